From an optimization exercise on the open Yosys and OpenROAD flow, aimed at small area, a short achievable clock period and few clock cycles per item; shortcuts taken in it are not production practice. Function was checked by simulation only, so behaviour that the tests miss may differ from the original. Order is by start time. A run may have started before the one above it ended, and the first run may already hold edits. The series may have gaps, and a smaller design here may also do less where the tests do not look. Power is estimated from default activity; no workload was simulated.

==> flow/design.v <==
module t4_block_enc (
    input  wire         clk,
    input  wire         rst,           
    input  wire         in_valid,
    output wire         in_ready,
    input  wire [63:0]  in_data,       
    input  wire         in_sat,        
    output wire         out_valid,
    input  wire         out_ready,
    output wire [15:0]  out_header,    
    output wire [127:0] out_codes,     
    output wire         out_flush,     
    output wire [5:0]   out_clipped    
);
    function [5:0] ceilf;
        input [5:0] p;
        input [4:0] m;
        input       st;
        input [5:0] k;
        reg signed [7:0] sh;
        reg [4:0] mq;
        reg       rnz;
        begin
            sh = $signed({2'b00, k}) + 8'sd4 - $signed({2'b00, p});
            if (sh < 0) begin
                ceilf = 6'd63;
            end else if (sh >= 5) begin
                ceilf = {5'd0, (|m) | st};
            end else begin
                mq  = m >> sh[2:0];
                rnz = st | (|(m & ~(5'h1f << sh[2:0])));
                ceilf = {1'b0, mq} + {5'd0, rnz};
            end
        end
    endfunction
    function [4:0] codef;
        input [10:0] ent;     
        input [5:0]  km1;     
        input [3:0]  zz;
        reg signed [7:0] t;
        reg [4:0] w;
        reg [4:0] q;
        reg signed [6:0] raw;
        begin
            t = $signed({2'b00, ent[9:4]}) - $signed({2'b00, km1});
            if (t < 0) w = 5'd0;
            else w = {1'b1, ent[3:0]} >> (3'd4 - t[2:0]);
            q = ({1'b0, w[4:1]}) + {4'd0, w[0]};        
            if (t >= 5) begin
                codef = {1'b1, ent[10] ? 4'd0 : 4'd15};
            end else begin
                raw = ent[10] ? ($signed({3'b000, zz}) - $signed({2'b00, q}))
                              : ($signed({3'b000, zz}) + $signed({2'b00, q}));
                if (raw < 0)       codef = {1'b1, 4'd0};
                else if (raw > 15) codef = {1'b1, 4'd15};
                else               codef = {1'b0, raw[3:0]};
            end
        end
    endfunction
    reg         in_ready_q;
    reg  [4:0]  cnt;             
    reg         big_acc;         
    reg  [2:0]  bigstall;        
    reg         pend;            
    reg         sweeping;
    reg         out_valid_q;
    reg         kz_ready;
    wire take   = in_valid & in_ready_q;
    wire x_big  = ($signed(in_data) >= $signed(64'h0003_8000_0000_0000)) ||
                  ($signed(in_data) <= $signed(64'hfffc_8000_0000_0000));
    wire blk_end = take & (cnt == 5'd31);
    reg  [63:0] x0;
    reg         v0, f0, l0, s0, bg0;
    always @(posedge clk) begin
        x0  <= in_data;
        s0  <= in_sat;
        f0  <= (cnt == 5'd0);
        l0  <= (cnt == 5'd31);
        bg0 <= big_acc | x_big;
        v0  <= take & ~rst;
    end
    reg  [64:0] V;               
    reg  [69:0] L;               
    reg  [2:0]  dstep;           
    reg  [4:0]  dq;              
    reg         smark;
    reg         blk_smark;
    reg         blk_big;
    wire        neg0 = x0[63];
    wire [62:0] mag0 = neg0 ? (~x0[62:0] + 63'd1) : x0[62:0];
    wire        gtV  = $signed(x0) > $signed({1'b0, V[62:0]});
    wire        ltL  = $signed(x0) < $signed(L[63:0]);
    reg  [69:0] opA, opB;
    always @* begin
        case (dstep)
        3'd1:    begin opA = {5'd0, V};           opB = ~L; end                
        3'd2:    begin opA = L;                   opB = ~{L[65:0], 4'd0}; end  
        default: begin opA = L;                   opB = ~{2'b00, V, 3'd0}; end  
        endcase
    end
    wire [69:0] dsum = opA + opB + 70'd1;
    always @(posedge clk) begin
        if (rst) begin
            dstep <= 3'd0;
        end else if (dstep != 3'd0) begin
            case (dstep)
            3'd1: V <= dsum[64:0];
            3'd2: L <= dsum;
            default: begin
                if (!dsum[69]) L <= {dsum[68:0], 1'b0};
                else           L <= {L[68:0], 1'b0};
                dq <= {dq[3:0], ~dsum[69]};
            end
            endcase
            dstep <= (dstep == 3'd7) ? 3'd0 : dstep + 3'd1;
        end else if (v0) begin
            if (f0) begin
                V <= neg0 ? 65'd0 : {2'b00, x0[62:0]};
                L <= neg0 ? {{6{1'b1}}, x0} : 70'd0;
            end else begin
                if (gtV) V <= {2'b00, x0[62:0]};
                if (ltL) L <= {{6{x0[63]}}, x0};
            end
            if (l0 && bg0) dstep <= 3'd1;
        end
        if (v0) begin
            smark <= f0 ? s0 : (smark | s0);
            if (l0) begin
                blk_smark <= f0 ? s0 : (smark | s0);
                blk_big   <= bg0;
            end
        end
    end
    reg  [62:0] mag1;
    reg         neg1, v1, f1, l1;
    always @(posedge clk) begin
        mag1 <= mag0;
        neg1 <= neg0;
        f1   <= f0;
        l1   <= l0;
        v1   <= v0 & ~rst;
    end
    reg  [5:0]  fp;
    integer     ii;
    always @* begin
        fp = 6'd4;
        for (ii = 5; ii < 63; ii = ii + 1)
            if (mag1[ii]) fp = ii[5:0];
    end
    wire [5:0]  fsh  = fp - 6'd4;
    wire [62:0] fshd = mag1 >> fsh;
    wire [4:0]  fm5  = fshd[4:0];
    wire        fst  = |(mag1 & ~({63{1'b1}} << fsh));
    reg  [5:0]  p2;
    reg  [4:0]  m2;
    reg         st2, neg2, v2, f2, l2;
    always @(posedge clk) begin
        p2   <= fp;
        m2   <= fm5;
        st2  <= fst;
        neg2 <= neg1;
        f2   <= f1;
        l2   <= l1;
        v2   <= v1 & ~rst;
    end
    reg  [11:0] FP, FN;          
    wire [11:0] fcur = {p2, m2, st2};
    wire [11:0] fzero = {6'd4, 5'd0, 1'b0};
    reg         lk1;
    always @(posedge clk) begin
        if (v2) begin
            if (f2) begin
                FP <= neg2 ? fzero : fcur;
                FN <= neg2 ? fcur : fzero;
            end else begin
                if (!neg2 && fcur > FP) FP <= fcur;
                if ( neg2 && fcur > FN) FN <= fcur;
            end
        end
        lk1 <= v2 & l2 & ~rst;
    end
    wire [10:0] ent2 = {neg2, (p2 >= 6'd8) ? p2 : 6'd0, m2[3:0]};
    reg  [10:0] ed1, ed2;
    reg         vd1, vd2;
    reg  [4:0]  wcnt;
    reg  [10:0] bufm [0:31];
    always @(posedge clk) begin
        ed1 <= ent2;
        ed2 <= ed1;
        vd1 <= v2 & ~rst;
        vd2 <= vd1 & ~rst;
        if (rst) wcnt <= 5'd0;
        else if (vd2) wcnt <= wcnt + 5'd1;
        if (vd2) bufm[wcnt] <= ed2;
    end
    wire [5:0]  pP = FP[11:6], pN = FN[11:6];
    wire [4:0]  mP = FP[5:1],  mN = FN[5:1];
    wire        sP = FP[0],    sN = FN[0];
    wire [5:0]  pm = (pP > pN) ? pP : pN;
    wire [5:0]  k0 = (pm > 6'd12) ? (pm - 6'd3) : 6'd9;
    reg  [5:0]  c_p0, c_n0, c_p1, c_n1, c_p2, c_n2;
    reg  [5:0]  k0r;
    reg         c8ok, zblk, allz, lk2;
    wire [5:0]  c8p = ceilf(pP, mP, sP, 6'd8);
    wire [5:0]  c8n = ceilf(pN, mN, sN, 6'd8);
    always @(posedge clk) begin
        c_p0 <= ceilf(pP, mP, sP, k0);
        c_n0 <= ceilf(pN, mN, sN, k0);
        c_p1 <= ceilf(pP, mP, sP, k0 + 6'd1);
        c_n1 <= ceilf(pN, mN, sN, k0 + 6'd1);
        c_p2 <= ceilf(pP, mP, sP, k0 + 6'd2);
        c_n2 <= ceilf(pN, mN, sN, k0 + 6'd2);
        c8ok <= ({1'b0, c8p} + {1'b0, c8n}) <= 7'd15;
        k0r  <= k0;
        zblk <= (pP <= 6'd7) && (pN <= 6'd7);
        allz <= (mP == 5'd0) && (mN == 5'd0);
        lk2  <= lk1 & ~rst;
    end
    wire        fit0 = ({1'b0, c_p0} + {1'b0, c_n0}) <= 7'd15;
    wire        fit1 = ({1'b0, c_p1} + {1'b0, c_n1}) <= 7'd15;
    wire [5:0]  ksel = fit0 ? k0r : (fit1 ? k0r + 6'd1 : k0r + 6'd2);
    wire [3:0]  cps  = fit0 ? c_p0[3:0] : (fit1 ? c_p1[3:0] : c_p2[3:0]);
    wire [3:0]  cns  = fit0 ? c_n0[3:0] : (fit1 ? c_n1[3:0] : c_n2[3:0]);
    wire [3:0]  zfit = cns + ((4'd15 - cps - cns) >> 1);
    wire        ksat = ksel > 6'd47;
    reg  [5:0]  d_km1;
    reg  [3:0]  d_z;
    reg  [5:0]  d_eb;
    reg         d_zero, d_flush, d_sat, d_satz;
    wire        sweep_start = kz_ready & ~sweeping & ~out_valid_q;
    wire [3:0]  zsat = dq[3:0] + {3'd0, ~dsum[69]};    
    always @(posedge clk) begin
        if (rst) begin
            kz_ready <= 1'b0;
        end else begin
            if (lk2) begin
                d_zero  <= zblk;
                d_flush <= zblk ? ~allz : ((ksel == 6'd9) && c8ok);
                d_km1   <= ksat ? 6'd46 : (ksel - 6'd1);
                d_eb    <= zblk ? 6'b100000 : (ksat ? 6'd7 : (ksel - 6'd40));
                d_z     <= zblk ? 4'd0 : zfit;
                d_satz  <= ksat & ~zblk;
                d_sat   <= ksat | blk_smark;
                if (!blk_big) kz_ready <= 1'b1;
            end else if (dstep == 3'd7) begin
                if (d_satz) d_z <= zsat;
                kz_ready <= 1'b1;
            end else if (sweep_start) begin
                kz_ready <= 1'b0;
            end
        end
    end
    reg  [3:0]   sp;
    reg  [127:0] codes;
    reg  [5:0]   clipped;
    reg  [5:0]   h_eb;
    reg  [3:0]   h_z;
    reg          h_sat, h_flush;
    wire         act = sweeping | sweep_start;
    wire [10:0]  ea  = bufm[{sp, 1'b0}];
    wire [10:0]  eb  = bufm[{sp, 1'b1}];
    wire [4:0]   ca  = codef(ea, d_km1, d_z);
    wire [4:0]   cb  = codef(eb, d_km1, d_z);
    always @(posedge clk) begin
        if (rst) begin
            sweeping    <= 1'b0;
            out_valid_q <= 1'b0;
            sp          <= 4'd0;
        end else begin
            if (act) begin
                codes[{sp, 3'b000} +: 8] <= {cb[3:0], ca[3:0]};
                clipped <= (sweep_start ? 6'd0 : clipped) + {5'd0, ca[4]} + {5'd0, cb[4]};
                sp      <= sp + 4'd1;
                sweeping <= (sp != 4'd15);
                if (sp == 4'd15) out_valid_q <= 1'b1;
            end
            if (sweep_start) begin
                h_eb    <= d_eb;
                h_z     <= d_z;
                h_sat   <= d_sat;
                h_flush <= d_flush;
            end
            if (out_valid_q && out_ready) out_valid_q <= 1'b0;
        end
    end
    wire [4:0] cnt_n   = take ? cnt + 5'd1 : cnt;
    wire       pend_n  = (pend & ~sweep_start) | blk_end;
    wire       swp_n   = act & (sp != 4'd15);
    wire       ov_n    = (out_valid_q & ~out_ready) | (act & (sp == 4'd15));
    wire [2:0] bs_n    = (blk_end & (big_acc | x_big)) ? 3'd7 :
                         (bigstall != 3'd0 ? bigstall - 3'd1 : 3'd0);
    always @(posedge clk) begin
        if (rst) begin
            cnt        <= 5'd0;
            big_acc    <= 1'b0;
            bigstall   <= 3'd0;
            pend       <= 1'b0;
            in_ready_q <= 1'b1;
        end else begin
            cnt        <= cnt_n;
            if (take) big_acc <= (cnt == 5'd31) ? 1'b0 : (big_acc | x_big);
            bigstall   <= bs_n;
            pend       <= pend_n;
            in_ready_q <= ~((cnt_n == 5'd0) & pend_n & (swp_n | ov_n)) & (bs_n == 3'd0);
        end
    end
    assign in_ready    = in_ready_q;
    assign out_valid   = out_valid_q;
    assign out_header  = {4'b0000, h_sat, 1'b0, h_z, h_eb};
    assign out_codes   = codes;
    assign out_flush   = h_flush;
    assign out_clipped = clipped;
endmodule
==> flow/run.sh <==
#!/bin/bash
# synth_recipe.tcl (not shown) runs the flow's synth.tcl, then flattens the netlist and writes it again
# the make line also repeats each setting of config.mk as NAME=value (left out here)
make -C /OpenROAD-flow-scripts/flow DESIGN_CONFIG=/design/flow/config.mk WORK_HOME=/design/flow/orfs CLKGATE_MAP_FILE= SYNTH_SCRIPT=/design/flow/synth_recipe.tcl finish
==> flow/config.mk <==
export PLATFORM = sky130hd
export DESIGN_NAME = t4_block_enc
export DESIGN_NICKNAME = t4_block_enc
export VERILOG_FILES = /design/flow/design.v
export SDC_FILE = /design/flow/constraint.sdc
export NUM_CORES = 4
export LEC_CHECK = 0
export CAP_MARGIN = 20
export CORE_MARGIN = 2
export CORE_UTILIZATION = 40
export PLACE_DENSITY = 0.6
export SLEW_MARGIN = 20
==> flow/constraint.sdc <==
create_clock -name core_clock -period 14.0 [get_ports {clk}]
set_input_delay 2.8000 -clock core_clock [delete_from_list [all_inputs] [get_ports {clk}]]
set_output_delay 2.8000 -clock core_clock [all_outputs]
set_load 0.01 [all_outputs]
==> results.sh, run 1 <==
export IMPL_outcome="finished clean"
export IMPL_grt_max_degree=99
export IMPL_rsz0062_at_grt="no"
export IMPL_avgSynthCellArea_um2=10.3
export IMPL_num_fill_cells=12900
export IMPL_die_h_um=377
export IMPL_max_stage_delay_ns=0.72
export IMPL_dp_hpwl_um=119000
export IMPL_ys_warn_count=1
export IMPL_antennaDiodeCount=0
export IMPL_max_vdd_ir_drop_v=0.000158
export IMPL_ios=222
export IMPL_cts_sinks=932
export IMPL_worstSkewPairLatency_ns=0.73
export IMPL_max_freq_mhz=132
export IMPL_cp_num_buf_inv=4
export IMPL_ant_nets=0
export IMPL_post_cts_buffers=0
export IMPL_core_area_um2=138000
export IMPL_arrival_ns=8.07
export IMPL_required_ns=14.48
export IMPL_drtIter0Drc=4221
export IMPL_intPower_mw=6.57
export IMPL_yosysTopAreaCell="edfxtp_1"
export IMPL_skew_ns=0.0388
export IMPL_ys_types=100
export IMPL_cts_root_buf="clkbuf_16"
export IMPL_leakagePower_nw=23.2
export IMPL_synth_seq_cells=932
export IMPL_final_common_cell="edfxtp_1"
export IMPL_antenna_found_initial=5
export IMPL_switchingPower_mw=4.58
export IMPL_die_area_um2=142000
export IMPL_max_slew_margin_rel_pct=16.8
export IMPL_critPathSlowestCell="buf_4"
export IMPL_drc=0
export IMPL_post_cts_resized=0
export IMPL_async_flop_share_pct=0
export IMPL_first_pass_iters=7
export IMPL_synthTopCellsByArea="edfxtp_1, dfxtp_1, ha_1, mux4_2, o21ai_0"
export IMPL_grt_pass1_vias=41700
export IMPL_drt_wl_total_um=168000
export IMPL_fin_crit_ns=7.60
export IMPL_clkPwrFrac_pct=24.3
export IMPL_switching_share_pct=41.1
export IMPL_cts_clk_slew_worst_paths_ns=0.06
export IMPL_finalSetupViolCount=0
export IMPL_vias=43500
export IMPL_final_cell_mix="edfxtp_1, o21ai_0, nand2_1, ha_1, inv_1"
export IMPL_power_frac_comb_pct=44.9
export IMPL_area_growth_pct=13.4
export IMPL_synthesis_instances=5398
export IMPL_worstHoldPathType="reg2reg"
export IMPL_wl_per_cell_um=22.7
export IMPL_h_tree_depth=3
export IMPL_crit_type="reg2reg"
export IMPL_multi_input_area_um2=27900
export IMPL_cts_buffers=100
export IMPL_fin_tns_setup_ns=0
export IMPL_fin_crit_sh_pct=54.3
export IMPL_seqPwrFrac_pct=30.8
export IMPL_place_congestion=0.939
export IMPL_cts_hold_buffers_added=0
export IMPL_pwr_density_cell_nw_per_um2=177
export IMPL_register_area_um2=25500
export IMPL_grtUsageTotal_pct=23.1
export IMPL_maxCapViolations=0
export IMPL_crit_fanout=44
export IMPL_min_from="ed1[0]"
export IMPL_cts_tree="done"
export IMPL_overflow=0
export IMPL_start_util_pct=40.4
export IMPL_worst_slew_pin_slew_ns=1.24
export IMPL_num_rows=136
export IMPL_synth_edf_count=683
export IMPL_power_mw=11.2
export IMPL_clockBufferDepth=3
export IMPL_synth_top_area_share_pct=36.9
export IMPL_port_buffers=216
export IMPL_start_kind="flop"
export IMPL_grt_pass1_wl_um=255000
export IMPL_syn_cell_area_um2=55600
export IMPL_report_final_slew_viol_count=0
export IMPL_cp_top_family="adder cells"
export IMPL_drive_gt1_share_pct=7.96
export IMPL_whs_ns=0.302
export IMPL_cp_end_kind="flop"
export IMPL_die_width_um=377
export IMPL_ys_flop_type="edfxtp_1"
export IMPL_drt_vias_per_instance=5.88
export IMPL_ys_seq_area_share_pct=45.8
export IMPL_hold_viol=0
export IMPL_fin_nets=6002
==> cells in the mapped netlist, types with 35 or more instances <==
master	count
nand4_1	76
o21a_1	35
nand2b_1	69
inv_1	341
a22o_1	62
ha_1	383
o21ai_0	511
o31ai_1	36
and2_1	41
xnor2_1	150
o211ai_1	36
mux4_2	115
dfxtp_1	249
xor2_1	64
mux2i_1	127
a21oi_1	308
nand2_1	505
a211oi_1	49
nor3_1	92
edfxtp_1	683
a22oi_1	91
nor4_1	52
nand3_1	102
a31oi_1	49
clkbuf_1	196
nor2b_1	73
a21o_1	102
nor2_1	311
==> routing by layer <==
layer	up-vias	routed length [um]	track usage, %
li1	20400	-	-
met1	21200	72100	30.8
met2	1665	79800	38.6
met3	323	11000	3.43
met4	4	5020	7.04
met5	-	29	0
==> final cells by class <==
class	count	share of cell area, %
multi-input combinational	3858	44.2
sequential	932	40.4
clock buffer	136	4.46
timing repair buffer	295	4.39
tap	1794	3.56
inverter	344	2.06
clock inverter	52	0.892
==> power by group through the flow <==
stage	Sequential, mW	Clock (mW)	Combinational, mW
after floorplan	3.41	0	3.64
after global placement	3.49	0	4.84
after detailed placement	3.50	0	4.88
after CTS	3.44	2.75	4.91
after global routing	3.46	2.86	5.50
final	3.44	2.71	5.01
==> cell families (layout without fill, tap and decap cells) <==
family,Yosys count,count (layout),synth area share [%]
other,1,5,0.00674
adder cells (fa/ha/maj),405,405,9.35
AND/OR/NAND/NOR,1448,1448,12.4
flip-flops,932,932,45.8
multiplexers,259,259,7.28
AO/OA/AOI/OAI,1527,1527,17.5
buffers and inverters,612,827,4.28
XOR/XNOR,214,214,3.37
==> stage by stage <==
step                      worst slack [ns]  cells  cell area [um2]  util [%]
after global routing                  5.77   7411            63100      45.8
final                                 6.40   7411            63100      45.8
after CTS                             6.35   7410            63100      45.8
after floorplan                       4.57   5402            55700         -
after detailed placement              6.36   7222            59700      43.3
after global placement                6.39   7222            59700      43.3
==> flip-flops by register name, summed over array words and instances, names as in the netlist, 6 cells and up, named ones only <==
name     count
FN          12
FP          12
L           70
V           65
bufm       352
c_n0         6
c_n1         6
c_p0         6
c_p1         6
clipped      6
codes      128
d_eb         6
d_km1        6
ed1         11
ed2         11
h_eb         6
k0r          6
mag1        63
p2           6
x0          64
==> final timing paths <==
check                     to  slack [ns]  cells past startpoint
hold / removal        ed2[0]        0.30                      0
setup reg to reg  clipped[5]        6.40                     31
hold reg to reg       ed2[0]        0.30                      0
setup / recovery  clipped[5]        6.40                     31
Testbench counts, summed over its fixed seeds: cycles 17,410, items 512.
==> run 2, diff against run 1 <==
--- a/flow/design.v
+++ b/flow/design.v
@@ -65,2 +65,3 @@
     reg         sweeping;
+    reg         wv, xv;          
     reg         out_valid_q;
@@ -90,13 +91,15 @@
     wire [62:0] mag0 = neg0 ? (~x0[62:0] + 63'd1) : x0[62:0];
-    wire        gtV  = $signed(x0) > $signed({1'b0, V[62:0]});
-    wire        ltL  = $signed(x0) < $signed(L[63:0]);
     reg  [69:0] opA, opB;
+    reg         cin;
     always @* begin
         case (dstep)
-        3'd1:    begin opA = {5'd0, V};           opB = ~L; end                
-        3'd2:    begin opA = L;                   opB = ~{L[65:0], 4'd0}; end  
-        default: begin opA = L;                   opB = ~{2'b00, V, 3'd0}; end  
+        3'd0:    begin opA = neg0 ? L : {5'd0, V}; opB = ~{{6{x0[63]}}, x0}; cin = ~neg0; end
+        3'd1:    begin opA = {5'd0, V};  opB = ~L;                   cin = 1'b1; end  
+        3'd2:    begin opA = L;          opB = ~{L[65:0], 4'd0};     cin = 1'b1; end  
+        default: begin opA = L;          opB = ~{2'b00, V, 3'd0};    cin = 1'b1; end  
         endcase
     end
-    wire [69:0] dsum = opA + opB + 70'd1;
+    wire [69:0] dsum = opA + opB + {69'd0, cin};
+    wire        gtV  = ~neg0 &  dsum[69];
+    wire        ltL  =  neg0 & ~dsum[69];
     always @(posedge clk) begin
@@ -199,26 +202,29 @@
     wire [5:0]  pm = (pP > pN) ? pP : pN;
-    wire [5:0]  k0 = (pm > 6'd12) ? (pm - 6'd3) : 6'd9;
-    reg  [5:0]  c_p0, c_n0, c_p1, c_n1, c_p2, c_n2;
-    reg  [5:0]  k0r;
-    reg         c8ok, zblk, allz, lk2;
-    wire [5:0]  c8p = ceilf(pP, mP, sP, 6'd8);
-    wire [5:0]  c8n = ceilf(pN, mN, sN, 6'd8);
-    always @(posedge clk) begin
-        c_p0 <= ceilf(pP, mP, sP, k0);
-        c_n0 <= ceilf(pN, mN, sN, k0);
-        c_p1 <= ceilf(pP, mP, sP, k0 + 6'd1);
-        c_n1 <= ceilf(pN, mN, sN, k0 + 6'd1);
-        c_p2 <= ceilf(pP, mP, sP, k0 + 6'd2);
-        c_n2 <= ceilf(pN, mN, sN, k0 + 6'd2);
-        c8ok <= ({1'b0, c8p} + {1'b0, c8n}) <= 7'd15;
-        k0r  <= k0;
-        zblk <= (pP <= 6'd7) && (pN <= 6'd7);
-        allz <= (mP == 5'd0) && (mN == 5'd0);
-        lk2  <= lk1 & ~rst;
-    end
-    wire        fit0 = ({1'b0, c_p0} + {1'b0, c_n0}) <= 7'd15;
-    wire        fit1 = ({1'b0, c_p1} + {1'b0, c_n1}) <= 7'd15;
+    wire        smallk = (pm <= 6'd12);
+    wire [5:0]  kb = smallk ? 6'd8 : (pm - 6'd3);
+    reg  [5:0]  c_pb, c_nb;
+    reg  [5:0]  kbr;
+    reg         smallr, zblk, allz, lk2;
+    always @(posedge clk) begin
+        c_pb   <= ceilf(pP, mP, sP, kb);
+        c_nb   <= ceilf(pN, mN, sN, kb);
+        kbr    <= kb;
+        smallr <= smallk;
+        zblk   <= (pP <= 6'd7) && (pN <= 6'd7);
+        allz   <= (mP == 5'd0) && (mN == 5'd0);
+        lk2    <= lk1 & ~rst;
+    end
+    wire [5:0]  c_p1 = (c_pb + 6'd1) >> 1, c_n1 = (c_nb + 6'd1) >> 1;
+    wire [5:0]  c_p2 = (c_p1 + 6'd1) >> 1, c_n2 = (c_n1 + 6'd1) >> 1;
+    wire [5:0]  c_p3 = (c_p2 + 6'd1) >> 1, c_n3 = (c_n2 + 6'd1) >> 1;
+    wire [5:0]  a_p0 = smallr ? c_p1 : c_pb, a_n0 = smallr ? c_n1 : c_nb;
+    wire [5:0]  a_p1 = smallr ? c_p2 : c_p1, a_n1 = smallr ? c_n2 : c_n1;
+    wire [5:0]  a_p2 = smallr ? c_p3 : c_p2, a_n2 = smallr ? c_n3 : c_n2;
+    wire [5:0]  k0r  = smallr ? 6'd9 : kbr;
+    wire        c8ok = ({1'b0, c_pb} + {1'b0, c_nb}) <= 7'd15;
+    wire        fit0 = ({1'b0, a_p0} + {1'b0, a_n0}) <= 7'd15;
+    wire        fit1 = ({1'b0, a_p1} + {1'b0, a_n1}) <= 7'd15;
     wire [5:0]  ksel = fit0 ? k0r : (fit1 ? k0r + 6'd1 : k0r + 6'd2);
-    wire [3:0]  cps  = fit0 ? c_p0[3:0] : (fit1 ? c_p1[3:0] : c_p2[3:0]);
-    wire [3:0]  cns  = fit0 ? c_n0[3:0] : (fit1 ? c_n1[3:0] : c_n2[3:0]);
+    wire [3:0]  cps  = fit0 ? a_p0[3:0] : (fit1 ? a_p1[3:0] : a_p2[3:0]);
+    wire [3:0]  cns  = fit0 ? a_n0[3:0] : (fit1 ? a_n1[3:0] : a_n2[3:0]);
     wire [3:0]  zfit = cns + ((4'd15 - cps - cns) >> 1);
@@ -229,3 +235,3 @@
     reg         d_zero, d_flush, d_sat, d_satz;
-    wire        sweep_start = kz_ready & ~sweeping & ~out_valid_q;
+    wire        sweep_start = kz_ready & ~sweeping & ~wv & ~xv & ~out_valid_q;
     wire [3:0]  zsat = dq[3:0] + {3'd0, ~dsum[69]};    
@@ -237,3 +243,3 @@
                 d_zero  <= zblk;
-                d_flush <= zblk ? ~allz : ((ksel == 6'd9) && c8ok);
+                d_flush <= zblk ? ~allz : (smallr && (ksel == 6'd9) && c8ok);
                 d_km1   <= ksat ? 6'd46 : (ksel - 6'd1);
@@ -258,7 +264,22 @@
     reg          h_sat, h_flush;
+    reg  [10:0]  ra, rb;
+    reg  [3:0]   wsp;
+    reg          wf, wl;
+    reg  [1:0]   cl;
+    reg          xf, xl;
     wire         act = sweeping | sweep_start;
-    wire [10:0]  ea  = bufm[{sp, 1'b0}];
-    wire [10:0]  eb  = bufm[{sp, 1'b1}];
-    wire [4:0]   ca  = codef(ea, d_km1, d_z);
-    wire [4:0]   cb  = codef(eb, d_km1, d_z);
+    wire [4:0]   ca  = codef(ra, d_km1, d_z);
+    wire [4:0]   cb  = codef(rb, d_km1, d_z);
+    always @(posedge clk) begin
+        ra  <= bufm[{sp, 1'b0}];
+        rb  <= bufm[{sp, 1'b1}];
+        wsp <= sp;
+        wf  <= sweep_start;
+        wl  <= (sp == 4'd15);
+        if (wv) codes[{wsp, 3'b000} +: 8] <= {cb[3:0], ca[3:0]};
+        cl  <= {cb[4], ca[4]};
+        xf  <= wf;
+        xl  <= wl;
+        if (xv) clipped <= (xf ? 6'd0 : clipped) + {5'd0, cl[0]} + {5'd0, cl[1]};
+    end
     always @(posedge clk) begin
@@ -268,10 +289,12 @@
             sp          <= 4'd0;
+            wv          <= 1'b0;
+            xv          <= 1'b0;
         end else begin
+            wv <= act;
+            xv <= wv;
             if (act) begin
-                codes[{sp, 3'b000} +: 8] <= {cb[3:0], ca[3:0]};
-                clipped <= (sweep_start ? 6'd0 : clipped) + {5'd0, ca[4]} + {5'd0, cb[4]};
-                sp      <= sp + 4'd1;
+                sp       <= sp + 4'd1;
                 sweeping <= (sp != 4'd15);
-                if (sp == 4'd15) out_valid_q <= 1'b1;
             end
+            if (xv && xl) out_valid_q <= 1'b1;
             if (sweep_start) begin
@@ -287,4 +310,3 @@
     wire       pend_n  = (pend & ~sweep_start) | blk_end;
-    wire       swp_n   = act & (sp != 4'd15);
-    wire       ov_n    = (out_valid_q & ~out_ready) | (act & (sp == 4'd15));
+    wire       rbusy_n = act | wv | (out_valid_q & ~out_ready) | (xv & xl);
     wire [2:0] bs_n    = (blk_end & (big_acc | x_big)) ? 3'd7 :
@@ -303,3 +325,3 @@
             pend       <= pend_n;
-            in_ready_q <= ~((cnt_n == 5'd0) & pend_n & (swp_n | ov_n)) & (bs_n == 3'd0);
+            in_ready_q <= ~((cnt_n == 5'd0) & pend_n & rbusy_n) & (bs_n == 3'd0);
         end
==> run 2 against run 1 <==
Still clean on timing, DRC and antenna. Sequential power decreased by 1%. Sequential share of layout area is 4.2 points higher. Final area shrank 8.7%. Non-clock buffer count shrank 17. Synthesized cell count fell by 15%. Worst setup slack got worse by 1.4 ns. Register-to-register slack got worse by 1.4 ns. Core utilization up 0.14 points. Clock power shrank 2%.
==> results.sh, run 2 <==
export IMPL_dp_hpwl_um=103000
export IMPL_reg_top3="bufm x352, codes x128, L x70"
export IMPL_drtIter0Drc=3571
export IMPL_drt_wl_total_um=145000
export IMPL_whs_ns=0.323
export IMPL_pwr_density_cell_nw_per_um2=163
export IMPL_yosysTopAreaCell="edfxtp_1"
export IMPL_top_usage_layer="met2"
export IMPL_cts_tree="done"
export IMPL_core_area_um2=125000
export IMPL_fin_tns_setup_ns=0
export IMPL_leakagePower_nw=20.3
export IMPL_cts_hold_buffers_added=0
export IMPL_max_freq_mhz=111
export IMPL_synthesis_instances=4584
export IMPL_syn_cell_area_um2=50500
export IMPL_area_growth_pct=14.2
export IMPL_drive_gt1_share_pct=10.2
export IMPL_synth_common_cells="edfxtp_1, nand2_1, nor2_1, o21ai_0, dfxtp_1"
export IMPL_grtUsageTotal_pct=21.9
export IMPL_start_kind="flop"
export IMPL_largest_register="bufm"
export IMPL_cts_sinks=942
export IMPL_cp_end_kind="flop"
export IMPL_die_h_um=359
export IMPL_max_slew_margin_rel_pct=17.0
export IMPL_ys_types=89
export IMPL_ios=222
export IMPL_required_ns=14.32
export IMPL_grt_pass1_vias=36600
export IMPL_worst_slew_pin_slew_ns=1.23
export IMPL_crit_fanout=56
export IMPL_cts_buffers=98
export IMPL_synthTopCellsByArea="edfxtp_1, dfxtp_1, ha_1, mux4_2, o21ai_0"
export IMPL_num_rows=130
export IMPL_final_area_um2=57600
export IMPL_max_vdd_ir_drop_v=0.000145
export IMPL_synth_top_area_share_pct=40.6
export IMPL_finalSetupViolCount=0
export IMPL_fin_crit_ns=9.01
export IMPL_power_mw=9.41
export IMPL_final_cell_mix="edfxtp_1, nand2_1, nor2_1, o21ai_0, dfxtp_1"
export IMPL_synth_edf_count=683
export IMPL_rsz0062_at_grt="no"
export IMPL_report_final_slew_viol_count=0
export IMPL_ys_flop_type="edfxtp_1"
export IMPL_hold_viol=0
export IMPL_antennaDiodeCount=0
export IMPL_fin_crit_sh_pct=64.3
export IMPL_die_area_um2=129000
export IMPL_postPlaceCellArea_um2=54200
export IMPL_fin_ws_ns=4.99
export IMPL_drt_vias_per_instance=5.85
export IMPL_grt_pass1_wl_um=222000
export IMPL_pre_cts_ws_ns=5.17
export IMPL_start_util_pct=40.2
export IMPL_final_common_cell="edfxtp_1"
export IMPL_ys_seq_area_share_pct=50.9
export IMPL_crit_type="reg2reg"
export IMPL_async_flop_share_pct=0
export IMPL_grt_max_degree=85
export IMPL_use_met1_pct=30.2
export IMPL_vias=37600
export IMPL_cts_root_buf="clkbuf_16"
export IMPL_synth_seq_cells=942
export IMPL_ant_nets=0
export IMPL_ys_warn_count=1
export IMPL_worstSkewPairLatency_ns=0.73
export IMPL_cts_clk_slew_worst_paths_ns=0.06
export IMPL_avgSynthCellArea_um2=11.0
export IMPL_first_pass_iters=5
export IMPL_met2_usage_pct=35.5
export IMPL_arrival_ns=9.33
export IMPL_grt_use_met3_pct=3.61
export IMPL_port_buffers=216
export IMPL_h_tree_depth=3
export IMPL_yosysMostFrequentCell="edfxtp_1"
export IMPL_clockBufferDepth=3
export IMPL_outcome="finished clean"
export IMPL_place_congestion=0.926
export IMPL_die_width_um=359
export IMPL_overflow=0
export IMPL_post_cts_resized=0
export IMPL_antenna_found_initial=1
export IMPL_maxCapViolations=0
export IMPL_skew_ns=0.0530
export IMPL_worstHoldPathType="reg2reg"
export IMPL_wl_per_cell_um=22.6
export IMPL_drc=0
export IMPL_post_cts_buffers=0
export IMPL_fin_nets=4996
export IMPL_num_fill_cells=11600
export IMPL_largest_reg_flops=352
## run 2: cell types whose count changed in the layout (fill, tap and decap cells not counted), moves of 29 or more
| cell | change |
|---|---|
| nor2_1 | +49 |
| ha_1 | -168 |
| o21ai_0 | -178 |
| a22oi_1 | -60 |
| nand3_1 | +38 |
| nand4_1 | -29 |
| a22o_1 | +51 |
| inv_1 | -171 |
| a21o_1 | -53 |
| o22ai_1 | +54 |
| a21oi_1 | -99 |
| mux2_2 | +55 |
| nand2_1 | -123 |
## run 2: through the flow
stage          util, %  std cells
6_report          45.9       6431
5_1_grt           45.9       6431
4_1_cts           45.9       6428
3_5_place_dp      43.2       6243
3_3_place_gp      43.2       6243
2_1_floorplan        -       4588
## run 2: per-layer routing
metal / part of all wire, % / wire length, um
met1: 43 / 63100
met2: 46 / 67100
met3: 7.7 / 11200
met4: 2.6 / 3820
met5: 0 / 0
## run 2: logic make-up (layout without fill, tap and decap cells)
kind of cell,count (synthesis),count (layout),synth area share [%]
simple gates,1325,1325,12.5
compound gates,1125,1125,14.6
flops,942,942,50.9
buf+inv,441,634,3.35
mux,312,312,9.14
fa+ha+maj,233,233,6.01
xor+xnor,205,205,3.56
other cells,1,5,0.00743
## run 2: final cells by class
type	count	area (um2)	area share [%]
flip-flops and latches	942	25700	44.6
inverters	171	642	1.11
multi-input cells	3205	23200	40.3
well taps	1650	2060	3.58
repair buffers	278	2620	4.55
clock buffers	137	2910	5.05
clock inverters	48	442	0.767
## run 2: path summary, 6_finish.rpt
kind,start,to,slack (ns),depth (start not counted)
worst min-delay path,ed1[5],ed2[5],0.32,0
worst max-delay path,dstep[0],L[16],4.99,23
worst min register to register,ed1[5],ed2[5],0.32,0
worst max register to register,dstep[0],L[16],4.99,23
## run 2: worst max-delay path, stage by stage (launching register included)
cell       delay [ns]
dfxtp_1          0.38
inv_1            0.10
ha_1             0.27
nor2b_4          0.15
buf_4            0.34
nor2_4           0.14
buf_4            0.54
nand2_1          0.43
o21ai_0          0.32
ha_1             0.25
and3_1           0.20
nor4_1           0.07
and3_1           0.16
a211oi_1         0.67
o2111ai_1        0.36
a211o_1          0.43
a21oi_1          0.57
o31ai_1          0.32
a31o_2           0.32
xnor2_2          0.15
inv_2            0.44
a211oi_1         0.21
a211oi_4         0.90
buf_4            0.74
## run 2: power breakdown
group | total (mW) | switching (mW) | internal (mW)
sequential | 3.39 | 0.197 | 3.19
combinational | 3.37 | 2.17 | 1.20
clock | 2.65 | 1.15 | 1.51
total | 9.41 | 3.51 | 5.90
Testbench counts for the RTL of run 2, summed over its fixed seeds: cycles 17,426, items 512.
==> run 3, diff against run 2 <==
--- a/flow/design.v
+++ b/flow/design.v
@@ -69,4 +69,3 @@
     wire take   = in_valid & in_ready_q;
-    wire x_big  = ($signed(in_data) >= $signed(64'h0003_8000_0000_0000)) ||
-                  ($signed(in_data) <= $signed(64'hfffc_8000_0000_0000));
+    wire x_big  = ~((&in_data[63:49]) | ~(|in_data[63:49]));
     wire blk_end = take & (cnt == 5'd31);
@@ -101,3 +100,16 @@
     end
-    wire [69:0] dsum = opA + opB + {69'd0, cin};
+    reg  [69:0] pg_g, pg_p, dsum;
+    integer     lv, bi;
+    always @* begin
+        pg_g = opA & opB;
+        pg_p = opA ^ opB;
+        pg_g[0] = pg_g[0] | (pg_p[0] & cin);
+        for (lv = 0; lv < 7; lv = lv + 1)
+            for (bi = 69; bi >= 0; bi = bi - 1)
+                if (bi[lv]) begin
+                    pg_g[bi] = pg_g[bi] | (pg_p[bi] & pg_g[((bi >> lv) << lv) - 1]);
+                    pg_p[bi] = pg_p[bi] & pg_p[((bi >> lv) << lv) - 1];
+                end
+        dsum = (opA ^ opB) ^ {pg_g[68:0], cin};
+    end
     wire        gtV  = ~neg0 &  dsum[69];
@@ -145,13 +157,19 @@
     end
-    reg  [5:0]  fp;
-    integer     ii;
-    always @* begin
-        fp = 6'd4;
-        for (ii = 5; ii < 63; ii = ii + 1)
-            if (mag1[ii]) fp = ii[5:0];
-    end
-    wire [5:0]  fsh  = fp - 6'd4;
-    wire [62:0] fshd = mag1 >> fsh;
-    wire [4:0]  fm5  = fshd[4:0];
-    wire        fst  = |(mag1 & ~({63{1'b1}} << fsh));
+    wire        nz32 = ~|mag1[62:31];
+    wire [62:0] na1  = nz32 ? {mag1[30:0], 32'd0} : mag1;
+    wire        nz16 = ~|na1[62:47];
+    wire [62:0] na2  = nz16 ? {na1[46:0], 16'd0} : na1;
+    wire        nz8  = ~|na2[62:55];
+    wire [62:0] na3  = nz8 ? {na2[54:0], 8'd0} : na2;
+    wire        nz4  = ~|na3[62:59];
+    wire [62:0] na4  = nz4 ? {na3[58:0], 4'd0} : na3;
+    wire        nz2  = ~|na4[62:61];
+    wire [62:0] na5  = nz2 ? {na4[60:0], 2'd0} : na4;
+    wire        nz1  = ~na5[62];
+    wire [62:0] na6  = nz1 ? {na5[61:0], 1'd0} : na5;
+    wire [5:0]  fpn  = 6'd62 - {nz32, nz16, nz8, nz4, nz2, nz1};
+    wire        fdn  = ~|mag1[62:5];
+    wire [5:0]  fp   = fdn ? 6'd4 : fpn;
+    wire [4:0]  fm5  = fdn ? mag1[4:0] : na6[62:58];
+    wire        fst  = ~fdn & (|na6[57:0]);
     reg  [5:0]  p2;
@@ -185,4 +203,4 @@
     wire [10:0] ent2 = {neg2, (p2 >= 6'd8) ? p2 : 6'd0, m2[3:0]};
-    reg  [10:0] ed1, ed2;
-    reg         vd1, vd2;
+    reg  [10:0] ed1, ed2, ed3;
+    reg         vd1, vd2, vd3;
     reg  [4:0]  wcnt;
@@ -192,7 +210,9 @@
         ed2 <= ed1;
+        ed3 <= ed2;
         vd1 <= v2 & ~rst;
         vd2 <= vd1 & ~rst;
+        vd3 <= vd2 & ~rst;
         if (rst) wcnt <= 5'd0;
-        else if (vd2) wcnt <= wcnt + 5'd1;
-        if (vd2) bufm[wcnt] <= ed2;
+        else if (vd3) wcnt <= wcnt + 5'd1;
+        if (vd3) bufm[wcnt] <= ed3;
     end
@@ -229,4 +249,17 @@
     wire [3:0]  cns  = fit0 ? a_n0[3:0] : (fit1 ? a_n1[3:0] : a_n2[3:0]);
-    wire [3:0]  zfit = cns + ((4'd15 - cps - cns) >> 1);
-    wire        ksat = ksel > 6'd47;
+    reg  [5:0]  kselr;
+    reg  [3:0]  cpsr, cnsr;
+    reg         smallk3, c8ok3, zblk3, allz3, lk3;
+    always @(posedge clk) begin
+        kselr   <= ksel;
+        cpsr    <= cps;
+        cnsr    <= cns;
+        smallk3 <= smallr;
+        c8ok3   <= c8ok;
+        zblk3   <= zblk;
+        allz3   <= allz;
+        lk3     <= lk2 & ~rst;
+    end
+    wire [3:0]  zfit = cnsr + ((4'd15 - cpsr - cnsr) >> 1);
+    wire        ksat = kselr > 6'd47;
     reg  [5:0]  d_km1;
@@ -236,3 +269,4 @@
     wire        sweep_start = kz_ready & ~sweeping & ~wv & ~xv & ~out_valid_q;
-    wire [3:0]  zsat = dq[3:0] + {3'd0, ~dsum[69]};    
+    wire [3:0]  dq1  = dq[3:0] + 4'd1;
+    wire [3:0]  zsat = dsum[69] ? dq[3:0] : dq1;       
     always @(posedge clk) begin
@@ -241,9 +275,9 @@
         end else begin
-            if (lk2) begin
-                d_zero  <= zblk;
-                d_flush <= zblk ? ~allz : (smallr && (ksel == 6'd9) && c8ok);
-                d_km1   <= ksat ? 6'd46 : (ksel - 6'd1);
-                d_eb    <= zblk ? 6'b100000 : (ksat ? 6'd7 : (ksel - 6'd40));
-                d_z     <= zblk ? 4'd0 : zfit;
-                d_satz  <= ksat & ~zblk;
+            if (lk3) begin
+                d_zero  <= zblk3;
+                d_flush <= zblk3 ? ~allz3 : (smallk3 && (kselr == 6'd9) && c8ok3);
+                d_km1   <= ksat ? 6'd46 : (kselr - 6'd1);
+                d_eb    <= zblk3 ? 6'b100000 : (ksat ? 6'd7 : (kselr - 6'd40));
+                d_z     <= zblk3 ? 4'd0 : zfit;
+                d_satz  <= ksat & ~zblk3;
                 d_sat   <= ksat | blk_smark;
==> run 3 against run 2 <==
First-iteration DRC count shrank 5.4%. Synthesized cell count shrank 5.0%. Hold slack lost 0.010 ns. Fmax grew 19%. Combinational power grew 36%. Sequential share of layout area grew 1.4 points. Register-to-register slack gained 1.4 ns. Clock skew grew 0.022 ns. Sequential power grew 7.7%. Core utilization grew 0.31 points. Total power grew 16%. Clock power grew 2%. Critical endpoint is now L[40]. Largest power group is now combinational logic.
==> results.sh, run 3 <==
export IMPL_maxCapViolations=0
export IMPL_register_area_um2=26300
export IMPL_async_flop_share_pct=0
export IMPL_cts_hold_buffers_added=0
export IMPL_cp_end_kind="flop"
export IMPL_cts_clk_slew_worst_paths_ns=0.06
export IMPL_wl_met1_um=60600
export IMPL_reg_top3="bufm x352, codes x128, L x70"
export IMPL_fin_nets=4792
export IMPL_drt_wl_total_um=142000
export IMPL_post_cts_buffers=0
export IMPL_largest_reg_flops=352
export IMPL_pwr_density_cell_nw_per_um2=191
export IMPL_critPathSlowestCell="buf_4"
export IMPL_antenna_found_initial=1
export IMPL_post_cts_resized=0
export IMPL_crit_type="reg2reg"
export IMPL_rsz0062_at_grt="no"
export IMPL_num_rows=129
export IMPL_final_common_cell="edfxtp_1"
export IMPL_cts_buffers=102
export IMPL_largest_register="bufm"
export IMPL_ys_seq_area_share_pct=52.7
export IMPL_die_width_um=357
export IMPL_drc=0
export IMPL_ys_flop_type="edfxtp_1"
export IMPL_hold_viol=0
export IMPL_skew_ns=0.0747
export IMPL_synth_common_cells="edfxtp_1, nand2_1, nor2_1, dfxtp_1, o21ai_0"
export IMPL_final_cell_mix="edfxtp_1, nand2_1, nor2_1, dfxtp_1, o21ai_0"
export IMPL_max_vdd_ir_drop_v=0.000284
export IMPL_wl_per_cell_um=22.8
export IMPL_cts_tree="done"
export IMPL_grt_pass1_vias=35000
export IMPL_avgSynthCellArea_um2=11.5
export IMPL_ys_types=91
export IMPL_required_ns=14.34
export IMPL_yosysMostFrequentCell="edfxtp_1"
export IMPL_place_inst=6028
export IMPL_start_util_pct=40.3
export IMPL_drt_vias_per_instance=5.84
export IMPL_report_final_slew_viol_count=0
export IMPL_stdcell_count=6220
export IMPL_routed_top_layer="met4"
export IMPL_cts_sinks=973
export IMPL_crit_fanout=76
export IMPL_die_area_um2=128000
export IMPL_die_h_um=357
export IMPL_h_tree_depth=3
export IMPL_synthesis_instances=4356
export IMPL_grtUsageTotal_pct=21.9
export IMPL_wl_met2_um=64900
export IMPL_postPlaceCellArea_um2=53800
export IMPL_clockBufferDepth=3
export IMPL_synth_top_area_share_pct=41.1
export IMPL_max_slew_margin_rel_pct=26.7
export IMPL_fin_ws_ns=6.42
export IMPL_port_buffers=216
export IMPL_ant_nets=0
export IMPL_synth_edf_count=683
export IMPL_arrival_ns=7.92
export IMPL_area_growth_pct=14.6
export IMPL_ios=222
export IMPL_dp_hpwl_um=98200
export IMPL_first_pass_iters=9
export IMPL_final_util_pct=46.2
export IMPL_drive_gt1_share_pct=11.9
export IMPL_max_stage_delay_ns=0.87
export IMPL_cts_root_buf="clkbuf_16"
export IMPL_grt_pass1_wl_um=216000
export IMPL_grt_max_degree=77
export IMPL_vias=36300
export IMPL_fin_crit_ns=7.58
export IMPL_outcome="finished clean"
export IMPL_cpMostUsedCell="buf_4"
export IMPL_worstHoldPathType="reg2reg"
export IMPL_drtIter0Drc=3378
export IMPL_leakagePower_nw=19.8
export IMPL_fin_crit_sh_pct=54.1
export IMPL_worstSkewPairLatency_ns=0.75
export IMPL_multi_input_area_um2=22200
export IMPL_dr_wl_met3_um=10400
export IMPL_path_cells="inv_1, ha_1, nor2b_2, buf_4, nor2_4, buf_4, buf_4, nand2_1, o21ai_0, a21oi_1, ha_1, and4_1, a221oi_1, a21oi_1, o2111ai_1, nand4_1, a31oi_1, xnor2_2, inv_2, a211oi_1, a211oi_4, buf_4"
export IMPL_fin_tns_setup_ns=0
export IMPL_place_congestion=0.910
export IMPL_synth_seq_cells=973
export IMPL_num_fill_cells=11200
export IMPL_ys_warn_count=1
export IMPL_start_kind="flop"
export IMPL_syn_cell_area_um2=49900
export IMPL_synthTopCellsByArea="edfxtp_1, dfxtp_1, ha_1, mux4_2, xnor2_1"
export IMPL_pre_cts_ws_ns=6.53
export IMPL_yosysTopAreaCell="edfxtp_1"
export IMPL_core_area_um2=124000
export IMPL_worst_slew_pin_slew_ns=1.10
export IMPL_overflow=0
export IMPL_finalSetupViolCount=0
export IMPL_max_freq_mhz=132
export IMPL_final_area_um2=57300
[run 3: changes by cell type after synthesis, sizes merged, moves of 24 or more]
cell	previous run	this run
a22oi	31	60
xor2	68	44
mux2i	128	44
a21oi	209	235
o21ai	337	248
mux2	72	101
dfxtp	259	290
nand2	383	313
nor2	356	294
[run 3: logic make-up after synthesis]
family | after synthesis | share of synthesized area, %
xor+xnor | 188 | 3.30
flops | 973 | 52.7
other cells | 1 | 0.00751
simple gates | 1182 | 11.5
mux | 257 | 8.21
compound gates | 1115 | 15.0
buf+inv | 412 | 3.19
fa+ha+maj | 228 | 6.04
[run 3: metal layers]
layer	up-vias	GRT usage [%]
met3	288	3.45
met4	0	9.53
li1	16800	-
met5	-	0
met2	1514	35.1
met1	17700	29.4
[run 3: power breakdown]
group / internal, mW / total (mW) / switching [mW]
registers: 3.39 / 3.65 / 0.257
clock network: 1.51 / 2.71 / 1.20
logic: 1.65 / 4.59 / 2.94
[run 3: final timing paths]
kind | start | end | slack [ns] | cells after the start
max reg2reg | dstep[0] | L[40] | 6.42 | 22
min reg2reg | ed1[9] | ed2[9] | 0.31 | 0
max | dstep[0] | L[40] | 6.42 | 22
min | ed1[9] | ed2[9] | 0.31 | 0
[run 3: worst max-delay path, delay by kind of cell, from the launching register on]
family / cells / cell delay (ns)
buffers and inverters: 6 / 2.73
AND/OR/NAND/NOR: 5 / 0.82
adder cells (fa/ha/maj): 2 / 0.61
XOR/XNOR: 1 / 0.11
flip-flops: 1 / 0.38
AO/OA/AOI/OAI: 8 / 2.49
[run 3: final cells by class]
class,instances,area share [%]
Antenna cell,1,0.00437
Clock buffer,138,5.05
Clock inverter,53,0.872
Inverter,153,1.00
Multi-Input combinational cell,2975,38.7
Sequential cell,973,46.0
Tap cell,1637,3.58
Timing Repair Buffer,290,4.74
[run 3: metrics by stage]
stage	hold slack [ns]	power (mW)
2_1_floorplan	0.310	6.95
3_3_place_gp	0.310	8.14
3_5_place_dp	0.312	8.17
4_1_cts	0.300	10.9
5_1_grt	0.321	11.6
6_report	0.313	10.9
Testbench counts for the RTL of run 3, summed over its fixed seeds: cycles 17,433, items 512.
==> run 4, diff against run 3 <==
--- a/flow/design.v
+++ b/flow/design.v
@@ -35,2 +35,39 @@
     endfunction
+    function [5:0] ceils;
+        input [4:0] m;
+        input       st;
+        input [2:0] sh;
+        begin
+            if (sh >= 3'd5) ceils = {5'd0, (|m) | st};
+            else ceils = {1'b0, m >> sh} + {5'd0, st | (|(m & ~(5'h1f << sh)))};
+        end
+    endfunction
+    function [6:0] magf;
+        input [10:0] ent;     
+        input [5:0]  km1;     
+        reg signed [7:0] t;
+        reg [4:0] w;
+        begin
+            t = $signed({2'b00, ent[9:4]}) - $signed({2'b00, km1});
+            if (t < 0) w = 5'd0;
+            else w = {1'b1, ent[3:0]} >> (3'd4 - t[2:0]);
+            magf = {t >= 5, ent[10], {1'b0, w[4:1]} + {4'd0, w[0]}};
+        end
+    endfunction
+    function [4:0] codeq;
+        input [6:0] qq;
+        input [3:0] zz;
+        reg signed [6:0] raw;
+        begin
+            if (qq[6]) begin
+                codeq = {1'b1, qq[5] ? 4'd0 : 4'd15};
+            end else begin
+                raw = qq[5] ? ($signed({3'b000, zz}) - $signed({2'b00, qq[4:0]}))
+                            : ($signed({3'b000, zz}) + $signed({2'b00, qq[4:0]}));
+                if (raw < 0)       codeq = {1'b1, 4'd0};
+                else if (raw > 15) codeq = {1'b1, 4'd15};
+                else               codeq = {1'b0, raw[3:0]};
+            end
+        end
+    endfunction
     function [4:0] codef;
@@ -65,3 +102,3 @@
     reg         sweeping;
-    reg         wv, xv;          
+    reg         wv, yv, xv;      
     reg         out_valid_q;
@@ -89,13 +126,20 @@
     wire        neg0 = x0[63];
-    wire [62:0] mag0 = neg0 ? (~x0[62:0] + 63'd1) : x0[62:0];
-    reg  [69:0] opA, opB;
-    reg         cin;
-    always @* begin
-        case (dstep)
-        3'd0:    begin opA = neg0 ? L : {5'd0, V}; opB = ~{{6{x0[63]}}, x0}; cin = ~neg0; end
-        3'd1:    begin opA = {5'd0, V};  opB = ~L;                   cin = 1'b1; end  
-        3'd2:    begin opA = L;          opB = ~{L[65:0], 4'd0};     cin = 1'b1; end  
-        default: begin opA = L;          opB = ~{2'b00, V, 3'd0};    cin = 1'b1; end  
-        endcase
-    end
+    wire [2:0]  dstep_n = rst ? 3'd0 :
+                          (dstep != 3'd0) ? ((dstep == 3'd7) ? 3'd0 : dstep + 3'd1) :
+                          (v0 & l0 & bg0) ? 3'd1 : 3'd0;
+    reg         s_pos, s_neg, s_d1, s_d2, s_dn;
+    always @(posedge clk) begin
+        s_pos <= (dstep_n == 3'd0) & ~in_data[63];
+        s_neg <= (dstep_n == 3'd0) &  in_data[63];
+        s_d1  <= (dstep_n == 3'd1);
+        s_d2  <= (dstep_n == 3'd2);
+        s_dn  <= (dstep_n >= 3'd3);
+    end
+    wire [69:0] opA = ({70{s_neg | s_d2 | s_dn}} & L) |
+                      ({70{s_pos | s_d1}} & {5'd0, V});
+    wire [69:0] opB = ({70{s_pos | s_neg}} & ~{{6{x0[63]}}, x0}) |
+                      ({70{s_d1}} & ~L) |                     
+                      ({70{s_d2}} & ~{L[65:0], 4'd0}) |       
+                      ({70{s_dn}} & ~{2'b00, V, 3'd0});       
+    wire        cin = ~s_neg;
     reg  [69:0] pg_g, pg_p, dsum;
@@ -114,19 +158,14 @@
     end
-    wire        gtV  = ~neg0 &  dsum[69];
-    wire        ltL  =  neg0 & ~dsum[69];
+    wire        gtV  = s_pos &  dsum[69];
+    wire        ltL  = s_neg & ~dsum[69];
     always @(posedge clk) begin
-        if (rst) begin
-            dstep <= 3'd0;
-        end else if (dstep != 3'd0) begin
-            case (dstep)
-            3'd1: V <= dsum[64:0];
-            3'd2: L <= dsum;
-            default: begin
-                if (!dsum[69]) L <= {dsum[68:0], 1'b0};
-                else           L <= {L[68:0], 1'b0};
-                dq <= {dq[3:0], ~dsum[69]};
-            end
-            endcase
-            dstep <= (dstep == 3'd7) ? 3'd0 : dstep + 3'd1;
-        end else if (v0) begin
+        dstep <= dstep_n;
+        if (s_d1) V <= dsum[64:0];
+        if (s_d2) L <= dsum;
+        if (s_dn) begin
+            if (!dsum[69]) L <= {dsum[68:0], 1'b0};
+            else           L <= {L[68:0], 1'b0};
+            dq <= {dq[3:0], ~dsum[69]};
+        end
+        if (v0 && dstep == 3'd0) begin
             if (f0) begin
@@ -138,3 +177,2 @@
             end
-            if (l0 && bg0) dstep <= 3'd1;
         end
@@ -148,6 +186,20 @@
     end
-    reg  [62:0] mag1;
+    wire [62:0] ya   = x0[62:0] ^ {63{neg0}};
+    wire        nz32 = ~|ya[62:31];
+    wire [62:0] na1  = nz32 ? {ya[30:0], {32{neg0}}} : ya;
+    wire        nz16 = ~|na1[62:47];
+    wire [62:0] na2  = nz16 ? {na1[46:0], {16{neg0}}} : na1;
+    reg  [20:0] nb;              
+    reg         nbo, nba;        
+    reg  [1:0]  nbz;
+    reg         ndn;             
+    reg  [5:0]  nlo;             
     reg         neg1, v1, f1, l1;
     always @(posedge clk) begin
-        mag1 <= mag0;
+        nb   <= na2[62:42];
+        nbo  <= |na2[41:0];
+        nba  <= &na2[41:0];
+        nbz  <= {nz32, nz16};
+        ndn  <= ~|ya[62:5];
+        nlo  <= {1'b0, ya[4:0]} + {5'd0, neg0};
         neg1 <= neg0;
@@ -157,19 +209,34 @@
     end
-    wire        nz32 = ~|mag1[62:31];
-    wire [62:0] na1  = nz32 ? {mag1[30:0], 32'd0} : mag1;
-    wire        nz16 = ~|na1[62:47];
-    wire [62:0] na2  = nz16 ? {na1[46:0], 16'd0} : na1;
-    wire        nz8  = ~|na2[62:55];
-    wire [62:0] na3  = nz8 ? {na2[54:0], 8'd0} : na2;
-    wire        nz4  = ~|na3[62:59];
-    wire [62:0] na4  = nz4 ? {na3[58:0], 4'd0} : na3;
-    wire        nz2  = ~|na4[62:61];
-    wire [62:0] na5  = nz2 ? {na4[60:0], 2'd0} : na4;
-    wire        nz1  = ~na5[62];
-    wire [62:0] na6  = nz1 ? {na5[61:0], 1'd0} : na5;
-    wire [5:0]  fpn  = 6'd62 - {nz32, nz16, nz8, nz4, nz2, nz1};
-    wire        fdn  = ~|mag1[62:5];
-    wire [5:0]  fp   = fdn ? 6'd4 : fpn;
-    wire [4:0]  fm5  = fdn ? mag1[4:0] : na6[62:58];
-    wire        fst  = ~fdn & (|na6[57:0]);
+    wire        nz8  = ~|nb[20:13];
+    wire [20:0] nc3  = nz8 ? {nb[12:0], {8{neg1}}} : nb;
+    wire        nz4  = ~|nc3[20:17];
+    wire [20:0] nc4  = nz4 ? {nc3[16:0], {4{neg1}}} : nc3;
+    wire        nz2  = ~|nc4[20:19];
+    wire [20:0] nc5  = nz2 ? {nc4[18:0], {2{neg1}}} : nc4;
+    wire        nz1  = ~nc5[20];
+    wire [20:0] nc6  = nz1 ? {nc5[19:0], neg1} : nc5;
+    wire [5:0]  fpy  = 6'd62 - {nbz, nz8, nz4, nz2, nz1};
+    wire [4:0]  wy   = nc6[20:16];
+    wire        bor  = (|nc6[15:0]) | nbo;
+    wire        band = (&nc6[15:0]) & nba;
+    wire        cy   = neg1 & band;
+    wire [5:0]  wy1  = {1'b0, wy} + {5'd0, cy};
+    reg  [5:0]  fp;
+    reg  [4:0]  fm5;
+    reg         fst;
+    always @* begin
+        if (ndn) begin
+            fp  = nlo[5] ? 6'd5 : 6'd4;
+            fm5 = nlo[5] ? 5'd16 : nlo[4:0];
+            fst = 1'b0;
+        end else if (wy1[5]) begin
+            fp  = fpy + 6'd1;
+            fm5 = 5'd16;
+            fst = 1'b0;
+        end else begin
+            fp  = fpy;
+            fm5 = wy1[4:0];
+            fst = neg1 ? ~band : bor;
+        end
+    end
     reg  [5:0]  p2;
@@ -203,4 +270,4 @@
     wire [10:0] ent2 = {neg2, (p2 >= 6'd8) ? p2 : 6'd0, m2[3:0]};
-    reg  [10:0] ed1, ed2, ed3;
-    reg         vd1, vd2, vd3;
+    reg  [10:0] ed1, ed2, ed3, ed4;
+    reg         vd1, vd2, vd3, vd4;
     reg  [4:0]  wcnt;
@@ -211,2 +278,3 @@
         ed3 <= ed2;
+        ed4 <= ed3;
         vd1 <= v2 & ~rst;
@@ -214,5 +282,6 @@
         vd3 <= vd2 & ~rst;
+        vd4 <= vd3 & ~rst;
         if (rst) wcnt <= 5'd0;
-        else if (vd3) wcnt <= wcnt + 5'd1;
-        if (vd3) bufm[wcnt] <= ed3;
+        else if (vd4) wcnt <= wcnt + 5'd1;
+        if (vd4) bufm[wcnt] <= ed4;
     end
@@ -224,2 +293,22 @@
     wire [5:0]  kb = smallk ? 6'd8 : (pm - 6'd3);
+    wire [6:0]  shPw = {1'b0, kb} + 7'd4 - {1'b0, pP};
+    wire [6:0]  shNw = {1'b0, kb} + 7'd4 - {1'b0, pN};
+    reg  [2:0]  shPa, shNa;
+    reg  [4:0]  mPa, mNa;
+    reg         sPa, sNa;
+    reg  [5:0]  kba;
+    reg         smalla, zblka, allza, lk1b;
+    always @(posedge clk) begin
+        shPa   <= (shPw >= 7'd5) ? 3'd5 : shPw[2:0];
+        shNa   <= (shNw >= 7'd5) ? 3'd5 : shNw[2:0];
+        mPa    <= mP;
+        mNa    <= mN;
+        sPa    <= sP;
+        sNa    <= sN;
+        kba    <= kb;
+        smalla <= smallk;
+        zblka  <= (pP <= 6'd7) && (pN <= 6'd7);
+        allza  <= (mP == 5'd0) && (mN == 5'd0);
+        lk1b   <= lk1 & ~rst;
+    end
     reg  [5:0]  c_pb, c_nb;
@@ -228,9 +317,9 @@
     always @(posedge clk) begin
-        c_pb   <= ceilf(pP, mP, sP, kb);
-        c_nb   <= ceilf(pN, mN, sN, kb);
-        kbr    <= kb;
-        smallr <= smallk;
-        zblk   <= (pP <= 6'd7) && (pN <= 6'd7);
-        allz   <= (mP == 5'd0) && (mN == 5'd0);
-        lk2    <= lk1 & ~rst;
+        c_pb   <= ceils(mPa, sPa, shPa);
+        c_nb   <= ceils(mNa, sNa, shNa);
+        kbr    <= kba;
+        smallr <= smalla;
+        zblk   <= zblka;
+        allz   <= allza;
+        lk2    <= lk1b & ~rst;
     end
@@ -268,3 +357,3 @@
     reg         d_zero, d_flush, d_sat, d_satz;
-    wire        sweep_start = kz_ready & ~sweeping & ~wv & ~xv & ~out_valid_q;
+    wire        sweep_start = kz_ready & ~sweeping & ~wv & ~yv & ~xv & ~out_valid_q;
     wire [3:0]  dq1  = dq[3:0] + 4'd1;
@@ -299,4 +388,5 @@
     reg  [10:0]  ra, rb;
-    reg  [3:0]   wsp;
-    reg          wf, wl;
+    reg  [3:0]   wsp, ysp;
+    reg          wf, wl, yf, yl;
+    reg  [6:0]   qa, qb;             
     reg  [1:0]   cl;
@@ -304,4 +394,6 @@
     wire         act = sweeping | sweep_start;
-    wire [4:0]   ca  = codef(ra, d_km1, d_z);
-    wire [4:0]   cb  = codef(rb, d_km1, d_z);
+    wire [6:0]   qa_n = magf(ra, d_km1);
+    wire [6:0]   qb_n = magf(rb, d_km1);
+    wire [4:0]   ca  = codeq(qa, d_z);
+    wire [4:0]   cb  = codeq(qb, d_z);
     always @(posedge clk) begin
@@ -312,6 +404,11 @@
         wl  <= (sp == 4'd15);
-        if (wv) codes[{wsp, 3'b000} +: 8] <= {cb[3:0], ca[3:0]};
+        qa  <= qa_n;
+        qb  <= qb_n;
+        ysp <= wsp;
+        yf  <= wf;
+        yl  <= wl;
+        if (yv) codes[{ysp, 3'b000} +: 8] <= {cb[3:0], ca[3:0]};
         cl  <= {cb[4], ca[4]};
-        xf  <= wf;
-        xl  <= wl;
+        xf  <= yf;
+        xl  <= yl;
         if (xv) clipped <= (xf ? 6'd0 : clipped) + {5'd0, cl[0]} + {5'd0, cl[1]};
@@ -324,2 +421,3 @@
             wv          <= 1'b0;
+            yv          <= 1'b0;
             xv          <= 1'b0;
@@ -327,3 +425,4 @@
             wv <= act;
-            xv <= wv;
+            yv <= wv;
+            xv <= yv;
             if (act) begin
@@ -344,3 +443,3 @@
     wire       pend_n  = (pend & ~sweep_start) | blk_end;
-    wire       rbusy_n = act | wv | (out_valid_q & ~out_ready) | (xv & xl);
+    wire       rbusy_n = act | wv | yv | (out_valid_q & ~out_ready) | (xv & xl);
     wire [2:0] bs_n    = (blk_end & (big_acc | x_big)) ? 3'd7 :
==> run 4 against run 3 <==
Sequential power down 1%. Still clean. Final area up 4.7%. Routed wire length up 11%. Via count up 9.3%. Clock skew down 0.032 ns. Combinational power down 59%. Critical path depth down 4. Core utilization about the same.
==> results.sh, run 4 <==
export IMPL_finalSetupViolCount=0
export IMPL_required_ns=14.58
export IMPL_max_freq_mhz=129
export IMPL_maxCapViolations=0
export IMPL_pre_cts_ws_ns=6.60
export IMPL_critPathSlowestCell="o31ai_4"
export IMPL_intPower_mw=5.80
export IMPL_rsz0062_at_grt="no"
export IMPL_place_congestion=0.947
export IMPL_worstSkewPairLatency_ns=0.74
export IMPL_clkPwrFrac_pct=35.2
export IMPL_die_width_um=366
export IMPL_pwr_density_cell_nw_per_um2=142
export IMPL_cts_buffers=109
export IMPL_max_stage_delay_ns=0.78
export IMPL_ys_flop_type="edfxtp_1"
export IMPL_wl_per_cell_um=23.4
export IMPL_die_h_um=366
export IMPL_hold_viol=0
export IMPL_r2r_start="s_d1"
export IMPL_max_vdd_ir_drop_v=0.000102
export IMPL_skew_ns=0.0431
export IMPL_cp_end_kind="flop"
export IMPL_worstHoldPathType="reg2reg"
export IMPL_port_buffers=216
export IMPL_report_final_slew_viol_count=0
export IMPL_max_slew_margin_rel_pct=25.0
export IMPL_yosysTopAreaCell="edfxtp_1"
export IMPL_ys_seq_area_share_pct=49.1
export IMPL_drc=0
export IMPL_syn_cell_area_um2=52300
export IMPL_dp_hpwl_um=108000
export IMPL_path_cells="buf_4, or2_2, buf_4, a22o_1, ha_1, a211oi_1, o21ai_0, o31ai_1, a21oi_1, o21ai_1, a211oi_4, o21a_1, o31ai_4, buf_4, a21oi_4, buf_4, a2111oi_0, a211oi_1"
export IMPL_ant_nets=0
export IMPL_cts_hold_buffers_added=0
export IMPL_first_pass_iters=8
export IMPL_core_area_um2=130000
export IMPL_grt_pass1_vias=37500
export IMPL_cts_sinks=1008
export IMPL_cts_clk_slew_worst_paths_ns=0.07
export IMPL_largest_register="bufm"
export IMPL_min_from="kba[0]"
export IMPL_switching_share_pct=31.7
export IMPL_ys_warn_count=1
export IMPL_fin_nets=5296
export IMPL_grt_pass1_wl_um=236000
export IMPL_grt_max_degree=71
export IMPL_synth_common_cells="edfxtp_1, dfxtp_1, nand2_1, ha_1, nor2_1"
export IMPL_fin_crit_sh_pct=55.2
export IMPL_cts_root_buf="clkbuf_16"
export IMPL_fin_ws_ns=6.27
export IMPL_crit_start="s_d1"
export IMPL_switchingPower_mw=2.69
export IMPL_place_inst=6499
export IMPL_crit_type="reg2reg"
export IMPL_synth_top_area_share_pct=31.5
export IMPL_grtUsageTotal_pct=22.9
export IMPL_synth_edf_count=548
export IMPL_power_frac_comb_pct=22.4
export IMPL_start_kind="flop"
export IMPL_antenna_found_initial=1
export IMPL_post_cts_resized=0
export IMPL_drive_gt1_share_pct=11.7
export IMPL_clockBufferDepth=3
export IMPL_drt_vias_per_instance=5.92
export IMPL_die_area_um2=134000
export IMPL_async_flop_share_pct=0
export IMPL_final_util_pct=46.3
export IMPL_synthesis_instances=4747
export IMPL_vias=39700
export IMPL_stdcell_count=6707
export IMPL_synth_seq_cells=1008
export IMPL_reg_top3="bufm x352, codes x128, L x70"
export IMPL_drt_wl_total_um=157000
export IMPL_fin_crit_ns=7.73
export IMPL_final_common_cell="edfxtp_1"
export IMPL_ys_types=99
export IMPL_cts_tree="done"
export IMPL_start_util_pct=40.3
export IMPL_arrival_ns=8.31
export IMPL_final_cell_mix="edfxtp_1, dfxtp_1, nand2_1, ha_1, a21oi_1"
export IMPL_largest_reg_flops=352
export IMPL_reg2reg_slack_ns=6.27
export IMPL_fin_tns_setup_ns=0
export IMPL_h_tree_depth=3
export IMPL_num_rows=132
export IMPL_outcome="finished clean"
export IMPL_seqPwrFrac_pct=42.4
export IMPL_drtIter0Drc=4439
export IMPL_postPlaceCellArea_um2=56100
export IMPL_yosysMostFrequentCell="edfxtp_1"
export IMPL_avgSynthCellArea_um2=11.0
export IMPL_synthTopCellsByArea="edfxtp_1, dfxtp_1, ha_1, mux4_2, mux2_2"
export IMPL_crit_fanout=64
export IMPL_final_area_um2=60000
export IMPL_overflow=0
export IMPL_area_growth_pct=14.7
export IMPL_post_cts_buffers=0
export IMPL_worst_slew_pin_slew_ns=1.12
export IMPL_ios=222
export IMPL_cpMostUsedCell="buf_4"
export IMPL_leakagePower_nw=22.0
[run 4: changes by cell type in the layout (fill, tap and decap cells not counted), moves of 40 or more]
cell and change:
o22ai_1 +89, ha_1 +129, mux2i_1 +43, xnor2_1 -71, o21ai_0 +40, inv_1 +78
nand2_1 +46, edfxtp_1 -135, dfxtp_1 +167, a22o_1 -51, nor3_1 -45, a211oi_1 +61
nand3_1 -82, a21oi_1 +53
[run 4: logic make-up (layout without fill, tap and decap cells)]
logic type               count (synthesis)  count (layout)  synth area share [%]
flip-flops                            1008            1008                  49.1
multiplexers                           332             332                  9.38
AND/OR/NAND/NOR                       1072            1072                  9.66
XOR/XNOR                               140             140                  2.34
other                                    1               7               0.00717
AO/OA/AOI/OAI                         1323            1323                  16.8
adder cells (fa/ha/maj)                357             357                  8.86
buffers and inverters                  514             726                  3.85
[run 4: per-layer routing]
layer	wire length (um)	track usage (%)	vias to the layer above
met2	69000	35.0	1947
met3	15000	4.29	281
met5	13	0	-
met1	68400	32.6	19400
li1	-	-	18100
met4	4590	7.70	2
[run 4: layout make-up]
cell class                      instances  area [um2]
Antenna cell                            2        5.00
Clock buffer                          156        3210
Clock inverter                         48         557
Fill cell                           11800       69700
Inverter                              237         892
Multi-Input combinational cell       3229       24700
Sequential cell                      1008       25700
Tap cell                             1742        2180
Timing Repair Buffer                  285        2680
[run 4: through the flow]
stage	power [mW]	hold WS, ns
detailed placement	5.49	0.312
floorplan	4.89	0.310
global placement	5.48	0.310
CTS	8.49	0.326
global route	8.84	0.329
finish	8.49	0.323
[run 4: worst paths after layout]
path | end | depth (start not counted)
worst max-delay path | L[37] | 18
worst min register to register | kbr[0] | 0
worst max register to register | L[37] | 18
worst min-delay path | kbr[0] | 0
[run 4: critical path, delay by kind of cell (launching register included)]
| family | cells | cell delay (ns) |
|---|---|---|
| compound gates | 12 | 4.45 |
| fa+ha+maj | 1 | 0.25 |
| buf+inv | 4 | 1.88 |
| flops | 1 | 0.73 |
| simple gates | 1 | 0.20 |
[run 4: power by group through the flow]
stage                     sequential, mW  clock, mW  combinational (mW)
after floorplan                     3.54          0                1.34
final                               3.60       2.99                1.90
after global routing                3.62       3.16                2.05
after detailed placement            3.66          0                1.84
after global placement              3.66          0                1.82
after CTS                           3.59       3.05                1.85
Testbench counts for the RTL of run 4, summed over its fixed seeds: cycles 17,448, items 512.
==> run 5, diff against run 4 <==
--- a/flow/config.mk
+++ b/flow/config.mk
@@ -7,3 +7,4 @@
 export LEC_CHECK = 0
-export CAP_MARGIN = 20
+export ABC_CLOCK_PERIOD_IN_PS = 3000
+export CAP_MARGIN = 60
 export CORE_MARGIN = 2
@@ -11,2 +12,2 @@
 export PLACE_DENSITY = 0.6
-export SLEW_MARGIN = 20
+export SLEW_MARGIN = 60
==> run 5 against run 4 <==
Still clean on timing, DRC and antenna. Final cell count grew 0.28%. Global-route usage grew 0.092 points. Non-clock buffer count grew 21. Via count grew 0.38%. Fmax grew 13%. Area after synthesis is the same. Final area grew 1.5%. Flip-flop and latch count is the same. Clock power grew 2%.
==> results.sh, run 5 <==
export IMPL_outcome="finished clean"
export IMPL_wl_per_cell_um=23.4
export IMPL_max_vdd_ir_drop_v=0.000104
export IMPL_fin_nets=5315
export IMPL_cts_sinks=1008
export IMPL_synthesis_instances=4747
export IMPL_ys_flop_type="edfxtp_1"
export IMPL_worstHoldPathType="reg2reg"
export IMPL_fin_crit_ns=6.83
export IMPL_drtIter0Drc=4289
export IMPL_first_pass_iters=8
export IMPL_worst_slew_pin_slew_ns=0.618
export IMPL_overflow=0
export IMPL_final_common_cell="edfxtp_1"
export IMPL_register_area_um2=25700
export IMPL_synth_seq_cells=1008
export IMPL_power_frac_comb_pct=22.7
export IMPL_antennaDiodeCount=0
export IMPL_area_growth_pct=16.4
export IMPL_antenna_found_initial=1
export IMPL_synth_common_cells="edfxtp_1, dfxtp_1, nand2_1, ha_1, nor2_1"
export IMPL_ant_nets=0
export IMPL_num_rows=132
export IMPL_grt_max_degree=70
export IMPL_cts_buffers=107
export IMPL_required_ns=14.59
export IMPL_maxCapViolations=0
export IMPL_largest_reg_flops=352
export IMPL_leakagePower_nw=22.3
export IMPL_grt_pass1_wl_um=236000
export IMPL_cts_tree="done"
export IMPL_finalSetupViolCount=0
export IMPL_syn_cell_area_um2=52300
export IMPL_drt_vias_per_instance=5.93
export IMPL_largest_register="bufm"
export IMPL_place_congestion=0.947
export IMPL_min_from="ed3[3]"
export IMPL_final_util_pct=47.0
export IMPL_reg_top3="bufm x352, codes x128, L x70"
export IMPL_arrival_ns=7.43
export IMPL_cts_root_buf="clkbuf_16"
export IMPL_crit_fanout=59
export IMPL_cp_end_kind="flop"
export IMPL_r2r_start="s_d2"
export IMPL_ys_seq_area_share_pct=49.1
export IMPL_die_h_um=366
export IMPL_max_slew_margin_rel_pct=58.8
export IMPL_async_flop_share_pct=0
export IMPL_num_fill_cells=11600
export IMPL_max_freq_mhz=146
export IMPL_ys_warn_count=1
export IMPL_rsz0062_at_grt="no"
export IMPL_seqPwrFrac_pct=42.0
export IMPL_drc=0
export IMPL_multi_input_area_um2=25100
export IMPL_vias=39900
export IMPL_ys_types=99
export IMPL_synthTopCellsByArea="edfxtp_1, dfxtp_1, ha_1, mux4_2, mux2_2"
export IMPL_drt_wl_total_um=158000
export IMPL_ios=222
export IMPL_cts_clk_slew_worst_paths_ns=0.06
export IMPL_die_area_um2=134000
export IMPL_post_cts_buffers=0
export IMPL_fin_tns_setup_ns=0
export IMPL_port_buffers=216
export IMPL_cts_hold_buffers_added=0
export IMPL_dp_hpwl_um=109000
export IMPL_yosysMostFrequentCell="edfxtp_1"
export IMPL_switching_share_pct=31.7
export IMPL_crit_type="reg2reg"
export IMPL_grt_pass1_vias=37600
export IMPL_clockBufferDepth=3
export IMPL_post_cts_resized=0
export IMPL_synth_edf_count=548
export IMPL_switchingPower_mw=2.72
export IMPL_core_area_um2=130000
export IMPL_final_cell_mix="edfxtp_1, dfxtp_1, nand2_1, ha_1, a21oi_1"
export IMPL_avgSynthCellArea_um2=11.0
export IMPL_h_tree_depth=3
export IMPL_clkPwrFrac_pct=35.4
export IMPL_drive_gt1_share_pct=13.2
export IMPL_start_kind="flop"
export IMPL_power_mw=8.58
export IMPL_worstSkewPairLatency_ns=0.74
export IMPL_grtUsageTotal_pct=23.0
export IMPL_start_util_pct=40.3
export IMPL_fin_crit_sh_pct=48.8
export IMPL_hold_viol=0
export IMPL_skew_ns=0.0325
export IMPL_yosysTopAreaCell="edfxtp_1"
export IMPL_report_final_slew_viol_count=0
export IMPL_pwr_density_cell_nw_per_um2=141
export IMPL_intPower_mw=5.86
export IMPL_die_width_um=366
export IMPL_synth_top_area_share_pct=31.5
export IMPL_crit_start="s_d2"
[run 5: critical path, cell delays in order (launching register included)]
cell and delay (ns):
dfxtp_4 0.62, buf_4 0.55, buf_6 0.51, a222oi_1 0.16
o21ai_0 0.13, ha_1 0.28, nand4_1 0.15, a2111oi_0 0.54
o31ai_2 0.24, a21oi_1 0.36, buf_1 0.29, o21ai_2 0.21
a211oi_4 0.53, o21a_1 0.47, o31ai_4 0.19, buf_4 0.26
a21oi_4 0.32, buf_4 0.44, a311oi_1 0.09, a221o_1 0.29
[run 5: logic make-up (layout without fill, tap and decap cells)]
logic type / Yosys count / after routing / synth area share [%]
other: 1 / 5 / 0.00717
XOR/XNOR: 140 / 140 / 2.34
adder cells (fa/ha/maj): 357 / 357 / 8.86
AO/OA/AOI/OAI: 1323 / 1323 / 16.8
flip-flops: 1008 / 1008 / 49.1
buffers and inverters: 514 / 747 / 3.85
multiplexers: 332 / 332 / 9.38
AND/OR/NAND/NOR: 1072 / 1072 / 9.66
[run 5: power groups by stage]
stage / Sequential [mW] / Combinational, mW / Clock [mW]
6_report: 3.60 / 1.95 / 3.04
5_1_grt: 3.62 / 2.10 / 3.21
4_1_cts: 3.59 / 1.88 / 3.10
3_5_place_dp: 3.65 / 1.86 / 0
3_3_place_gp: 3.66 / 1.82 / 0
2_1_floorplan: 3.54 / 1.34 / 0
[run 5: metal layers]
metal  part of all wire, %  vias up  global-route usage (%)
li1                      -    18200                       -
met3                   9.4      294                    4.22
met5                     0        -                       0
met4                   3.2        0                    8.17
met1                    44    19500                    32.9
met2                    44     1909                    34.8
[run 5: final timing paths]
kind	endpoint	slack, ns	cells after the start
worst max-delay path	L[25]	7.17	19
worst min-delay path	ed4[3]	0.32	0
worst max register to register	L[25]	7.17	19
worst min register to register	ed4[3]	0.32	0
[run 5: cell type report]
type	instances	share of cell area, %
Inverter	237	1.47
Sequential cell	1008	42.3
Clock buffer	147	5.13
Timing Repair Buffer	306	5.06
Clock inverter	57	1.18
Tap cell	1742	3.58
Multi-Input combinational cell	3229	41.3
[run 5: metrics by stage]
| stage | cells | setup WS (ns) | instance area, um2 | hold WS, ns |
|---|---|---|---|---|
| CTS | 6718 | 7.26 | 60600 | 0.322 |
| global route | 6726 | 7.04 | 60900 | 0.326 |
| floorplan | 4751 | 8.02 | 52300 | 0.310 |
| detailed placement | 6514 | 7.33 | 56800 | 0.312 |
| global placement | 6497 | 6.76 | 56100 | 0.310 |
| finish | 6726 | 7.17 | 60900 | 0.321 |
==> run 6, diff against run 5 <==
--- a/flow/config.mk
+++ b/flow/config.mk
@@ -8,3 +8,3 @@
 export ABC_CLOCK_PERIOD_IN_PS = 3000
-export CAP_MARGIN = 60
+export CAP_MARGIN = 20
 export CORE_MARGIN = 2
@@ -12,2 +12,2 @@
 export PLACE_DENSITY = 0.6
-export SLEW_MARGIN = 60
+export SLEW_MARGIN = 20
==> run 6 against run 5 <==
Core utilization shrank 0.70 points. Final cell count decreased by 0.28%. Largest power group unchanged. Final area fell by 1.5%. Via count fell by 0.37%. Still clean on timing, DRC and antenna. Hold slack better by 0.0026 ns. Combinational power shrank 3%.
==> results.sh, run 6 <==
export IMPL_leakagePower_nw=22.0
export IMPL_synth_top_area_share_pct=31.5
export IMPL_clockBufferDepth=3
export IMPL_post_cts_resized=0
export IMPL_final_cell_mix="edfxtp_1, dfxtp_1, nand2_1, ha_1, a21oi_1"
export IMPL_fin_nets=5296
export IMPL_worst_slew_pin_slew_ns=1.12
export IMPL_cp_end_kind="flop"
export IMPL_stdcell_count=6707
export IMPL_power_mw=8.49
export IMPL_largest_register="bufm"
export IMPL_synth_edf_count=548
export IMPL_drt_vias_per_instance=5.92
export IMPL_overflow=0
export IMPL_grt_pass1_wl_um=236000
export IMPL_yosysMostFrequentCell="edfxtp_1"
export IMPL_finalSetupViolCount=0
export IMPL_critPathSlowestCell="o31ai_4"
export IMPL_required_ns=14.58
export IMPL_wl_per_cell_um=23.4
export IMPL_area_growth_pct=14.7
export IMPL_vias=39700
export IMPL_h_tree_depth=3
export IMPL_max_slew_margin_rel_pct=25.0
export IMPL_pre_cts_ws_ns=6.60
export IMPL_yosysTopAreaCell="edfxtp_1"
export IMPL_report_final_slew_viol_count=0
export IMPL_num_rows=132
export IMPL_path_cells="buf_4, or2_2, buf_4, a22o_1, ha_1, a211oi_1, o21ai_0, o31ai_1, a21oi_1, o21ai_1, a211oi_4, o21a_1, o31ai_4, buf_4, a21oi_4, buf_4, a2111oi_0, a211oi_1"
export IMPL_crit_fanout=64
export IMPL_cp_num_buf_inv=4
export IMPL_arrival_ns=8.31
export IMPL_core_area_um2=130000
export IMPL_fin_ws_ns=6.27
export IMPL_place_congestion=0.947
export IMPL_final_common_cell="edfxtp_1"
export IMPL_ys_flop_type="edfxtp_1"
export IMPL_largest_reg_flops=352
export IMPL_antenna_found_initial=1
export IMPL_max_stage_delay_ns=0.78
export IMPL_cts_hold_buffers_added=0
export IMPL_grtUsageTotal_pct=22.9
export IMPL_drtIter0Drc=4439
export IMPL_die_width_um=366
export IMPL_final_area_um2=60000
export IMPL_grt_max_degree=71
export IMPL_crit_type="reg2reg"
export IMPL_cts_tree="done"
export IMPL_cts_buffers=109
export IMPL_cts_sinks=1008
export IMPL_start_util_pct=40.3
export IMPL_hold_viol=0
export IMPL_postPlaceCellArea_um2=56100
export IMPL_synthesis_instances=4747
export IMPL_ys_seq_area_share_pct=49.1
export IMPL_die_area_um2=134000
export IMPL_drt_wl_total_um=157000
export IMPL_fin_crit_sh_pct=55.2
export IMPL_cts_clk_slew_worst_paths_ns=0.07
export IMPL_cp_top_family="compound AO/OA/AOI/OAI gates"
export IMPL_ios=222
export IMPL_syn_cell_area_um2=52300
export IMPL_worstHoldPathType="reg2reg"
export IMPL_synth_common_cells="edfxtp_1, dfxtp_1, nand2_1, ha_1, nor2_1"
export IMPL_num_fill_cells=11800
export IMPL_drc=0
export IMPL_first_pass_iters=8
export IMPL_port_buffers=216
export IMPL_outcome="finished clean"
export IMPL_start_kind="flop"
export IMPL_synth_seq_cells=1008
export IMPL_avgSynthCellArea_um2=11.0
export IMPL_skew_ns=0.0431
export IMPL_max_freq_mhz=129
export IMPL_synthTopCellsByArea="edfxtp_1, dfxtp_1, ha_1, mux4_2, mux2_2"
export IMPL_cts_root_buf="clkbuf_16"
export IMPL_max_vdd_ir_drop_v=0.000102
export IMPL_grt_pass1_vias=37500
export IMPL_maxCapViolations=0
export IMPL_worstSkewPairLatency_ns=0.74
export IMPL_drive_gt1_share_pct=11.7
export IMPL_fin_crit_ns=7.73
export IMPL_cpMostUsedCell="buf_4"
export IMPL_final_util_pct=46.3
export IMPL_ys_warn_count=1
export IMPL_post_cts_buffers=0
export IMPL_ys_types=99
export IMPL_dp_hpwl_um=108000
export IMPL_ant_nets=0
export IMPL_async_flop_share_pct=0
export IMPL_whs_ns=0.323
export IMPL_fin_tns_setup_ns=0
export IMPL_place_inst=6499
export IMPL_reg_top3="bufm x352, codes x128, L x70"
export IMPL_die_h_um=366
export IMPL_rsz0062_at_grt="no"
export IMPL_pwr_density_cell_nw_per_um2=142
run 6: power breakdown:
part           internal (mW)  total [mW]  switching [mW]
Sequential              3.35        3.60           0.251
Combinational          0.711        1.90            1.19
Clock                   1.74        2.99            1.25
run 6: worst reg2reg max path, cell delays in order (launching register included):
cell and delay (ns):
dfxtp_4 0.73, buf_4 0.51, or2_2 0.21, buf_4 0.73, a22o_1 0.30, ha_1 0.25
a211oi_1 0.25, o21ai_0 0.29, o31ai_1 0.63, a21oi_1 0.38, o21ai_1 0.68, a211oi_4 0.20
o21a_1 0.35, o31ai_4 0.78, buf_4 0.37, a21oi_4 0.13, buf_4 0.30, a2111oi_0 0.41
a211oi_1 0.09
run 6: layer usage:
metal	vias to the layer above	track usage, %	wire, um
li1	18100	-	-
met1	19400	32.6	68400
met2	1947	35.0	69000
met3	281	4.29	15000
met4	2	7.70	4590
met5	-	0	13
run 6: final cells by class:
class	count	area (um2)	share of cell area [%]
multi-input cells	3229	24700	41.3
inverters	237	892	1.49
clock inverters	48	557	0.928
repair buffers	285	2680	4.47
well taps	1742	2180	3.63
flip-flops and latches	1008	25700	42.9
clock buffers	156	3210	5.35
diodes	2	5.00	0.00835
run 6: cell families (layout without fill, tap and decap cells):
group | count (synthesis) | in the layout | synth area share [%]
AOI/OAI and AO/OA | 1323 | 1323 | 16.8
muxes | 332 | 332 | 9.38
buffers and inverters | 514 | 726 | 3.85
xor gates and xnor gates | 140 | 140 | 2.34
other | 1 | 7 | 0.00717
DFF | 1008 | 1008 | 49.1
and+or+nand+nor | 1072 | 1072 | 9.66
adders and majority gates | 357 | 357 | 8.86
run 6: worst paths after layout:
check / depth (start not counted) / start / endpoint / slack [ns]
setup / recovery: 18 / s_d1 / L[37] / 6.27
hold / removal: 0 / kba[0] / kbr[0] / 0.32
setup reg to reg: 18 / s_d1 / L[37] / 6.27
hold reg to reg: 0 / kba[0] / kbr[0] / 0.32
==> run 7, diff against run 6 <==
--- a/flow/design.v
+++ b/flow/design.v
@@ -118,3 +118,3 @@
     end
-    reg  [64:0] V;               
+    reg  [65:0] V;               
     reg  [69:0] L;               
@@ -126,2 +126,4 @@
     wire        neg0 = x0[63];
+    wire        gtV  = $signed(x0) > $signed({1'b0, V[62:0]});
+    wire        ltL  = $signed(x0) < $signed(L[63:0]);
     wire [2:0]  dstep_n = rst ? 3'd0 :
@@ -129,6 +131,4 @@
                           (v0 & l0 & bg0) ? 3'd1 : 3'd0;
-    reg         s_pos, s_neg, s_d1, s_d2, s_dn;
+    reg         s_d1, s_d2, s_dn;
     always @(posedge clk) begin
-        s_pos <= (dstep_n == 3'd0) & ~in_data[63];
-        s_neg <= (dstep_n == 3'd0) &  in_data[63];
         s_d1  <= (dstep_n == 3'd1);
@@ -137,9 +137,6 @@
     end
-    wire [69:0] opA = ({70{s_neg | s_d2 | s_dn}} & L) |
-                      ({70{s_pos | s_d1}} & {5'd0, V});
-    wire [69:0] opB = ({70{s_pos | s_neg}} & ~{{6{x0[63]}}, x0}) |
-                      ({70{s_d1}} & ~L) |                     
-                      ({70{s_d2}} & ~{L[65:0], 4'd0}) |       
-                      ({70{s_dn}} & ~{2'b00, V, 3'd0});       
-    wire        cin = ~s_neg;
+    wire [69:0] Vx  = {{4{V[65]}}, V};
+    wire [69:0] opA = L;
+    wire [69:0] opB = s_d1 ? ~Vx : (s_d2 ? ~{L[65:0], 4'd0} : {Vx[66:0], 3'd0});
+    wire        cin = ~s_dn;
     reg  [69:0] pg_g, pg_p, dsum;
@@ -158,7 +155,5 @@
     end
-    wire        gtV  = s_pos &  dsum[69];
-    wire        ltL  = s_neg & ~dsum[69];
     always @(posedge clk) begin
         dstep <= dstep_n;
-        if (s_d1) V <= dsum[64:0];
+        if (s_d1) V <= dsum[65:0];
         if (s_d2) L <= dsum;
@@ -171,6 +166,6 @@
             if (f0) begin
-                V <= neg0 ? 65'd0 : {2'b00, x0[62:0]};
+                V <= neg0 ? 66'd0 : {3'b000, x0[62:0]};
                 L <= neg0 ? {{6{1'b1}}, x0} : 70'd0;
             end else begin
-                if (gtV) V <= {2'b00, x0[62:0]};
+                if (gtV) V <= {3'b000, x0[62:0]};
                 if (ltL) L <= {{6{x0[63]}}, x0};
@@ -199,4 +194,8 @@
         nb   <= na2[62:42];
-        nbo  <= |na2[41:0];
-        nba  <= &na2[41:0];
+        case ({nz32, nz16})
+        2'b00: begin nbo <= |ya[41:0]; nba <= &ya[41:0]; end
+        2'b01: begin nbo <= |ya[25:0]; nba <= &ya[25:0]; end
+        2'b10: begin nbo <= |ya[9:0];  nba <= &ya[9:0];  end
+        default: begin nbo <= 1'b0;    nba <= 1'b1;      end
+        endcase
         nbz  <= {nz32, nz16};
@@ -254,2 +253,3 @@
     reg  [11:0] FP, FN;          
+    reg  [5:0]  PM;              
     wire [11:0] fcur = {p2, m2, st2};
@@ -266,2 +266,3 @@
             end
+            if (f2 || p2 > PM) PM <= p2;
         end
@@ -290,7 +291,7 @@
     wire        sP = FP[0],    sN = FN[0];
-    wire [5:0]  pm = (pP > pN) ? pP : pN;
+    wire [5:0]  pm = PM;
     wire        smallk = (pm <= 6'd12);
     wire [5:0]  kb = smallk ? 6'd8 : (pm - 6'd3);
-    wire [6:0]  shPw = {1'b0, kb} + 7'd4 - {1'b0, pP};
-    wire [6:0]  shNw = {1'b0, kb} + 7'd4 - {1'b0, pN};
+    wire [6:0]  shPw = smallk ? (7'd12 - {1'b0, pP}) : ({1'b0, pm} + 7'd1 - {1'b0, pP});
+    wire [6:0]  shNw = smallk ? (7'd12 - {1'b0, pN}) : ({1'b0, pm} + 7'd1 - {1'b0, pN});
     reg  [2:0]  shPa, shNa;
--- a/flow/config.mk
+++ b/flow/config.mk
@@ -7,4 +7,3 @@
 export LEC_CHECK = 0
-export ABC_CLOCK_PERIOD_IN_PS = 3000
-export CAP_MARGIN = 20
+export CAP_MARGIN = 60
 export CORE_MARGIN = 2
@@ -12,2 +11,2 @@
 export PLACE_DENSITY = 0.6
-export SLEW_MARGIN = 20
+export SLEW_MARGIN = 60
==> run 7 against run 6 <==
Sequential power about the same. Worst setup slack better by 1.8 ns. Register-to-register slack gained 1.8 ns. Critical path depth decreased by 1. Count of clock-buffer cells in the layout fell by 18. Final cell count up 0.60%. Sequential share of layout area shrank 1.3 points. Area after synthesis rose by 2.0%. Clock power up 3%. Core utilization rose by 0.87 points. Critical endpoint is now L[65]. Synthesized cell count shrank 1.3%.
==> results.sh, run 7 <==
export IMPL_outcome="finished clean"
export IMPL_grt_max_degree=68
export IMPL_vias=37900
export IMPL_switchingPower_mw=3.32
export IMPL_largest_register="bufm"
export IMPL_worstSkewPairLatency_ns=0.73
export IMPL_maxCapViolations=0
export IMPL_final_common_cell="edfxtp_1"
export IMPL_pwr_density_cell_nw_per_um2=155
export IMPL_rsz0062_at_grt="no"
export IMPL_crit_fanout=67
export IMPL_largest_reg_flops=352
export IMPL_cts_clk_slew_worst_paths_ns=0.06
export IMPL_async_flop_share_pct=0
export IMPL_synthTopCellsByArea="edfxtp_1, dfxtp_1, ha_1, mux4_2, mux2i_1"
export IMPL_worst_slew_pin_slew_ns=0.616
export IMPL_synth_edf_count=554
export IMPL_ys_flop_type="edfxtp_1"
export IMPL_intPower_mw=6.34
export IMPL_leakagePower_nw=23.2
export IMPL_synth_top_area_share_pct=31.2
export IMPL_cts_buffers=108
export IMPL_num_rows=133
export IMPL_place_congestion=0.938
export IMPL_drtIter0Drc=3337
export IMPL_grt_pass1_vias=36600
export IMPL_post_cts_buffers=0
export IMPL_power_frac_comb_pct=30.5
export IMPL_start_util_pct=40.4
export IMPL_cts_root_buf="clkbuf_16"
export IMPL_grt_pass1_wl_um=224000
export IMPL_fin_crit_ns=5.94
export IMPL_overflow=0
export IMPL_dp_hpwl_um=104000
export IMPL_cts_tree="done"
export IMPL_die_h_um=369
export IMPL_seqPwrFrac_pct=37.5
export IMPL_ys_seq_area_share_pct=48.4
export IMPL_syn_cell_area_um2=53300
export IMPL_synth_seq_cells=1013
export IMPL_ios=222
export IMPL_port_buffers=216
export IMPL_fin_tns_setup_ns=0
export IMPL_ant_nets=0
export IMPL_fin_ws_ns=8.06
export IMPL_fin_nets=5445
export IMPL_area_growth_pct=16.6
export IMPL_yosysTopAreaCell="edfxtp_1"
export IMPL_post_cts_resized=0
export IMPL_clkPwrFrac_pct=32.0
export IMPL_antenna_found_initial=7
export IMPL_drt_vias_per_instance=5.61
export IMPL_ys_types=96
export IMPL_h_tree_depth=3
export IMPL_cts_hold_buffers_added=0
export IMPL_max_slew_margin_rel_pct=58.7
export IMPL_switching_share_pct=34.3
export IMPL_arrival_ns=6.52
export IMPL_crit_type="reg2reg"
export IMPL_reg_top3="bufm x352, codes x128, L x70"
export IMPL_cp_end_kind="flop"
export IMPL_worstHoldPathType="reg2reg"
export IMPL_die_area_um2=136000
export IMPL_max_vdd_ir_drop_v=0.000148
export IMPL_wl_per_cell_um=21.8
export IMPL_pre_cts_ws_ns=8.21
export IMPL_num_fill_cells=11900
export IMPL_die_width_um=369
export IMPL_drc=0
export IMPL_clockBufferDepth=3
export IMPL_max_freq_mhz=168
export IMPL_synthesis_instances=4683
export IMPL_skew_ns=0.0579
export IMPL_grtUsageTotal_pct=21.2
export IMPL_core_area_um2=132000
export IMPL_report_final_slew_viol_count=0
export IMPL_hold_viol=0
export IMPL_avgSynthCellArea_um2=11.4
export IMPL_yosysMostFrequentCell="edfxtp_1"
export IMPL_first_pass_iters=5
export IMPL_required_ns=14.57
export IMPL_ys_warn_count=1
export IMPL_cts_sinks=1013
export IMPL_drive_gt1_share_pct=13.0
export IMPL_start_kind="flop"
export IMPL_fin_crit_sh_pct=42.5
export IMPL_final_cell_mix="edfxtp_1, ha_1, dfxtp_1, nor2_1, a21oi_1"
export IMPL_synth_common_cells="edfxtp_1, dfxtp_1, ha_1, nor2_1, a21oi_1"
export IMPL_finalSetupViolCount=0
export IMPL_drt_wl_total_um=147000
==> run 7: changes by cell type after synthesis, sizes merged, moves of 37 or more <==
cell / change
a22o: -80
clkbuf: -64
ha: +124
o22ai: -40
nand2: -112
inv: +42
nor2: +37
o21ai: -88
mux2i: +142
==> run 7: power by group through the flow <==
stage	Clock, mW	Combinational, mW	Sequential [mW]
2_1_floorplan	0	2.13	3.57
3_3_place_gp	0	2.82	3.69
3_5_place_dp	0	2.88	3.68
4_1_cts	3.15	2.91	3.62
5_1_grt	3.26	3.27	3.65
6_report	3.09	2.95	3.62
==> run 7: logic make-up (layout without fill, tap and decap cells) <==
family / Yosys count / in the layout / share of synthesized area [%]
AOI/OAI and AO/OA: 1051 / 1051 / 12.7
DFF: 1013 / 1013 / 48.4
buffers and inverters: 483 / 785 / 3.55
adders and majority gates: 481 / 481 / 11.6
other: 1 / 8 / 0.00703
xor gates and xnor gates: 142 / 142 / 2.33
and+or+nand+nor: 1029 / 1029 / 9.34
muxes: 483 / 483 / 12.0
==> run 7: per-stage QoR <==
| step | hold WS (ns) | area, um2 | utilization (%) | std cells | power, mW |
|---|---|---|---|---|---|
| 2_1_floorplan | 0.310 | 53300 | - | 4687 | 5.70 |
| 3_3_place_gp | 0.311 | 57400 | 43.5 | 6519 | 6.51 |
| 3_5_place_dp | 0.312 | 58100 | 44.0 | 6534 | 6.56 |
| 4_1_cts | 0.323 | 62000 | 47.0 | 6738 | 9.67 |
| 5_1_grt | 0.327 | 62200 | 47.1 | 6744 | 10.2 |
| 6_report | 0.324 | 62200 | 47.1 | 6747 | 9.66 |
==> run 7: layout make-up <==
type / count / area, um2 / share of cell area (%)
Multi-Input combinational cell: 3191 / 26000 / 41.8
Tap cell: 1755 / 2200 / 3.53
Clock inverter: 66 / 883 / 1.42
Clock buffer: 138 / 3050 / 4.91
Sequential cell: 1013 / 25900 / 41.6
Inverter: 279 / 1050 / 1.68
Timing Repair Buffer: 302 / 3110 / 4.99
Antenna cell: 3 / 7.51 / 0.0121
==> run 7: final timing paths <==
check	to	slack [ns]	start	cells past startpoint
setup / recovery	L[65]	8.06	s_d1	17
hold / removal	xf	0.32	yf	0
setup reg to reg	L[65]	8.06	s_d1	17
hold reg to reg	xf	0.32	yf	0
==> run 7: per-layer routing <==
metal / track usage (%) / wire length, um / vias to the layer above
li1: - / - / 18000
met1: 30.6 / 68600 / 18600
met2: 32.4 / 64500 / 1150
met3: 4.07 / 10500 / 197
met4: 6.12 / 3650 / 6
met5: 0 / 35 / -
==> run 7: critical path, stage by stage, from the launching register on <==
cell	delay (ns)
dfxtp_4	0.55
buf_6	0.47
nor2_1	0.15
a21o_1	0.20
fa_1	0.39
fa_1	0.40
nand2b_1	0.18
a21oi_1	0.38
o21ai_2	0.21
a311oi_4	0.62
o21ai_1	0.23
a21o_1	0.23
a211oi_4	0.23
buf_4	0.38
buf_6	0.50
mux2_2	0.40
nand2_1	0.07
a31oi_1	0.08
Testbench counts for the RTL of run 7, summed over its fixed seeds: cycles 17,448, items 512.
==> run 8, diff against run 7 <==
--- a/flow/config.mk
+++ b/flow/config.mk
@@ -7,3 +7,3 @@
 export LEC_CHECK = 0
-export CAP_MARGIN = 60
+export CAP_MARGIN = 85
 export CORE_MARGIN = 2
@@ -11,2 +11,2 @@
 export PLACE_DENSITY = 0.6
-export SLEW_MARGIN = 60
+export SLEW_MARGIN = 85
==> run 8 against run 7 <==
Still clean on timing, DRC and antenna. Core utilization up 7.2 points. Via count up 7.3%. Combinational power up 55%. Register-to-register slack worse by 5.5 ns. Clock skew up 0.020 ns. Total power up 15%. Sequential share of layout area down 5.1 points. Final area up 15%. Largest power group is now combinational logic. Highest routed layer unchanged.
==> results.sh, run 8 <==
export IMPL_outcome="finished clean"
export IMPL_r2r_start="nb[13]"
export IMPL_place_congestion=0.938
export IMPL_place_inst=6971
export IMPL_min_from="wl"
export IMPL_post_cts_resized=0
export IMPL_multi_input_area_um2=31200
export IMPL_drive_gt1_share_pct=32.0
export IMPL_ant_nets=0
export IMPL_start_kind="flop"
export IMPL_yosysMostFrequentCell="edfxtp_1"
export IMPL_async_flop_share_pct=0
export IMPL_skew_ns=0.0783
export IMPL_cts_sinks=1013
export IMPL_final_cell_mix="edfxtp_1, ha_1, clkdlybuf4s50_1, inv_1, dfxtp_1"
export IMPL_finalSetupViolCount=0
export IMPL_pwr_density_cell_nw_per_um2=155
export IMPL_final_common_cell="edfxtp_1"
export IMPL_register_area_um2=26200
export IMPL_holdPathStages=0
export IMPL_clockBufferDepth=3
export IMPL_antenna_found_initial=4
export IMPL_drt_wl_total_um=158000
export IMPL_maxCapViolations=0
export IMPL_reg2reg_slack_ns=2.53
export IMPL_required_ns=14.61
export IMPL_fin_crit_sh_pct=81.9
export IMPL_ys_warn_count=1
export IMPL_crit_type="reg2reg"
export IMPL_num_rows=133
export IMPL_fin_nets=5961
export IMPL_hold_path_endpoint="yl"
export IMPL_cts_root_buf="clkbuf_16"
export IMPL_drc=0
export IMPL_cts_hold_buffers_added=0
export IMPL_synthTopCellsByArea="edfxtp_1, dfxtp_1, ha_1, mux4_2, mux2i_1"
export IMPL_port_buffers=216
export IMPL_die_area_um2=136000
export IMPL_grt_max_degree=40
export IMPL_post_cts_buffers=0
export IMPL_hold_viol=0
export IMPL_overflow=0
export IMPL_vias=40700
export IMPL_ios=222
export IMPL_reg_top3="bufm x352, codes x128, L x70"
export IMPL_ys_seq_area_share_pct=48.4
export IMPL_drt_vias_per_instance=5.60
export IMPL_cts_clk_slew_worst_paths_ns=0.06
export IMPL_r2r_cells=31
export IMPL_fin_ws_ns=2.53
export IMPL_max_vdd_ir_drop_v=0.000119
export IMPL_max_stage_delay_ns=0.57
export IMPL_yosysTopAreaCell="edfxtp_1"
export IMPL_drtIter0Drc=3504
export IMPL_wl_per_cell_um=21.8
export IMPL_worstHoldPathType="reg2reg"
export IMPL_h_tree_depth=3
export IMPL_grt_pass1_vias=39700
export IMPL_cts_buffers=110
export IMPL_core_area_um2=132000
export IMPL_synth_top_area_share_pct=31.2
export IMPL_pre_cts_ws_ns=6.14
export IMPL_largest_reg_flops=352
export IMPL_ys_types=96
export IMPL_r2r_end="p2[0]"
export IMPL_critPathSlowestCell="clkdlybuf4s50_1"
export IMPL_num_fill_cells=10900
export IMPL_max_freq_mhz=87.2
export IMPL_first_pass_iters=5
export IMPL_cp_end_kind="flop"
export IMPL_arrival_ns=12.08
export IMPL_worstSkewPairLatency_ns=0.74
export IMPL_leakagePower_nw=26.4
export IMPL_fin_tns_setup_ns=0
export IMPL_cpMostUsedCell="clkdlybuf4s50_1"
export IMPL_grt_pass1_wl_um=238000
export IMPL_dp_hpwl_um=118000
export IMPL_largest_register="bufm"
export IMPL_crit_fanout=6
export IMPL_cp_num_buf_inv=21
export IMPL_area_growth_pct=34.4
export IMPL_die_width_um=369
export IMPL_synth_edf_count=554
export IMPL_synthesis_instances=4683
export IMPL_cts_tree="done"
export IMPL_syn_cell_area_um2=53300
export IMPL_synth_common_cells="edfxtp_1, dfxtp_1, ha_1, nor2_1, a21oi_1"
export IMPL_grtUsageTotal_pct=22.3
export IMPL_final_util_pct=54.3
export IMPL_avgSynthCellArea_um2=11.4
export IMPL_ys_flop_type="edfxtp_1"
export IMPL_rsz0062_at_grt="no"
export IMPL_fin_crit_ns=11.47
export IMPL_synth_seq_cells=1013
export IMPL_die_h_um=369
export IMPL_start_util_pct=40.4
export IMPL_cp_top_family="buffers and inverters"
export IMPL_report_final_slew_viol_count=0
export IMPL_stdcell_count=7262
run 8: worst max path at each step:
stage,startpoint,to,slack [ns],cells past startpoint
finish,nb[13],p2[0],2.53,31
global placement,s_d1,d_z[3],7.78,17
global route,nb[13],p2[0],2.15,31
detailed placement,nb[17],p2[0],6.14,28
floorplan,x0[63],nb[12],8.94,11
CTS,nb[17],p2[0],6.09,28
run 8: cells by family after synthesis:
group | count (synthesis) | synth area share, %
compound gates | 1051 | 12.7
xor+xnor | 142 | 2.33
fa+ha+maj | 481 | 11.6
buf+inv | 483 | 3.55
flops | 1013 | 48.4
mux | 483 | 12.0
other cells | 1 | 0.00703
simple gates | 1029 | 9.34
run 8: final cells by class:
cell class / count / area share [%]
multi-input combinational: 3191 / 43.5
inverter: 279 / 1.48
sequential: 1013 / 36.5
tap: 1755 / 3.06
clock inverter: 64 / 0.995
antenna: 1 / 0.00349
timing repair buffer: 816 / 10.3
clock buffer: 143 / 4.13
run 8: metrics by stage:
step / hold slack [ns] / power (mW) / cell area (um2)
after CTS: 0.312 / 10.5 / 69000
after global routing: 0.310 / 11.7 / 71700
final: 0.307 / 11.1 / 71700
after floorplan: 0.310 / 5.70 / 53300
after global placement: 0.311 / 6.51 / 57400
after detailed placement: 0.312 / 7.58 / 65300
run 8: layer usage:
metal | GRT usage (%) | vias up | wire length, um
met5 | 0 | - | 22
met4 | 6.91 | 4 | 4230
met3 | 4.06 | 247 | 10700
met2 | 35.3 | 1272 | 72600
met1 | 31.1 | 20200 | 70500
li1 | - | 19000 | -
run 8: power by group:
| part | switching (mW) | leakage (nW) | internal [mW] | total (mW) |
|---|---|---|---|---|
| Sequential | 0.270 | 8.50 | 3.37 | 3.64 |
| Combinational | 2.49 | 16.2 | 2.07 | 4.56 |
| Clock | 1.27 | 1.78 | 1.67 | 2.94 |
| Total | 4.03 | 26.4 | 7.11 | 11.1 |
==> run 9, diff against run 8 <==
--- a/flow/design.v
+++ b/flow/design.v
@@ -183,5 +183,12 @@
     wire        nz32 = ~|ya[62:31];
-    wire [62:0] na1  = nz32 ? {ya[30:0], {32{neg0}}} : ya;
-    wire        nz16 = ~|na1[62:47];
-    wire [62:0] na2  = nz16 ? {na1[46:0], {16{neg0}}} : na1;
+    wire        nz16 = nz32 ? ~|ya[30:15] : ~|ya[62:47];
+    reg  [20:0] na2t;            
+    always @* begin
+        case ({nz32, nz16})
+        2'b00:   na2t = ya[62:42];
+        2'b01:   na2t = ya[46:26];
+        2'b10:   na2t = ya[30:10];
+        default: na2t = {ya[14:0], {6{neg0}}};
+        endcase
+    end
     reg  [20:0] nb;              
@@ -193,3 +200,3 @@
     always @(posedge clk) begin
-        nb   <= na2[62:42];
+        nb   <= na2t;
         case ({nz32, nz16})
@@ -209,9 +216,23 @@
     wire        nz8  = ~|nb[20:13];
-    wire [20:0] nc3  = nz8 ? {nb[12:0], {8{neg1}}} : nb;
-    wire        nz4  = ~|nc3[20:17];
-    wire [20:0] nc4  = nz4 ? {nc3[16:0], {4{neg1}}} : nc3;
+    wire        nz4  = nz8 ? ~|nb[12:9] : ~|nb[20:17];
+    reg  [20:0] nc4;             
+    always @* begin
+        case ({nz8, nz4})
+        2'b00:   nc4 = nb;
+        2'b01:   nc4 = {nb[16:0], {4{neg1}}};
+        2'b10:   nc4 = {nb[12:0], {8{neg1}}};
+        default: nc4 = {nb[8:0], {12{neg1}}};
+        endcase
+    end
     wire        nz2  = ~|nc4[20:19];
-    wire [20:0] nc5  = nz2 ? {nc4[18:0], {2{neg1}}} : nc4;
-    wire        nz1  = ~nc5[20];
-    wire [20:0] nc6  = nz1 ? {nc5[19:0], neg1} : nc5;
+    wire        nz1  = nz2 ? ~nc4[18] : ~nc4[20];
+    reg  [20:0] nc6;             
+    always @* begin
+        case ({nz2, nz1})
+        2'b00:   nc6 = nc4;
+        2'b01:   nc6 = {nc4[19:0], neg1};
+        2'b10:   nc6 = {nc4[18:0], {2{neg1}}};
+        default: nc6 = {nc4[17:0], {3{neg1}}};
+        endcase
+    end
     wire [5:0]  fpy  = 6'd62 - {nbz, nz8, nz4, nz2, nz1};
--- a/flow/config.mk
+++ b/flow/config.mk
@@ -7,3 +7,3 @@
 export LEC_CHECK = 0
-export CAP_MARGIN = 85
+export CAP_MARGIN = 60
 export CORE_MARGIN = 2
@@ -11,2 +11,2 @@
 export PLACE_DENSITY = 0.6
-export SLEW_MARGIN = 85
+export SLEW_MARGIN = 60
==> run 9 against run 8 <==
Critical endpoint is now L[24]. Count of clock-buffer cells in the layout rose by 16. Via count fell by 4.1%. Still clean. Area after synthesis rose by 0.23%. Largest cell class unchanged. Largest power group unchanged.
==> results.sh, run 9 <==
export IMPL_die_area_um2=137000
export IMPL_post_cts_resized=0
export IMPL_cts_tree="done"
export IMPL_ys_flop_type="edfxtp_1"
export IMPL_synthMuxAreaShare_pct=9.36
export IMPL_fin_nets=5592
export IMPL_grt_max_degree=77
export IMPL_die_width_um=370
export IMPL_vias=39000
export IMPL_cpMostUsedCell="buf_4"
export IMPL_multi_input_area_um2=26100
export IMPL_final_area_um2=62300
export IMPL_hold_viol=0
export IMPL_seqPwrFrac_pct=33.3
export IMPL_first_pass_iters=7
export IMPL_cts_sinks=1013
export IMPL_path_cells="buf_12, buf_6, inv_1, buf_4, o21ai_0, ha_1, and3_1, and2_1, a221oi_2, o31ai_2, o211a_1, o211a_2, o21ai_4, a31oi_4, inv_2, buf_4, mux2i_1, o22ai_1, a221o_1"
export IMPL_register_area_um2=25900
export IMPL_postPlaceCellArea_um2=58200
export IMPL_required_ns=14.59
export IMPL_outcome="finished clean"
export IMPL_worstSkewPairLatency_ns=0.77
export IMPL_yosysMostFrequentCell="edfxtp_1"
export IMPL_power_frac_comb_pct=39.3
export IMPL_power_mw=11.2
export IMPL_intPower_mw=6.90
export IMPL_cts_root_buf="clkbuf_16"
export IMPL_leakagePower_nw=23.8
export IMPL_port_buffers=216
export IMPL_crit_fanout=76
export IMPL_switching_share_pct=38.4
export IMPL_ys_types=95
export IMPL_synth_seq_cells=1013
export IMPL_drt_wl_total_um=151000
export IMPL_overflow=0
export IMPL_synth_common_cells="edfxtp_1, ha_1, dfxtp_1, nor2_1, nand2_1"
export IMPL_cp_end_kind="flop"
export IMPL_ios=222
export IMPL_clockBufferDepth=3
export IMPL_die_h_um=370
export IMPL_worst_slew_pin_slew_ns=0.594
export IMPL_grt_pass1_wl_um=230000
export IMPL_area_growth_pct=16.5
export IMPL_pwr_density_cell_nw_per_um2=180
export IMPL_final_cell_mix="edfxtp_1, ha_1, dfxtp_1, nor2_1, a21oi_1"
export IMPL_num_fill_cells=12100
export IMPL_final_common_cell="edfxtp_1"
export IMPL_wl_per_cell_um=21.8
export IMPL_maxCapViolations=0
export IMPL_skew_ns=0.0902
export IMPL_critPathSlowestCell="buf_4"
export IMPL_synth_compound_area_share_pct=14.2
export IMPL_synthSimpleGateAreaFrac_pct=10.3
export IMPL_fin_crit_ns=5.97
export IMPL_synthTopCellsByArea="edfxtp_1, dfxtp_1, ha_1, mux4_2, a21oi_1"
export IMPL_grtUsageTotal_pct=21.6
export IMPL_drive_gt1_share_pct=12.1
export IMPL_ant_nets=0
export IMPL_async_flop_share_pct=0
export IMPL_cts_buffers=110
export IMPL_avgSynthCellArea_um2=11.0
export IMPL_largest_reg_flops=352
export IMPL_arrival_ns=6.56
export IMPL_synth_xor_area_share_pct=2.36
export IMPL_synth_comb_area_leader="compound AO/OA/AOI/OAI gates"
export IMPL_cts_clk_slew_worst_paths_ns=0.06
export IMPL_max_stage_delay_ns=0.50
export IMPL_drc=0
export IMPL_synthesis_instances=4863
export IMPL_core_area_um2=133000
export IMPL_synth_top_area_share_pct=31.1
export IMPL_rsz0062_at_grt="no"
export IMPL_antenna_found_initial=5
export IMPL_reg_top3="bufm x352, codes x128, L x70"
export IMPL_start_kind="flop"
export IMPL_switchingPower_mw=4.31
export IMPL_clkPwrFrac_pct=27.4
export IMPL_fin_tns_setup_ns=0
export IMPL_max_slew_margin_rel_pct=60.4
export IMPL_post_cts_buffers=0
export IMPL_synth_edf_count=554
export IMPL_antennaDiodeCount=0
export IMPL_place_congestion=0.919
export IMPL_drtIter0Drc=3536
export IMPL_max_freq_mhz=167
export IMPL_fin_crit_sh_pct=42.7
export IMPL_num_rows=134
export IMPL_synthAdderAreaFrac_pct=11.7
export IMPL_start_util_pct=40.2
export IMPL_cts_hold_buffers_added=0
export IMPL_max_vdd_ir_drop_v=0.000199
export IMPL_syn_cell_area_um2=53500
export IMPL_grt_pass1_vias=37700
export IMPL_ys_warn_count=1
export IMPL_crit_type="reg2reg"
export IMPL_yosysTopAreaCell="edfxtp_1"
export IMPL_h_tree_depth=3
export IMPL_drt_vias_per_instance=5.65
export IMPL_report_final_slew_viol_count=0
export IMPL_dp_hpwl_um=106000
export IMPL_finalSetupViolCount=0
export IMPL_largest_register="bufm"
export IMPL_ys_seq_area_share_pct=48.3
export IMPL_worstHoldPathType="reg2reg"
-- run 9: cell count changes after synthesis, sizes merged, moves of 17 or more --
cell and delta:
nor2 +64, mux2 -37, nand2 +89, a21oi +37, mux2i -98, o21ai +17
clkbuf +43
-- run 9: cell type report --
cell class	instances	area share [%]
Clock inverter	51	0.989
Multi-Input combinational cell	3329	41.9
Clock buffer	159	5.31
Timing Repair Buffer	299	4.99
Tap cell	1768	3.55
Sequential cell	1013	41.6
Inverter	285	1.72
-- run 9: cell families after synthesis --
| group | Yosys count |
|---|---|
| other | 1 |
| adders and majority gates | 485 |
| xor gates and xnor gates | 144 |
| DFF | 1013 |
| AOI/OAI and AO/OA | 1170 |
| muxes | 348 |
| and+or+nand+nor | 1177 |
| buffers and inverters | 525 |
-- run 9: metrics by stage --
stage | worst slack (ns) | hold WS, ns | cells | util, %
2_1_floorplan | 8.97 | 0.310 | 4867 | -
6_report | 8.03 | 0.265 | 6904 | 46.8
4_1_cts | 8.09 | 0.261 | 6901 | 46.7
3_5_place_dp | 8.09 | 0.312 | 6691 | 43.7
5_1_grt | 7.59 | 0.264 | 6904 | 46.8
3_3_place_gp | 7.29 | 0.312 | 6669 | 43.1
-- run 9: per-layer routing --
metal	vias up	GRT usage (%)	routed length (um)
li1	18400	-	-
met5	-	0	27
met3	199	3.53	10100
met2	1267	33.9	68000
met4	6	6.36	3620
met1	19100	30.7	69100
-- run 9: path summary, 6_finish.rpt --
| check | start | endpoint | slack, ns | cells past startpoint |
|---|---|---|---|---|
| worst min-delay path | ed1[1] | ed2[1] | 0.27 | 0 |
| worst min register to register | ed1[1] | ed2[1] | 0.27 | 0 |
| worst max register to register | s_d1 | L[24] | 8.03 | 19 |
| worst max-delay path | s_d1 | L[24] | 8.03 | 19 |
-- run 9: power by group through the flow --
stage | logic, mW | clock network (mW) | registers, mW
2_1_floorplan | 3.16 | 0 | 3.67
3_3_place_gp | 4.12 | 0 | 3.81
3_5_place_dp | 4.30 | 0 | 3.79
4_1_cts | 4.33 | 3.14 | 3.73
5_1_grt | 4.87 | 3.26 | 3.76
6_report | 4.40 | 3.08 | 3.73
-- run 9: worst max-delay path, delay by kind of cell (launching register included) --
family / cells / cell delay (ns)
AO/OA/AOI/OAI: 9 / 2.35
multiplexers: 1 / 0.25
adder cells (fa/ha/maj): 1 / 0.30
buffers and inverters: 6 / 2.05
flip-flops: 1 / 0.45
AND/OR/NAND/NOR: 2 / 0.36
Testbench counts for the RTL of run 9, summed over its fixed seeds: cycles 17,448, items 512.
==> run 10, diff against run 9 <==
--- a/flow/design.v
+++ b/flow/design.v
@@ -139,4 +139,6 @@
     wire [69:0] opA = L;
-    wire [69:0] opB = s_d1 ? ~Vx : (s_d2 ? ~{L[65:0], 4'd0} : {Vx[66:0], 3'd0});
-    wire        cin = ~s_dn;
+    reg         s_sg;
+    wire [69:0] v8s = {Vx[66:0], 3'd0};                      
+    wire [69:0] opB = s_d1 ? ~Vx : (s_d2 ? ~{L[65:0], 4'd0} : (s_sg ? ~v8s : v8s));
+    wire        cin = s_d1 | s_d2 | s_sg;
     reg  [69:0] pg_g, pg_p, dsum;
@@ -160,6 +162,6 @@
         if (s_dn) begin
-            if (!dsum[69]) L <= {dsum[68:0], 1'b0};
-            else           L <= {L[68:0], 1'b0};
+            L  <= {dsum[68:0], 1'b0};
             dq <= {dq[3:0], ~dsum[69]};
         end
+        s_sg <= s_dn & dsum[69];
         if (v0 && dstep == 3'd0) begin
==> run 10 against run 9 <==
Critical path type unchanged. Die area increased by 1.8%. Highest routed layer unchanged. Critical endpoint is now L[64]. Hold slack improved by 0.035 ns. Still clean on timing, DRC and antenna. Final cell count increased by 2.9%.
==> results.sh, run 10 <==
export IMPL_outcome="finished clean"
export IMPL_cp_num_buf_inv=5
export IMPL_overflow=0
export IMPL_post_cts_resized=0
export IMPL_holdPathStages=0
export IMPL_crit_fanout=83
export IMPL_power_mw=11.2
export IMPL_r2r_end="L[64]"
export IMPL_drive_gt1_share_pct=11.6
export IMPL_cp_end_kind="flop"
export IMPL_fin_tns_setup_ns=0
export IMPL_die_h_um=373
export IMPL_largest_reg_flops=352
export IMPL_required_ns=14.60
export IMPL_place_congestion=0.918
export IMPL_syn_cell_area_um2=54400
export IMPL_ant_nets=0
export IMPL_cp_top_family="compound AO/OA/AOI/OAI gates"
export IMPL_crit_type="reg2reg"
export IMPL_pwr_density_cell_nw_per_um2=176
export IMPL_cts_clk_slew_worst_paths_ns=0.06
export IMPL_max_slew_margin_rel_pct=58.2
export IMPL_hold_path_endpoint="ed2[1]"
export IMPL_die_width_um=373
export IMPL_grt_pass1_wl_um=245000
export IMPL_power_frac_comb_pct=38.2
export IMPL_ys_seq_area_share_pct=47.5
export IMPL_start_kind="flop"
export IMPL_reg2reg_slack_ns=7.91
export IMPL_first_pass_iters=6
export IMPL_fin_nets=5779
export IMPL_drc=0
export IMPL_min_from="ed1[1]"
export IMPL_ios=222
export IMPL_synth_seq_cells=1014
export IMPL_cts_buffers=109
export IMPL_final_common_cell="edfxtp_1"
export IMPL_synthTopCellsByArea="edfxtp_1, dfxtp_1, ha_1, mux4_2, o21ai_0"
export IMPL_cts_root_buf="clkbuf_16"
export IMPL_switchingPower_mw=4.27
export IMPL_synth_common_cells="edfxtp_1, ha_1, dfxtp_1, nand2_1"
export IMPL_cts_sinks=1014
export IMPL_ys_warn_count=1
export IMPL_maxCapViolations=0
export IMPL_drt_wl_total_um=160000
export IMPL_num_rows=135
export IMPL_avgSynthCellArea_um2=10.8
export IMPL_clkPwrFrac_pct=27.9
export IMPL_max_freq_mhz=164
export IMPL_dp_hpwl_um=111000
export IMPL_worstHoldPathType="reg2reg"
export IMPL_hold_viol=0
export IMPL_skew_ns=0.0616
export IMPL_wl_per_cell_um=22.5
export IMPL_yosysTopAreaCell="edfxtp_1"
export IMPL_arrival_ns=6.69
export IMPL_num_fill_cells=12300
export IMPL_drt_vias_per_instance=5.77
export IMPL_drtIter0Drc=3964
export IMPL_finalSetupViolCount=0
export IMPL_max_stage_delay_ns=0.55
export IMPL_reg_top3="bufm x352, codes x128, L x70"
export IMPL_report_final_slew_viol_count=0
export IMPL_cts_hold_buffers_added=0
export IMPL_ys_types=96
export IMPL_synth_top_area_share_pct=30.6
export IMPL_grtUsageTotal_pct=22.6
export IMPL_cts_tree="done"
export IMPL_synth_edf_count=554
export IMPL_fin_crit_ns=6.09
export IMPL_switching_share_pct=38.3
export IMPL_post_cts_buffers=0
export IMPL_final_cell_mix="edfxtp_1, ha_1, dfxtp_1, nand2_1, o21ai_0"
export IMPL_largest_register="bufm"
export IMPL_worst_slew_pin_slew_ns=0.624
export IMPL_synthesis_instances=5060
export IMPL_whs_ns=0.300
export IMPL_antenna_found_initial=4
export IMPL_h_tree_depth=3
export IMPL_r2r_start="s_d2"
export IMPL_async_flop_share_pct=0
export IMPL_worstSkewPairLatency_ns=0.78
export IMPL_intPower_mw=6.88
export IMPL_clockBufferDepth=3
export IMPL_area_growth_pct=16.4
export IMPL_grt_max_degree=84
export IMPL_grt_pass1_vias=39600
export IMPL_leakagePower_nw=23.9
export IMPL_path_cells="buf_12, buf_12, buf_16, nor3_1, a21oi_1, fa_1, inv_1, fa_1, nand2b_1, a211oi_2, o2111ai_4, a2111oi_4, buf_4, nor3_2, o31a_1, a21oi_1, or2_2, fa_1, mux2i_1, nor2_1, a21oi_1, o21ai_0"
export IMPL_start_util_pct=40.2
export IMPL_ys_flop_type="edfxtp_1"
export IMPL_vias=41000
export IMPL_port_buffers=216
export IMPL_core_area_um2=135000
export IMPL_fin_crit_sh_pct=43.5
export IMPL_r2r_cells=22
export IMPL_critPathSlowestCell="dfxtp_4"
export IMPL_max_vdd_ir_drop_v=0.000125
export IMPL_die_area_um2=139000
export IMPL_yosysMostFrequentCell="edfxtp_1"
export IMPL_rsz0062_at_grt="no"
export IMPL_seqPwrFrac_pct=33.9
-- run 10: changes by cell type after synthesis, sizes merged, moves of 16 or more --
cell and delta:
a21oi -18, o21ai +112, a211oi -43, mux2i -67, nand2 +78, o211ai +73
xor2 +65, o22ai -57, nor2 -65, clkbuf +16, a22oi +54, nor3 +18
nand3 +27, o221ai -18
-- run 10: logic make-up after synthesis --
kind of cell / count (synthesis) / synth area share, %
flops: 1014 / 47.5
compound gates: 1290 / 15.4
mux: 266 / 7.65
buf+inv: 527 / 3.69
simple gates: 1274 / 11.1
xor+xnor: 203 / 3.27
other cells: 1 / 0.00689
fa+ha+maj: 485 / 11.5
-- run 10: metrics by stage --
step | utilization, % | cells | area [um2] | setup slack [ns]
floorplan | - | 5064 | 54400 | 8.78
global placement | 43.2 | 6869 | 58400 | 7.09
detailed placement | 43.8 | 6893 | 59200 | 8.05
CTS | 46.7 | 7100 | 63200 | 8.03
global route | 46.8 | 7103 | 63300 | 7.50
finish | 46.8 | 7103 | 63300 | 7.91
-- run 10: power by group through the flow --
stage | Sequential (mW) | Combinational, mW | Clock, mW
global route | 3.81 | 4.69 | 3.29
floorplan | 3.70 | 3.01 | 0
global placement | 3.85 | 4.01 | 0
CTS | 3.78 | 4.15 | 3.18
finish | 3.78 | 4.26 | 3.12
detailed placement | 3.84 | 4.12 | 0
-- run 10: worst max path at each step --
| stage | slack [ns] | from | cells past startpoint | to |
|---|---|---|---|---|
| 5_1_grt | 7.50 | s_d2 | 22 | L[64] |
| 2_1_floorplan | 8.78 | s_d2 | 22 | L[66] |
| 6_report | 7.91 | s_d2 | 22 | L[64] |
| 4_1_cts | 8.03 | s_d2 | 22 | L[64] |
| 3_3_place_gp | 7.09 | nb[17] | 21 | p2[5] |
| 3_5_place_dp | 8.05 | s_d2 | 22 | L[64] |
-- run 10: final cells by class --
type / count / area [um2] / share of cell area (%)
multi-input cells: 3523 / 27100 / 42.9
flip-flops and latches: 1014 / 25900 / 40.9
clock buffers: 146 / 3080 / 4.87
repair buffers: 301 / 3050 / 4.82
well taps: 1781 / 2230 / 3.52
inverters: 276 / 1040 / 1.64
clock inverters: 61 / 865 / 1.37
diodes: 1 / 2.50 / 0.00395
-- run 10: per-layer routing --
layer	vias up	global-route usage (%)	part of all wire, %
li1	19200	-	-
met1	20000	31.9	45
met2	1517	35.6	45
met3	261	3.42	7.6
met4	2	7.09	2.9
met5	-	0	0.0081
-- run 10: worst reg2reg max path, stage by stage, from the launching register on --
cell       delay, ns
dfxtp_4         0.55
buf_12          0.26
buf_12          0.29
buf_16          0.39
nor3_1          0.22
a21oi_1         0.20
fa_1            0.20
inv_1           0.05
fa_1            0.40
nand2b_1        0.23
a211oi_2        0.46
o2111ai_4       0.29
a2111oi_4       0.43
buf_4           0.26
nor3_2          0.09
o31a_1          0.38
a21oi_1         0.25
or2_2           0.16
fa_1            0.45
mux2i_1         0.15
nor2_1          0.05
a21oi_1         0.13
o21ai_0         0.08
Testbench counts for the RTL of run 10, summed over its fixed seeds: cycles 17,448, items 512.
==> run 11, diff against run 10 <==
--- a/flow/design.v
+++ b/flow/design.v
@@ -240,37 +240,40 @@
     wire [5:0]  fpy  = 6'd62 - {nbz, nz8, nz4, nz2, nz1};
-    wire [4:0]  wy   = nc6[20:16];
-    wire        bor  = (|nc6[15:0]) | nbo;
-    wire        band = (&nc6[15:0]) & nba;
-    wire        cy   = neg1 & band;
-    wire [5:0]  wy1  = {1'b0, wy} + {5'd0, cy};
-    reg  [5:0]  fp;
-    reg  [4:0]  fm5;
-    reg         fst;
+    reg  [5:0]  fpy2, fpy2p;
+    reg  [4:0]  wy2;
+    reg         bor2, band2, ndn2;
+    reg  [5:0]  nlo2;
+    reg         neg2, v2, f2, l2;
+    always @(posedge clk) begin
+        fpy2  <= fpy;
+        fpy2p <= fpy + 6'd1;
+        wy2   <= nc6[20:16];
+        bor2  <= (|nc6[15:0]) | nbo;
+        band2 <= (&nc6[15:0]) & nba;
+        ndn2  <= ndn;
+        nlo2  <= nlo;
+        neg2  <= neg1;
+        f2    <= f1;
+        l2    <= l1;
+        v2    <= v1 & ~rst;
+    end
+    wire        cy   = neg2 & band2;
+    wire [5:0]  wy1  = {1'b0, wy2} + {5'd0, cy};
+    reg  [5:0]  p2;
+    reg  [4:0]  m2;
+    reg         st2;
     always @* begin
-        if (ndn) begin
-            fp  = nlo[5] ? 6'd5 : 6'd4;
-            fm5 = nlo[5] ? 5'd16 : nlo[4:0];
-            fst = 1'b0;
+        if (ndn2) begin
+            p2  = nlo2[5] ? 6'd5 : 6'd4;
+            m2  = nlo2[5] ? 5'd16 : nlo2[4:0];
+            st2 = 1'b0;
         end else if (wy1[5]) begin
-            fp  = fpy + 6'd1;
-            fm5 = 5'd16;
-            fst = 1'b0;
+            p2  = fpy2p;
+            m2  = 5'd16;
+            st2 = 1'b0;
         end else begin
-            fp  = fpy;
-            fm5 = wy1[4:0];
-            fst = neg1 ? ~band : bor;
+            p2  = fpy2;
+            m2  = wy1[4:0];
+            st2 = neg2 ? ~band2 : bor2;
         end
     end
-    reg  [5:0]  p2;
-    reg  [4:0]  m2;
-    reg         st2, neg2, v2, f2, l2;
-    always @(posedge clk) begin
-        p2   <= fp;
-        m2   <= fm5;
-        st2  <= fst;
-        neg2 <= neg1;
-        f2   <= f1;
-        l2   <= l1;
-        v2   <= v1 & ~rst;
-    end
     reg  [11:0] FP, FN;          
==> run 11 against run 10 <==
Count of clock-buffer cells in the layout decreased by 2. Clock power up 2%. First-iteration DRC count down 21%. Critical path depth shrank 4. Core utilization increased by 0.29 points. Die area rose by 0.31%. Register-to-register slack improved by 0.73 ns. Area after synthesis is 0.31% higher. Critical path type unchanged. Largest cell class unchanged. Highest routed layer is now met4.
==> results.sh, run 11 <==
export IMPL_worstSkewPairLatency_ns=0.79
export IMPL_fin_nets=5756
export IMPL_synth_common_cells="edfxtp_1, dfxtp_1, ha_1, nand2_1, nor2_1"
export IMPL_ys_types=91
export IMPL_crit_type="reg2reg"
export IMPL_start_kind="flop"
export IMPL_cts_buffers=111
export IMPL_leakagePower_nw=24.0
export IMPL_largest_register="bufm"
export IMPL_synthTopCellsByArea="edfxtp_1, dfxtp_1, ha_1, mux4_2, o21ai_0"
export IMPL_final_common_cell="edfxtp_1"
export IMPL_dp_hpwl_um=113000
export IMPL_maxCapViolations=0
export IMPL_stdcell_count=7086
export IMPL_place_congestion=0.926
export IMPL_clockBufferDepth=3
export IMPL_post_cts_resized=0
export IMPL_final_area_um2=63800
export IMPL_post_cts_buffers=0
export IMPL_postPlaceCellArea_um2=59500
export IMPL_synth_edf_count=554
export IMPL_port_buffers=216
export IMPL_skew_ns=0.0935
export IMPL_reg2reg_slack_ns=8.63
export IMPL_synth_seq_cells=1028
export IMPL_grt_pass1_vias=39700
export IMPL_synth_comb_area_leader="compound AO/OA/AOI/OAI gates"
export IMPL_async_flop_share_pct=0
export IMPL_synth_compound_area_share_pct=14.9
export IMPL_grt_pass1_wl_um=242000
export IMPL_finalSetupViolCount=0
export IMPL_reg_top3="bufm x352, codes x128, L x70"
export IMPL_required_ns=14.51
export IMPL_first_pass_iters=6
export IMPL_drc=0
export IMPL_arrival_ns=5.88
export IMPL_grtUsageTotal_pct=22.2
export IMPL_drt_vias_per_instance=5.74
export IMPL_max_vdd_ir_drop_v=0.000121
export IMPL_ys_seq_area_share_pct=47.9
export IMPL_rsz0062_at_grt="no"
export IMPL_cts_root_buf="clkbuf_16"
export IMPL_overflow=0
export IMPL_die_area_um2=139000
export IMPL_cp_end_kind="flop"
export IMPL_start_util_pct=40.3
export IMPL_drt_wl_total_um=158000
export IMPL_crit_fanout=32
export IMPL_cts_clk_slew_worst_paths_ns=0.06
export IMPL_ios=222
export IMPL_cts_sinks=1028
export IMPL_synthMuxAreaShare_pct=8.74
export IMPL_fin_crit_sh_pct=38.3
export IMPL_ys_warn_count=1
export IMPL_worst_slew_pin_slew_ns=0.598
export IMPL_area_growth_pct=16.9
export IMPL_hold_viol=0
export IMPL_ys_flop_type="edfxtp_1"
export IMPL_max_slew_margin_rel_pct=59.7
export IMPL_synthAdderAreaFrac_pct=11.3
export IMPL_fin_crit_ns=5.37
export IMPL_holdPathStages=0
export IMPL_cts_tree="done"
export IMPL_synthesis_instances=5009
export IMPL_h_tree_depth=3
export IMPL_grt_max_degree=88
export IMPL_fin_tns_setup_ns=0
export IMPL_worstHoldPathType="reg2reg"
export IMPL_report_final_slew_viol_count=0
export IMPL_outcome="finished clean"
export IMPL_wl_per_cell_um=22.3
export IMPL_cts_hold_buffers_added=0
export IMPL_num_rows=135
export IMPL_syn_cell_area_um2=54600
export IMPL_drtIter0Drc=3139
export IMPL_final_util_pct=47.1
export IMPL_r2r_cells=18
export IMPL_core_area_um2=135000
export IMPL_synth_xor_area_share_pct=3.23
export IMPL_die_h_um=373
export IMPL_pwr_density_cell_nw_per_um2=156
export IMPL_drive_gt1_share_pct=12.5
export IMPL_num_fill_cells=12400
export IMPL_largest_reg_flops=352
export IMPL_avgSynthCellArea_um2=10.9
export IMPL_ant_nets=0
export IMPL_synth_top_area_share_pct=30.5
export IMPL_antenna_found_initial=1
export IMPL_yosysTopAreaCell="edfxtp_1"
export IMPL_max_freq_mhz=186
export IMPL_place_inst=6865
export IMPL_vias=40700
export IMPL_final_cell_mix="edfxtp_1, ha_1, dfxtp_1, nand2_1, nor2_1"
export IMPL_yosysMostFrequentCell="edfxtp_1"
export IMPL_synthSimpleGateAreaFrac_pct=10.3
export IMPL_die_width_um=373
-- run 11: per-stage QoR --
stage	power (mW)	hold slack [ns]	setup WS, ns
floorplan	5.78	0.310	9.19
global placement	6.64	0.311	8.15
detailed placement	6.73	0.312	8.50
CTS	9.93	0.290	8.46
global route	10.5	0.300	8.29
finish	9.96	0.287	8.63
-- run 11: logic make-up after synthesis --
kind of cell,after synthesis
flip-flops,1028
AND/OR/NAND/NOR,1197
adder cells (fa/ha/maj),481
multiplexers,321
buffers and inverters,533
other,1
AO/OA/AOI/OAI,1249
XOR/XNOR,199
-- run 11: worst max-delay path: stages (launching register included) --
cell and delay (ns):
dfxtp_4 0.57, buf_6 0.24, nor3_1 0.10, a21oi_1 0.21
fa_1 0.22, inv_1 0.06, fa_1 0.37, nand3b_1 0.19
a21oi_1 0.48, o211ai_1 0.19, buf_4 0.19, a21boi_2 0.39
o211ai_2 0.18, a211oi_1 0.49, or2_1 0.20, o41a_1 0.42
nor2_1 0.11, a2111oi_1 0.38, nand2_1 0.08
-- run 11: path summary, 6_finish.rpt --
path	start	endpoint
worst min-delay path	ed1[4]	ed2[4]
worst max register to register	s_d2	d_z[3]
worst min register to register	ed1[4]	ed2[4]
worst max-delay path	s_d2	d_z[3]
-- run 11: report_power, final --
part / switching [mW] / internal (mW)
Combinational: 1.86 / 1.19
Clock: 1.30 / 1.88
Sequential: 0.305 / 3.42
-- run 11: layer usage --
| metal | up-vias | track usage, % | share of wire, % |
|---|---|---|---|
| met5 | - | 0 | 0 |
| met4 | 0 | 9.30 | 4.1 |
| met3 | 319 | 3.57 | 6.3 |
| met2 | 1369 | 36.5 | 47 |
| met1 | 19900 | 28.9 | 42 |
| li1 | 19100 | - | - |
-- run 11: area by class of cell --
cell class	count	area (um2)	area share, %
antenna	1	2.50	0.00392
clock buffer	144	3150	4.93
clock inverter	67	918	1.44
inverter	297	1120	1.76
multi-input combinational	3452	26900	42.2
sequential	1028	26200	41.1
tap	1781	2230	3.49
timing repair buffer	316	3250	5.10
Testbench counts for the RTL of run 11, summed over its fixed seeds: cycles 17,448, items 512.
==> run 12, diff against run 11 <==
--- a/flow/design.v
+++ b/flow/design.v
@@ -14,23 +14,2 @@
 );
-    function [5:0] ceilf;
-        input [5:0] p;
-        input [4:0] m;
-        input       st;
-        input [5:0] k;
-        reg signed [7:0] sh;
-        reg [4:0] mq;
-        reg       rnz;
-        begin
-            sh = $signed({2'b00, k}) + 8'sd4 - $signed({2'b00, p});
-            if (sh < 0) begin
-                ceilf = 6'd63;
-            end else if (sh >= 5) begin
-                ceilf = {5'd0, (|m) | st};
-            end else begin
-                mq  = m >> sh[2:0];
-                rnz = st | (|(m & ~(5'h1f << sh[2:0])));
-                ceilf = {1'b0, mq} + {5'd0, rnz};
-            end
-        end
-    endfunction
     function [5:0] ceils;
@@ -72,26 +51,2 @@
     endfunction
-    function [4:0] codef;
-        input [10:0] ent;     
-        input [5:0]  km1;     
-        input [3:0]  zz;
-        reg signed [7:0] t;
-        reg [4:0] w;
-        reg [4:0] q;
-        reg signed [6:0] raw;
-        begin
-            t = $signed({2'b00, ent[9:4]}) - $signed({2'b00, km1});
-            if (t < 0) w = 5'd0;
-            else w = {1'b1, ent[3:0]} >> (3'd4 - t[2:0]);
-            q = ({1'b0, w[4:1]}) + {4'd0, w[0]};        
-            if (t >= 5) begin
-                codef = {1'b1, ent[10] ? 4'd0 : 4'd15};
-            end else begin
-                raw = ent[10] ? ($signed({3'b000, zz}) - $signed({2'b00, q}))
-                              : ($signed({3'b000, zz}) + $signed({2'b00, q}));
-                if (raw < 0)       codef = {1'b1, 4'd0};
-                else if (raw > 15) codef = {1'b1, 4'd15};
-                else               codef = {1'b0, raw[3:0]};
-            end
-        end
-    endfunction
     reg         in_ready_q;
@@ -385,4 +340,5 @@
     wire        sweep_start = kz_ready & ~sweeping & ~wv & ~yv & ~xv & ~out_valid_q;
-    wire [3:0]  dq1  = dq[3:0] + 4'd1;
-    wire [3:0]  zsat = dsum[69] ? dq[3:0] : dq1;       
+    reg         ddone;
+    always @(posedge clk) ddone <= ~rst & (dstep == 3'd7);
+    wire [3:0]  zsat = dq[4:1] + {3'd0, dq[0]};
     always @(posedge clk) begin
@@ -400,3 +356,3 @@
                 if (!blk_big) kz_ready <= 1'b1;
-            end else if (dstep == 3'd7) begin
+            end else if (ddone) begin
                 if (d_satz) d_z <= zsat;
==> run 12 against run 11 <==
Still clean. Register-to-register slack gained 0.03 ns. Core utilization shrank 0.41 points. Area after synthesis about the same. Fmax is 0.58% higher. Flip-flop and latch count grew 2. Critical path depth down 2. Worst setup slack improved by 0.031 ns. Critical path type unchanged. Largest power group unchanged.
==> results.sh, run 12 <==
export IMPL_outcome="finished clean"
export IMPL_synth_seq_cells=1030
export IMPL_drtIter0Drc=3750
export IMPL_required_ns=14.59
export IMPL_ys_types=104
export IMPL_final_cell_mix="edfxtp_1, ha_1, dfxtp_1, nand2_1, inv_1"
export IMPL_grt_max_degree=95
export IMPL_max_stage_delay_ns=0.57
export IMPL_ant_nets=0
export IMPL_cts_buffers=111
export IMPL_r2r_start="s_d2"
export IMPL_max_slew_margin_rel_pct=57.7
export IMPL_overflow=0
export IMPL_pre_cts_ws_ns=8.88
export IMPL_drt_vias_per_instance=5.74
export IMPL_port_buffers=216
export IMPL_core_area_um2=135000
export IMPL_die_area_um2=139000
export IMPL_synth_common_cells="edfxtp_1, dfxtp_1, ha_1, nand2_1, nor2_1"
export IMPL_avgSynthCellArea_um2=11.0
export IMPL_drc=0
export IMPL_grt_pass1_vias=39400
export IMPL_path_cells="buf_12, buf_6, nand2_1, o211ai_1, o21ai_0, ha_1, and3_1, nand4_1, or3_1, nor4_2, a21boi_2, o21ai_2, and2_4, a311oi_2, a2111oi_1, or3_1"
export IMPL_fin_tns_setup_ns=0
export IMPL_cp_end_kind="flop"
export IMPL_async_flop_share_pct=0
export IMPL_ios=222
export IMPL_drive_gt1_share_pct=13.0
export IMPL_yosysMostFrequentCell="edfxtp_1"
export IMPL_cp_top_family="simple AND/OR/NAND/NOR gates"
export IMPL_die_h_um=373
export IMPL_worstSkewPairLatency_ns=0.80
export IMPL_worst_slew_pin_slew_ns=0.635
export IMPL_r2r_end="L[62]"
export IMPL_clockBufferDepth=3
export IMPL_hold_viol=0
export IMPL_h_tree_depth=3
export IMPL_ys_warn_count=1
export IMPL_cts_clk_slew_worst_paths_ns=0.06
export IMPL_yosysTopAreaCell="edfxtp_1"
export IMPL_cts_sinks=1030
export IMPL_vias=40200
export IMPL_synthesis_instances=4947
export IMPL_skew_ns=0.108
export IMPL_ys_flop_type="edfxtp_1"
export IMPL_cts_root_buf="clkbuf_16"
export IMPL_synth_top_area_share_pct=30.5
export IMPL_fin_crit_sh_pct=38.1
export IMPL_num_fill_cells=12300
export IMPL_critPathSlowestCell="dfxtp_4"
export IMPL_worstHoldPathType="reg2reg"
export IMPL_cts_hold_buffers_added=0
export IMPL_place_congestion=0.936
export IMPL_max_vdd_ir_drop_v=0.000123
export IMPL_cts_tree="done"
export IMPL_cpMostUsedCell="or3_1"
export IMPL_synthTopCellsByArea="edfxtp_1, dfxtp_1, ha_1, mux4_2, mux2_2"
export IMPL_final_common_cell="edfxtp_1"
export IMPL_cp_num_buf_inv=2
export IMPL_num_rows=135
export IMPL_fin_crit_ns=5.33
export IMPL_start_kind="flop"
export IMPL_report_final_slew_viol_count=0
export IMPL_wl_per_cell_um=22.4
export IMPL_dp_hpwl_um=111000
export IMPL_reg2reg_slack_ns=8.67
export IMPL_cp_num_cells=16
export IMPL_first_pass_iters=6
export IMPL_crit_start="s_d2"
export IMPL_fin_ws_ns=8.67
export IMPL_arrival_ns=5.93
export IMPL_endpoint="L[62]"
export IMPL_post_cts_resized=0
export IMPL_maxCapViolations=0
export IMPL_antenna_found_initial=5
export IMPL_post_cts_buffers=0
export IMPL_grt_pass1_wl_um=241000
export IMPL_largest_register="bufm"
export IMPL_rsz0062_at_grt="no"
export IMPL_fin_nets=5686
export IMPL_drt_wl_total_um=157000
export IMPL_finalSetupViolCount=0
export IMPL_leakagePower_nw=23.8
export IMPL_area_growth_pct=15.8
export IMPL_grtUsageTotal_pct=22.1
export IMPL_crit_fanout=63
export IMPL_max_freq_mhz=187
export IMPL_reg_top3="bufm x352, codes x128, L x70"
export IMPL_syn_cell_area_um2=54600
export IMPL_r2r_cells=16
export IMPL_crit_type="reg2reg"
export IMPL_ys_seq_area_share_pct=47.9
export IMPL_start_util_pct=40.3
export IMPL_largest_reg_flops=352
export IMPL_die_width_um=373
export IMPL_synth_edf_count=555
export IMPL_pwr_density_cell_nw_per_um2=155
[run 12: changes by cell type in the layout (fill, tap and decap cells not counted), sizes merged, moves of 12 or more]
cell / delta
o22ai: +45
nand2: -42
a22oi: -40
o21ai: -39
nor2: -27
a221o: -14
mux2: +14
a32oi: +12
[run 12: layout make-up]
cell class | instances | area (um2) | share of cell area (%)
timing repair buffer | 311 | 3080 | 4.88
multi-input combinational | 3390 | 26800 | 42.3
tap | 1781 | 2230 | 3.52
antenna | 1 | 2.50 | 0.00396
sequential | 1030 | 26200 | 41.5
clock inverter | 57 | 714 | 1.13
inverter | 291 | 1100 | 1.75
clock buffer | 153 | 3090 | 4.88
[run 12: kinds of logic after synthesis]
logic type | share of synthesized area, %
AO/OA/AOI/OAI | 14.7
AND/OR/NAND/NOR | 9.98
flip-flops | 47.9
buffers and inverters | 3.72
adder cells (fa/ha/maj) | 11.3
multiplexers | 8.97
XOR/XNOR | 3.37
other | 0.00687
[run 12: power by group]
group          switching, mW  internal [mW]
Clock                   1.28           1.73
Sequential             0.299           3.42
Combinational           1.87           1.19
Total                   3.45           6.34
[run 12: stage by stage]
| step | utilization [%] | hold slack (ns) | area [um2] | std cells | power (mW) |
|---|---|---|---|---|---|
| 2_1_floorplan | - | 0.310 | 54600 | 4951 | 5.84 |
| 3_3_place_gp | 43.3 | 0.310 | 58700 | 6783 | 6.68 |
| 3_5_place_dp | 43.7 | 0.312 | 59200 | 6799 | 6.74 |
| 4_1_cts | 46.5 | 0.214 | 63000 | 7009 | 9.77 |
| 5_1_grt | 46.7 | 0.225 | 63200 | 7013 | 10.3 |
| 6_report | 46.7 | 0.224 | 63200 | 7014 | 9.79 |
[run 12: worst reg2reg max path: cells and delay by family (launching register included)]
family,cells,cell delay [ns]
compound gates,6,1.36
fa+ha+maj,1,0.39
buf+inv,2,0.70
flops,1,0.57
simple gates,7,2.17
[run 12: worst min path at each step]
stage	from	endpoint	cells past startpoint	slack [ns]
final	zblk	zblk3	0	0.22
after global routing	zblk	zblk3	0	0.22
after CTS	zblk	zblk3	0	0.21
after detailed placement	ed3[6]	ed4[6]	0	0.31
after global placement	ed2[0]	ed3[0]	0	0.31
after floorplan	allza	allz	0	0.31
[run 12: layer usage]
layer	GRT usage, %	vias up	share of wire, %
li1	-	18900	-
met1	29.4	19700	44
met2	36.0	1389	46
met3	3.31	310	6.2
met4	8.87	0	4.0
met5	0	-	0
Testbench counts for the RTL of run 12, summed over its fixed seeds: cycles 17,449, items 512.
==> run 13, diff against run 12 <==
--- a/flow/design.v
+++ b/flow/design.v
@@ -14,2 +14,21 @@
 );
+    function [69:0] padd;
+        input [69:0] a;
+        input [69:0] b;
+        input        c;
+        reg   [69:0] g, pp;
+        integer      lv, bi;
+        begin
+            g = a & b;
+            pp = a ^ b;
+            g[0] = g[0] | (pp[0] & c);
+            for (lv = 0; lv < 7; lv = lv + 1)
+                for (bi = 69; bi >= 0; bi = bi - 1)
+                    if (bi[lv]) begin
+                        g[bi]  = g[bi]  | (pp[bi] & g[((bi >> lv) << lv) - 1]);
+                        pp[bi] = pp[bi] & pp[((bi >> lv) << lv) - 1];
+                    end
+            padd = (a ^ b) ^ {g[68:0], c};
+        end
+    endfunction
     function [5:0] ceils;
@@ -96,18 +115,6 @@
     wire [69:0] v8s = {Vx[66:0], 3'd0};                      
-    wire [69:0] opB = s_d1 ? ~Vx : (s_d2 ? ~{L[65:0], 4'd0} : (s_sg ? ~v8s : v8s));
-    wire        cin = s_d1 | s_d2 | s_sg;
-    reg  [69:0] pg_g, pg_p, dsum;
-    integer     lv, bi;
-    always @* begin
-        pg_g = opA & opB;
-        pg_p = opA ^ opB;
-        pg_g[0] = pg_g[0] | (pg_p[0] & cin);
-        for (lv = 0; lv < 7; lv = lv + 1)
-            for (bi = 69; bi >= 0; bi = bi - 1)
-                if (bi[lv]) begin
-                    pg_g[bi] = pg_g[bi] | (pg_p[bi] & pg_g[((bi >> lv) << lv) - 1]);
-                    pg_p[bi] = pg_p[bi] & pg_p[((bi >> lv) << lv) - 1];
-                end
-        dsum = (opA ^ opB) ^ {pg_g[68:0], cin};
-    end
+    wire [69:0] opB = s_d1 ? ~Vx : (s_sg ? ~v8s : v8s);
+    wire        cin = s_d1 | s_sg;
+    wire [69:0] dsum = padd(opA, opB, cin);
+    wire [69:0] d15  = padd(L, ~{L[65:0], 4'd0}, 1'b1);
     always @(posedge clk) begin
@@ -115,3 +122,3 @@
         if (s_d1) V <= dsum[65:0];
-        if (s_d2) L <= dsum;
+        if (s_d2) L <= d15;
         if (s_dn) begin
==> run 13 against run 12 <==
Final area is 3.0% higher. Via count grew 4.1%. Total power rose by 9.6%. Combinational power up 33%. Final cell count increased by 4.6%.
==> results.sh, run 13 <==
export IMPL_die_area_um2=144000
export IMPL_skew_ns=0.0717
export IMPL_cts_hold_buffers_added=0
export IMPL_postPlaceCellArea_um2=61300
export IMPL_fin_crit_sh_pct=37.4
export IMPL_largest_register="bufm"
export IMPL_cts_buffers=111
export IMPL_min_from="nlo[4]"
export IMPL_leakagePower_nw=24.9
export IMPL_h_tree_depth=3
export IMPL_grt_pass1_vias=41100
export IMPL_arrival_ns=5.84
export IMPL_crit_type="reg2reg"
export IMPL_synth_edf_count=555
export IMPL_maxCapViolations=0
export IMPL_vias=41900
export IMPL_ys_seq_area_share_pct=46.4
export IMPL_cts_sinks=1030
export IMPL_synth_seq_cells=1030
export IMPL_worstHoldPathType="reg2reg"
export IMPL_pwr_density_cell_nw_per_um2=165
export IMPL_num_rows=137
export IMPL_die_width_um=380
export IMPL_first_pass_iters=8
export IMPL_start_util_pct=40.4
export IMPL_required_ns=14.61
export IMPL_clockBufferDepth=3
export IMPL_drtIter0Drc=3454
export IMPL_final_util_pct=46.6
export IMPL_crit_fanout=38
export IMPL_cp_end_kind="flop"
export IMPL_grt_pass1_wl_um=251000
export IMPL_stdcell_count=7339
export IMPL_async_flop_share_pct=0
export IMPL_report_final_slew_viol_count=0
export IMPL_r2r_end="L[66]"
export IMPL_fin_crit_ns=5.23
export IMPL_worst_slew_pin_slew_ns=0.621
export IMPL_fin_nets=5984
export IMPL_cts_tree="done"
export IMPL_worstSkewPairLatency_ns=0.78
export IMPL_syn_cell_area_um2=56500
export IMPL_reg2reg_slack_ns=8.77
export IMPL_final_common_cell="edfxtp_1"
export IMPL_wl_per_cell_um=22.7
export IMPL_ys_types=112
export IMPL_power_mw=10.7
export IMPL_cts_clk_slew_worst_paths_ns=0.06
export IMPL_overflow=0
export IMPL_grtUsageTotal_pct=22.4
export IMPL_largest_reg_flops=352
export IMPL_max_freq_mhz=191
export IMPL_ios=222
export IMPL_r2r_cells=16
export IMPL_synth_common_cells="edfxtp_1, ha_1, dfxtp_1, nor2_1, nand2_1"
export IMPL_rsz0062_at_grt="no"
export IMPL_holdPathStages=0
export IMPL_yosysTopAreaCell="edfxtp_1"
export IMPL_max_vdd_ir_drop_v=0.000138
export IMPL_start_kind="flop"
export IMPL_area_growth_pct=15.3
export IMPL_synthTopCellsByArea="edfxtp_1, dfxtp_1, ha_1, mux4_2, a21oi_1"
export IMPL_final_cell_mix="edfxtp_1, ha_1, dfxtp_1, nand2_1, nor2_1"
export IMPL_grt_max_degree=71
export IMPL_hold_path_endpoint="nlo2[4]"
export IMPL_ant_nets=0
export IMPL_reg_top3="bufm x352, codes x128, L x70"
export IMPL_r2r_start="s_sg"
export IMPL_place_inst=7123
export IMPL_max_slew_margin_rel_pct=58.2
export IMPL_ys_warn_count=1
export IMPL_synth_top_area_share_pct=29.5
export IMPL_core_area_um2=140000
export IMPL_outcome="finished clean"
export IMPL_dp_hpwl_um=119000
export IMPL_ys_flop_type="edfxtp_1"
export IMPL_drt_wl_total_um=166000
export IMPL_cts_root_buf="clkbuf_16"
export IMPL_drt_vias_per_instance=5.70
export IMPL_post_cts_buffers=0
export IMPL_die_h_um=380
export IMPL_final_area_um2=65100
export IMPL_avgSynthCellArea_um2=10.9
export IMPL_finalSetupViolCount=0
export IMPL_drive_gt1_share_pct=12.3
export IMPL_place_congestion=0.911
export IMPL_hold_viol=0
export IMPL_port_buffers=216
export IMPL_yosysMostFrequentCell="edfxtp_1"
export IMPL_fin_tns_setup_ns=0
export IMPL_synthesis_instances=5160
export IMPL_post_cts_resized=0
export IMPL_antenna_found_initial=3
export IMPL_drc=0
## run 13: changes by cell type in the layout (fill, tap and decap cells not counted), sizes merged, moves of 12 or more
cell,previous run,this run
nor2,312,364
a21o,70,95
xor2,128,141
ha,460,525
a32oi,18,3
mux2,147,131
mux2i,74,86
xnor2,82,124
nand2,328,351
o211ai,91,31
a22oi,74,54
a211oi,52,64
a21oi,284,312
## run 13: cells by family after synthesis
kind of cell    share of synthesized area [%]
compound gates                           14.3
xor+xnor                                 4.14
fa+ha+maj                                12.6
buf+inv                                  3.55
flops                                    46.4
mux                                      8.57
other cells                            0.0133
simple gates                             10.4
## run 13: worst max path at each step
stage | to | slack (ns) | startpoint | depth (start not counted)
after detailed placement | L[66] | 8.70 | s_sg | 16
final | L[66] | 8.77 | s_sg | 16
after global routing | L[66] | 8.53 | s_sg | 16
after global placement | in_ready_q | 8.40 | in_data[51] | 6
after floorplan | nb[8] | 9.19 | x0[63] | 10
after CTS | L[66] | 8.68 | s_sg | 16
## run 13: layer usage
layer  track usage [%]  vias up  wire [um]
li1                  -    19700          -
met2              36.4     1400      76700
met3              4.54      358      11600
met4              8.79        2       6840
met1              29.3    20400      71400
met5                 0        -         12
## run 13: report_power, final
group	total [mW]	internal [mW]	switching [mW]
registers	3.72	3.42	0.297
clock network	2.94	1.64	1.30
logic	4.07	1.61	2.46
## run 13: layout make-up
cell class	instances	area (um2)
diodes	1	2.50
clock inverters	58	599
inverters	295	1110
repair buffers	308	3000
flip-flops and latches	1030	26300
multi-input cells	3617	28700
clock buffers	154	3070
well taps	1876	2350
fillers	12800	74800
## run 13: per-stage QoR
stage	setup slack, ns	hold slack, ns
after floorplan	9.19	0.310
after global placement	8.40	0.310
after detailed placement	8.70	0.312
after CTS	8.68	0.287
after global routing	8.53	0.292
final	8.77	0.289
## run 13: critical path, cell delays in order, from the launching register on
cell      delay, ns
dfxtp_4        0.66
buf_6          0.46
nor2_1         0.23
a21o_1         0.22
fa_1           0.41
fa_1           0.38
nand2b_1       0.17
a21o_1         0.20
a211o_1        0.38
a21oi_4        0.41
o311ai_4       0.23
o21ai_2        0.34
a21oi_1        0.15
fa_1           0.39
xnor2_1        0.15
a31oi_1        0.17
o31ai_1        0.08
Testbench counts for the RTL of run 13, summed over its fixed seeds: cycles 17,449, items 512.
==> run 14, diff against run 13 <==
--- a/flow/config.mk
+++ b/flow/config.mk
@@ -9,4 +9,4 @@
 export CORE_MARGIN = 2
-export CORE_UTILIZATION = 40
-export PLACE_DENSITY = 0.6
+export CORE_UTILIZATION = 55
+export PLACE_DENSITY = 0.75
 export SLEW_MARGIN = 60
==> run 14 against run 13 <==
Via count is 3.1% higher. Clock power up 2%. Die area shrank 27%. Register-to-register slack improved by 0.07 ns. Worst setup slack gained 0.066 ns. Synthesized cell count stayed put. Area after synthesis unchanged. Final cell count fell by 7.2%. Count of clock-buffer cells in the layout is 13 lower. Routed wire length fell by 0.88%. Total power increased by 0.33%. Critical endpoint is now L[65]. Highest routed layer is now met4.
==> results.sh, run 14 <==
export IMPL_synth_xor_area_share_pct=4.14
export IMPL_maxCapViolations=0
export IMPL_largest_reg_flops=352
export IMPL_vias=43200
export IMPL_h_tree_depth=3
export IMPL_outcome="finished clean"
export IMPL_largest_register="bufm"
export IMPL_holdPathStages=0
export IMPL_grt_pass1_vias=42600
export IMPL_synthesis_instances=5160
export IMPL_grt_max_degree=78
export IMPL_post_cts_resized=0
export IMPL_max_vdd_ir_drop_v=0.000148
export IMPL_grtUsageTotal_pct=30.7
export IMPL_port_buffers=216
export IMPL_reg2reg_slack_ns=8.84
export IMPL_drc=0
export IMPL_synth_top_area_share_pct=29.5
export IMPL_cts_tree="done"
export IMPL_cts_hold_buffers_added=0
export IMPL_async_flop_share_pct=0
export IMPL_postPlaceCellArea_um2=60600
export IMPL_min_from="ed1[6]"
export IMPL_yosysMostFrequentCell="edfxtp_1"
export IMPL_max_freq_mhz=194
export IMPL_skew_ns=0.0576
export IMPL_worst_slew_pin_slew_ns=0.631
export IMPL_required_ns=14.61
export IMPL_synthTopCellsByArea="edfxtp_1, dfxtp_1, ha_1, mux4_2, a21oi_1"
export IMPL_synthMuxAreaShare_pct=8.57
export IMPL_fin_crit_sh_pct=36.9
export IMPL_dp_hpwl_um=116000
export IMPL_synth_common_cells="edfxtp_1, ha_1, dfxtp_1, nor2_1, nand2_1"
export IMPL_r2r_cells=17
export IMPL_hold_path_endpoint="ed2[6]"
export IMPL_fin_crit_ns=5.16
export IMPL_cts_clk_slew_worst_paths_ns=0.06
export IMPL_cts_sinks=1030
export IMPL_antenna_found_initial=0
export IMPL_worstHoldPathType="reg2reg"
export IMPL_worstSkewPairLatency_ns=0.73
export IMPL_drt_vias_per_instance=6.34
export IMPL_power_mw=10.8
export IMPL_leakagePower_nw=24.9
export IMPL_die_h_um=324
export IMPL_final_area_um2=64500
export IMPL_first_pass_iters=6
export IMPL_r2r_end="L[65]"
export IMPL_fin_nets=5969
export IMPL_synthAdderAreaFrac_pct=12.6
export IMPL_core_area_um2=102000
export IMPL_cts_root_buf="clkbuf_16"
export IMPL_drive_gt1_share_pct=12.0
export IMPL_ys_warn_count=1
export IMPL_crit_fanout=77
export IMPL_crit_type="reg2reg"
export IMPL_ys_seq_area_share_pct=46.4
export IMPL_avgSynthCellArea_um2=10.9
export IMPL_cts_buffers=106
export IMPL_syn_cell_area_um2=56500
export IMPL_start_util_pct=55.5
export IMPL_overflow=0
export IMPL_synth_edf_count=555
export IMPL_grt_pass1_wl_um=253000
export IMPL_drt_wl_total_um=165000
export IMPL_whs_ns=0.317
export IMPL_r2r_start="s_d1"
export IMPL_synth_seq_cells=1030
export IMPL_pwr_density_cell_nw_per_um2=167
export IMPL_ant_nets=0
export IMPL_ios=222
export IMPL_fin_tns_setup_ns=0
export IMPL_final_cell_mix="edfxtp_1, ha_1, dfxtp_1, nand2_1, nor2_1"
export IMPL_final_util_pct=63.4
export IMPL_num_rows=117
export IMPL_ys_types=112
export IMPL_ys_flop_type="edfxtp_1"
export IMPL_place_congestion=0.954
export IMPL_synthSimpleGateAreaFrac_pct=10.4
export IMPL_rsz0062_at_grt="no"
export IMPL_synth_compound_area_share_pct=14.3
export IMPL_max_slew_margin_rel_pct=56.7
export IMPL_post_cts_buffers=0
export IMPL_clockBufferDepth=3
export IMPL_start_kind="flop"
export IMPL_die_area_um2=105000
export IMPL_synth_comb_area_leader="compound AO/OA/AOI/OAI gates"
export IMPL_cp_end_kind="flop"
export IMPL_wl_per_cell_um=24.2
export IMPL_yosysTopAreaCell="edfxtp_1"
export IMPL_arrival_ns=5.78
export IMPL_final_common_cell="edfxtp_1"
export IMPL_area_growth_pct=14.3
export IMPL_finalSetupViolCount=0
export IMPL_hold_viol=0
export IMPL_drtIter0Drc=4445
export IMPL_die_width_um=324
export IMPL_report_final_slew_viol_count=0
export IMPL_reg_top3="bufm x352, codes x128, L x70"
## run 14: worst max path at each step
stage,from,end,slack [ns],depth (start not counted)
2_1_floorplan,x0[63],nb[8],9.19,10
6_report,s_d1,L[65],8.84,17
3_5_place_dp,s_d1,L[65],8.83,16
3_3_place_gp,s_d1,V[64],8.37,16
4_1_cts,s_d1,L[65],8.78,16
5_1_grt,s_d1,L[51],8.59,17
## run 14: cell type report
cell class	instances	area, um2
Timing Repair Buffer	298	2980
Clock buffer	141	2970
Fill cell	7723	37200
Antenna cell	2	5.00
Tap cell	1368	1710
Multi-Input combinational cell	3617	28700
Sequential cell	1030	26300
Clock inverter	59	795
Inverter	295	1110
## run 14: metal layers
layer	global-route usage, %	share of wire (%)
met5	0	0
met4	13.8	4.7
met3	5.26	8.9
met2	49.9	46
met1	40.3	40
## run 14: logic make-up after synthesis
family	after synthesis
adders and majority gates	552
DFF	1030
and+or+nand+nor	1231
muxes	328
AOI/OAI and AO/OA	1235
buffers and inverters	517
other	2
xor gates and xnor gates	265
## run 14: critical path, stage by stage, from the launching register on
cell and delay [ns]:
dfxtp_4 0.45, buf_12 0.23, clkinv_4 0.37, buf_6 0.41, nand2_1 0.11, o21ai_0 0.09, ha_1 0.40, a2111oi_0 0.51
nand2_1 0.11, o22ai_1 0.25, a31oi_2 0.27, o311ai_4 0.57, o21ai_2 0.20, a21oi_1 0.24, fa_1 0.47, nand2_1 0.08
o21ai_0 0.08, o21ai_0 0.15
## run 14: power breakdown
group,internal (mW),switching (mW)
registers,3.42,0.329
clock network,1.73,1.27
logic,1.62,2.40
total,6.77,4.00
## run 14: through the flow
step | std cells | setup WS [ns]
finish | 6810 | 8.84
global route | 6808 | 8.59
CTS | 6801 | 8.78
detailed placement | 6601 | 8.83
global placement | 6587 | 8.37
floorplan | 5164 | 9.19
==> run 15, diff against run 14 <==
--- a/flow/design.v
+++ b/flow/design.v
@@ -112,8 +112,8 @@
     wire [69:0] Vx  = {{4{V[65]}}, V};
-    wire [69:0] opA = L;
     reg         s_sg;
     wire [69:0] v8s = {Vx[66:0], 3'd0};                      
-    wire [69:0] opB = s_d1 ? ~Vx : (s_sg ? ~v8s : v8s);
-    wire        cin = s_d1 | s_sg;
-    wire [69:0] dsum = padd(opA, opB, cin);
+    wire [69:0] dsv  = padd(L, ~Vx, 1'b1);                  
+    wire [69:0] dsp  = padd(L, ~v8s, 1'b1);                 
+    wire [69:0] dsm  = padd(L, v8s, 1'b0);                  
+    wire [69:0] dsum = s_sg ? dsp : dsm;
     wire [69:0] d15  = padd(L, ~{L[65:0], 4'd0}, 1'b1);
@@ -121,3 +121,3 @@
         dstep <= dstep_n;
-        if (s_d1) V <= dsum[65:0];
+        if (s_d1) V <= dsv[65:0];
         if (s_d2) L <= d15;
--- a/flow/config.mk
+++ b/flow/config.mk
@@ -9,4 +9,4 @@
 export CORE_MARGIN = 2
-export CORE_UTILIZATION = 55
-export PLACE_DENSITY = 0.75
+export CORE_UTILIZATION = 40
+export PLACE_DENSITY = 0.6
 export SLEW_MARGIN = 60
==> run 15 against run 14 <==
Non-clock buffer count rose by 35. First-iteration DRC count fell by 0.22%. Flip-flop and latch count did not move. Area after synthesis rose by 8.6%. Global-route usage fell by 6.9 points. Sequential power rose by 4%. Final cell count rose by 21%. Clock skew rose by 0.010 ns.
==> results.sh, run 15 <==
export IMPL_outcome="finished clean"
export IMPL_wl_per_cell_um=23.3
export IMPL_max_vdd_ir_drop_v=0.000136
export IMPL_power_frac_comb_pct=49.8
export IMPL_ys_types=105
export IMPL_synth_compound_area_share_pct=16.4
export IMPL_skew_ns=0.0678
export IMPL_ys_flop_type="edfxtp_1"
export IMPL_hold_viol=0
export IMPL_overflow=0
export IMPL_max_slew_margin_rel_pct=57.3
export IMPL_synthTopCellsByArea="edfxtp_1, dfxtp_1, ha_1, mux4_2, a21oi_1"
export IMPL_path_cells="inv_1, ha_1, a21o_1, a21o_1, a2111oi_0, o21ai_0, a21oi_1, o211ai_1, a31oi_2, mux2_2, nor2_1, buf_4, nor2_2, a221oi_1"
export IMPL_multi_input_area_um2=33400
export IMPL_cts_clk_slew_worst_paths_ns=0.07
export IMPL_die_width_um=396
export IMPL_crit_fanout=11
export IMPL_max_stage_delay_ns=0.64
export IMPL_dp_hpwl_um=140000
export IMPL_cp_num_buf_inv=2
export IMPL_fin_crit_sh_pct=34.0
export IMPL_cts_sinks=1030
export IMPL_reg_top3="bufm x352, codes x128, L x70"
export IMPL_post_cts_resized=0
export IMPL_area_growth_pct=15.5
export IMPL_antenna_found_initial=3
export IMPL_worst_slew_pin_slew_ns=0.640
export IMPL_cts_tree="done"
export IMPL_avgSynthCellArea_um2=10.4
export IMPL_register_area_um2=26300
export IMPL_grtUsageTotal_pct=23.8
export IMPL_synth_seq_cells=1030
export IMPL_cts_buffers=114
export IMPL_synth_edf_count=555
export IMPL_drtIter0Drc=4435
export IMPL_drt_wl_total_um=191000
export IMPL_leakagePower_nw=27.2
export IMPL_crit_type="reg2reg"
export IMPL_cts_hold_buffers_added=0
export IMPL_rsz0062_at_grt="no"
export IMPL_first_pass_iters=6
export IMPL_clockBufferDepth=3
export IMPL_die_area_um2=157000
export IMPL_yosysTopAreaCell="edfxtp_1"
export IMPL_maxCapViolations=0
export IMPL_largest_register="bufm"
export IMPL_switching_share_pct=43.1
export IMPL_fin_crit_ns=4.77
export IMPL_place_congestion=0.943
export IMPL_core_area_um2=152000
export IMPL_synthesis_instances=5886
export IMPL_synthAdderAreaFrac_pct=14.5
export IMPL_h_tree_depth=3
export IMPL_cp_end_kind="flop"
export IMPL_max_freq_mhz=210
export IMPL_ant_nets=0
export IMPL_yosysMostFrequentCell="ha_1"
export IMPL_switchingPower_mw=6.04
export IMPL_seqPwrFrac_pct=27.8
export IMPL_drt_vias_per_instance=5.86
export IMPL_cp_top_family="compound AO/OA/AOI/OAI gates"
export IMPL_critPathSlowestCell="mux2_2"
export IMPL_intPower_mw=8.00
export IMPL_start_kind="flop"
export IMPL_num_fill_cells=14000
export IMPL_finalSetupViolCount=0
export IMPL_required_ns=14.62
export IMPL_largest_reg_flops=352
export IMPL_final_cell_mix="ha_1, edfxtp_1, dfxtp_1, nor2_1, a21oi_1"
export IMPL_worstSkewPairLatency_ns=0.77
export IMPL_syn_cell_area_um2=61300
export IMPL_post_cts_buffers=0
export IMPL_final_util_pct=46.6
export IMPL_grt_pass1_wl_um=287000
export IMPL_vias=48100
export IMPL_fin_nets=6837
export IMPL_synth_common_cells="ha_1, edfxtp_1, dfxtp_1, nor2_1, a21oi_1"
export IMPL_whs_ns=0.306
export IMPL_report_final_slew_viol_count=0
export IMPL_synthMuxAreaShare_pct=7.72
export IMPL_cts_root_buf="clkbuf_16"
export IMPL_ios=222
export IMPL_synth_top_area_share_pct=27.2
export IMPL_synth_comb_area_leader="compound AO/OA/AOI/OAI gates"
export IMPL_port_buffers=216
export IMPL_drive_gt1_share_pct=11.6
export IMPL_ys_seq_area_share_pct=42.7
export IMPL_num_rows=143
export IMPL_start_util_pct=40.3
export IMPL_grt_max_degree=69
export IMPL_async_flop_share_pct=0
export IMPL_pwr_density_cell_nw_per_um2=198
export IMPL_final_common_cell="ha_1"
export IMPL_grt_pass1_vias=46300
export IMPL_cpMostUsedCell="a21o_1"
export IMPL_die_h_um=396
export IMPL_drc=0
export IMPL_fin_tns_setup_ns=0
export IMPL_power_mw=14.0
export IMPL_ys_warn_count=1
export IMPL_clkPwrFrac_pct=22.4
export IMPL_arrival_ns=5.39
export IMPL_synth_xor_area_share_pct=3.14
export IMPL_synthSimpleGateAreaFrac_pct=11.8
export IMPL_worstHoldPathType="reg2reg"
==> run 15: cell count changes after synthesis, sizes merged, moves of 26 or more <==
cell    change
a21o       +32
a21oi      +91
a22oi      -32
and3       +26
clkbuf     +47
ha        +128
inv        +40
mux2       -26
nand2      +27
nand3      +36
nor2       +63
nor3       +44
xor2       -68
==> run 15: per-layer routing <==
layer	track usage, %	wire length, um
met1	31.7	82700
met2	38.3	87000
met5	0	0
met4	9.51	7880
met3	4.04	13700
==> run 15: stage by stage <==
stage	instances	instance area (um2)	setup slack [ns]
floorplan	5890	61400	9.30
global placement	7962	65800	9.26
detailed placement	7983	66600	9.29
CTS	8199	70600	9.26
global route	8209	70800	8.95
finish	8210	70900	9.23
==> run 15: final timing paths <==
| path | start | endpoint | slack, ns | cells after the start |
|---|---|---|---|---|
| worst min-delay path | ed1[9] | ed2[9] | 0.31 | 0 |
| worst min register to register | ed1[9] | ed2[9] | 0.31 | 0 |
| worst max-delay path | L[16] | L[63] | 9.23 | 14 |
| worst max register to register | L[16] | L[63] | 9.23 | 14 |
==> run 15: cells by family (layout without fill, tap and decap cells) <==
| group | Yosys count | after routing |
|---|---|---|
| xor gates and xnor gates | 220 | 220 |
| other | 2 | 7 |
| and+or+nand+nor | 1511 | 1511 |
| muxes | 321 | 321 |
| AOI/OAI and AO/OA | 1517 | 1517 |
| adders and majority gates | 689 | 689 |
| DFF | 1030 | 1030 |
| buffers and inverters | 596 | 885 |
==> run 15: layout make-up <==
| class | count | area share (%) |
|---|---|---|
| inverter | 336 | 1.79 |
| sequential | 1030 | 37.1 |
| clock inverter | 67 | 1.01 |
| tap | 2030 | 3.58 |
| antenna | 1 | 0.00353 |
| multi-input combinational | 4264 | 47.2 |
| timing repair buffer | 333 | 4.70 |
| clock buffer | 149 | 4.66 |
==> run 15: power by group through the flow <==
stage               clock, mW  sequential, mW  combinational (mW)
floorplan                   0            3.75                4.93
global placement            0            3.96                6.60
detailed placement          0            3.96                6.72
CTS                      3.22            3.90                6.77
global route             3.34            3.94                7.59
finish                   3.15            3.90                6.99
Testbench counts for the RTL of run 15, summed over its fixed seeds: cycles 17,449, items 512.
==> run 16, diff against run 15 <==
--- a/flow/config.mk
+++ b/flow/config.mk
@@ -7,3 +7,3 @@
 export LEC_CHECK = 0
-export CAP_MARGIN = 60
+export CAP_MARGIN = 70
 export CORE_MARGIN = 2
@@ -11,2 +11,2 @@
 export PLACE_DENSITY = 0.6
-export SLEW_MARGIN = 60
+export SLEW_MARGIN = 70
==> run 16 against run 15 <==
Flip-flop and latch count stayed put. Synthesized cell count stayed put. Highest routed layer is now met5. Non-clock buffer count is 42 higher. Sequential share of layout area is 0.51 points lower. Largest cell class unchanged. Clock skew is 0.030 ns higher. Largest power group unchanged. Clock power is 2% lower. Sequential power hardly changed. Fmax is 0.87% higher.
==> results.sh, run 16 <==
export IMPL_outcome="finished clean"
export IMPL_start_kind="flop"
export IMPL_start_util_pct=40.3
export IMPL_yosysMostFrequentCell="ha_1"
export IMPL_place_inst=8021
export IMPL_reg2reg_slack_ns=9.42
export IMPL_drive_gt1_share_pct=13.4
export IMPL_vias=48300
export IMPL_worstHoldPathType="reg2reg"
export IMPL_intPower_mw=8.07
export IMPL_drt_vias_per_instance=5.85
export IMPL_ios=222
export IMPL_r2r_end="L[61]"
export IMPL_synthAdderAreaFrac_pct=14.5
export IMPL_synth_edf_count=555
export IMPL_port_buffers=216
export IMPL_hold_viol=0
export IMPL_final_common_cell="ha_1"
export IMPL_synthTopCellsByArea="edfxtp_1, dfxtp_1, ha_1, mux4_2, a21oi_1"
export IMPL_largest_register="bufm"
export IMPL_largest_reg_flops=352
export IMPL_synth_compound_area_share_pct=16.4
export IMPL_arrival_ns=1.93
export IMPL_ys_flop_type="edfxtp_1"
export IMPL_crit_type="reg2out"
export IMPL_cp_num_buf_inv=1
export IMPL_cts_sinks=1030
export IMPL_drc=0
export IMPL_fin_tns_setup_ns=0
export IMPL_switching_share_pct=43.1
export IMPL_pwr_density_cell_nw_per_um2=197
export IMPL_synth_top_area_share_pct=27.2
export IMPL_avgSynthCellArea_um2=10.4
export IMPL_max_stage_delay_ns=0.61
export IMPL_num_rows=143
export IMPL_area_growth_pct=17.3
export IMPL_fin_crit_ns=4.73
export IMPL_final_cell_mix="ha_1, edfxtp_1, dfxtp_1, nor2_1, a21oi_1"
export IMPL_die_width_um=396
export IMPL_syn_cell_area_um2=61300
export IMPL_maxCapViolations=0
export IMPL_cp_end_kind="primary output"
export IMPL_cp_top_family="buffers and inverters"
export IMPL_skew_ns=0.0981
export IMPL_ys_warn_count=1
export IMPL_clockBufferDepth=3
export IMPL_wl_per_cell_um=23.2
export IMPL_min_from="yl"
export IMPL_reg_top3="bufm x352, codes x128, L x70"
export IMPL_synthSimpleGateAreaFrac_pct=11.8
export IMPL_die_area_um2=157000
export IMPL_synth_xor_area_share_pct=3.14
export IMPL_holdPathStages=0
export IMPL_grtUsageTotal_pct=23.7
export IMPL_cts_root_buf="clkbuf_16"
export IMPL_dp_hpwl_um=142000
export IMPL_cts_buffers=113
export IMPL_post_cts_resized=0
export IMPL_core_area_um2=152000
export IMPL_synth_common_cells="ha_1, edfxtp_1, dfxtp_1, nor2_1, a21oi_1"
export IMPL_worst_slew_pin_slew_ns=0.535
export IMPL_synth_comb_area_leader="compound AO/OA/AOI/OAI gates"
export IMPL_path_cells="clkdlybuf4s50_1"
export IMPL_async_flop_share_pct=0
export IMPL_crit_fanout=4
export IMPL_fin_crit_sh_pct=33.8
export IMPL_grt_pass1_wl_um=288000
export IMPL_switchingPower_mw=6.11
export IMPL_required_ns=11.20
export IMPL_yosysTopAreaCell="edfxtp_1"
export IMPL_finalSetupViolCount=0
export IMPL_post_cts_buffers=0
export IMPL_report_final_slew_viol_count=0
export IMPL_drtIter0Drc=4656
export IMPL_clkPwrFrac_pct=21.8
export IMPL_cts_tree="done"
export IMPL_r2r_start="V[1]"
export IMPL_r2r_cells=17
export IMPL_synth_seq_cells=1030
export IMPL_max_vdd_ir_drop_v=0.000140
export IMPL_h_tree_depth=3
export IMPL_hold_path_endpoint="xl"
export IMPL_rsz0062_at_grt="no"
export IMPL_ys_types=105
export IMPL_leakagePower_nw=27.5
export IMPL_fin_nets=6878
export IMPL_num_fill_cells=14000
export IMPL_synthMuxAreaShare_pct=7.72
export IMPL_synthesis_instances=5886
export IMPL_ant_nets=0
export IMPL_power_frac_comb_pct=50.7
export IMPL_max_freq_mhz=212
export IMPL_first_pass_iters=6
export IMPL_die_h_um=396
export IMPL_cts_clk_slew_worst_paths_ns=0.06
export IMPL_seqPwrFrac_pct=27.5
export IMPL_overflow=0
export IMPL_stdcell_count=8254
export IMPL_ys_seq_area_share_pct=42.7
export IMPL_place_congestion=0.943
export IMPL_max_slew_margin_rel_pct=64.2
export IMPL_grt_pass1_vias=46600
export IMPL_worstSkewPairLatency_ns=0.78
export IMPL_final_util_pct=47.3
export IMPL_drt_wl_total_um=192000
export IMPL_grt_max_degree=69
export IMPL_critPathSlowestCell="clkdlybuf4s50_1"
export IMPL_cts_hold_buffers_added=0
export IMPL_antenna_found_initial=4
==> run 16: cell types whose count changed in the layout (fill, tap and decap cells not counted), sizes merged <==
cell	previous run	this run
buf	114	147
clkdlybuf4s50	215	218
inv	341	337
clkdlybuf4s25	0	1
clkdlybuf4s18	0	2
clkbuf	152	176
diode	1	4
clkdlybuf4s15	1	2
clkinvlp	7	5
clkinv	48	31
==> run 16: per-layer routing <==
layer / vias to the layer above / global-route usage (%) / routed length [um]
met5: - / 0 / 13
met4: 2 / 9.08 / 7220
met3: 401 / 3.62 / 13300
met2: 1817 / 38.4 / 87900
met1: 23600 / 32.0 / 83100
li1: 22500 / - / -
==> run 16: power by group through the flow <==
| stage | Combinational (mW) | Sequential (mW) | Clock [mW] |
|---|---|---|---|
| global route | 7.80 | 3.94 | 3.26 |
| global placement | 6.60 | 3.96 | 0 |
| detailed placement | 6.89 | 3.96 | 0 |
| CTS | 6.95 | 3.89 | 3.14 |
| floorplan | 4.93 | 3.75 | 0 |
| finish | 7.19 | 3.90 | 3.08 |
==> run 16: cell type report <==
class | instances | area [um2] | share of cell area [%]
multi-input combinational | 4264 | 34000 | 47.3
sequential | 1030 | 26300 | 36.5
timing repair buffer | 375 | 3930 | 5.46
clock buffer | 171 | 3310 | 4.60
tap | 2030 | 2540 | 3.53
inverter | 336 | 1270 | 1.76
clock inverter | 44 | 591 | 0.821
antenna | 4 | 10.0 | 0.0139
==> run 16: how the worst max path moves through the flow <==
stage	depth (start not counted)	start	endpoint
after CTS	1	out_valid_q	out_valid
after global placement	14	L[16]	L[57]
after floorplan	9	x0[63]	nb[10]
final	1	out_valid_q	out_valid
after global routing	17	V[1]	L[63]
after detailed placement	6	in_data[52]	in_ready_q
==> run 16: logic make-up (layout without fill, tap and decap cells) <==
group,Yosys count,in the layout
XOR/XNOR,220,220
adder cells (fa/ha/maj),689,689
buffers and inverters,596,926
AND/OR/NAND/NOR,1511,1511
AO/OA/AOI/OAI,1517,1517
flip-flops,1030,1030
other,2,10
multiplexers,321,321
==> run 16: per-stage QoR <==
| stage | power (mW) | setup slack [ns] | hold slack [ns] | area [um2] |
|---|---|---|---|---|
| 6_report | 14.2 | 9.27 | 0.293 | 71900 |
| 5_1_grt | 15.0 | 9.19 | 0.302 | 71900 |
| 4_1_cts | 14.0 | 9.20 | 0.278 | 71500 |
| 3_5_place_dp | 10.8 | 9.27 | 0.312 | 67600 |
| 3_3_place_gp | 10.6 | 9.26 | 0.310 | 65800 |
| 2_1_floorplan | 8.68 | 9.30 | 0.310 | 61400 |
==> run 17, diff against run 16 <==
--- a/flow/config.mk
+++ b/flow/config.mk
@@ -7,3 +7,3 @@
 export LEC_CHECK = 0
-export CAP_MARGIN = 70
+export CAP_MARGIN = 45
 export CORE_MARGIN = 2
@@ -11,2 +11,2 @@
 export PLACE_DENSITY = 0.6
-export SLEW_MARGIN = 70
+export SLEW_MARGIN = 45
==> run 17 against run 16 <==
Clock power up 3%. Count of clock-buffer cells in the layout down 17. Final cell count down 0.90%. Area after synthesis unchanged. Routed wire length down 0.38%. Critical endpoint is now L[57].
==> results.sh, run 17 <==
export IMPL_port_buffers=216
export IMPL_cts_buffers=114
export IMPL_yosysMostFrequentCell="ha_1"
export IMPL_outcome="finished clean"
export IMPL_dp_hpwl_um=139000
export IMPL_intPower_mw=7.97
export IMPL_largest_reg_flops=352
export IMPL_first_pass_iters=6
export IMPL_power_mw=13.9
export IMPL_wl_per_cell_um=23.3
export IMPL_ios=222
export IMPL_fin_crit_sh_pct=35.2
export IMPL_h_tree_depth=3
export IMPL_switching_share_pct=42.8
export IMPL_reg_top3="bufm x352, codes x128, L x70"
export IMPL_overflow=0
export IMPL_synth_common_cells="ha_1, edfxtp_1, dfxtp_1, nor2_1, a21oi_1"
export IMPL_drtIter0Drc=4828
export IMPL_grt_max_degree=72
export IMPL_grt_pass1_vias=46000
export IMPL_ys_types=105
export IMPL_async_flop_share_pct=0
export IMPL_num_rows=143
export IMPL_final_util_pct=46.0
export IMPL_switchingPower_mw=5.97
export IMPL_avgSynthCellArea_um2=10.4
export IMPL_skew_ns=0.0706
export IMPL_path_cells="inv_1, ha_1, a21o_1, a21o_1, a2111oi_0, o21ai_0, a21oi_1, o211ai_1, a31oi_2, mux2_2, nor2_1, buf_4, nor2_1, a221oi_1"
export IMPL_critPathSlowestCell="mux2_2"
export IMPL_cts_sinks=1030
export IMPL_max_freq_mhz=203
export IMPL_fin_crit_ns=4.93
export IMPL_cts_clk_slew_worst_paths_ns=0.06
export IMPL_max_stage_delay_ns=0.67
export IMPL_finalSetupViolCount=0
export IMPL_rsz0062_at_grt="no"
export IMPL_cts_root_buf="clkbuf_16"
export IMPL_crit_fanout=11
export IMPL_cp_end_kind="flop"
export IMPL_place_congestion=0.943
export IMPL_required_ns=14.57
export IMPL_grtUsageTotal_pct=23.7
export IMPL_seqPwrFrac_pct=28.1
export IMPL_post_cts_buffers=0
export IMPL_start_util_pct=40.3
export IMPL_ys_warn_count=1
export IMPL_synth_edf_count=555
export IMPL_die_h_um=396
export IMPL_worstHoldPathType="reg2reg"
export IMPL_ant_nets=0
export IMPL_synth_seq_cells=1030
export IMPL_yosysTopAreaCell="edfxtp_1"
export IMPL_final_cell_mix="ha_1, edfxtp_1, dfxtp_1, nor2_1, a21oi_1"
export IMPL_worst_slew_pin_slew_ns=0.871
export IMPL_synth_top_area_share_pct=27.2
export IMPL_cts_hold_buffers_added=0
export IMPL_die_area_um2=157000
export IMPL_hold_viol=0
export IMPL_syn_cell_area_um2=61300
export IMPL_max_vdd_ir_drop_v=0.000154
export IMPL_maxCapViolations=0
export IMPL_crit_type="reg2reg"
export IMPL_drt_wl_total_um=191000
export IMPL_clkPwrFrac_pct=22.6
export IMPL_cts_tree="done"
export IMPL_report_final_slew_viol_count=0
export IMPL_area_growth_pct=14.1
export IMPL_max_slew_margin_rel_pct=41.9
export IMPL_arrival_ns=5.50
export IMPL_post_cts_resized=0
export IMPL_leakagePower_nw=26.8
export IMPL_clockBufferDepth=3
export IMPL_core_area_um2=152000
export IMPL_pwr_density_cell_nw_per_um2=199
export IMPL_power_frac_comb_pct=49.3
export IMPL_fin_nets=6811
export IMPL_drive_gt1_share_pct=10.2
export IMPL_drt_vias_per_instance=5.88
export IMPL_die_width_um=396
export IMPL_largest_register="bufm"
export IMPL_synthesis_instances=5886
export IMPL_start_kind="flop"
export IMPL_antenna_found_initial=5
export IMPL_worstSkewPairLatency_ns=0.78
export IMPL_synthTopCellsByArea="edfxtp_1, dfxtp_1, ha_1, mux4_2, a21oi_1"
export IMPL_drc=0
export IMPL_ys_flop_type="edfxtp_1"
export IMPL_final_common_cell="ha_1"
export IMPL_ys_seq_area_share_pct=42.7
export IMPL_vias=48100
export IMPL_fin_tns_setup_ns=0
export IMPL_grt_pass1_wl_um=286000
-- run 17: cell counts after synthesis --
Identical to the previous run, type by type.
-- run 17: worst paths after layout --
path	from	to	slack, ns	cells past startpoint
worst max register to register	L[16]	L[57]	9.07	14
worst min register to register	ed2[4]	ed3[4]	0.31	0
worst min-delay path	ed2[4]	ed3[4]	0.31	0
worst max-delay path	L[16]	L[57]	9.07	14
-- run 17: cell type report --
class                   count  area [um2]
flip-flops and latches   1030       26200
clock inverters            58         793
well taps                2030        2540
multi-input cells        4264       33100
inverters                 336        1260
repair buffers            307        2880
fillers                 14200       82100
diodes                      1        2.50
clock buffers             154        3190
-- run 17: logic make-up (layout without fill, tap and decap cells) --
group / count (synthesis) / in the layout / synth area share, %
compound gates: 1517 / 1517 / 16.4
xor+xnor: 220 / 220 / 3.14
fa+ha+maj: 689 / 689 / 14.5
buf+inv: 596 / 855 / 3.71
flops: 1030 / 1030 / 42.7
mux: 321 / 321 / 7.72
other cells: 2 / 7 / 0.0122
simple gates: 1511 / 1511 / 11.8
-- run 17: worst max-delay path: cells and delay by family (launching register included) --
family	cells	cell delay (ns)
flip-flops	1	0.62
AND/OR/NAND/NOR	2	0.68
buffers and inverters	2	0.49
adder cells (fa/ha/maj)	1	0.25
multiplexers	1	0.67
AO/OA/AOI/OAI	8	2.04
-- run 17: power groups by stage --
stage | sequential [mW] | combinational, mW | clock, mW
CTS | 3.91 | 6.68 | 3.21
global route | 3.95 | 7.47 | 3.34
floorplan | 3.75 | 4.93 | 0
detailed placement | 3.97 | 6.63 | 0
global placement | 3.96 | 6.60 | 0
finish | 3.91 | 6.87 | 3.16
-- run 17: per-layer routing --
layer  wire length [um]  part of all wire [%]  GRT usage [%]
met4               8370                   4.4           10.0
met2              86000                    45           37.8
met5                  0                     0              0
met3              13700                   7.2           3.43
met1              82800                    43           32.0
-- run 17: per-stage QoR --
stage          hold slack (ns)  std cells  cell area [um2]  setup WS (ns)
2_1_floorplan            0.310       5890            61400           9.30
3_3_place_gp             0.310       7962            65800           9.26
3_5_place_dp             0.312       7966            66000           9.21
4_1_cts                  0.301       8178            70000           9.20
5_1_grt                  0.318       8179            70000           8.86
6_report                 0.305       8180            70000           9.07
==> run 18, diff against run 17 <==
--- a/flow/config.mk
+++ b/flow/config.mk
@@ -7,3 +7,3 @@
 export LEC_CHECK = 0
-export CAP_MARGIN = 45
+export CAP_MARGIN = 70
 export CORE_MARGIN = 2
@@ -11,2 +11,2 @@
 export PLACE_DENSITY = 0.6
-export SLEW_MARGIN = 45
+export SLEW_MARGIN = 75
==> run 18 against run 17 <==
Core utilization increased by 2.1 points. Die area stayed put. Final cell count increased by 1.8%. Via count grew 1.5%. Combinational power is 9.3% higher. Worst setup slack improved by 0.049 ns. Critical path depth increased by 7. Final area is 4.5% higher. Hold slack better by 0.017 ns. Routed wire length increased by 1.0%. Critical endpoint is now L[61]. Largest power group unchanged.
==> results.sh, run 18 <==
export IMPL_hold_viol=0
export IMPL_grt_pass1_vias=47000
export IMPL_hold_path_endpoint="nlo2[3]"
export IMPL_grt_max_degree=50
export IMPL_post_cts_buffers=0
export IMPL_ys_seq_area_share_pct=42.7
export IMPL_area_growth_pct=19.3
export IMPL_grtUsageTotal_pct=23.9
export IMPL_synthesis_instances=5886
export IMPL_post_cts_resized=0
export IMPL_leakagePower_nw=27.9
export IMPL_pre_cts_ws_ns=9.28
export IMPL_overflow=0
export IMPL_ios=222
export IMPL_pwr_density_cell_nw_per_um2=196
export IMPL_fin_crit_sh_pct=34.9
export IMPL_wl_per_cell_um=23.2
export IMPL_synth_common_cells="ha_1, edfxtp_1, dfxtp_1, nor2_1, a21oi_1"
export IMPL_outcome="finished clean"
export IMPL_reg2reg_slack_ns=9.12
export IMPL_core_area_um2=152000
export IMPL_final_util_pct=48.1
export IMPL_drt_vias_per_instance=5.86
export IMPL_max_freq_mhz=205
export IMPL_ys_flop_type="edfxtp_1"
export IMPL_fin_ws_ns=9.12
export IMPL_fin_tns_setup_ns=0
export IMPL_max_vdd_ir_drop_v=0.000127
export IMPL_cts_hold_buffers_added=0
export IMPL_cts_tree="done"
export IMPL_die_width_um=396
export IMPL_worstHoldPathType="reg2reg"
export IMPL_cts_buffers=113
export IMPL_vias=48800
export IMPL_synthTopCellsByArea="edfxtp_1, dfxtp_1, ha_1, mux4_2, a21oi_1"
export IMPL_drt_wl_total_um=193000
export IMPL_drive_gt1_share_pct=15.9
export IMPL_cp_top_family="compound AO/OA/AOI/OAI gates"
export IMPL_cts_clk_slew_worst_paths_ns=0.07
export IMPL_final_area_um2=73200
export IMPL_die_area_um2=157000
export IMPL_drtIter0Drc=4449
export IMPL_r2r_start="V[1]"
export IMPL_clockBufferDepth=3
export IMPL_path_cells="inv_1, ha_1, nor2b_1, o311ai_4, clkbuf_2, o211ai_4, o31ai_4, buf_2, o211ai_4, buf_2, buf_4, buf_2, a2111oi_4, buf_1, buf_2, o31ai_4, clkbuf_2, a211oi_1, o311a_1, o32ai_1, nand3_1"
export IMPL_first_pass_iters=6
export IMPL_syn_cell_area_um2=61300
export IMPL_synth_top_area_share_pct=27.2
export IMPL_ys_types=105
export IMPL_drc=0
export IMPL_largest_reg_flops=352
export IMPL_whs_ns=0.322
export IMPL_skew_ns=0.0342
export IMPL_wl_met2_um=87700
export IMPL_maxCapViolations=0
export IMPL_async_flop_share_pct=0
export IMPL_max_stage_delay_ns=0.47
export IMPL_final_cell_mix="ha_1, edfxtp_1, dfxtp_1, nor2_1, a21oi_1"
export IMPL_cpMostUsedCell="buf_2"
export IMPL_fin_crit_ns=4.88
export IMPL_r2r_end="L[61]"
export IMPL_grt_pass1_wl_um=291000
export IMPL_cts_root_buf="clkbuf_16"
export IMPL_final_common_cell="ha_1"
export IMPL_postPlaceCellArea_um2=68900
export IMPL_ant_nets=0
export IMPL_report_final_slew_viol_count=0
export IMPL_holdPathStages=0
export IMPL_required_ns=14.60
export IMPL_place_congestion=0.943
export IMPL_num_fill_cells=13900
export IMPL_critPathSlowestCell="dfxtp_1"
export IMPL_power_mw=14.3
export IMPL_wl_met1_um=83000
export IMPL_crit_fanout=5
export IMPL_fin_nets=6957
export IMPL_crit_type="reg2reg"
export IMPL_cts_sinks=1030
export IMPL_stdcell_count=8324
export IMPL_dr_wl_met3_um=13800
export IMPL_r2r_cells=21
export IMPL_rsz0062_at_grt="no"
export IMPL_place_inst=8098
export IMPL_antenna_found_initial=3
export IMPL_ys_warn_count=1
export IMPL_dp_hpwl_um=145000
export IMPL_yosysTopAreaCell="edfxtp_1"
export IMPL_synth_seq_cells=1030
export IMPL_port_buffers=216
export IMPL_start_kind="flop"
export IMPL_reg_top3="bufm x352, codes x128, L x70"
export IMPL_start_util_pct=40.3
export IMPL_die_h_um=396
export IMPL_largest_register="bufm"
export IMPL_antennaDiodeCount=0
export IMPL_h_tree_depth=3
export IMPL_finalSetupViolCount=0
export IMPL_synth_edf_count=555
export IMPL_worstSkewPairLatency_ns=0.74
export IMPL_cp_end_kind="flop"
export IMPL_cp_num_buf_inv=9
export IMPL_yosysMostFrequentCell="ha_1"
export IMPL_arrival_ns=5.49
export IMPL_routed_top_layer="met4"
export IMPL_min_from="nlo[3]"
export IMPL_num_rows=143
export IMPL_avgSynthCellArea_um2=10.4
-- run 18: cell count changes in the layout (fill, tap and decap cells not counted), sizes merged, moves of 2 or more --
| cell | previous run | this run |
|---|---|---|
| clkdlybuf4s50 | 215 | 221 |
| clkdlybuf4s15 | 0 | 3 |
| buf | 92 | 223 |
| inv | 338 | 332 |
| clkinvlp | 6 | 4 |
| bufinv | 12 | 5 |
| clkinv | 38 | 55 |
-- run 18: cells by family after synthesis --
| family | count (synthesis) | synth area share (%) |
|---|---|---|
| xor gates and xnor gates | 220 | 3.14 |
| and+or+nand+nor | 1511 | 11.8 |
| muxes | 321 | 7.72 |
| adders and majority gates | 689 | 14.5 |
| buffers and inverters | 596 | 3.71 |
| other | 2 | 0.0122 |
| DFF | 1030 | 42.7 |
| AOI/OAI and AO/OA | 1517 | 16.4 |
-- run 18: routing by layer --
layer / global-route usage, % / up-vias
met5: 0 / -
met4: 9.59 / 0
met3: 3.87 / 443
met2: 38.4 / 1945
met1: 32.2 / 23800
li1: - / 22600
-- run 18: worst max path at each step --
stage,depth (start not counted),slack (ns),from,endpoint
floorplan,9,9.30,x0[63],nb[10]
detailed placement,6,9.28,in_data[56],in_ready_q
CTS,19,9.26,V[1],L[63]
global placement,14,9.26,L[16],L[57]
global route,21,8.91,V[1],L[61]
finish,21,9.12,V[1],L[61]
-- run 18: worst reg2reg max path, delay by kind of cell (launching register included) --
family	cells	cell delay, ns
AOI/OAI and AO/OA	9	1.88
buffers and inverters	9	1.72
DFF	1	0.47
and+or+nand+nor	2	0.37
adders and majority gates	1	0.31
-- run 18: power breakdown --
part / internal (mW) / switching (mW)
registers: 3.47 / 0.421
logic: 2.98 / 4.54
clock network: 1.64 / 1.29
total: 8.08 / 6.24
-- run 18: final cells by class --
cell class / instances / area, um2 / area share, %
Clock buffer: 150 / 3070 / 4.20
Clock inverter: 60 / 566 / 0.773
Inverter: 336 / 1270 / 1.74
Multi-Input combinational cell: 4264 / 34700 / 47.4
Sequential cell: 1030 / 26300 / 36.0
Tap cell: 2030 / 2540 / 3.47
Timing Repair Buffer: 454 / 4690 / 6.41

-- port drivers added, routing unchanged --
The flow's constraints put no driver on any port. The routed layouts listed below were extracted and timed again, unchanged, in two steps.
Step 1 assumes that a clkbuf_16 drives the clock port and a buf_2 every other input.
Step 2, shift: input delay + t, output delay - t, t = (earliest + latest rising clock arrival at the registers) / 2. This alone moves slack from input paths to output paths.
Three values: ideal ports, drivers, drivers and shift; two values: the first two.
run | shift t [ns] | setup slack, ns | clock arrival spread, ns
run 1 | 0.798 | 6.402 / 6.402 / 6.402 | 0.043 / 0.043
run 2 | 0.784 | 4.993 / 4.993 / 4.993 | 0.053 / 0.053
run 3 | 0.780 | 6.422 / 6.422 / 6.422 | 0.076 / 0.075
run 4 | 0.784 | 6.275 / 6.275 / 6.275 | 0.047 / 0.047
run 5 | 0.790 | 7.168 / 7.168 / 7.168 | 0.033 / 0.033
run 6 | 0.784 | 6.275 / 6.275 / 6.275 | 0.047 / 0.047
run 7 | 0.790 | 8.056 / 8.056 / 8.056 | 0.087 / 0.088
run 8 | 0.781 | 2.528 / 2.528 / 2.528 | 0.083 / 0.083
run 9 | 0.784 | 8.028 / 8.028 / 8.028 | 0.094 / 0.093
run 10 | 0.802 | 7.906 / 7.906 / 7.906 | 0.095 / 0.094
run 11 | 0.827 | 8.634 / 8.634 / 8.634 | 0.099 / 0.100
run 12 | 0.815 | 8.666 / 8.666 / 8.666 | 0.110 / 0.111
run 13 | 0.820 | 8.770 / 8.770 / 8.770 | 0.079 / 0.078
run 14 | 0.770 | 8.836 / 8.836 / 8.813 | 0.062 / 0.061
run 15 | 0.819 | 9.234 / 9.212 / 9.213 | 0.072 / 0.071
run 16 | 0.808 | 9.275 / 9.197 / 9.224 | 0.098 / 0.098
run 17 | 0.826 | 9.070 / 9.070 / 9.070 | 0.072 / 0.072
run 18 | 0.808 | 9.119 / 9.119 / 9.119 | 0.040 / 0.040
After both steps every run listed still meets setup and hold. The setup slack of run 16, which loses most, moves by -0.078 ns with the drivers and by -0.051 ns with both steps.
